This is an optimization exercise on Yosys and OpenROAD, whose aim is small area, a short achievable clock period and few clock cycles, not a production implementation. Only simulation tests tie the RTL to the original design; equivalence was not proved. Order is by start time. A run may have started before the one above it ended, and the first run may already hold edits. The series may have gaps, and a smaller design here may also do less where the tests do not look. No activity file was given, so power comes from the tool's default toggle rates.

## design/flow/run.sh

```bash
#!/bin/bash
# synth_recipe.tcl (not shown) runs the flow's synth.tcl, then flattens the netlist and writes it again
# the make line also repeats each setting of config.mk as NAME=value (left out here)
make -C /OpenROAD-flow-scripts/flow DESIGN_CONFIG=/design/flow/config.mk WORK_HOME=/design/flow/orfs CLKGATE_MAP_FILE= SYNTH_SCRIPT=/design/flow/synth_recipe.tcl finish
```

## design/flow/config.mk

```make
export PLATFORM = sky130hd
export DESIGN_NAME = cmp_coder
export DESIGN_NICKNAME = cmp_coder
export VERILOG_FILES = /design/flow/design.v
export SDC_FILE = /design/flow/constraint.sdc
export NUM_CORES = 4
export LEC_CHECK = 0
export CAP_MARGIN = 20
export CORE_MARGIN = 2
export CORE_UTILIZATION = 40
export SLEW_MARGIN = 20
```

## design/flow/constraint.sdc

```tcl
create_clock -name core_clock -period 15.0 [get_ports {clk}]
set_input_delay 3.0000 -clock core_clock [delete_from_list [all_inputs] [get_ports {clk}]]
set_output_delay 3.0000 -clock core_clock [all_outputs]
set_load 0.01 [all_outputs]
```

## design/flow/design.v

```verilog
module cmp_coder (
    input  wire        clk,
    input  wire        rst,
    input  wire        in_valid,
    output wire        in_ready,
    input  wire [15:0] in_x,
    input  wire [15:0] in_nb,
    input  wire [8:0]  cfg_nwords,     
    input  wire [2:0]  cfg_avg,        
    input  wire [3:0]  cfg_k,          
    input  wire [7:0]  cfg_a,
    input  wire [7:0]  cfg_b,
    input  wire [7:0]  cfg_c,
    input  wire [9:0]  cfg_neighbour,
    input  wire        cfg_nb_use,
    output reg         out_valid,
    input  wire        out_ready,
    output reg  [31:0] out_data,
    output reg         out_last,
    output reg  [23:0] out_bits,
    output reg  [8:0]  out_escapes,
    output reg  [63:0] out_header,
    output reg         out_coded
);
    reg        busy;           
    reg [8:0]  in_cnt;         
    reg [8:0]  n_words;
    reg [4:0]  w;
    reg [3:0]  k;
    reg signed [7:0] ca, cb, cc;
    reg [9:0]  neighbour;
    reg        nb_use;
    reg [15:0] x1, x2;         
    reg        p_valid;
    reg [8:0]  p_ones;
    reg [15:0] p_tail;
    reg [4:0]  p_len;
    reg [63:0] acc;
    reg [6:0]  acc_cnt;
    reg [23:0] bits;
    reg [8:0]  escapes;
    wire [15:0] wmask = (16'hFFFF >> (5'd16 - w));
    wire [15:0] xin   = in_x & wmask;
    wire [15:0] nbin  = nb_use ? (in_nb & wmask) : 16'd0;
    wire signed [25:0] sum = ca * $signed({1'b0, x1})
                           + cb * $signed({1'b0, x2})
                           + cc * $signed({1'b0, nbin});
    wire signed [25:0] sum_sh = sum >>> 6;
    wire signed [19:0] pre = sum_sh[19:0];
    wire [15:0] pred = (pre < 0)                          ? 16'd0 :
                       (pre > $signed({4'd0, wmask}))     ? wmask :
                                                            pre[15:0];
    wire signed [17:0] e = $signed({2'b00, xin}) - $signed({2'b00, pred});
    wire [17:0] u = e[17] ? (~e << 1) | 18'd1 : (e << 1);      
    wire [17:0] qfull = u >> k;
    wire        esc = |(u >> ({1'b0, k} + 5'd8));
    wire [15:0] kmask = ~(16'hFFFF << k);
    wire [15:0] rem = u[15:0] & kmask;
    wire        first = !busy;
    reg  [8:0]  c_ones;
    reg  [15:0] c_tail;
    reg  [4:0]  c_len;
    always @(*) begin
        if (first) begin
            c_ones = 9'd0;
            c_tail = in_x & (16'hFFFF >> (5'd16 - (5'd12 + {2'b00, cfg_avg})));
            c_len  = 5'd12 + {2'b00, cfg_avg};
        end else if (esc) begin
            c_ones = 9'd256;
            c_tail = xin;
            c_len  = w;
        end else begin
            c_ones = qfull[8:0];
            c_tail = rem << 1;
            c_len  = {1'b0, k} + 5'd1;
        end
    end
    wire        all_in   = busy && (in_cnt == n_words);
    wire        out_free = !out_valid || out_ready;
    wire        pop_mid  = out_free && (acc_cnt > 7'd32);
    wire        pop_last = out_free && all_in && !p_valid && (acc_cnt <= 7'd32);
    wire        pop      = pop_mid || pop_last;
    wire [6:0]  cnt_pop  = pop_mid  ? acc_cnt - 7'd32 :
                           pop_last ? 7'd0 : acc_cnt;
    wire        can_app  = p_valid && (cnt_pop <= 7'd32);
    wire [9:0]  p_total  = {1'b0, p_ones} + {5'd0, p_len};
    wire        p_whole  = (p_total <= 10'd32);
    reg  [31:0] chunk;
    reg  [5:0]  chunk_n;
    always @(*) begin
        if (p_whole) begin
            chunk   = ~(32'hFFFFFFFF << p_ones) | ({16'd0, p_tail} << p_ones);
            chunk_n = p_total[5:0];
        end else if (p_ones >= 9'd32) begin
            chunk   = 32'hFFFFFFFF;
            chunk_n = 6'd32;
        end else begin
            chunk   = ~(32'hFFFFFFFF << p_ones);
            chunk_n = p_ones[5:0];
        end
    end
    wire        p_done  = can_app && p_whole;
    assign in_ready = !rst && (!busy || (in_cnt != n_words && (!p_valid || p_done)));
    wire        in_fire = in_valid && in_ready;
    wire [63:0] acc_pop = pop_mid  ? {32'd0, acc[63:32]} :
                          pop_last ? 64'd0 : acc;
    wire [12:0] raw_bits  = n_words * w;
    wire [7:0]  raw_words = raw_bits[12:5] + {7'd0, |raw_bits[4:0]};
    wire [18:0] cod_words = bits[23:5] + {18'd0, |bits[4:0]} + 19'd2;
    always @(posedge clk) begin
        if (rst) begin
            busy      <= 1'b0;
            in_cnt    <= 9'd0;
            p_valid   <= 1'b0;
            acc       <= 64'd0;
            acc_cnt   <= 7'd0;
            out_valid <= 1'b0;
        end else begin
            if (out_valid && out_ready)
                out_valid <= 1'b0;
            if (pop) begin
                out_valid <= 1'b1;
                out_data  <= acc[31:0];
                out_last  <= pop_last;
                out_bits  <= bits;
                out_escapes <= escapes;
                out_header  <= {neighbour, cc, cb, ca, 2'b00, k, bits};
                out_coded   <= cod_words < {11'd0, raw_words};
            end
            if (can_app) begin
                acc     <= acc_pop | ({32'd0, chunk} << cnt_pop);
                acc_cnt <= cnt_pop + {1'b0, chunk_n};
                bits    <= bits + {18'd0, chunk_n};
            end else begin
                acc     <= acc_pop;
                acc_cnt <= cnt_pop;
            end
            if (can_app) begin
                if (p_whole)
                    p_valid <= 1'b0;
                else
                    p_ones <= p_ones - {3'd0, chunk_n};
            end
            if (pop_last)
                busy <= 1'b0;
            if (in_fire) begin
                p_valid <= 1'b1;
                p_ones  <= c_ones;
                p_tail  <= c_tail;
                p_len   <= c_len;
                if (first) begin
                    busy      <= 1'b1;
                    in_cnt    <= 9'd1;
                    n_words   <= cfg_nwords;
                    w         <= 5'd12 + {2'b00, cfg_avg};
                    k         <= cfg_k;
                    ca        <= cfg_a;
                    cb        <= cfg_b;
                    cc        <= cfg_c;
                    neighbour <= cfg_neighbour;
                    nb_use    <= cfg_nb_use;
                    x1        <= c_tail;
                    x2        <= c_tail;
                    bits      <= 24'd0;
                    escapes   <= 9'd0;
                end else begin
                    in_cnt  <= in_cnt + 9'd1;
                    x1      <= xin;
                    x2      <= x1;
                    if (esc)
                        escapes <= escapes + 9'd1;
                end
            end
        end
    end
endmodule
```

==> impl_metrics.csv, run 1 <==
group,metric,value,unit
global_route,first_global_vias,30700,
logic_synthesis,netlist-cell-type-count,94,
place,placed_cells,5476,
global_route,grt_max_degree,75,
final_layout,drive_gt1_share,9.30,%
floorplanning,initial_core_util,40.3,%
worst_setup_path,setup.worst_path.end_class,"flip-flop",
timing,fin_ws,0.432,ns
worst_setup_path,startpoint_type,"primary input",
final_layout,mostFrequentLayoutCell,"inv_1",
place,pre_cts_ws,-0.940,ns
clock_tree,numClockSinks,335,
logic_synthesis,asyncSetResetFlopFracSynth,0,%
timing,fmaxAchievable,68.6,MHz
worst_setup_path,worst-path-max-fanout,7,
worst_setup_path,cpMaxStageDelayCell,"fa_1",
routing,dr_total_vias,31400,
run_status,status,"no timing/DRC/antenna violations",
worst_setup_path,critical_path.n_buffers_inverters,8,
global_route,grt_util_all_layers,25.1,%
worst_setup_path,timing.setup.critical_path_class,"primary input to flip-flop",
final_layout,finalCoreUtilization,47.1,%
job,drv_cap,0,
clock_tree,clock_latency,0.63,ns
timing,finClkSkew,0.0623,ns
worst_setup_path,critPathRequiredTime,15.34,ns
worst_setup_path,critical_path_arrival,14.91,ns
timing,tightestPinTransition,1.10,ns
routing,post_drt_via_cell_ratio,5.65,
clock_tree,clk_root_buffer_cell,"clkbuf_16",
floorplanning,die_area,94700,sq um
floorplanning,rows,111,
routing,wirelength,118000,um
clock_tree,cts_inserted_buffers,42,
place,gpl.final_weighted_congestion,0.983,
worst_setup_path,critical-path-top-delay-family,"adder cells",
logic_synthesis,ys_ff_latch,335,
timing,timing.final.crit_share,97.1,%
clock_tree,cts_tree,"done",
floorplanning,die_height,308,um
place,detailed_place_hpwl,91800,um
clock_tree,cts-hold-fix-buffers,0,
timing,period_minus_slack,14.57,ns
routing,drc_errors,0,
timing,final-setup-viol-count,0,
final_layout,fin_cells,5561,
clock_tree,max-clock-path-buffers,3,
floorplanning,design.portCount,220,
final_layout,layout.cells.most_common_list,"inv_1, nand2_1, fa_1, nor2_1, and2_1",
final_layout,fillerInstances,8802,
final_layout,layout.nets,5018,
logic_synthesis,yosysWarnings,1,
routing,routed_wl_per_cell,21.2,um
worst_hold_path,hold_class,"flip-flop to flip-flop",
logic_synthesis,synth-seq-area-share,25.0,%
timing,slew_headroom,26.4,%
logic_synthesis,synthFlopType,"edfxtp_1",
routing,dr.first_iter.drc_count,3359,
logic_synthesis,netlist_instances,4078,
logic_synthesis,synth_enable_flop_cells,252,
worst_setup_path,timing.critical_path.slowest_cell_delay,0.55,ns
timing,finalMaxSlewViolations,0,
worst_setup_path,worst-r2r-setup-slack,0.96,ns
clock_tree,path_clk_slew,0.06,ns
final_layout,area_growth_syn_to_layout,16.7,%
floorplanning,core_area,91500,sq um
routing,drt_pre_antenna_iters,8,
place,buffer_ports.inserted,217,
floorplanning,fp.dieW,308,um
logic_synthesis,avgSynthCellArea,9.05,sq um
routing,drt.antenna.violating_nets,0,
worst_setup_path,crit_top_cell,"fa_1",
timing,final-hold-violation-count,0,
global_route,grt_pass1_wl,185000,um
global_route,antenna_violations_before_repair,2,
logic_synthesis,summed_instance_area_of_the_synthesized_netlist,36900,sq um
global_route,grt_overflow_total,0,
clock_tree,cts_max_level,2,
[layer usage]
| layer | GRT usage (%) | wire (um) |
|---|---|---|
| met1 | 37.5 | 54400 |
| met2 | 38.3 | 51400 |
| met3 | 3.59 | 9070 |
| met4 | 5.65 | 2820 |
| met5 | 0 | 11 |
[final timing paths]
| kind | startpoint | depth (start not counted) | end |
|---|---|---|---|
| worst max-delay path | in_nb[5] | 48 | p_tail[14] |
| worst min-delay path | neighbour[8] | 0 | out_header[62] |
| worst max register to register | w[0] | 54 | p_tail[14] |
| worst min register to register | neighbour[8] | 0 | out_header[62] |
[cell families after synthesis]
| logic type | after synthesis | share of synthesized area (%) |
|---|---|---|
| simple gates | 1295 | 17.2 |
| compound gates | 848 | 15.8 |
| buf+inv | 781 | 8.31 |
| fa+ha+maj | 591 | 27.5 |
| flops | 335 | 25.0 |
| xor+xnor | 145 | 3.44 |
| mux | 82 | 2.80 |
| other cells | 1 | 0.0102 |
[cell usage after synthesis, types with 17 or more instances]
cell type	count	share of area, %
inv_1	533	5.4
mux2i_1	46	1.2
buf_2	17	0.23
nand3_1	75	1.0
a21oi_1	206	2.8
buf_4	29	0.59
or3_1	25	0.42
xor2_1	49	1.2
o211ai_1	44	0.89
nand2b_1	47	0.80
and3_1	43	0.73
xnor2_1	96	2.3
nor2_1	260	2.6
nand4_1	22	0.37
a31oi_1	27	0.46
nand2_1	402	4.1
dfxtp_1	83	4.5
buf_1	26	0.26
o22ai_1	24	0.41
nor3_1	72	0.98
a22oi_1	37	0.75
o21ai_0	129	1.7
a211oi_1	66	1.3
a21o_1	46	0.94
edfxtp_1	252	20
and2_1	257	4.4
o21a_1	17	0.35
clkbuf_1	167	1.7
fa_1	365	20
ha_1	226	7.7
mux2_2	21	0.64
nor2b_1	31	0.53
o31ai_1	23	0.47
[stage by stage]
stage / area [sq um] / hold WS, ns / setup TNS, ns
after floorplan: 36900 / 0.400 / 0
after global placement: 41400 / 0.401 / -21.42
after detailed placement: 41400 / 0.405 / -31.41
after CTS: 42900 / 0.416 / 0
after global routing: 43100 / 0.426 / -0.000171
final: 43100 / 0.416 / 0
[final cells by class]
| cell class | count | area, sq um | area share, % |
|---|---|---|---|
| diodes | 1 | 2.50 | 0.00581 |
| clock buffers | 53 | 1130 | 2.63 |
| clock inverters | 25 | 325 | 0.755 |
| inverters | 541 | 2030 | 4.71 |
| multi-input cells | 2963 | 24800 | 57.7 |
| flip-flops and latches | 335 | 9230 | 21.4 |
| well taps | 1186 | 1480 | 3.44 |
| repair buffers | 457 | 4030 | 9.36 |
[worst register-to-register path, delay by kind of cell (launching register included)]
| kind | cells | cell delay, ns |
|---|---|---|
| compound gates | 16 | 3.16 |
| buf+inv | 11 | 1.35 |
| simple gates | 10 | 2.75 |
| mux | 2 | 0.86 |
| xor+xnor | 3 | 0.45 |
| fa+ha+maj | 12 | 4.83 |
| flops | 1 | 0.34 |
[state kept, by name, indices dropped and copies added, names as in the netlist, 16 cells and up]
name and cells:
x1 16, out_data 32, p_tail 16, out_header 39, bits 24, acc 64, out_bits 23, x2 16
[repair_timing]
action	CTS	global route
pin swaps	0	12
resized for setup	4	39
setup endpoints to repair	38	39
setup buffers	0	5
Testbench counts, summed over its fixed seeds: cycles 26,356.
Power of run 1 is not shown: the default activity estimate is doubtful for this run.
==> run 2, diff against run 1 <==
==> design/flow/design.v (replaced) <==
module cmp_coder (
    input  wire        clk,
    input  wire        rst,
    input  wire        in_valid,
    output wire        in_ready,
    input  wire [15:0] in_x,
    input  wire [15:0] in_nb,
    input  wire [8:0]  cfg_nwords,
    input  wire [2:0]  cfg_avg,
    input  wire [3:0]  cfg_k,
    input  wire [7:0]  cfg_a,
    input  wire [7:0]  cfg_b,
    input  wire [7:0]  cfg_c,
    input  wire [9:0]  cfg_neighbour,
    input  wire        cfg_nb_use,
    output reg         out_valid,
    input  wire        out_ready,
    output reg  [31:0] out_data,
    output reg         out_last,
    output wire [23:0] out_bits,
    output wire [8:0]  out_escapes,
    output wire [63:0] out_header,
    output reg         out_coded
);
    function [15:0] wmask;
        input [2:0] avg;
        case (avg)
            3'd0: wmask = 16'h0FFF;
            3'd1: wmask = 16'h1FFF;
            3'd2: wmask = 16'h3FFF;
            3'd3: wmask = 16'h7FFF;
            default: wmask = 16'hFFFF;
        endcase
    endfunction
    wire adv;         
    wire adv0;        
    wire hold0;
    reg        v0, first0, last0;
    reg [15:0] x0, nb0;
    reg [7:0]  a0, b0, c0;
    reg [3:0]  k0;
    reg [2:0]  avg0;
    reg [9:0]  nbr0;
    reg [8:0]  n0;
    reg [8:0]  cnt;
    reg [15:0] hx1, hx2;
    reg        lastpend;
    assign in_ready = adv0;
    wire in_fire  = in_valid && adv0 && !rst;
    wire [15:0] imask  = wmask(cfg_avg);
    wire        ifirst = (cnt == 9'd0);
    wire [8:0]  cnt1   = cnt + 9'd1;
    wire        ilast  = (cnt1 == cfg_nwords);
    always @(posedge clk) begin
        if (rst) begin
            v0  <= 1'b0;
            cnt <= 9'd0;
        end else if (in_fire) begin
            v0  <= 1'b1;
            cnt <= ilast ? 9'd0 : cnt1;
        end else if (adv0) begin
            v0  <= 1'b0;
        end
        if (in_fire) begin
            x0     <= in_x & imask;
            nb0    <= cfg_nb_use ? (in_nb & imask) : 16'd0;
            a0     <= cfg_a;
            b0     <= cfg_b;
            c0     <= cfg_c;
            k0     <= cfg_k;
            avg0   <= cfg_avg;
            nbr0   <= cfg_neighbour;
            n0     <= cfg_nwords;
            first0 <= ifirst;
            last0  <= ilast;
        end
        if (adv0 && v0) begin
            hx1 <= x0;
            hx2 <= first0 ? x0 : hx1;
        end
    end
    function [25:0] brow;
        input [7:0]  k;
        input [15:0] x;
        input [1:0]  j;
        input        pneg;      
        reg b2, b1, b0, neg, one, two;
        reg [16:0] m;
        reg [17:0] r;
        reg [25:0] v;
        begin
            b2 = k[2*j+1];
            b1 = k[2*j];
            b0 = (j == 2'd0) ? 1'b0 : k[2*j-1];
            neg = b2;
            one = b1 ^ b0;
            two = (b2 & ~b1 & ~b0) | (~b2 & b1 & b0);
            m = ({17{one}} & {1'b0, x}) | ({17{two}} & {x, 1'b0});
            r = {~neg, m ^ {17{neg}}};
            v = {8'd0, r} << (2*j);
            if (j != 2'd0)
                v[2*j-2] = pneg;
            brow = v;
        end
    endfunction
    function bneg;
        input [7:0] k;
        input [1:0] j;
        bneg = k[2*j+1];
    endfunction
    wire [25:0] rw [0:12];
    genvar gi;
    generate
        for (gi = 0; gi < 4; gi = gi + 1) begin : g_rows
            assign rw[gi]     = brow(a0, hx1, gi, (gi == 0) ? 1'b0 : bneg(a0, gi - 1));
            assign rw[4 + gi] = brow(b0, hx2, gi, (gi == 0) ? 1'b0 : bneg(b0, gi - 1));
            assign rw[8 + gi] = brow(c0, nb0, gi, (gi == 0) ? 1'b0 : bneg(c0, gi - 1));
        end
    endgenerate
    wire [1:0]  nsum = {1'b0, a0[7]} + {1'b0, b0[7]} + {1'b0, c0[7]};
    assign rw[12] = 26'h201FFC0 + {18'd0, nsum, 6'd0};
    function [51:0] csa;
        input [25:0] p, q, r;
        begin
            csa[25:0]  = p ^ q ^ r;
            csa[51:26] = ((p & q) | (p & r) | (q & r)) << 1;
        end
    endfunction
    wire [51:0] l1a = csa(rw[0], rw[1], rw[2]);
    wire [51:0] l1b = csa(rw[3], rw[4], rw[5]);
    wire [51:0] l1c = csa(rw[6], rw[7], rw[8]);
    wire [51:0] l1d = csa(rw[9], rw[10], rw[11]);
    wire [51:0] l2a = csa(l1a[25:0], l1a[51:26], l1b[25:0]);
    wire [51:0] l2b = csa(l1b[51:26], l1c[25:0], l1c[51:26]);
    wire [51:0] l2c = csa(l1d[25:0], l1d[51:26], rw[12]);
    wire [51:0] l3a = csa(l2a[25:0], l2a[51:26], l2b[25:0]);
    wire [51:0] l3b = csa(l2b[51:26], l2c[25:0], l2c[51:26]);
    wire [51:0] l4a = csa(l3a[25:0], l3a[51:26], l3b[25:0]);
    wire [51:0] l5a = csa(l4a[25:0], l4a[51:26], l3b[51:26]);
    reg        v1, first1, last1;
    reg [25:0] s1s, s1c;
    reg [15:0] x1;
    reg [3:0]  k1;
    reg [2:0]  avg1;
    always @(posedge clk) begin
        if (rst)
            v1 <= 1'b0;
        else if (adv)
            v1 <= v0 && adv0;
        if (adv) begin
            s1s    <= l5a[25:0];
            s1c    <= l5a[51:26];
            x1     <= x0;
            k1     <= k0;
            avg1   <= avg0;
            first1 <= first0;
            last1  <= last0;
        end
    end
    wire [15:0] m1    = wmask(avg1);
    wire [25:0] ssum  = s1s + s1c;
    wire [19:0] pre   = ssum[25:6];
    wire        p_neg = pre[19] & ~(&pre);
    wire        p_ovr = ~pre[19] & ((pre[19:4] & ~{4'd0, m1[15:4]}) != 16'd0 ||
                                    ((pre[15:0] & m1) == m1));
    wire [23:0] vx    = {x1, 6'd0};
    wire [23:0] vs    = ~s1s[23:0];
    wire [23:0] vc    = ~s1c[23:0];
    wire [23:0] vp    = vx ^ vs ^ vc;
    wire [23:0] vq    = {(vx[22:0] & vs[22:0]) | (vx[22:0] & vc[22:0]) | (vs[22:0] & vc[22:0]), 1'b1};
    wire [23:0] vsum  = vp + vq;
    wire [17:0] e_raw = vsum[23:6];
    wire [17:0] e_ovr = {2'b00, x1} - {2'b00, m1};
    wire [17:0] e     = p_neg ? {2'b00, x1} : p_ovr ? e_ovr : e_raw;
    wire [16:0] u     = {e[15:0], 1'b0} ^ {17{e[17]}};
    reg        v2, first2, last2;
    reg [16:0] u2;
    reg [15:0] x2;
    reg [3:0]  k2;
    reg [2:0]  avg2;
    always @(posedge clk) begin
        if (rst)
            v2 <= 1'b0;
        else if (adv)
            v2 <= v1;
        if (adv) begin
            u2     <= u;
            x2     <= x1;
            k2     <= k1;
            avg2   <= avg1;
            first2 <= first1;
            last2  <= last1;
        end
    end
    wire [16:0] q2    = u2 >> k2;
    wire        esc   = |q2[16:8];
    wire [11:0] kmsk  = ~(12'hFFF << k2);
    wire [11:0] rem2  = u2[11:0] & kmsk;
    wire [4:0]  w2    = 5'd12 + {2'd0, avg2};
    reg  [8:0]  co;
    reg  [15:0] ct;
    reg  [4:0]  cl;
    always @(*) begin
        if (first2) begin
            co = 9'd0;   ct = x2;   cl = w2;
        end else if (esc) begin
            co = 9'd256; ct = x2;   cl = w2;
        end else begin
            co = {1'b0, q2[7:0]};
            ct = {3'd0, rem2, 1'b0};
            cl = {1'b0, k2} + 5'd1;
        end
    end
    wire [8:0] clen = co + {4'd0, cl};
    reg        v3, first3, last3, esc3, long3;
    reg [8:0]  o3, len3;
    reg [15:0] t3;
    reg [4:0]  l3;
    always @(posedge clk) begin
        if (rst)
            v3 <= 1'b0;
        else if (adv)
            v3 <= v2;
        if (adv) begin
            o3     <= co;
            t3     <= ct;
            l3     <= cl;
            len3   <= clen;
            long3  <= (clen > 9'd32);
            esc3   <= esc & ~first2;
            first3 <= first2;
            last3  <= last2;
        end
    end
    wire [4:0]  sh   = long3 ? (5'd0 - l3) : o3[4:0];    
    wire [31:0] spat = ~(32'hFFFFFFFF << sh) | ({16'd0, t3} << sh);
    wire [8:0]  rlen = long3 ? (len3 - 9'd32) : 9'd0;
    wire [5:0]  slen = long3 ? 6'd32 : len3[5:0];
    reg        vC, lastC;
    reg [8:0]  rC;
    reg [31:0] sC;
    reg [5:0]  lsC;
    reg [16:0] bacc, bits_o;
    reg [8:0]  eacc, esc_o;
    wire [16:0] bnext = (first3 ? 17'd0 : bacc) + {8'd0, len3};
    wire [8:0]  enext = (first3 ? 9'd0 : eacc) + {8'd0, esc3};
    reg  [31:0] acc;
    reg  [4:0]  p;
    reg         flush;
    reg         kv, k_last;
    reg  [31:0] k_data;
    wire        run      = !kv;
    wire [5:0]  pr       = {1'b0, p} + {1'b0, rC[4:0]};
    wire        longstep = (rC[8:5] != 4'd0) | pr[5];
    wire        consume  = run && vC && (flush ? !lastC : !longstep);
    assign adv   = !vC || consume;
    assign hold0 = v0 && last0 && lastpend;
    assign adv0  = adv && !hold0;
    wire [4:0]  pe   = flush ? 5'd0 : p;
    wire [31:0] ae   = flush ? 32'd0 : acc;
    wire [4:0]  qpos = flush ? 5'd0 : pr[4:0];
    wire [31:0] omsk = (32'hFFFFFFFF << pe) & ~(32'hFFFFFFFF << qpos);
    wire [63:0] comb = {32'd0, ae | omsk} | ({32'd0, sC} << qpos);
    wire [6:0]  tpos = {2'd0, qpos} + {1'b0, lsC};
    reg         em_v, em_last;
    reg  [31:0] em_d;
    reg  [31:0] acc_n;
    reg  [4:0]  p_n;
    reg         flush_n;
    reg  [8:0]  r_n;
    always @(*) begin
        em_v = 1'b0; em_last = 1'b0; em_d = comb[31:0];
        acc_n = acc; p_n = p; flush_n = flush; r_n = rC;
        if (run) begin
            if (flush) begin
                em_v = 1'b1; em_last = 1'b1; em_d = acc;
                flush_n = 1'b0;
                acc_n = 32'd0; p_n = 5'd0;
                if (vC && !lastC) begin
                    acc_n = comb[31:0];
                    p_n   = tpos[4:0];
                end
            end else if (vC && longstep) begin
                em_v = 1'b1; em_d = acc | (32'hFFFFFFFF << p);
                r_n  = rC - (9'd32 - {4'd0, p});
                acc_n = 32'd0; p_n = 5'd0;
            end else if (vC) begin
                if (tpos[5]) begin
                    em_v    = 1'b1;
                    em_last = lastC && (tpos[4:0] == 5'd0);
                    acc_n   = comb[63:32];
                    p_n     = tpos[4:0];
                    flush_n = lastC && (tpos[4:0] != 5'd0);
                end else if (lastC) begin
                    em_v = 1'b1; em_last = 1'b1;
                    acc_n = 32'd0; p_n = 5'd0;
                end else begin
                    acc_n = comb[31:0];
                    p_n   = tpos[4:0];
                end
            end
        end
    end
    wire otake = out_valid && out_ready;
    reg [39:0] hdr;
    reg [7:0]  rawr;
    wire [12:0] nw   = n0 * (5'd12 + {2'd0, avg0});
    wire [7:0]  rawn = nw[12:5] + {7'd0, |nw[4:0]};
    wire [11:0] codw = bits_o[16:5] + {11'd0, |bits_o[4:0]} + 12'd2;
    assign out_bits    = {7'd0, bits_o};
    assign out_escapes = esc_o;
    assign out_header  = {hdr, 7'd0, bits_o};
    always @(posedge clk) begin
        if (rst) begin
            vC        <= 1'b0;
            acc       <= 32'd0;
            p         <= 5'd0;
            flush     <= 1'b0;
            kv        <= 1'b0;
            out_valid <= 1'b0;
            lastpend  <= 1'b0;
        end else begin
            if (adv)
                vC <= v3;
            else if (consume)
                vC <= 1'b0;
            acc   <= acc_n;
            p     <= p_n;
            flush <= flush_n;
            if (kv) begin
                if (otake || !out_valid) begin
                    out_valid <= 1'b1;
                    out_data  <= k_data;
                    out_last  <= k_last;
                    kv        <= 1'b0;
                end
            end else if (em_v) begin
                if (otake || !out_valid) begin
                    out_valid <= 1'b1;
                    out_data  <= em_d;
                    out_last  <= em_last;
                end else begin
                    kv     <= 1'b1;
                    k_data <= em_d;
                    k_last <= em_last;
                end
            end else if (otake) begin
                out_valid <= 1'b0;
            end
            if (adv0 && v0 && last0)
                lastpend <= 1'b1;
            else if (otake && out_last)
                lastpend <= 1'b0;
        end
        if (adv) begin
            rC    <= rlen;
            sC    <= spat;
            lsC   <= slen;
            lastC <= last3;
        end else if (run && vC && !flush && longstep) begin
            rC    <= r_n;
        end
        if (adv && v3) begin
            bacc <= bnext;
            eacc <= enext;
            if (last3) begin
                bits_o <= bnext;
                esc_o  <= enext;
            end
        end
        if (adv0 && v0 && last0) begin
            hdr  <= {nbr0, c0, b0, a0, 2'b00, k0};
            rawr <= rawn;
        end
        out_coded <= codw < {4'd0, rawr};
    end
endmodule
==> run 2 against run 1 <==
Net effect:
- still clean on timing, DRC and antenna
- hold slack improved by 0.00082 ns
- routed wire length grew 2.8%
- fmax rose by 98%
==> impl_metrics.csv, run 2 <==
group,metric,value,unit
final_layout,insertedDiodeCount,0,
logic_synthesis,synth_comb_area_leader,"adder cells",
routing,drt.antenna.violating_nets,0,
clock_tree,clk_root_buffer_cell,"clkbuf_16",
clock_tree,cts.repair_timing.setup_buffer_count,0,
place,gpl.final_weighted_congestion,0.964,
worst_setup_path,critPathRequiredTime,12.00,ns
logic_synthesis,post_synth_xor_area_fraction,3.71,%
logic_synthesis,synthFlopType,"edfxtp_1",
floorplanning,die_area,111000,sq um
timing,final-hold-violation-count,0,
timing,tns,0,ns
worst_setup_path,critical_path_arrival,4.36,ns
routing,drt_pre_antenna_iters,7,
clock_tree,cts_inserted_buffers,67,
logic_synthesis,summed_instance_area_of_the_synthesized_netlist,43200,sq um
worst_setup_path,timing.setup.critical_path_class,"flip-flop to output pin",
place,placed_cells,5896,
final_layout,largest_register_ff_count,38,
clock_tree,cts_max_level,3,
worst_setup_path,worst-r2r-cell-count,17,
timing,fmaxAchievable,136,MHz
clock_tree,cts_repair_resize_count,0,
worst_setup_path,timing.rr.start,"p[2]",
final_layout,layout.cells.most_common_list,"nand2_1, edfxtp_1, inv_1, a21oi_1, nor2_1",
global_route,first_global_vias,32000,
global_route,grt_overflow_total,0,
run_status,status,"no timing/DRC/antenna violations",
timing,slew_headroom,25.8,%
logic_synthesis,yosys.area.top_type_share,33.6,%
clock_tree,max-clock-path-buffers,3,
timing,finClkSkew,0.0389,ns
worst_setup_path,timing.critical_path.slowest_cell_delay,0.77,ns
final_layout,mostFrequentLayoutCell,"nand2_1",
logic_synthesis,avgSynthCellArea,9.44,sq um
global_route,antenna_violations_before_repair,0,
logic_synthesis,synth.area.top_cells,"edfxtp_1, fa_1, ha_1",
logic_synthesis,synthSimpleGateAreaFrac,12.7,%
timing,final-setup-viol-count,0,
global_route,grt_pass1_wl,187000,um
floorplanning,fp.dieW,332,um
timing,period_minus_slack,7.36,ns
floorplanning,initial_core_util,40.3,%
worst_hold_path,min_from,"nbr0[5]",
logic_synthesis,ys_ff_latch,539,
final_layout,fin_cells,6016,
final_layout,layout.cell_area.non_filler,48100,sq um
worst_setup_path,worst-path-max-fanout,88,
logic_synthesis,netlist_top_cells_count,"nand2_1, edfxtp_1, inv_1",
worst_setup_path,crit_path_cell_trace,"ha_1, a21oi_1, o21bai_1, a211o_1, nor2_1, a21oi_1, o21a_1, inv_8, and2_1, clkdlybuf4s50_1",
floorplanning,rows,120,
job,drv_cap,0,
worst_setup_path,rr_endpoint,"acc[27]",
worst_setup_path,crit_end,"in_ready",
routing,wirelength,121000,um
power_and_ir_drop,vdd_ir_drop_max,0.101,mV
logic_synthesis,netlist-cell-type-count,95,
worst_setup_path,critical_path.startpoint,"p[2]",
timing,finalMaxSlewViolations,0,
floorplanning,design.portCount,220,
final_layout,area_growth_syn_to_layout,11.4,%
logic_synthesis,synth_enable_flop_cells,483,
logic_synthesis,asyncSetResetFlopFracSynth,0,%
timing,timing.final.crit_share,49.1,%
power_and_ir_drop,total_leakage_power,19.0,nW
logic_synthesis,yosysWarnings,1,
place,detailed_place_hpwl,90600,um
floorplanning,core_area,107000,sq um
clock_tree,clock_latency,0.66,ns
routing,post_drt_via_cell_ratio,5.54,
worst_hold_path,hold_class,"flip-flop to flip-flop",
clock_tree,path_clk_slew,0.06,ns
worst_setup_path,cpMaxStageDelayCell,"dfxtp_1",
logic_synthesis,synthDominantAreaCellType,"edfxtp_1",
global_route,grt_util_all_layers,21.5,%
power_and_ir_drop,cellPowerDensity,190,nW/um^2
timing,tightestPinTransition,1.11,ns
logic_synthesis,synth_compound_area_share,17.2,%
worst_setup_path,setup.worst_path.end_class,"output pin",
final_layout,drive_gt1_share,6.00,%
routing,dr_total_vias,33400,
logic_synthesis,netlist_instances,4574,
clock_tree,numClockSinks,539,
worst_setup_path,crit_top_cell,"a21oi_1",
logic_synthesis,synth-seq-area-share,36.2,%
global_route,grt_max_degree,89,
logic_synthesis,yosys-mux-area-fraction,5.51,%
worst_hold_path,worst_hold_path.num_cells,0,
routing,routed_wl_per_cell,20.1,um
final_layout,layout.nets,5067,
timing,setup_repair_after_global_routing_missed_its_margin,"false",
routing,dr.first_iter.drc_count,2580,
clock_tree,cts_tree,"done",
floorplanning,die_height,332,um
worst_setup_path,startpoint_type,"flip-flop",
logic_synthesis,synth.most_common_cell,"nand2_1",
clock_tree,cts-hold-fix-buffers,0,
logic_synthesis,synthAdderAreaFrac,17.7,%
place,placed_area,46000,sq um
final_layout,largest-register,"hdr",
routing,drc_errors,0,
worst_setup_path,worst-r2r-setup-slack,9.11,ns
place,buffer_ports.inserted,203,
[run 2: cell count changes after synthesis, moves of 124 or more]
| cell | before | now |
|---|---|---|
| fa_1 | 365 | 220 |
| edfxtp_1 | 252 | 483 |
| o21ai_0 | 129 | 280 |
| a21oi_1 | 206 | 330 |
| and2_1 | 257 | 53 |
| inv_1 | 533 | 404 |
[run 2: cell type report]
type	count	area (sq um)
Inverter	410	1550
Clock buffer	91	1810
Fill cell	10200	59000
Tap cell	1403	1760
Timing Repair Buffer	261	2460
Multi-Input combinational cell	3283	24600
Sequential cell	539	15600
Clock inverter	29	294
[run 2: power by group]
group | switching [mW] | total (mW) | internal, mW
sequential | 0.214 | 2.37 | 2.16
clock | 0.687 | 1.55 | 0.862
combinational | 3.09 | 5.20 | 2.11
[run 2: metrics by stage]
step	setup WS, ns	power [mW]	hold slack [ns]	utilization [%]
5_1_grt	7.29	9.85	0.422	44.9
4_1_cts	7.55	9.16	0.420	44.9
6_report	7.64	9.12	0.417	44.9
3_5_place_dp	8.25	7.59	0.405	43.0
3_3_place_gp	8.33	7.51	0.401	43.0
2_1_floorplan	5.70	6.11	0.400	-
[run 2: logic make-up (layout without fill, tap and decap cells)]
kind of cell	count (synthesis)	after routing
compound gates	1171	1171
buf+inv	767	791
other cells	1	16
fa+ha+maj	493	493
mux	205	205
simple gates	1215	1215
xor+xnor	183	183
flops	539	539
[run 2: per-layer routing]
| metal | track usage (%) | up-vias | share of wire (%) |
|---|---|---|---|
| met2 | 37.2 | 969 | 49 |
| met4 | 9.98 | 0 | 4.8 |
| li1 | - | 16100 | - |
| met5 | 0 | - | 0 |
| met3 | 2.48 | 231 | 4.8 |
| met1 | 26.9 | 16000 | 41 |
[run 2: worst min path at each step]
stage / slack, ns / end
CTS: 0.42 / last3
global route: 0.42 / hdr[35]
detailed placement: 0.41 / last3
floorplan: 0.40 / first2
finish: 0.42 / hdr[35]
global placement: 0.40 / hdr[34]
[run 2: worst max-delay path, delay by kind of cell, from the launching register on]
family          cells  cell delay [ns]
compound gates      5             1.12
buf+inv             2             0.95
simple gates        2             0.46
fa+ha+maj           1             0.39
flops               1             0.77
Testbench counts for the RTL of run 2, summed over its fixed seeds: cycles 24,457.
==> run 3, diff against run 2 <==
==> design/flow/flow/run.sh (new file) <==
#!/bin/bash
set -euo pipefail
cd "$(dirname "$0")/.."
MARGIN=$(cat flow/margin.txt)
bash standard.sh SETUP_SLACK_MARGIN=$MARGIN TNS_END_PERCENT=100 finish > flow_make.log 2>&1
==> design/flow/flow/margin.txt (new file) <==
10.5
==> design/flow/standard.sh (new file) <==
#!/bin/bash
# synth_recipe.tcl (not shown) runs the flow's synth.tcl, then flattens the netlist and writes it again
# the make line also repeats each setting of config.mk as NAME=value (left out here)
make -C /OpenROAD-flow-scripts/flow DESIGN_CONFIG=/design/flow/config.mk WORK_HOME=/design/flow/orfs CLKGATE_MAP_FILE= SYNTH_SCRIPT=/design/flow/synth_recipe.tcl "${@:-finish}"
removed: design/flow/run.sh
==> run 3 against run 2 <==
Net effect:
- still clean on timing, DRC and antenna
- die area stayed put
- cell count up 1.4%
- clock power is about 10% higher
- largest power group unchanged
- routed wire length up 5.7%
- non-clock buffer count is 76 higher
- largest cell class unchanged
- synthesized cell count unchanged
- critical endpoint unchanged
- sequential share of layout area fell by 0.98 points
- hold slack better by 0.0012 ns
==> impl_metrics.csv, run 3 <==
group,metric,value,unit
logic_synthesis,yosysWarnings,1,
global_route,grt_util_all_layers,22.5,%
worst_setup_path,worst-path-max-fanout,3,
place,gpl.final_weighted_congestion,0.961,
clock_tree,numClockSinks,539,
logic_synthesis,synth.most_common_cell,"nand2_1",
final_layout,layout.cells.most_common_list,"edfxtp_1, nand2_1, inv_1, a21oi_1, nor2_1",
routing,dr_total_vias,34100,
clock_tree,clk_root_buffer_cell,"clkbuf_16",
logic_synthesis,synthDominantAreaCellType,"edfxtp_1",
final_layout,largest-register,"hdr",
timing,slew_headroom,29.6,%
timing,tns,0,ns
place,placed_area,46100,sq um
run_status,status,"no timing/DRC/antenna violations",
floorplanning,core_area,107000,sq um
worst_setup_path,critical_path_arrival,2.81,ns
worst_setup_path,cpMaxStageDelayCell,"edfxtp_1",
final_layout,mostFrequentLayoutCell,"edfxtp_1",
worst_hold_path,hold_class,"flip-flop to flip-flop",
timing,finClkSkew,0.0382,ns
logic_synthesis,synth-seq-area-share,36.2,%
logic_synthesis,netlist_top_cells_count,"nand2_1, edfxtp_1, inv_1",
routing,post_drt_via_cell_ratio,5.58,
timing,tightestPinTransition,1.06,ns
final_layout,layout.nets,5151,
clock_tree,cts_inserted_buffers,68,
logic_synthesis,synth.area.top_cells,"edfxtp_1, fa_1, ha_1",
worst_setup_path,timing.setup.critical_path_class,"flip-flop to output pin",
place,detailed_place_hpwl,91900,um
final_layout,insertedDiodeCount,0,
routing,drt.antenna.violating_nets,0,
floorplanning,die_height,332,um
timing,timing.final.crit_share,38.7,%
routing,drc_errors,0,
logic_synthesis,netlist-cell-type-count,95,
place,buffer_ports.inserted,203,
clock_tree,path_clk_slew,0.06,ns
power_and_ir_drop,vdd_ir_drop_max,0.104,mV
global_route,grt_overflow_total,0,
power_and_ir_drop,share_seq_of_total_power,25.2,%
final_layout,area_growth_syn_to_layout,15.0,%
final_layout,multi_input_comb_area,25100,sq um
global_route,grt_max_degree,89,
final_layout,layout.cell_area.non_filler,49600,sq um
global_route,antenna_violations_before_repair,1,
floorplanning,fp.dieW,332,um
logic_synthesis,avgSynthCellArea,9.44,sq um
floorplanning,initial_core_util,40.3,%
worst_setup_path,crit_path_cell_trace,"ha_1, a21o_1, a21oi_2, o21bai_1, a211o_2, nor2_4, a21oi_1, o21a_4, inv_16, and2_4, buf_6",
logic_synthesis,synthFlopType,"edfxtp_1",
logic_synthesis,ys_ff_latch,539,
logic_synthesis,summed_instance_area_of_the_synthesized_netlist,43200,sq um
power_and_ir_drop,clkPwrFrac,18.1,%
power_and_ir_drop,power_switching_share,43.3,%
timing,final-setup-viol-count,0,
timing,holdWs,0.418,ns
power_and_ir_drop,share_comb_of_total_power,56.7,%
timing,finalMaxSlewViolations,0,
timing,fmaxAchievable,172,MHz
routing,dr.first_iter.drc_count,2799,
routing,drt_pre_antenna_iters,6,
final_layout,finalCoreUtilization,46.4,%
logic_synthesis,yosys.area.top_type_share,33.6,%
routing,routed_wl_per_cell,20.9,um
worst_setup_path,setup.worst_path.end_class,"output pin",
clock_tree,max-clock-path-buffers,3,
floorplanning,rows,120,
floorplanning,design.portCount,220,
clock_tree,clock_latency,0.67,ns
worst_setup_path,timing.critical_path.slowest_cell_delay,0.41,ns
job,drv_cap,0,
final_layout,fillerInstances,10100,
worst_setup_path,startpoint_type,"flip-flop",
power_and_ir_drop,switching_component_of_the_power,4.10,mW
floorplanning,die_area,111000,sq um
final_layout,drive_gt1_share,9.77,%
timing,setup_repair_after_global_routing_missed_its_margin,"true",
logic_synthesis,synth_enable_flop_cells,483,
final_layout,largest_register_ff_count,38,
final_layout,seq_area,15600,sq um
power_and_ir_drop,power.total,9.47,mW
power_and_ir_drop,cellPowerDensity,191,nW/um^2
logic_synthesis,netlist_instances,4574,
timing,period_minus_slack,5.81,ns
clock_tree,cts_max_level,3,
power_and_ir_drop,cellInternalPower,5.37,mW
global_route,first_global_vias,32900,
power_and_ir_drop,total_leakage_power,19.9,nW
routing,wirelength,128000,um
worst_setup_path,critPathRequiredTime,12.00,ns
logic_synthesis,asyncSetResetFlopFracSynth,0,%
global_route,grt_pass1_wl,195000,um
timing,final-hold-violation-count,0,
clock_tree,cts_tree,"done",
==> run 3: changes by cell type in the layout (fill, tap and decap cells not counted), sizes merged <==
| cell | change |
|---|---|
| and2 | +4 |
| buf | +69 |
| dlymetal6s2s | +1 |
| clkdlybuf4s50 | -119 |
| bufbuf | +1 |
| clkinvlp | +5 |
| clkdlybuf4s15 | +3 |
| clkbuf | -1 |
| dlygate4sd2 | +111 |
| clkinv | +1 |
| inv | +1 |
| bufinv | +9 |
| nor2 | +1 |
==> run 3: cell families after synthesis <==
group	count (synthesis)	share of synthesized area (%)
xor gates and xnor gates	183	3.71
DFF	539	36.2
buffers and inverters	767	7.02
and+or+nand+nor	1215	12.7
other	1	0.00869
adders and majority gates	493	17.7
AOI/OAI and AO/OA	1171	17.2
muxes	205	5.51
==> run 3: layout make-up <==
cell class                      instances  area share, %
Multi-Input combinational cell       3288           50.5
Inverter                              410           3.19
Clock buffer                           80           3.54
Sequential cell                       539           31.5
Timing Repair Buffer                  337           6.50
Clock inverter                         43           1.17
Tap cell                             1403           3.54
Timing Repair inverter                  2         0.0353
==> run 3: worst paths after layout <==
kind	endpoint	from	cells past startpoint	slack, ns
worst min-delay path	hdr[33]	nbr0[3]	0	0.42
worst min register to register	hdr[33]	nbr0[3]	0	0.42
worst max-delay path	in_ready	rC[1]	11	9.19
worst max register to register	s1s[8]	a0[2]	14	10.53
==> run 3: stage by stage <==
step,cells,worst slack [ns]
6_report,6102,9.19
5_1_grt,6102,9.06
4_1_cts,6067,9.12
3_5_place_dp,5896,8.51
3_3_place_gp,5896,8.56
2_1_floorplan,4589,9.82
==> run 3: timing repair <==
action                                  4_1_cts  5_1_grt
setup buffers                                41       29
hold buffers                                  0        0
cloned                                        7        6
pin swaps                                     9       11
endpoints found under the setup margin      384      223
resized for setup                           207      116
==> run 3: power by group through the flow <==
stage                     Sequential [mW]  Combinational, mW  Clock, mW
after floorplan                      2.29               3.82          0
after global routing                 2.41               5.95       1.81
after detailed placement             2.41               5.20          0
final                                2.38               5.37       1.71
after CTS                            2.38               5.28       1.76
after global placement               2.41               5.12          0
==> run 3: metal layers <==
metal | wire [um] | GRT usage, % | up-vias
met5 | 11 | 0 | -
met4 | 6570 | 10.9 | 2
met3 | 5950 | 3.11 | 276
met2 | 64800 | 39.8 | 1043
met1 | 50500 | 26.8 | 16500
li1 | - | - | 16300
==> run 3: worst max-delay path, delay by kind of cell, from the launching register on <==
kind,cells,cell delay [ns]
simple gates,2,0.23
flops,1,0.41
fa+ha+maj,1,0.29
compound gates,6,1.09
buf+inv,2,0.15
==> run 4, diff against run 3 <==
--- a/design/flow/design.v
+++ b/design/flow/design.v
@@ -34,5 +34,5 @@
     endfunction
-    wire adv;         
-    wire adv0;        
-    wire hold0;
+    reg  adv;         
+    reg  adv0;        
+    reg  adv0_o;      
     reg        v0, first0, last0;
@@ -47,3 +47,3 @@
     reg        lastpend;
-    assign in_ready = adv0;
+    assign in_ready = adv0_o;
     wire in_fire  = in_valid && adv0 && !rst;
@@ -253,7 +253,4 @@
     wire [5:0]  pr       = {1'b0, p} + {1'b0, rC[4:0]};
-    wire        longstep = (rC[8:5] != 4'd0) | pr[5];
+    reg         longstep;     
     wire        consume  = run && vC && (flush ? !lastC : !longstep);
-    assign adv   = !vC || consume;
-    assign hold0 = v0 && last0 && lastpend;
-    assign adv0  = adv && !hold0;
     wire [4:0]  pe   = flush ? 5'd0 : p;
@@ -376,2 +373,27 @@
     end
+    wire        vC_n    = adv ? v3 : vC;
+    wire        lastC_n = adv ? last3 : lastC;
+    wire [8:0]  rC_n    = adv ? rlen :
+                          (run && vC && !flush && longstep) ? r_n : rC;
+    wire [5:0]  pr_n    = {1'b0, p_n} + {1'b0, rC_n[4:0]};
+    wire        ls_n    = (rC_n[8:5] != 4'd0) | pr_n[5];
+    wire        kv_n    = kv ? (out_valid && !out_ready) : (em_v && out_valid && !out_ready);
+    wire        adv_n   = !vC_n || (!kv_n && (flush_n ? !lastC_n : !ls_n));
+    wire        v0_n    = in_fire || (v0 && !adv0);
+    wire        last0_n = in_fire ? ilast : last0;
+    wire        lp_n    = (adv0 && v0 && last0) || (lastpend && !(otake && out_last));
+    wire        adv0_n  = adv_n && !(v0_n && last0_n && lp_n);
+    always @(posedge clk) begin
+        if (rst) begin
+            adv      <= 1'b1;
+            adv0     <= 1'b1;
+            adv0_o   <= 1'b1;
+            longstep <= 1'b0;
+        end else begin
+            adv      <= adv_n;
+            adv0     <= adv0_n;
+            adv0_o   <= adv0_n;
+            longstep <= ls_n;
+        end
+    end
 endmodule
==> design/flow/run.sh (new file) <==
#!/bin/bash
# synth_recipe.tcl (not shown) runs the flow's synth.tcl, then flattens the netlist and writes it again
# the make line also repeats each setting of config.mk as NAME=value (left out here)
make -C /OpenROAD-flow-scripts/flow DESIGN_CONFIG=/design/flow/config.mk WORK_HOME=/design/flow/orfs CLKGATE_MAP_FILE= SYNTH_SCRIPT=/design/flow/synth_recipe.tcl finish
removed: design/flow/flow/run.sh
removed: design/flow/flow/margin.txt
removed: design/flow/standard.sh
==> run 4 against run 3 <==
Net effect:
- total power fell by 11%
- global-route usage is 0.33 points lower
- cell count shrank 1.2%
- flip-flop and latch count grew 3
- sequential share of layout area up 0.62 points
- fmax fell by 4.8%
- sequential power decreased by 5%
- design area fell by 2.3%
- critical path type is now flip-flop to flip-flop
- via count decreased by 2.0%
==> impl_metrics.csv, run 4 <==
group,metric,value,unit
routing,dr.first_iter.drc_count,2444,
clock_tree,path_clk_slew,0.06,ns
floorplanning,core_area,107000,sq um
worst_hold_path,hold-path-endpoint,"hdr[31]",
routing,dr_total_vias,33400,
worst_setup_path,timing.setup.critical_path_class,"flip-flop to flip-flop",
place,gpl.final_weighted_congestion,0.940,
place,placed_cells,5905,
logic_synthesis,synth.area.top_cells,"edfxtp_1, fa_1, ha_1",
clock_tree,cts.repair_timing.setup_buffer_count,0,
worst_setup_path,critical_path_arrival,6.70,ns
power_and_ir_drop,total_leakage_power,19.3,nW
global_route,grt_pass1_wl,193000,um
place,buffer_ports.inserted,203,
final_layout,layout.cells.most_common_list,"edfxtp_1, nand2_1, inv_1, a21oi_1, nor2_1",
timing,fmaxAchievable,164,MHz
global_route,grt_max_degree,88,
worst_hold_path,hold_class,"flip-flop to flip-flop",
worst_setup_path,rr_endpoint,"adv0_o",
routing,met1_length,50900,um
final_layout,fillerInstances,10200,
power_and_ir_drop,cellPowerDensity,174,nW/um^2
timing,finClkSkew,0.0331,ns
logic_synthesis,asyncSetResetFlopFracSynth,0,%
timing,timing.final.crit_share,40.7,%
global_route,antenna_violations_before_repair,0,
logic_synthesis,yosys.area.top_type_share,32.7,%
final_layout,largest_register_ff_count,38,
clock_tree,cts_tree,"done",
final_layout,largest-register,"hdr",
final_layout,area_growth_syn_to_layout,11.8,%
logic_synthesis,ys_ff_latch,542,
worst_setup_path,worst-r2r-setup-slack,8.90,ns
timing,finalMaxSlewViolations,0,
floorplanning,design.portCount,220,
clock_tree,cts_inserted_buffers,68,
timing,fin_ws,8.90,ns
logic_synthesis,synth_enable_flop_cells,472,
final_layout,mostFrequentLayoutCell,"edfxtp_1",
worst_setup_path,timing.rr.start,"p[0]",
place,detailed_place_hpwl,94300,um
final_layout,drive_gt1_share,6.19,%
timing,tightestPinTransition,1.08,ns
floorplanning,fp.dieW,333,um
logic_synthesis,synth-seq-area-share,35.9,%
global_route,grt_overflow_total,0,
timing,final-hold-violation-count,0,
routing,wirelength,125000,um
final_layout,layout.nets,5080,
routing,drc_errors,0,
global_route,grt_util_all_layers,22.1,%
run_status,status,"no timing/DRC/antenna violations",
worst_setup_path,worst-r2r-cell-count,23,
routing,drt.antenna.violating_nets,0,
worst_setup_path,worst-path-max-fanout,41,
logic_synthesis,synthFlopType,"edfxtp_1",
clock_tree,cts-hold-fix-buffers,0,
clock_tree,cts_repair_resize_count,0,
routing,drt_pre_antenna_iters,6,
floorplanning,initial_core_util,40.4,%
timing,tns,0,ns
timing,slew_headroom,27.8,%
routing,post_drt_via_cell_ratio,5.54,
logic_synthesis,avgSynthCellArea,9.46,sq um
worst_setup_path,critPathRequiredTime,15.60,ns
power_and_ir_drop,vdd_ir_drop_max,0.0874,mV
logic_synthesis,netlist_instances,4586,
clock_tree,numClockSinks,542,
worst_hold_path,worst_hold_path.num_cells,0,
worst_setup_path,startpoint_type,"flip-flop",
timing,holdWs,0.388,ns
floorplanning,rows,120,
place,pre_cts_ws,8.98,ns
worst_setup_path,setup.worst_path.end_class,"flip-flop",
worst_hold_path,min_from,"nbr0[1]",
global_route,first_global_vias,32500,
clock_tree,clk_root_buffer_cell,"clkbuf_16",
logic_synthesis,summed_instance_area_of_the_synthesized_netlist,43400,sq um
power_and_ir_drop,power.total,8.46,mW
timing,final-setup-viol-count,0,
timing,setup_repair_after_global_routing_missed_its_margin,"false",
routing,met2RoutedLength,62300,um
logic_synthesis,netlist_top_cells_count,"edfxtp_1, nand2_1, inv_1",
clock_tree,clock_latency,0.65,ns
routing,routed.top_layer,"met4",
logic_synthesis,netlist-cell-type-count,98,
job,drv_cap,0,
clock_tree,cts_max_level,3,
routing,routed_wl_per_cell,20.8,um
final_layout,fin_cells,6027,
clock_tree,max-clock-path-buffers,3,
logic_synthesis,synth.most_common_cell,"edfxtp_1",
floorplanning,die_height,333,um
floorplanning,die_area,111000,sq um
timing,period_minus_slack,6.10,ns
logic_synthesis,synthDominantAreaCellType,"edfxtp_1",
routing,routed-wl-met3,5230,um
logic_synthesis,yosysWarnings,1,
## run 4: cell count changes after synthesis, moves of 15 or more
cell,previous run,this run
maj3_1,75,60
mux4_2,20,4
o21ai_0,280,255
a221oi_1,48,66
nand2_1,489,449
mux2i_1,125,177
a211oi_1,36,62
## run 4: layout make-up
type / count / area, sq um / share of cell area (%)
flip-flops and latches: 542 / 15600 / 32.1
clock inverters: 37 / 459 / 0.947
well taps: 1403 / 1760 / 3.62
diodes: 2 / 5.00 / 0.0103
inverters: 421 / 1580 / 3.26
clock buffers: 83 / 1840 / 3.79
repair buffers: 260 / 2460 / 5.08
multi-input cells: 3279 / 24800 / 51.2
## run 4: metrics by stage
step | area (sq um) | util [%]
2_1_floorplan | 43400 | -
5_1_grt | 48500 | 45.2
3_5_place_dp | 46200 | 43.0
4_1_cts | 48500 | 45.2
6_report | 48500 | 45.2
3_3_place_gp | 46200 | 43.0
## run 4: worst max-delay path, stage by stage, from the launching register on
cell and delay (ns):
dfxtp_1 0.59, ha_1 0.26, inv_1 0.06, fa_1 0.40
xnor2_1 0.16, nand2_2 0.07, buf_4 0.47, inv_1 0.46
ha_1 0.45, a21oi_1 0.24, o21bai_1 0.09, a21oi_1 0.18
xor2_1 0.43, o21ai_0 0.17, and2_1 0.24, a22o_1 0.26
ha_1 0.31, and4_1 0.22, nand4_1 0.09, nand4bb_1 0.11
nor3_1 0.21, a41oi_1 0.14, o21ai_0 0.24, and2_1 0.16
## run 4: worst max path at each step
stage	from	to	slack, ns	cells after the start
after floorplan	in_valid	cnt[3]	6.70	5
after global placement	p[0]	adv0_o	9.04	23
after detailed placement	p[0]	adv0_o	8.98	23
after CTS	p[0]	adv0_o	8.94	23
after global routing	p[0]	adv0_o	8.45	23
final	p[0]	adv0_o	8.90	23
## run 4: where the power goes
part,switching [mW],internal (mW)
Combinational,2.72,1.80
Sequential,0.181,2.07
Clock,0.699,0.992
## run 4: cells by family after synthesis
| logic type | count (synthesis) | share of synthesized area, % |
|---|---|---|
| AND/OR/NAND/NOR | 1170 | 12.3 |
| AO/OA/AOI/OAI | 1183 | 17.7 |
| other | 1 | 0.00864 |
| adder cells (fa/ha/maj) | 481 | 17.3 |
| XOR/XNOR | 183 | 3.71 |
| multiplexers | 246 | 5.98 |
| flip-flops | 542 | 35.9 |
| buffers and inverters | 780 | 7.12 |
## run 4: routing by layer
| layer | vias up | global-route usage (%) |
|---|---|---|
| li1 | 16200 | - |
| met1 | 16100 | 26.9 |
| met2 | 927 | 38.9 |
| met3 | 243 | 2.54 |
| met4 | 0 | 10.8 |
| met5 | - | 0 |
Testbench counts for the RTL of run 4, summed over its fixed seeds: cycles 24,457.
==> run 5, diff against run 4 <==
==> design/flow/flow/run.sh (new file) <==
#!/bin/bash
set -euo pipefail
cd "$(dirname "$0")/.."
MARGIN=$(cat flow/margin.txt)
bash standard.sh SETUP_SLACK_MARGIN=$MARGIN TNS_END_PERCENT=100 finish > flow_make.log 2>&1
==> design/flow/flow/margin.txt (new file) <==
10.5
==> design/flow/standard.sh (new file) <==
#!/bin/bash
# synth_recipe.tcl (not shown) runs the flow's synth.tcl, then flattens the netlist and writes it again
# the make line also repeats each setting of config.mk as NAME=value (left out here)
make -C /OpenROAD-flow-scripts/flow DESIGN_CONFIG=/design/flow/config.mk WORK_HOME=/design/flow/orfs CLKGATE_MAP_FILE= SYNTH_SCRIPT=/design/flow/synth_recipe.tcl "${@:-finish}"
removed: design/flow/run.sh
==> run 5 against run 4 <==
Net effect:
- still clean
- critical path depth decreased by 5
- clock-buffer cell count decreased by 5
- register-to-register slack improved by 1.4 ns
- fmax increased by 31%
- cell count increased by 2.0%
- total power increased by 5.2%
- combinational power increased by 8.9%
- flip-flop and latch count unchanged
==> impl_metrics.csv, run 5 <==
group,metric,value,unit
run_status,status,"no timing/DRC/antenna violations",
worst_hold_path,hold_class,"flip-flop to flip-flop",
routing,drt_pre_antenna_iters,8,
timing,period_minus_slack,4.66,ns
worst_setup_path,critical_path_arrival,5.05,ns
routing,drt.antenna.violating_nets,0,
power_and_ir_drop,switching_component_of_the_power,3.84,mW
logic_synthesis,yosys-mux-area-fraction,5.98,%
power_and_ir_drop,vdd_ir_drop_max,0.116,mV
logic_synthesis,synth_enable_flop_cells,472,
final_layout,mostFrequentLayoutCell,"edfxtp_1",
timing,finalMaxSlewViolations,0,
routing,dr_total_vias,34700,
worst_setup_path,critPathRequiredTime,15.39,ns
clock_tree,clock_latency,0.68,ns
global_route,grt_max_degree,89,
logic_synthesis,yosysWarnings,1,
timing,fmaxAchievable,214,MHz
place,gpl.final_weighted_congestion,0.946,
power_and_ir_drop,clkPwrFrac,19.3,%
timing,fin_ws,10.34,ns
final_layout,largest-register,"hdr",
final_layout,layout.cell_area.non_filler,50300,sq um
logic_synthesis,asyncSetResetFlopFracSynth,0,%
logic_synthesis,netlist-cell-type-count,98,
timing,final-setup-viol-count,0,
floorplanning,initial_core_util,40.4,%
routing,post_drt_via_cell_ratio,5.64,
global_route,grt_util_all_layers,22.8,%
floorplanning,fp.dieW,333,um
power_and_ir_drop,share_comb_of_total_power,55.3,%
worst_setup_path,cpMaxStageDelayCell,"mux4_2",
clock_tree,clk_root_buffer_cell,"clkbuf_16",
clock_tree,max-clock-path-buffers,3,
logic_synthesis,synth_comb_area_leader,"compound AO/OA/AOI/OAI gates",
power_and_ir_drop,cellInternalPower,5.05,mW
logic_synthesis,avgSynthCellArea,9.46,sq um
clock_tree,numClockSinks,542,
logic_synthesis,synthAdderAreaFrac,17.3,%
logic_synthesis,synth.most_common_cell,"edfxtp_1",
logic_synthesis,synth-seq-area-share,35.9,%
logic_synthesis,summed_instance_area_of_the_synthesized_netlist,43400,sq um
logic_synthesis,synth.area.top_cells,"edfxtp_1, fa_1, ha_1",
place,detailed_place_hpwl,94400,um
worst_setup_path,crit_top_cell,"inv_2",
global_route,grt_pass1_wl,198000,um
power_and_ir_drop,total_leakage_power,20.3,nW
routing,drc_errors,0,
place,buffer_ports.inserted,203,
final_layout,multi_input_comb_area,25400,sq um
final_layout,fin_cells,6147,
place,placed_area,46300,sq um
final_layout,area_growth_syn_to_layout,16.0,%
logic_synthesis,netlist_top_cells_count,"edfxtp_1, nand2_1, inv_1",
final_layout,layout.nets,5198,
floorplanning,design.portCount,220,
floorplanning,die_area,111000,sq um
final_layout,largest_register_ff_count,38,
floorplanning,core_area,107000,sq um
timing,tns,0,ns
logic_synthesis,synthFlopType,"edfxtp_1",
timing,tightestPinTransition,1.12,ns
timing,setup_repair_after_global_routing_missed_its_margin,"true",
place,placed_cells,5906,
logic_synthesis,yosys.area.top_type_share,32.7,%
final_layout,finalCoreUtilization,46.9,%
routing,wirelength,132000,um
worst_setup_path,timing.setup.critical_path_class,"flip-flop to flip-flop",
global_route,antenna_violations_before_repair,2,
final_layout,seq_area,15600,sq um
worst_setup_path,worst-path-max-fanout,4,
timing,final-hold-violation-count,0,
final_layout,insertedDiodeCount,0,
routing,routed_wl_per_cell,21.4,um
power_and_ir_drop,share_seq_of_total_power,25.5,%
floorplanning,die_height,333,um
worst_setup_path,critical-path-top-delay-family,"compound AO/OA/AOI/OAI gates",
job,drv_cap,0,
logic_synthesis,netlist_instances,4586,
timing,finClkSkew,0.0400,ns
timing,timing.final.crit_share,31.1,%
final_layout,drive_gt1_share,10.9,%
worst_setup_path,setup.worst_path.end_class,"flip-flop",
worst_setup_path,critical_path.n_buffers_inverters,3,
power_and_ir_drop,power_switching_share,43.2,%
logic_synthesis,post_synth_xor_area_fraction,3.71,%
clock_tree,cts_inserted_buffers,69,
floorplanning,rows,120,
global_route,grt_overflow_total,0,
clock_tree,cts_tree,"done",
place,pre_cts_ws,8.79,ns
worst_setup_path,crit_path_cell_trace,"buf_4, mux4_2, mux2i_1, o311ai_1, a211oi_2, o32ai_2, or2_4, a311oi_4, ha_4, inv_2, fa_2, inv_2, a21oi_2, o21bai_1, xor2_1, nor2_1, or4b_4, a2111o_1",
worst_setup_path,timing.critical_path.slowest_cell_delay,0.50,ns
logic_synthesis,ys_ff_latch,542,
routing,dr.first_iter.drc_count,3302,
power_and_ir_drop,cellPowerDensity,177,nW/um^2
worst_setup_path,startpoint_type,"flip-flop",
logic_synthesis,synthDominantAreaCellType,"edfxtp_1",
clock_tree,path_clk_slew,0.06,ns
final_layout,layout.cells.most_common_list,"edfxtp_1, nand2_1, inv_1, a21oi_1, nor2_1",
timing,slew_headroom,25.1,%
global_route,first_global_vias,33100,
clock_tree,cts_max_level,3,
logic_synthesis,synthSimpleGateAreaFrac,12.3,%
logic_synthesis,synth_compound_area_share,17.7,%
final_layout,fillerInstances,10100,
==> run 5: cell types whose count changed in the layout (fill, tap and decap cells not counted), moves of 14 or more <==
| cell | change |
|---|---|
| a221oi_1 | -14 |
| a221oi_2 | +14 |
| buf_4 | +72 |
| clkdlybuf4s50_1 | -119 |
| dlygate4sd2_1 | +116 |
| inv_1 | -14 |
| o21ai_0 | -19 |
| o21ai_1 | +16 |
==> run 5: per-layer routing <==
layer  global-route usage, %  routed length (um)
met3                    2.54                6730
met1                    29.1               54600
met2                    39.9               65500
met4                    8.06                4740
met5                       0                   0
==> run 5: worst paths after layout <==
kind	to	cells past startpoint	slack (ns)	from
worst max-delay path	long3	18	10.34	k2[0]
worst min-delay path	hdr[30]	0	0.42	nbr0[0]
worst max register to register	long3	18	10.34	k2[0]
worst min register to register	hdr[30]	0	0.42	nbr0[0]
==> run 5: worst register-to-register path, delay by kind of cell, from the launching register on <==
kind	cells	cell delay (ns)
DFF	1	0.45
xor gates and xnor gates	1	0.11
AOI/OAI and AO/OA	7	1.46
buffers and inverters	3	0.25
and+or+nand+nor	3	0.84
adders and majority gates	2	0.60
muxes	2	0.70
==> run 5: power by group through the flow <==
stage	clock network [mW]	logic, mW	registers (mW)
after detailed placement	0	4.63	2.29
after global routing	1.81	5.42	2.29
final	1.71	4.91	2.26
after floorplan	0	3.35	2.19
after CTS	1.76	4.74	2.26
after global placement	0	4.57	2.29
==> run 5: area by class of cell <==
class                           count  share of cell area [%]
Multi-Input combinational cell   3284                    50.5
Timing Repair Buffer              371                    7.13
Inverter                          421                    3.21
Sequential cell                   542                    31.0
Timing Repair inverter              1                  0.0149
Clock inverter                     47                    1.08
Tap cell                         1403                    3.49
Clock buffer                       78                    3.58
==> run 5: cell families after synthesis <==
logic type | after synthesis
other | 1
XOR/XNOR | 183
multiplexers | 246
AND/OR/NAND/NOR | 1170
AO/OA/AOI/OAI | 1183
buffers and inverters | 780
adder cells (fa/ha/maj) | 481
flip-flops | 542
==> run 5: timing repair <==
| item | in CTS | in global routing |
|---|---|---|
| setup buffers | 48 | 52 |
| pin swaps | 9 | 27 |
| setup endpoints to repair | 375 | 157 |
| hold buffers | 0 | 0 |
| gates resized for setup | 222 | 105 |
| gates cloned | 8 | 8 |
==> run 5: stage by stage <==
step	power [mW]	hold WS (ns)
floorplan	5.54	0.400
global placement	6.86	0.400
detailed placement	6.93	0.405
CTS	8.76	0.418
global route	9.52	0.422
finish	8.89	0.418
==> run 6, diff against run 5 <==
--- a/design/flow/design.v
+++ b/design/flow/design.v
@@ -63,3 +63,3 @@
         end
-        if (in_fire) begin
+        if (adv0) begin
             x0     <= in_x & imask;
@@ -214,3 +214,3 @@
     wire [8:0] clen = co + {4'd0, cl};
-    reg        v3, first3, last3, esc3, long3;
+    reg        v3, first3, last3, esc3;
     reg [8:0]  o3, len3;
@@ -228,3 +228,2 @@
             len3   <= clen;
-            long3  <= (clen > 9'd32);
             esc3   <= esc & ~first2;
@@ -234,6 +233,7 @@
     end
+    wire        long3 = (len3[8:6] != 3'd0) | (len3[5] & (len3[4:0] != 5'd0));
     wire [4:0]  sh   = long3 ? (5'd0 - l3) : o3[4:0];    
     wire [31:0] spat = ~(32'hFFFFFFFF << sh) | ({16'd0, t3} << sh);
-    wire [8:0]  rlen = long3 ? (len3 - 9'd32) : 9'd0;
-    wire [5:0]  slen = long3 ? 6'd32 : len3[5:0];
+    wire [8:0]  rlen = !v3 ? 9'd0 : long3 ? (len3 - 9'd32) : 9'd0;
+    wire [5:0]  slen = !v3 ? 6'd0 : long3 ? 6'd32 : len3[5:0];
     reg        vC, lastC;
@@ -252,11 +252,9 @@
     wire        run      = !kv;
-    wire [5:0]  pr       = {1'b0, p} + {1'b0, rC[4:0]};
+    reg  [4:0]  q;            
     reg         longstep;     
     wire        consume  = run && vC && (flush ? !lastC : !longstep);
-    wire [4:0]  pe   = flush ? 5'd0 : p;
     wire [31:0] ae   = flush ? 32'd0 : acc;
-    wire [4:0]  qpos = flush ? 5'd0 : pr[4:0];
-    wire [31:0] omsk = (32'hFFFFFFFF << pe) & ~(32'hFFFFFFFF << qpos);
-    wire [63:0] comb = {32'd0, ae | omsk} | ({32'd0, sC} << qpos);
-    wire [6:0]  tpos = {2'd0, qpos} + {1'b0, lsC};
+    wire [31:0] omsk = (32'hFFFFFFFF << p) & ~(32'hFFFFFFFF << q);
+    wire [63:0] comb = {32'd0, ae | omsk} | ({32'd0, sC} << q);
+    wire [6:0]  tpos = {2'd0, q} + {1'b0, lsC};
     reg         em_v, em_last;
@@ -312,2 +310,4 @@
             vC        <= 1'b0;
+            rC        <= 9'd0;
+            lsC       <= 6'd0;
             acc       <= 32'd0;
@@ -352,6 +352,9 @@
         if (adv) begin
-            rC    <= rlen;
             sC    <= spat;
-            lsC   <= slen;
             lastC <= last3;
+        end
+        if (rst) begin
+        end else if (adv) begin
+            rC    <= rlen;
+            lsC   <= slen;
         end else if (run && vC && !flush && longstep) begin
@@ -375,6 +378,23 @@
     wire        lastC_n = adv ? last3 : lastC;
-    wire [8:0]  rC_n    = adv ? rlen :
-                          (run && vC && !flush && longstep) ? r_n : rC;
-    wire [5:0]  pr_n    = {1'b0, p_n} + {1'b0, rC_n[4:0]};
-    wire        ls_n    = (rC_n[8:5] != 4'd0) | pr_n[5];
+    wire [6:0]  xq      = {2'd0, q} + {1'b0, lsC} + {2'd0, rlen[4:0]};
+    wire        xls     = (rlen[8:5] != 4'd0) | (tpos[5] ? xq[6] : (xq[6] | xq[5]));
+    reg  [4:0]  q_n;
+    reg         ls_n;
+    always @(*) begin
+        q_n = xq[4:0]; ls_n = xls;
+        if (!run && vC) begin
+            q_n = q; ls_n = longstep;
+        end else if (!run) begin
+        end else if (flush) begin
+            if (vC && lastC) begin
+                q_n = 5'd0; ls_n = 1'b0;
+            end
+        end else if (vC && longstep) begin
+            q_n = q; ls_n = (r_n[8:5] != 4'd0);
+        end else if (vC && lastC && !tpos[5]) begin
+            q_n = rlen[4:0]; ls_n = (rlen[8:5] != 4'd0);
+        end else if (vC && lastC && tpos[4:0] != 5'd0) begin
+            q_n = 5'd0; ls_n = 1'b0;
+        end
+    end
     wire        kv_n    = kv ? (out_valid && !out_ready) : (em_v && out_valid && !out_ready);
@@ -382,3 +402,3 @@
     wire        v0_n    = in_fire || (v0 && !adv0);
-    wire        last0_n = in_fire ? ilast : last0;
+    wire        last0_n = adv0 ? ilast : last0;
     wire        lp_n    = (adv0 && v0 && last0) || (lastpend && !(otake && out_last));
@@ -391,2 +411,3 @@
             longstep <= 1'b0;
+            q        <= 5'd0;
         end else begin
@@ -396,2 +417,3 @@
             longstep <= ls_n;
+            q        <= q_n;
         end
==> run 6 against run 5 <==
Net effect:
- still clean
- via count is 0.49% higher
- clock skew is 0.012 ns lower
- global-route usage is 1.0 points lower
- design area is 0.82% lower
- worst setup slack better by 0.20 ns
- critical path type is now flip-flop to output pin
==> impl_metrics.csv, run 6 <==
group,metric,value,unit
run_status,status,"no timing/DRC/antenna violations",
logic_synthesis,summed_instance_area_of_the_synthesized_netlist,43800,sq um
global_route,grt_pass1_wl,192000,um
place,buffer_ports.inserted,203,
logic_synthesis,synth_comb_area_leader,"compound AO/OA/AOI/OAI gates",
routing,drt.antenna.violating_nets,0,
logic_synthesis,synth.area.top_cells,"edfxtp_1, fa_1, ha_1",
final_layout,largest-register,"hdr",
floorplanning,fp.dieW,335,um
routing,met2RoutedLength,59800,um
worst_setup_path,timing.setup.critical_path_class,"flip-flop to output pin",
global_route,first_global_vias,32700,
timing,finalMaxSlewViolations,0,
place,placed_area,46500,sq um
logic_synthesis,netlist-cell-type-count,98,
logic_synthesis,yosys-mux-area-fraction,5.54,%
power_and_ir_drop,vdd_ir_drop_max,0.107,mV
worst_setup_path,crit_path_cell_trace,"clkdlybuf4s50_1",
timing,tns,0,ns
logic_synthesis,synthAdderAreaFrac,17.3,%
worst_setup_path,timing.critical_path.slowest_cell_delay,0.52,ns
routing,met1_length,55200,um
worst_setup_path,setup.worst_path.end_class,"output pin",
floorplanning,design.portCount,220,
logic_synthesis,synth-seq-area-share,35.7,%
timing,slew_headroom,22.7,%
clock_tree,cts_max_level,3,
clock_tree,clock_latency,0.65,ns
global_route,grt_max_degree,87,
worst_hold_path,hold-path-endpoint,"hdr[31]",
timing,timing.final.crit_share,29.7,%
final_layout,seq_area,15600,sq um
timing,fmaxAchievable,224,MHz
floorplanning,die_area,112000,sq um
timing,tightestPinTransition,1.15,ns
logic_synthesis,synth_compound_area_share,17.7,%
logic_synthesis,synth.most_common_cell,"nand2_1",
timing,period_minus_slack,4.46,ns
routing,dr.first_iter.drc_count,2917,
final_layout,layout.cells.most_common_list,"edfxtp_1, nand2_1, inv_1, nor2_1, a21oi_1",
global_route,grt_util_all_layers,21.8,%
logic_synthesis,synthSimpleGateAreaFrac,12.8,%
timing,setup_repair_after_global_routing_missed_its_margin,"true",
final_layout,largest_register_ff_count,38,
logic_synthesis,synthDominantAreaCellType,"edfxtp_1",
clock_tree,clk_root_buffer_cell,"clkbuf_16",
worst_setup_path,critPathRequiredTime,12.00,ns
timing,final-hold-violation-count,0,
final_layout,layout.nets,5247,
worst_setup_path,critical_path.n_buffers_inverters,1,
routing,drc_errors,0,
worst_setup_path,critical_path.startpoint,"hdr[37]",
worst_hold_path,worst_hold_path.num_cells,0,
clock_tree,cts_inserted_buffers,68,
final_layout,multi_input_comb_area,25500,sq um
clock_tree,path_clk_slew,0.05,ns
logic_synthesis,ys_ff_latch,546,
floorplanning,initial_core_util,40.3,%
global_route,grt_overflow_total,0,
clock_tree,cts_tree,"done",
worst_setup_path,worst-r2r-setup-slack,10.59,ns
logic_synthesis,netlist_instances,4675,
floorplanning,die_height,335,um
logic_synthesis,post_synth_xor_area_fraction,3.80,%
timing,finClkSkew,0.0283,ns
power_and_ir_drop,total_leakage_power,20.1,nW
clock_tree,cts-hold-fix-buffers,0,
final_layout,fillerInstances,10400,
final_layout,drive_gt1_share,9.70,%
worst_setup_path,critical-path-top-delay-family,"buffers and inverters",
worst_setup_path,rr_endpoint,"s1s[7]",
worst_setup_path,startpoint_type,"flip-flop",
routing,wirelength,126000,um
worst_setup_path,worst-r2r-cell-count,11,
worst_setup_path,worst-path-max-fanout,1,
routing,drt_pre_antenna_iters,7,
final_layout,area_growth_syn_to_layout,14.0,%
global_route,antenna_violations_before_repair,4,
routing,routed-wl-met3,7690,um
job,drv_cap,0,
logic_synthesis,synth_enable_flop_cells,470,
logic_synthesis,yosys.area.top_type_share,32.2,%
worst_setup_path,cpMaxStageDelayCell,"clkdlybuf4s50_1",
logic_synthesis,synthFlopType,"edfxtp_1",
clock_tree,numClockSinks,546,
logic_synthesis,yosysWarnings,1,
routing,dr_total_vias,34800,
timing,final-setup-viol-count,0,
routing,post_drt_via_cell_ratio,5.61,
floorplanning,rows,121,
logic_synthesis,netlist_top_cells_count,"nand2_1, edfxtp_1, inv_1",
place,gpl.final_weighted_congestion,0.918,
worst_setup_path,timing.rr.start,"b0[2]",
logic_synthesis,avgSynthCellArea,9.36,sq um
final_layout,layout.cell_area.non_filler,49900,sq um
clock_tree,max-clock-path-buffers,3,
routing,routed_wl_per_cell,20.3,um
worst_setup_path,critical_path_arrival,1.46,ns
worst_hold_path,min_from,"nbr0[1]",
routing,routed.top_layer,"met5",
worst_hold_path,hold_class,"flip-flop to flip-flop",
place,detailed_place_hpwl,90300,um
floorplanning,core_area,109000,sq um
power_and_ir_drop,cellPowerDensity,163,nW/um^2
logic_synthesis,asyncSetResetFlopFracSynth,0,%
final_layout,mostFrequentLayoutCell,"edfxtp_1",
## run 6: repair_timing
action	CTS	global route
gates cloned	1	7
hold endpoints to repair	0	0
setup endpoints to repair	188	88
setup buffers	39	48
pin swaps	2	14
resized for setup	161	93
## run 6: metal layers
metal | vias up | GRT usage, %
li1 | 16600 | -
met1 | 16900 | 29.4
met2 | 1205 | 36.4
met3 | 164 | 2.60
met4 | 2 | 6.73
met5 | - | 0
## run 6: report_power, final
group          internal (mW)  switching [mW]
clock network          0.981           0.697
registers               2.06           0.177
logic                   1.79            2.43
total                   4.84            3.31
## run 6: area by class of cell
class / count / area share (%)
inverter: 412 / 3.14
sequential: 546 / 31.3
timing repair inverter: 2 / 0.0251
timing repair buffer: 349 / 6.40
tap: 1414 / 3.54
clock buffer: 86 / 3.67
multi-input combinational: 3363 / 51.0
clock inverter: 37 / 0.855
antenna: 3 / 0.0150
## run 6: how the worst max path moves through the flow
stage	end	slack [ns]	depth (start not counted)
CTS	out_header[4]	10.46	2
global placement	cnt[4]	9.53	10
global route	u2[12]	10.46	16
floorplan	out_data[0]	10.41	3
finish	out_header[61]	10.54	1
detailed placement	cnt[2]	9.60	10
## run 6: cell families after synthesis
group                    after synthesis
other                                  2
adder cells (fa/ha/maj)              485
AND/OR/NAND/NOR                     1249
multiplexers                         210
flip-flops                           546
AO/OA/AOI/OAI                       1209
XOR/XNOR                             188
buffers and inverters                786
## run 6: per-stage QoR
stage / power (mW) / std cells / utilization [%] / hold slack [ns] / worst slack (ns)
after CTS: 8.03 / 6154 / 45.1 / 0.418 / 10.46
after detailed placement: 6.26 / 5991 / 42.8 / 0.405 / 9.60
final: 8.14 / 6212 / 45.9 / 0.418 / 10.54
after global placement: 6.17 / 5991 / 42.8 / 0.401 / 9.53
after global routing: 8.77 / 6209 / 45.9 / 0.426 / 10.46
after floorplan: 5.23 / 4694 / - / 0.400 / 10.41
Testbench counts for the RTL of run 6, summed over its fixed seeds: cycles 24,457.
==> run 7, diff against run 6 <==
--- a/design/flow/config.mk
+++ b/design/flow/config.mk
@@ -7,2 +7,3 @@
 export LEC_CHECK = 0
+export ABC_AREA = 1
 export CAP_MARGIN = 20
==> run 7 against run 6 <==
Net effect:
- die area shrank 4.7%
- combinational power grew 5%
- utilization grew 0.37 points
- register-to-register slack gained 0.07 ns
- total power grew 2.1%
- clock skew grew 0.017 ns
- non-clock buffer count shrank 11
- critical path depth is the same
- routed wire length shrank 1.1%
- sequential power is essentially flat
- synthesized cell count grew 5.2%
- critical endpoint is now out_header[27]
- largest power group unchanged
- highest routed layer is now met4
==> impl_metrics.csv, run 7 <==
group,metric,value,unit
floorplanning,initial_core_util,40.3,%
place,placed_area,45000,sq um
logic_synthesis,synthDominantAreaCellType,"edfxtp_1",
logic_synthesis,synth-seq-area-share,37.5,%
power_and_ir_drop,power.total,8.31,mW
floorplanning,design.portCount,220,
final_layout,layout.nets,5627,
worst_setup_path,critical_path_arrival,1.47,ns
clock_tree,clock_latency,0.66,ns
final_layout,layout.cells.most_common_list,"nand2_1, inv_1, edfxtp_1, o21ai_0, nor2_1",
final_layout,largest_register_ff_count,38,
floorplanning,core_area,103000,sq um
final_layout,drive_gt1_share,6.65,%
final_layout,largest-register,"hdr",
clock_tree,cts_max_level,3,
logic_synthesis,asyncSetResetFlopFracSynth,0,%
run_status,status,"no timing/DRC/antenna violations",
routing,routed-wl-met3,7710,um
routing,drt.antenna.violating_nets,0,
clock_tree,path_clk_slew,0.06,ns
final_layout,finalCoreUtilization,46.3,%
logic_synthesis,synth.area.top_cells,"edfxtp_1, fa_1, nand2_1",
timing,timing.final.crit_share,29.8,%
clock_tree,numClockSinks,546,
floorplanning,die_area,107000,sq um
routing,met1_length,53300,um
routing,routed_wl_per_cell,19.0,um
routing,dr.first_iter.drc_count,3017,
power_and_ir_drop,share_comb_of_total_power,53.2,%
job,drv_cap,0,
routing,dr_total_vias,34100,
worst_setup_path,critPathRequiredTime,12.00,ns
clock_tree,cts-hold-fix-buffers,0,
timing,tightestPinTransition,1.02,ns
worst_setup_path,startpoint_type,"flip-flop",
timing,slew_headroom,31.9,%
final_layout,layout.cell_area.non_filler,47900,sq um
logic_synthesis,netlist_instances,4920,
logic_synthesis,synth.most_common_cell,"nand2_1",
global_route,antenna_violations_before_repair,2,
global_route,grt_overflow_total,0,
routing,drc_errors,0,
worst_setup_path,critical-path-top-delay-family,"flip-flops",
global_route,grt_util_all_layers,23.0,%
logic_synthesis,yosysWarnings,1,
power_and_ir_drop,power_switching_share,44.1,%
power_and_ir_drop,total_leakage_power,21.9,nW
logic_synthesis,synth_enable_flop_cells,470,
worst_setup_path,critical_path.n_buffers_inverters,1,
timing,holdWs,0.419,ns
power_and_ir_drop,cellInternalPower,4.65,mW
clock_tree,max-clock-path-buffers,3,
logic_synthesis,yosys.area.top_type_share,33.9,%
logic_synthesis,avgSynthCellArea,8.47,sq um
power_and_ir_drop,switching_component_of_the_power,3.67,mW
worst_setup_path,timing.critical_path.slowest_cell_delay,0.49,ns
logic_synthesis,netlist-cell-type-count,65,
global_route,grt_pass1_wl,190000,um
timing,finalMaxSlewViolations,0,
clock_tree,clk_root_buffer_cell,"clkbuf_16",
worst_setup_path,timing.setup.critical_path_class,"flip-flop to output pin",
logic_synthesis,synthFlopType,"edfxtp_1",
final_layout,area_growth_syn_to_layout,14.9,%
place,detailed_place_hpwl,93600,um
timing,finClkSkew,0.0448,ns
routing,drt_pre_antenna_iters,6,
clock_tree,cts_inserted_buffers,67,
place,buffer_ports.inserted,203,
power_and_ir_drop,clkPwrFrac,20.1,%
timing,tns,0,ns
worst_setup_path,crit_path_cell_trace,"dlygate4sd2_1",
worst_setup_path,worst-path-max-fanout,1,
routing,routed.top_layer,"met4",
worst_setup_path,setup.worst_path.end_class,"output pin",
floorplanning,die_height,327,um
logic_synthesis,netlist_top_cells_count,"nand2_1, inv_1, edfxtp_1",
timing,setup_repair_after_global_routing_missed_its_margin,"true",
global_route,grt_max_degree,79,
timing,final-hold-violation-count,0,
power_and_ir_drop,cellPowerDensity,174,nW/um^2
global_route,first_global_vias,32500,
worst_setup_path,cpMaxStageDelayCell,"edfxtp_1",
floorplanning,fp.dieW,327,um
routing,met2RoutedLength,59700,um
clock_tree,cts_tree,"done",
worst_hold_path,hold_class,"flip-flop to flip-flop",
timing,final-setup-viol-count,0,
power_and_ir_drop,vdd_ir_drop_max,0.159,mV
place,gpl.final_weighted_congestion,0.947,
timing,fmaxAchievable,224,MHz
routing,post_drt_via_cell_ratio,5.20,
timing,period_minus_slack,4.47,ns
routing,wirelength,125000,um
final_layout,mostFrequentLayoutCell,"nand2_1",
logic_synthesis,summed_instance_area_of_the_synthesized_netlist,41700,sq um
floorplanning,rows,118,
power_and_ir_drop,share_seq_of_total_power,26.6,%
logic_synthesis,ys_ff_latch,546,
## run 7: layout make-up
type	count	area [sq um]
Multi-Input combinational cell	3293	22000
Clock inverter	39	463
Inverter	876	3330
Timing Repair Buffer	338	3000
Fill cell	10100	55600
Antenna cell	2	5.00
Sequential cell	546	15600
Clock buffer	80	1760
Tap cell	1380	1730
## run 7: logic make-up after synthesis
group           synth area share (%)
flops                           37.5
other cells                   0.0180
simple gates                    15.7
buf+inv                         10.3
compound gates                  13.0
mux                            0.816
fa+ha+maj                       16.5
xor+xnor                        6.14
## run 7: timing repair
action	CTS	global route
setup buffers	39	41
setup endpoints to repair	192	47
pin swaps	1	14
cloned	0	4
gates resized for setup	156	47
## run 7: worst paths after layout
kind,startpoint,end,slack [ns],cells after the start
max reg2reg,b0[3],s1s[17],10.66,15
min,nbr0[7],hdr[37],0.42,0
min reg2reg,nbr0[7],hdr[37],0.42,0
max,hdr[3],out_header[27],10.53,1
## run 7: power groups by stage
stage | Combinational, mW | Sequential [mW] | Clock (mW)
6_report | 4.43 | 2.21 | 1.67
5_1_grt | 5.10 | 2.23 | 1.77
4_1_cts | 4.40 | 2.21 | 1.72
3_5_place_dp | 4.36 | 2.25 | 0
3_3_place_gp | 4.29 | 2.25 | 0
2_1_floorplan | 3.23 | 2.17 | 0
## run 7: routing by layer
metal | vias up | global-route usage (%)
met3 | 184 | 2.84
met4 | 0 | 7.99
met2 | 1171 | 38.9
li1 | 16500 | -
met1 | 16200 | 30.3
met5 | - | 0
## run 7: through the flow
step / setup slack (ns) / std cells
global route: 10.43 / 6552
finish: 10.53 / 6554
CTS: 10.37 / 6506
detailed placement: 9.79 / 6348
floorplan: 10.29 / 4939
global placement: 9.81 / 6347
==> run 8, diff against run 7 <==
--- a/design/flow/design.v
+++ b/design/flow/design.v
@@ -44,3 +44,3 @@
     reg [8:0]  n0;
-    reg [8:0]  cnt;
+    reg [8:0]  left;           
     reg [15:0] hx1, hx2;
@@ -50,5 +50,4 @@
     wire [15:0] imask  = wmask(cfg_avg);
-    wire        ifirst = (cnt == 9'd0);
-    wire [8:0]  cnt1   = cnt + 9'd1;
-    wire        ilast  = (cnt1 == cfg_nwords);
+    wire        ifirst = (left == 9'd0);
+    wire        ilast  = ifirst ? (cfg_nwords == 9'd1) : (left == 9'd1);
     always @(posedge clk) begin
@@ -56,6 +55,6 @@
             v0  <= 1'b0;
-            cnt <= 9'd0;
+            left <= 9'd0;
         end else if (in_fire) begin
             v0  <= 1'b1;
-            cnt <= ilast ? 9'd0 : cnt1;
+            left <= ifirst ? cfg_nwords - 9'd1 : left - 9'd1;
         end else if (adv0) begin
--- a/design/flow/config.mk
+++ b/design/flow/config.mk
@@ -11,2 +11,4 @@
 export CORE_UTILIZATION = 40
+export CTS_CLUSTER_DIAMETER = 100
+export CTS_CLUSTER_SIZE = 30
 export SLEW_MARGIN = 20
==> run 8 against run 7 <==
Net effect:
- design area is 2.4% lower
- non-clock buffer count down 23
- hold slack lost 0.0027 ns
- utilization fell by 1.2 points
- via count shrank 1.0%
- first-iteration DRC count down 10%
- synthesized area rose by 0.31%
- clock skew is 0.0082 ns lower
- largest cell class unchanged
- highest routed layer is now met5
==> impl_metrics.csv, run 8 <==
group,metric,value,unit
floorplanning,fp.dieW,327,um
floorplanning,die_height,327,um
final_layout,drive_gt1_share,5.35,%
timing,finalMaxSlewViolations,0,
global_route,grt_pass1_wl,187000,um
power_and_ir_drop,switching_component_of_the_power,3.95,mW
global_route,grt_util_all_layers,22.1,%
worst_setup_path,setup.worst_path.end_class,"output pin",
logic_synthesis,summed_instance_area_of_the_synthesized_netlist,41800,sq um
power_and_ir_drop,cellPowerDensity,179,nW/um^2
clock_tree,numClockSinks,546,
floorplanning,initial_core_util,40.3,%
floorplanning,core_area,104000,sq um
worst_setup_path,timing.critical_path.slowest_cell_delay,0.46,ns
timing,setup_repair_after_global_routing_missed_its_margin,"true",
final_layout,layout.nets,5586,
worst_hold_path,hold_class,"flip-flop to flip-flop",
worst_setup_path,worst-r2r-setup-slack,10.65,ns
global_route,grt_max_degree,69,
logic_synthesis,netlist-cell-type-count,67,
power_and_ir_drop,share_comb_of_total_power,59.8,%
worst_setup_path,critical_path_arrival,1.51,ns
clock_tree,max-clock-path-buffers,3,
power_and_ir_drop,vdd_ir_drop_max,0.113,mV
logic_synthesis,ys_ff_latch,546,
logic_synthesis,synth.area.top_cells,"edfxtp_1, fa_1, nand2_1",
place,gpl.final_weighted_congestion,0.919,
routing,routed_wl_per_cell,18.6,um
timing,finClkSkew,0.0366,ns
worst_hold_path,worst_hold_path.num_cells,0,
timing,tightestPinTransition,1.03,ns
final_layout,multi_input_comb_area,22000,sq um
worst_setup_path,timing.setup.critical_path_class,"flip-flop to output pin",
floorplanning,design.portCount,220,
power_and_ir_drop,cellInternalPower,4.42,mW
logic_synthesis,synthDominantAreaCellType,"edfxtp_1",
floorplanning,rows,118,
clock_tree,cts_tree,"done",
timing,holdWs,0.416,ns
routing,drt.antenna.violating_nets,0,
place,detailed_place_hpwl,92600,um
logic_synthesis,synthFlopType,"edfxtp_1",
clock_tree,clock_latency,0.69,ns
worst_setup_path,cpMaxStageDelayCell,"edfxtp_1",
run_status,status,"no timing/DRC/antenna violations",
worst_setup_path,worst-r2r-cell-count,14,
place,buffer_ports.inserted,203,
final_layout,layout.cells.most_common_list,"nand2_1, inv_1, edfxtp_1, o21ai_0, nor2_1",
worst_setup_path,worst-path-max-fanout,2,
global_route,grt_overflow_total,0,
power_and_ir_drop,total_leakage_power,21.3,nW
timing,tns,0,ns
clock_tree,clk_root_buffer_cell,"clkbuf_16",
final_layout,largest_register_ff_count,38,
worst_setup_path,crit_path_cell_trace,"buf_6, buf_6, buf_6",
routing,post_drt_via_cell_ratio,5.20,
logic_synthesis,yosys.area.top_type_share,33.8,%
logic_synthesis,asyncSetResetFlopFracSynth,0,%
logic_synthesis,avgSynthCellArea,8.47,sq um
logic_synthesis,synth.most_common_cell,"nand2_1",
logic_synthesis,netlist_instances,4937,
worst_setup_path,critPathRequiredTime,12.00,ns
clock_tree,path_clk_slew,0.12,ns
power_and_ir_drop,share_seq_of_total_power,27.6,%
floorplanning,die_area,107000,sq um
routing,drc_errors,0,
routing,wirelength,121000,um
timing,slew_headroom,30.5,%
logic_synthesis,netlist_top_cells_count,"nand2_1, inv_1, edfxtp_1",
power_and_ir_drop,power_switching_share,47.2,%
worst_hold_path,min_from,"nbr0[6]",
clock_tree,cts_max_level,1,
worst_setup_path,critical-path-top-delay-family,"flip-flops",
timing,final-hold-violation-count,0,
final_layout,seq_area,15600,sq um
final_layout,fillerInstances,10300,
worst_setup_path,rr_endpoint,"s1s[13]",
power_and_ir_drop,clkPwrFrac,12.6,%
clock_tree,cts_inserted_buffers,31,
final_layout,insertedDiodeCount,0,
timing,period_minus_slack,4.51,ns
logic_synthesis,yosysWarnings,1,
routing,dr.first_iter.drc_count,2708,
final_layout,mostFrequentLayoutCell,"nand2_1",
global_route,first_global_vias,32700,
logic_synthesis,synth_enable_flop_cells,470,
timing,fmaxAchievable,222,MHz
timing,timing.final.crit_share,30.1,%
logic_synthesis,synth-seq-area-share,37.4,%
worst_setup_path,crit_top_cell,"buf_6",
worst_hold_path,hold-path-endpoint,"hdr[36]",
timing,final-setup-viol-count,0,
final_layout,area_growth_syn_to_layout,11.9,%
worst_setup_path,critical_path.n_buffers_inverters,3,
job,drv_cap,0,
final_layout,largest-register,"hdr",
worst_setup_path,timing.rr.start,"c0[1]",
routing,drt_pre_antenna_iters,6,
global_route,antenna_violations_before_repair,3,
routing,dr_total_vias,33700,
worst_setup_path,startpoint_type,"flip-flop",
run 8: cells by family (layout without fill, tap and decap cells):
group | count (synthesis) | count (layout) | share of synthesized area [%]
other cells | 2 | 21 | 0.0180
compound gates | 952 | 952 | 13.1
buf+inv | 1108 | 1256 | 10.4
fa+ha+maj | 420 | 420 | 16.5
mux | 25 | 25 | 0.598
simple gates | 1590 | 1590 | 15.8
xor+xnor | 294 | 294 | 6.16
flops | 546 | 546 | 37.4
run 8: layer usage:
| layer | vias to the layer above | track usage, % | wire [um] |
|---|---|---|---|
| li1 | 16400 | - | - |
| met1 | 16000 | 28.8 | 51600 |
| met2 | 1050 | 37.6 | 57200 |
| met3 | 190 | 3.53 | 7550 |
| met4 | 2 | 7.10 | 4350 |
| met5 | - | 0 | 13 |
run 8: power groups by stage:
| stage | clock network [mW] | logic [mW] | registers (mW) |
|---|---|---|---|
| floorplan | 0 | 3.69 | 2.27 |
| global placement | 0 | 4.82 | 2.35 |
| detailed placement | 0 | 4.94 | 2.35 |
| CTS | 1.09 | 4.97 | 2.31 |
| global route | 1.13 | 5.76 | 2.33 |
| finish | 1.05 | 5.00 | 2.31 |
run 8: how the worst max path moves through the flow:
stage / start / end / depth (start not counted)
3_5_place_dp: b0[1] / s1s[5] / 9
6_report: bits_o[3] / out_bits[3] / 3
2_1_floorplan: rst / k_data[0] / 4
3_3_place_gp: a0[1] / s1s[13] / 10
4_1_cts: bits_o[3] / out_bits[3] / 3
5_1_grt: bits_o[3] / out_bits[3] / 3
run 8: area by class of cell:
type                    instances  area share [%]
well taps                    1380            3.69
repair buffers                315            6.15
clock inverters                22           0.778
multi-input cells            3302            47.1
clock buffers                  36            1.72
inverters                     883            7.17
flip-flops and latches        546            33.4
run 8: timing repair:
item                       CTS  global route
pin swaps                    0             4
setup endpoints to repair  161            42
gates resized for setup    183            25
setup buffers               50            17
hold endpoints to repair     0             0
hold buffers                 0             0
run 8: through the flow:
| stage | area, sq um | total power, mW | instances | setup slack [ns] | util [%] |
|---|---|---|---|---|---|
| 3_5_place_dp | 45100 | 7.29 | 6359 | 9.84 | 43.5 |
| 3_3_place_gp | 45000 | 7.17 | 6356 | 9.81 | 43.4 |
| 6_report | 46800 | 8.36 | 6484 | 10.49 | 45.1 |
| 4_1_cts | 46600 | 8.37 | 6467 | 10.42 | 44.9 |
| 2_1_floorplan | 42000 | 5.96 | 4956 | 10.47 | - |
| 5_1_grt | 46800 | 9.22 | 6484 | 10.41 | 45.1 |
Testbench counts for the RTL of run 8, summed over its fixed seeds: cycles 24,457.
==> run 9, diff against run 8 <==
--- a/design/flow/config.mk
+++ b/design/flow/config.mk
@@ -10,5 +10,3 @@
 export CORE_MARGIN = 2
-export CORE_UTILIZATION = 40
-export CTS_CLUSTER_DIAMETER = 100
-export CTS_CLUSTER_SIZE = 30
+export CORE_UTILIZATION = 60
 export SLEW_MARGIN = 20
==> run 9 against run 8 <==
Net effect:
- hold slack got worse by 0.011 ns
- sequential share of layout area decreased by 0.059 points
- critical endpoint is now out_header[27]
- synthesized area stayed put
- worst setup slack gained 0.044 ns
- routed wire length increased by 5.0%
- critical path type unchanged
- total power increased by 6.8%
- utilization is 23 points higher
- cell count decreased by 6.2%
- still clean on timing, DRC and antenna
- design area increased by 0.21%
- non-clock buffer count shrank 6
- flip-flop and latch count stayed put
- via count up 3.3%
==> impl_metrics.csv, run 9 <==
group,metric,value,unit
final_layout,largest_register_ff_count,38,
logic_synthesis,ys_ff_latch,546,
power_and_ir_drop,vdd_ir_drop_max,0.207,mV
final_layout,finalCoreUtilization,68.1,%
timing,tns,0,ns
final_layout,largest-register,"hdr",
power_and_ir_drop,cellPowerDensity,191,nW/um^2
power_and_ir_drop,share_comb_of_total_power,56.8,%
timing,tightestPinTransition,1.12,ns
worst_setup_path,timing.critical_path.slowest_cell_delay,0.50,ns
timing,fin_ws,10.53,ns
clock_tree,cts_tree,"done",
timing,final-hold-violation-count,0,
floorplanning,rows,96,
logic_synthesis,synthFlopType,"edfxtp_1",
worst_setup_path,worst-r2r-setup-slack,10.54,ns
worst_setup_path,critical-path-top-delay-family,"flip-flops",
final_layout,fillerInstances,5833,
worst_setup_path,setup.worst_path.end_class,"output pin",
worst_setup_path,startpoint_type,"flip-flop",
routing,drt.antenna.violating_nets,0,
clock_tree,cts-hold-fix-buffers,0,
final_layout,layout.nets,5609,
worst_hold_path,hold_class,"flip-flop to flip-flop",
global_route,first_global_vias,33300,
logic_synthesis,synthDominantAreaCellType,"edfxtp_1",
clock_tree,numClockSinks,546,
logic_synthesis,netlist_top_cells_count,"nand2_1, inv_1, edfxtp_1",
final_layout,multi_input_comb_area,22000,sq um
routing,dr_total_vias,34800,
worst_setup_path,critical_path.n_buffers_inverters,1,
routing,routed_wl_per_cell,20.8,um
clock_tree,cts_inserted_buffers,59,
logic_synthesis,summed_instance_area_of_the_synthesized_netlist,41800,sq um
worst_setup_path,timing.setup.critical_path_class,"flip-flop to output pin",
timing,slew_headroom,25.4,%
routing,post_drt_via_cell_ratio,5.72,
logic_synthesis,asyncSetResetFlopFracSynth,0,%
floorplanning,die_height,268,um
power_and_ir_drop,switching_component_of_the_power,4.11,mW
final_layout,seq_area,15600,sq um
clock_tree,path_clk_slew,0.07,ns
run_status,status,"no timing/DRC/antenna violations",
place,detailed_place_hpwl,94700,um
final_layout,layout.cells.most_common_list,"nand2_1, inv_1, edfxtp_1, o21ai_0, nor2_1",
logic_synthesis,synth.most_common_cell,"nand2_1",
place,pre_cts_ws,9.86,ns
timing,fmaxAchievable,224,MHz
routing,drc_errors,0,
clock_tree,max-clock-path-buffers,3,
floorplanning,core_area,68800,sq um
logic_synthesis,netlist_instances,4937,
floorplanning,die_area,71800,sq um
floorplanning,fp.dieW,268,um
power_and_ir_drop,total_leakage_power,21.6,nW
global_route,grt_max_degree,73,
timing,timing.final.crit_share,29.8,%
worst_setup_path,worst-path-max-fanout,1,
place,buffer_ports.inserted,203,
power_and_ir_drop,power_switching_share,46.0,%
routing,wirelength,127000,um
global_route,grt_overflow_total,0,
logic_synthesis,yosys.area.top_type_share,33.8,%
clock_tree,clk_root_buffer_cell,"clkbuf_16",
job,drv_cap,0,
logic_synthesis,synth.area.top_cells,"edfxtp_1, fa_1, nand2_1",
clock_tree,cts_max_level,2,
logic_synthesis,synth_enable_flop_cells,470,
logic_synthesis,avgSynthCellArea,8.47,sq um
clock_tree,clock_latency,0.65,ns
floorplanning,design.portCount,220,
power_and_ir_drop,power.total,8.93,mW
final_layout,drive_gt1_share,5.69,%
power_and_ir_drop,cellInternalPower,4.83,mW
worst_setup_path,critical_path_arrival,1.47,ns
logic_synthesis,yosysWarnings,1,
timing,period_minus_slack,4.47,ns
logic_synthesis,netlist-cell-type-count,67,
place,gpl.final_weighted_congestion,0.999,
worst_setup_path,critPathRequiredTime,12.00,ns
global_route,grt_util_all_layers,35.1,%
power_and_ir_drop,clkPwrFrac,16.5,%
global_route,grt_pass1_wl,192000,um
global_route,antenna_violations_before_repair,0,
timing,setup_repair_after_global_routing_missed_its_margin,"false",
timing,finClkSkew,0.0316,ns
logic_synthesis,synth-seq-area-share,37.4,%
routing,drt_pre_antenna_iters,6,
final_layout,mostFrequentLayoutCell,"nand2_1",
routing,dr.first_iter.drc_count,3714,
final_layout,area_growth_syn_to_layout,12.1,%
timing,finalMaxSlewViolations,0,
worst_setup_path,crit_path_cell_trace,"dlygate4sd2_1",
worst_setup_path,cpMaxStageDelayCell,"edfxtp_1",
timing,final-setup-viol-count,0,
floorplanning,initial_core_util,60.8,%
power_and_ir_drop,share_seq_of_total_power,26.7,%
run 9: worst paths after layout:
check / from / endpoint / cells past startpoint
max reg2reg: c0[1] / s1s[14] / 15
min: last2 / last3 / 0
max: hdr[3] / out_header[27] / 1
min reg2reg: last2 / last3 / 0
run 9: area by class of cell:
type | count | share of cell area, %
tap | 931 | 2.48
sequential | 546 | 33.4
clock buffer | 72 | 3.27
inverter | 883 | 7.16
antenna | 1 | 0.00534
multi-input combinational | 3303 | 47.0
clock inverter | 38 | 0.817
timing repair buffer | 309 | 5.91
run 9: cells by family after synthesis:
group / after synthesis / synth area share [%]
adders and majority gates: 420 / 16.5
muxes: 25 / 0.598
xor gates and xnor gates: 294 / 6.16
AOI/OAI and AO/OA: 952 / 13.1
and+or+nand+nor: 1590 / 15.8
DFF: 546 / 37.4
other: 2 / 0.0180
buffers and inverters: 1108 / 10.4
run 9: repair_timing:
item	in CTS	in global routing
setup endpoints to repair	166	64
setup buffers	37	29
resized for setup	136	23
cloned	0	1
pin swaps	0	1
run 9: power by group through the flow:
stage / clock network (mW) / logic (mW) / registers, mW
2_1_floorplan: 0 / 3.69 / 2.27
3_3_place_gp: 0 / 4.84 / 2.41
3_5_place_dp: 0 / 5.00 / 2.42
4_1_cts: 1.50 / 5.03 / 2.38
5_1_grt: 1.55 / 5.76 / 2.40
6_report: 1.48 / 5.08 / 2.38
run 9: per-stage QoR:
step	cells	cell area (sq um)	hold WS (ns)
6_report	6083	46900	0.405
3_3_place_gp	5905	44400	0.401
2_1_floorplan	4956	42000	0.400
5_1_grt	6082	46900	0.420
3_5_place_dp	5905	44400	0.405
4_1_cts	6052	46600	0.408
run 9: per-layer routing:
layer | vias up | global-route usage (%) | routed length [um]
li1 | 16500 | - | -
met1 | 16500 | 43.5 | 48300
met2 | 1523 | 58.6 | 60700
met3 | 354 | 5.01 | 9150
met4 | 0 | 20.8 | 8710
met5 | - | 0 | 0
==> run 10, diff against run 9 <==
--- a/design/flow/design.v
+++ b/design/flow/design.v
@@ -302,3 +302,3 @@
     wire [7:0]  rawn = nw[12:5] + {7'd0, |nw[4:0]};
-    wire [11:0] codw = bits_o[16:5] + {11'd0, |bits_o[4:0]} + 12'd2;
+    wire [11:0] codw = bnext[16:5] + {11'd0, |bnext[4:0]} + 12'd2;
     assign out_bits    = {7'd0, bits_o};
@@ -365,4 +365,5 @@
             if (last3) begin
-                bits_o <= bnext;
-                esc_o  <= enext;
+                bits_o    <= bnext;
+                esc_o     <= enext;
+                out_coded <= codw < {4'd0, rawr};
             end
@@ -373,3 +374,2 @@
         end
-        out_coded <= codw < {4'd0, rawr};
     end
==> design/flow/flow/run.sh (replaced) <==
#!/bin/bash
set -euo pipefail
cd "$(dirname "$0")/.."
MARGIN=$(cat flow/margin.txt)
PORTBUF=$(cat flow/portbuf.txt)
bash standard.sh SETUP_SLACK_MARGIN=$MARGIN TNS_END_PERCENT=100 \
  "BUFFER_PORTS_ARGS=-buffer_cell $PORTBUF" finish > flow_make.log 2>&1
==> design/flow/flow/portbuf.txt (new file) <==
sky130_fd_sc_hd__buf_2
--- a/design/flow/config.mk
+++ b/design/flow/config.mk
@@ -10,3 +10,5 @@
 export CORE_MARGIN = 2
-export CORE_UTILIZATION = 60
+export CORE_UTILIZATION = 40
+export CTS_CLUSTER_DIAMETER = 100
+export CTS_CLUSTER_SIZE = 30
 export SLEW_MARGIN = 20
==> run 10 against run 9 <==
Net effect:
- hold slack improved by 0.010 ns
- worst setup slack improved by 0.078 ns
- synthesized area increased by 0.23%
- sequential share of layout area increased by 0.74 points
- design area decreased by 2.1%
- largest power group unchanged
- cell count increased by 6.7%
- flip-flop and latch count unchanged
- combinational power increased by 2%
- first-iteration DRC count decreased by 26%
- critical endpoint is now k_data[16]
- utilization decreased by 24 points
- critical path type is now primary input to flip-flop
- critical path depth increased by 5
- fmax increased by 1.8%
==> impl_metrics.csv, run 10 <==
group,metric,value,unit
run_status,status,"no timing/DRC/antenna violations",
global_route,grt_util_all_layers,22.9,%
final_layout,area_growth_syn_to_layout,9.47,%
worst_setup_path,critPathRequiredTime,15.29,ns
timing,final-setup-viol-count,0,
power_and_ir_drop,vdd_ir_drop_max,0.102,mV
logic_synthesis,synthFlopType,"edfxtp_1",
place,placed_area,44100,sq um
floorplanning,die_area,107000,sq um
timing,finClkSkew,0.0433,ns
worst_setup_path,critical_path_arrival,4.68,ns
clock_tree,max-clock-path-buffers,3,
clock_tree,cts_max_level,2,
global_route,antenna_violations_before_repair,4,
timing,timing.final.crit_share,29.3,%
routing,dr.first_iter.drc_count,2762,
logic_synthesis,ys_ff_latch,546,
timing,slew_headroom,33.5,%
final_layout,layout.cells.most_common_list,"nand2_1, inv_1, edfxtp_1, o21ai_0, nor2_1",
global_route,grt_overflow_total,0,
routing,drt_pre_antenna_iters,7,
logic_synthesis,synth_enable_flop_cells,471,
floorplanning,rows,118,
final_layout,fillerInstances,10200,
routing,wirelength,125000,um
clock_tree,cts_inserted_buffers,34,
final_layout,insertedDiodeCount,0,
final_layout,largest-register,"hdr",
floorplanning,initial_core_util,40.4,%
logic_synthesis,asyncSetResetFlopFracSynth,0,%
timing,finalMaxSlewViolations,0,
final_layout,mostFrequentLayoutCell,"nand2_1",
routing,post_drt_via_cell_ratio,5.20,
logic_synthesis,yosys.area.top_type_share,33.7,%
place,buffer_ports.inserted,203,
routing,drc_errors,0,
floorplanning,design.portCount,220,
logic_synthesis,synth-seq-area-share,37.3,%
clock_tree,clock_latency,0.64,ns
worst_setup_path,setup.worst_path.end_class,"flip-flop",
clock_tree,numClockSinks,546,
logic_synthesis,netlist-cell-type-count,69,
timing,setup_repair_after_global_routing_missed_its_margin,"true",
global_route,grt_max_degree,78,
final_layout,largest_register_ff_count,38,
logic_synthesis,synth.area.top_cells,"edfxtp_1, fa_1, nand2_1",
global_route,first_global_vias,32700,
logic_synthesis,synth.most_common_cell,"nand2_1",
worst_setup_path,timing.setup.critical_path_class,"primary input to flip-flop",
worst_setup_path,startpoint_type,"primary input",
floorplanning,fp.dieW,328,um
logic_synthesis,netlist_instances,4953,
routing,drt.antenna.violating_nets,0,
floorplanning,core_area,104000,sq um
logic_synthesis,yosysWarnings,1,
final_layout,drive_gt1_share,9.06,%
clock_tree,clk_root_buffer_cell,"clkbuf_16",
final_layout,layout.cell_area.non_filler,45900,sq um
power_and_ir_drop,total_leakage_power,21.0,nW
power_and_ir_drop,cellPowerDensity,186,nW/um^2
job,drv_cap,0,
worst_setup_path,worst-path-max-fanout,42,
logic_synthesis,summed_instance_area_of_the_synthesized_netlist,41900,sq um
global_route,grt_pass1_wl,190000,um
floorplanning,die_height,328,um
place,detailed_place_hpwl,96600,um
timing,tns,0,ns
logic_synthesis,synthDominantAreaCellType,"edfxtp_1",
timing,period_minus_slack,4.39,ns
worst_hold_path,hold_class,"flip-flop to flip-flop",
timing,tightestPinTransition,0.995,ns
logic_synthesis,avgSynthCellArea,8.46,sq um
clock_tree,path_clk_slew,0.10,ns
timing,fmaxAchievable,228,MHz
logic_synthesis,netlist_top_cells_count,"nand2_1, inv_1, edfxtp_1",
final_layout,layout.nets,5591,
timing,final-hold-violation-count,0,
routing,routed_wl_per_cell,19.2,um
place,gpl.final_weighted_congestion,0.974,
clock_tree,cts_tree,"done",
worst_setup_path,worst-r2r-setup-slack,10.64,ns
routing,dr_total_vias,33700,
## run 10: cell count changes in the layout (fill, tap and decap cells not counted), sizes merged, moves of 18 or more
cell and delta:
dlygate4sd2 -115, clkdlybuf4s50 -85, buf +194, clkbuf -38
nor2 +34, clkinv -18
## run 10: worst max-delay path: stages
cell     delay, ns
buf_2         0.10
buf_4         0.27
inv_4         0.47
nand3_4       0.12
nor3_4        0.24
buf_4         0.43
## run 10: cells by family after synthesis
| logic type | count (synthesis) | share of synthesized area [%] |
|---|---|---|
| xor+xnor | 294 | 6.16 |
| fa+ha+maj | 420 | 16.5 |
| flops | 546 | 37.3 |
| simple gates | 1638 | 16.2 |
| other cells | 2 | 0.0179 |
| compound gates | 932 | 12.8 |
| buf+inv | 1091 | 10.3 |
| mux | 30 | 0.717 |
## run 10: worst paths after layout
kind              startpoint          to  cells after the start
setup / recovery         rst  k_data[16]                      6
hold / removal         k1[0]       k2[0]                      0
setup reg to reg       c0[1]     s1s[15]                     13
hold reg to reg        k1[0]       k2[0]                      0
## run 10: through the flow
stage	power (mW)	hold WS, ns	utilization (%)	setup WS [ns]	cells
detailed placement	7.43	0.405	42.5	9.85	6373
global route	9.39	0.419	44.2	10.46	6489
floorplan	5.97	0.400	-	10.29	4972
global placement	7.32	0.401	42.5	9.91	6373
finish	8.55	0.415	44.2	10.61	6489
CTS	8.58	0.418	43.9	10.49	6465
## run 10: area by class of cell
cell class              count  area [sq um]  share of cell area [%]
clock inverters            26           370                   0.807
multi-input cells        3335         22100                    48.3
clock buffers              35           876                    1.91
well taps                1380          1730                    3.76
flip-flops and latches    546         15700                    34.1
repair buffers            300          1820                    3.96
inverters                 867          3290                    7.16
## run 10: power by group
part           internal (mW)  switching, mW  leakage, nW
clock                  0.505          0.614        0.601
sequential              2.13          0.141         5.33
combinational           1.86           3.30         15.1
total                   4.50           4.06         21.0
## run 10: repair_timing
| action | in CTS | in global routing |
|---|---|---|
| cloned | 0 | 0 |
| setup buffers | 31 | 24 |
| gates resized for setup | 12 | 26 |
| hold endpoints to repair | 0 | 0 |
| hold buffers | 0 | 0 |
| pin swaps | 0 | 0 |
| setup endpoints to repair | 48 | 35 |
## run 10: metal layers
layer	GRT usage [%]	vias up	share of wire (%)
li1	-	16400	-
met4	9.27	6	4.3
met2	38.9	1056	47
met1	29.0	16100	42
met3	3.64	207	6.1
met5	0	-	0.026
Testbench counts for the RTL of run 10, summed over its fixed seeds: cycles 24,457.
==> run 11, diff against run 10 <==
==> design/flow/flow/run.sh (replaced) <==
#!/bin/bash
set -euo pipefail
cd "$(dirname "$0")/.."
MARGIN=$(cat flow/margin.txt)
bash standard.sh SETUP_SLACK_MARGIN=$MARGIN TNS_END_PERCENT=100 finish > flow_make.log 2>&1
--- a/design/flow/config.mk
+++ b/design/flow/config.mk
@@ -10,3 +10,3 @@
 export CORE_MARGIN = 2
-export CORE_UTILIZATION = 40
+export CORE_UTILIZATION = 60
 export CTS_CLUSTER_DIAMETER = 100
removed: design/flow/flow/portbuf.txt
==> run 11 against run 10 <==
Net effect:
- still clean on timing, DRC and antenna
- utilization is 23 points higher
- non-clock buffer count is 3 higher
- worst setup slack worse by 0.11 ns
- flip-flop and latch count stayed put
- die area down 33%
- first-iteration DRC count rose by 37%
- synthesized area is the same
- sequential share of layout area is 0.33 points lower
- combinational power grew 0.8%
- register-to-register slack got worse by 0.14 ns
- global-route usage is 11 points higher
==> impl_metrics.csv, run 11 <==
group,metric,value,unit
timing,final-setup-viol-count,0,
logic_synthesis,synth_compound_area_share,12.8,%
worst_setup_path,worst-r2r-setup-slack,10.50,ns
place,buffer_ports.inserted,203,
final_layout,layout.cells.most_common_list,"nand2_1, inv_1, edfxtp_1, o21ai_0, nor2_1",
floorplanning,die_height,268,um
logic_synthesis,ys_ff_latch,546,
worst_setup_path,critPathRequiredTime,15.39,ns
final_layout,mostFrequentLayoutCell,"nand2_1",
logic_synthesis,synth-seq-area-share,37.3,%
worst_setup_path,worst-r2r-cell-count,15,
final_layout,layout.nets,5592,
final_layout,insertedDiodeCount,0,
clock_tree,numClockSinks,546,
routing,drc_errors,0,
worst_setup_path,critical_path_arrival,4.89,ns
power_and_ir_drop,power.total,8.59,mW
logic_synthesis,synth.area.top_cells,"edfxtp_1, fa_1, nand2_1",
timing,setup_repair_after_global_routing_missed_its_margin,"true",
final_layout,drive_gt1_share,5.60,%
clock_tree,cts_inserted_buffers,31,
logic_synthesis,yosys-mux-area-fraction,0.717,%
global_route,first_global_vias,32900,
logic_synthesis,post_synth_xor_area_fraction,6.16,%
floorplanning,die_area,72000,sq um
global_route,grt_pass1_wl,189000,um
logic_synthesis,avgSynthCellArea,8.46,sq um
routing,dr_total_vias,34800,
timing,period_minus_slack,4.50,ns
logic_synthesis,netlist-cell-type-count,69,
logic_synthesis,netlist_instances,4953,
place,gpl.final_weighted_congestion,0.999,
final_layout,fillerInstances,5881,
floorplanning,rows,96,
routing,post_drt_via_cell_ratio,5.77,
worst_hold_path,worst_hold_path.num_cells,0,
clock_tree,max-clock-path-buffers,3,
floorplanning,core_area,68800,sq um
floorplanning,design.portCount,220,
job,drv_cap,0,
routing,wirelength,124000,um
worst_hold_path,hold-path-endpoint,"last3",
clock_tree,clock_latency,0.67,ns
run_status,status,"no timing/DRC/antenna violations",
final_layout,area_growth_syn_to_layout,10.5,%
logic_synthesis,synth_enable_flop_cells,471,
logic_synthesis,synth.most_common_cell,"nand2_1",
logic_synthesis,netlist_top_cells_count,"nand2_1, inv_1, edfxtp_1",
clock_tree,path_clk_slew,0.11,ns
global_route,grt_util_all_layers,34.2,%
logic_synthesis,synthDominantAreaCellType,"edfxtp_1",
final_layout,seq_area,15700,sq um
power_and_ir_drop,vdd_ir_drop_max,0.249,mV
worst_setup_path,timing.rr.start,"c0[3]",
logic_synthesis,synthAdderAreaFrac,16.5,%
logic_synthesis,synth_comb_area_leader,"adder cells",
routing,drt.antenna.violating_nets,0,
routing,drt_pre_antenna_iters,7,
timing,finClkSkew,0.0512,ns
worst_setup_path,setup.worst_path.end_class,"flip-flop",
final_layout,multi_input_comb_area,22300,sq um
timing,tightestPinTransition,1.07,ns
clock_tree,cts_tree,"done",
floorplanning,fp.dieW,268,um
power_and_ir_drop,total_leakage_power,21.2,nW
logic_synthesis,yosys.area.top_type_share,33.7,%
global_route,grt_max_degree,75,
timing,slew_headroom,28.4,%
floorplanning,initial_core_util,60.9,%
timing,final-hold-violation-count,0,
timing,finalMaxSlewViolations,0,
final_layout,largest_register_ff_count,38,
timing,timing.final.crit_share,30.0,%
global_route,antenna_violations_before_repair,1,
logic_synthesis,synthSimpleGateAreaFrac,16.2,%
logic_synthesis,yosysWarnings,1,
logic_synthesis,asyncSetResetFlopFracSynth,0,%
worst_hold_path,hold_class,"flip-flop to flip-flop",
place,detailed_place_hpwl,93500,um
logic_synthesis,summed_instance_area_of_the_synthesized_netlist,41900,sq um
worst_setup_path,worst-path-max-fanout,7,
logic_synthesis,synthFlopType,"edfxtp_1",
clock_tree,cts_max_level,1,
global_route,grt_overflow_total,0,
routing,dr.first_iter.drc_count,3789,
final_layout,largest-register,"hdr",
worst_setup_path,rr_endpoint,"s1s[10]",
timing,tns,0,ns
timing,fmaxAchievable,222,MHz
worst_setup_path,timing.setup.critical_path_class,"flip-flop to flip-flop",
power_and_ir_drop,cellPowerDensity,185,nW/um^2
worst_setup_path,critical_path.startpoint,"c0[3]",
clock_tree,clk_root_buffer_cell,"clkbuf_16",
worst_hold_path,min_from,"last2",
routing,routed_wl_per_cell,20.6,um
worst_setup_path,startpoint_type,"flip-flop",
==> run 11: cell counts after synthesis <==
Identical to the previous run, type by type.
==> run 11: kinds of logic after synthesis <==
family                   Yosys count
flip-flops                       546
AO/OA/AOI/OAI                    932
XOR/XNOR                         294
multiplexers                      30
buffers and inverters           1091
adder cells (fa/ha/maj)          420
other                              2
AND/OR/NAND/NOR                 1638
==> run 11: timing repair <==
action / 4_1_cts / 5_1_grt
setup buffers: 31 / 27
pin swaps: 0 / 28
resized for setup: 138 / 69
endpoints found under the setup margin: 167 / 67
cloned: 0 / 2
hold buffers: 0 / 0
==> run 11: worst max-delay path by stage <==
stage	endpoint	slack, ns
floorplan	k_data[0]	10.29
global placement	s1s[10]	9.74
detailed placement	s1s[9]	9.68
CTS	out_header[32]	10.50
global route	s1s[10]	10.43
finish	s1s[10]	10.50
==> run 11: metal layers <==
| metal | share of wire, % | track usage, % | vias up |
|---|---|---|---|
| li1 | - | - | 16400 |
| met1 | 39 | 44.4 | 16400 |
| met2 | 47 | 56.3 | 1659 |
| met3 | 7.3 | 4.05 | 354 |
| met4 | 6.5 | 18.7 | 0 |
| met5 | 0 | 0 | - |
==> run 11: stage by stage <==
step	setup slack, ns	cells	hold WS, ns	instance area [sq um]	util [%]
floorplan	10.29	4972	0.400	42100	-
global placement	9.74	5923	0.401	44500	64.7
detailed placement	9.68	5923	0.406	44500	64.7
CTS	10.50	6010	0.424	45900	66.6
global route	10.43	6039	0.431	46300	67.3
finish	10.50	6039	0.420	46300	67.3
==> run 11: layout make-up <==
| type | count | share of cell area (%) |
|---|---|---|
| Clock inverter | 23 | 0.832 |
| Tap cell | 931 | 2.51 |
| Multi-Input combinational cell | 3335 | 48.1 |
| Timing Repair Buffer | 303 | 5.95 |
| Sequential cell | 546 | 33.8 |
| Inverter | 867 | 7.12 |
| Clock buffer | 33 | 1.69 |
| Timing Repair inverter | 1 | 0.0162 |
==> run 11: report_power, final <==
part / switching (mW) / internal (mW)
Clock: 0.615 / 0.442
Sequential: 0.197 / 2.14
Combinational: 3.32 / 1.88
==> run 11: critical path, stage by stage (launching register included) <==
cell,delay [ns]
edfxtp_1,0.49
buf_6,0.16
buf_6,0.11
buf_6,0.12
a21oi_4,0.22
buf_12,0.16
o22ai_2,0.07
xor2_1,0.18
fa_1,0.54
inv_2,0.04
fa_1,0.54
inv_2,0.06
fa_1,0.48
fa_1,0.56
inv_2,0.04
fa_1,0.45
==> run 12, diff against run 11 <==
==> design/flow/flow/run.sh (replaced) <==
#!/bin/bash
set -euo pipefail
cd "$(dirname "$0")/.."
MARGIN=$(cat flow/margin.txt)
PORTBUF=$(cat flow/portbuf.txt)
bash standard.sh SETUP_SLACK_MARGIN=$MARGIN TNS_END_PERCENT=100 \
  "BUFFER_PORTS_ARGS=-buffer_cell $PORTBUF" finish > flow_make.log 2>&1
==> design/flow/flow/portbuf.txt (new file) <==
sky130_fd_sc_hd__buf_2
==> run 12 against run 11 <==
Net effect:
- critical path depth unchanged
- worst setup slack improved by 0.071 ns
- critical path type unchanged
- via count down 1.3%
- utilization down 1.7 points
- total power fell by 0.98%
- first-iteration DRC count decreased by 2.2%
- highest routed layer is now met5
- non-clock buffer count down 7
- sequential share of layout area grew 0.87 points
- synthesized area stayed put
- clock power fell by 4%
- design area fell by 2.5%
==> impl_metrics.csv, run 12 <==
group,metric,value,unit
global_route,grt_util_all_layers,33.5,%
routing,dr_total_vias,34400,
global_route,grt_overflow_total,0,
clock_tree,cts_tree,"done",
logic_synthesis,yosys.area.top_type_share,33.7,%
clock_tree,path_clk_slew,0.11,ns
global_route,grt_pass1_wl,185000,um
timing,final-setup-viol-count,0,
power_and_ir_drop,vdd_ir_drop_max,0.180,mV
timing,tightestPinTransition,1.18,ns
worst_setup_path,worst-path-max-fanout,15,
place,detailed_place_hpwl,93800,um
routing,routed_wl_per_cell,20.3,um
routing,met1_length,48700,um
final_layout,layout.nets,5582,
logic_synthesis,ys_ff_latch,546,
power_and_ir_drop,share_comb_of_total_power,60.7,%
final_layout,mostFrequentLayoutCell,"nand2_1",
power_and_ir_drop,clkPwrFrac,12.0,%
power_and_ir_drop,share_seq_of_total_power,27.3,%
place,gpl.final_weighted_congestion,0.999,
timing,tns,0,ns
final_layout,largest_register_ff_count,38,
timing,final-hold-violation-count,0,
logic_synthesis,synth-seq-area-share,37.3,%
logic_synthesis,netlist-cell-type-count,69,
logic_synthesis,synth_enable_flop_cells,471,
clock_tree,clock_latency,0.66,ns
power_and_ir_drop,cellInternalPower,4.42,mW
timing,setup_repair_after_global_routing_missed_its_margin,"true",
timing,finalMaxSlewViolations,0,
final_layout,layout.cell_area.non_filler,45200,sq um
worst_setup_path,cpMaxStageDelayCell,"fa_1",
logic_synthesis,yosysWarnings,1,
floorplanning,initial_core_util,60.9,%
floorplanning,core_area,68800,sq um
worst_setup_path,startpoint_type,"flip-flop",
worst_setup_path,crit_top_cell,"fa_1",
worst_setup_path,critical-path-top-delay-family,"adder cells",
routing,drc_errors,0,
worst_setup_path,setup.worst_path.end_class,"flip-flop",
run_status,status,"no timing/DRC/antenna violations",
final_layout,area_growth_syn_to_layout,7.78,%
timing,timing.final.crit_share,29.5,%
routing,dr.first_iter.drc_count,3707,
place,placed_area,43500,sq um
worst_setup_path,timing.setup.critical_path_class,"flip-flop to flip-flop",
final_layout,drive_gt1_share,8.99,%
logic_synthesis,synthDominantAreaCellType,"edfxtp_1",
logic_synthesis,asyncSetResetFlopFracSynth,0,%
power_and_ir_drop,switching_component_of_the_power,4.09,mW
routing,routed-wl-met3,7970,um
routing,post_drt_via_cell_ratio,5.70,
routing,routed.top_layer,"met5",
logic_synthesis,netlist_top_cells_count,"nand2_1, inv_1, edfxtp_1",
floorplanning,die_area,72000,sq um
worst_setup_path,timing.critical_path.slowest_cell_delay,0.54,ns
worst_setup_path,crit_path_cell_trace,"nand2_1, inv_1, nor2_2, clkinvlp_4, buf_4, o22ai_1, xor2_1, fa_1, inv_1, fa_1, inv_1, fa_1, fa_1, inv_1, fa_1",
final_layout,layout.cells.most_common_list,"nand2_1, inv_1, edfxtp_1, o21ai_0, nor2_1",
worst_setup_path,critical_path.n_buffers_inverters,6,
routing,drt_pre_antenna_iters,9,
logic_synthesis,avgSynthCellArea,8.46,sq um
timing,fmaxAchievable,226,MHz
routing,drt.antenna.violating_nets,0,
timing,slew_headroom,21.3,%
floorplanning,fp.dieW,268,um
worst_setup_path,critical_path_arrival,4.83,ns
place,buffer_ports.inserted,203,
floorplanning,design.portCount,220,
power_and_ir_drop,total_leakage_power,20.9,nW
worst_hold_path,hold_class,"flip-flop to flip-flop",
timing,finClkSkew,0.0359,ns
clock_tree,cts_max_level,1,
clock_tree,cts_inserted_buffers,29,
logic_synthesis,netlist_instances,4953,
global_route,first_global_vias,32300,
logic_synthesis,synthFlopType,"edfxtp_1",
logic_synthesis,synth.most_common_cell,"nand2_1",
worst_setup_path,critPathRequiredTime,15.40,ns
logic_synthesis,summed_instance_area_of_the_synthesized_netlist,41900,sq um
clock_tree,numClockSinks,546,
final_layout,largest-register,"hdr",
global_route,grt_max_degree,84,
logic_synthesis,synth.area.top_cells,"edfxtp_1, fa_1, nand2_1",
clock_tree,clk_root_buffer_cell,"clkbuf_16",
timing,period_minus_slack,4.43,ns
floorplanning,rows,96,
job,drv_cap,0,
clock_tree,max-clock-path-buffers,3,
routing,wirelength,122000,um
routing,met2RoutedLength,58000,um
power_and_ir_drop,power_switching_share,48.1,%
floorplanning,die_height,268,um
power_and_ir_drop,cellPowerDensity,188,nW/um^2
global_route,antenna_violations_before_repair,3,
[run 12: path summary, 6_finish.rpt]
| check | startpoint | end | slack, ns | depth (start not counted) |
|---|---|---|---|---|
| hold / removal | nbr0[4] | hdr[34] | 0.43 | 0 |
| hold reg to reg | nbr0[4] | hdr[34] | 0.43 | 0 |
| setup reg to reg | b0[3] | s1s[17] | 10.57 | 15 |
| setup / recovery | b0[3] | s1s[17] | 10.57 | 15 |
[run 12: area by class of cell]
| class | instances | area (sq um) |
|---|---|---|
| Fill cell | 6026 | 23700 |
| Clock inverter | 19 | 335 |
| Multi-Input combinational cell | 3335 | 22200 |
| Timing Repair Buffer | 296 | 1780 |
| Clock buffer | 34 | 754 |
| Tap cell | 931 | 1160 |
| Sequential cell | 546 | 15700 |
| Inverter | 867 | 3290 |
| Antenna cell | 1 | 2.50 |
[run 12: metal layers]
layer | vias up | track usage, %
li1 | 16400 | -
met5 | - | 0
met3 | 327 | 3.64
met2 | 1414 | 55.6
met4 | 2 | 16.9
met1 | 16200 | 43.9
[run 12: cells by family after synthesis]
family / Yosys count / synth area share [%]
flops: 546 / 37.3
simple gates: 1638 / 16.2
compound gates: 932 / 12.8
mux: 30 / 0.717
xor+xnor: 294 / 6.16
other cells: 2 / 0.0179
buf+inv: 1091 / 10.3
fa+ha+maj: 420 / 16.5
[run 12: through the flow]
step	setup WS, ns	util [%]	hold slack (ns)	instances	power [mW]
3_3_place_gp	9.75	63.2	0.401	5922	7.33
4_1_cts	10.47	65.2	0.431	6008	8.47
6_report	10.57	65.6	0.430	6029	8.51
3_5_place_dp	9.72	63.2	0.405	5923	7.46
5_1_grt	10.48	65.6	0.440	6028	9.24
2_1_floorplan	10.29	-	0.400	4972	5.97
[run 12: what timing repair did]
item,CTS,global route
pin swaps,0,3
hold buffers,0,0
cloned,0,0
gates resized for setup,21,35
endpoints found under the setup margin,47,65
setup buffers,32,20
[run 12: power by group through the flow]
stage	clock [mW]	sequential (mW)	combinational, mW
after CTS	1.03	2.33	5.12
after detailed placement	0	2.37	5.09
after global routing	1.08	2.34	5.82
after global placement	0	2.37	4.97
final	1.02	2.33	5.16
after floorplan	0	2.24	3.73
==> run 13, diff against run 12 <==
--- a/design/flow/design.v
+++ b/design/flow/design.v
@@ -164,9 +164,3 @@
                                     ((pre[15:0] & m1) == m1));
-    wire [23:0] vx    = {x1, 6'd0};
-    wire [23:0] vs    = ~s1s[23:0];
-    wire [23:0] vc    = ~s1c[23:0];
-    wire [23:0] vp    = vx ^ vs ^ vc;
-    wire [23:0] vq    = {(vx[22:0] & vs[22:0]) | (vx[22:0] & vc[22:0]) | (vs[22:0] & vc[22:0]), 1'b1};
-    wire [23:0] vsum  = vp + vq;
-    wire [17:0] e_raw = vsum[23:6];
+    wire [17:0] e_raw = {2'b00, x1} + ~pre[17:0];       
     wire [17:0] e_ovr = {2'b00, x1} - {2'b00, m1};
--- a/design/flow/config.mk
+++ b/design/flow/config.mk
@@ -10,3 +10,3 @@
 export CORE_MARGIN = 2
-export CORE_UTILIZATION = 60
+export CORE_UTILIZATION = 40
 export CTS_CLUSTER_DIAMETER = 100
==> run 13 against run 12 <==
Net effect:
- critical path type unchanged
- combinational power down 2%
- flip-flop and latch count down 2
- utilization down 21 points
- die area up 44%
- clock-buffer cell count up 5
- non-clock buffer count up 23
- still clean on timing, DRC and antenna
- clock skew up 0.025 ns
- fmax up 0.50%
- synthesized cell count down 3.7%
==> impl_metrics.csv, run 13 <==
group,metric,value,unit
run_status,status,"no timing/DRC/antenna violations",
worst_setup_path,critical_path_arrival,4.79,ns
worst_setup_path,timing.rr.start,"c0[1]",
worst_setup_path,startpoint_type,"flip-flop",
timing,final-hold-violation-count,0,
timing,fmaxAchievable,227,MHz
timing,timing.final.crit_share,29.4,%
timing,tns,0,ns
floorplanning,fp.dieW,322,um
worst_hold_path,hold_class,"flip-flop to flip-flop",
clock_tree,clock_latency,0.64,ns
global_route,antenna_violations_before_repair,1,
final_layout,layout.cell_area.non_filler,44700,sq um
timing,slew_headroom,37.1,%
logic_synthesis,yosys.area.top_type_share,34.8,%
global_route,first_global_vias,31700,
timing,finalMaxSlewViolations,0,
clock_tree,max-clock-path-buffers,3,
timing,setup_repair_after_global_routing_missed_its_margin,"true",
routing,routed_wl_per_cell,18.6,um
worst_setup_path,critPathRequiredTime,15.38,ns
floorplanning,rows,116,
worst_setup_path,crit_top_cell,"fa_1",
worst_setup_path,setup.worst_path.end_class,"flip-flop",
final_layout,layout.nets,5374,
floorplanning,die_height,322,um
worst_setup_path,cpMaxStageDelayCell,"fa_1",
routing,drc_errors,0,
place,detailed_place_hpwl,87500,um
routing,met2RoutedLength,56800,um
clock_tree,cts_max_level,2,
clock_tree,path_clk_slew,0.09,ns
routing,dr.first_iter.drc_count,2522,
timing,fin_ws,10.59,ns
worst_setup_path,crit_path_cell_trace,"buf_6, nand2_2, inv_1, nor2_4, clkinvlp_4, buf_4, o22ai_2, xor2_1, fa_1, inv_1, fa_1, inv_2, fa_1, fa_1, inv_1, fa_1",
routing,drt_pre_antenna_iters,7,
worst_setup_path,critical_path.startpoint,"c0[1]",
clock_tree,numClockSinks,544,
logic_synthesis,avgSynthCellArea,8.49,sq um
power_and_ir_drop,vdd_ir_drop_max,0.103,mV
logic_synthesis,synth.area.top_cells,"edfxtp_1, fa_1, nand2_1",
final_layout,fillerInstances,9907,
floorplanning,core_area,100000,sq um
final_layout,area_growth_syn_to_layout,10.5,%
logic_synthesis,synthDominantAreaCellType,"edfxtp_1",
routing,routed-wl-met3,5340,um
logic_synthesis,netlist_top_cells_count,"nand2_1, inv_1, edfxtp_1",
power_and_ir_drop,cellPowerDensity,189,nW/um^2
logic_synthesis,netlist-cell-type-count,63,
routing,met1_length,48500,um
timing,finClkSkew,0.0610,ns
place,pre_cts_ws,9.41,ns
timing,final-setup-viol-count,0,
floorplanning,die_area,104000,sq um
clock_tree,cts_inserted_buffers,34,
logic_synthesis,summed_instance_area_of_the_synthesized_netlist,40500,sq um
final_layout,layout.cells.most_common_list,"nand2_1, inv_1, edfxtp_1, o21ai_0, nor2_1",
logic_synthesis,synth.most_common_cell,"nand2_1",
routing,wirelength,116000,um
final_layout,insertedDiodeCount,0,
logic_synthesis,asyncSetResetFlopFracSynth,0,%
global_route,grt_max_degree,75,
final_layout,largest-register,"hdr",
worst_setup_path,timing.setup.critical_path_class,"flip-flop to flip-flop",
power_and_ir_drop,power.total,8.47,mW
place,gpl.final_weighted_congestion,0.945,
global_route,grt_util_all_layers,22.3,%
routing,drt.antenna.violating_nets,0,
logic_synthesis,synth-seq-area-share,38.5,%
logic_synthesis,synthFlopType,"edfxtp_1",
logic_synthesis,ys_ff_latch,544,
job,drv_cap,0,
final_layout,drive_gt1_share,10.2,%
floorplanning,initial_core_util,40.4,%
worst_setup_path,worst-path-max-fanout,5,
global_route,grt_overflow_total,0,
final_layout,mostFrequentLayoutCell,"nand2_1",
logic_synthesis,netlist_instances,4768,
worst_hold_path,min_from,"k1[3]",
final_layout,largest_register_ff_count,38,
routing,dr_total_vias,32500,
worst_setup_path,timing.critical_path.slowest_cell_delay,0.55,ns
logic_synthesis,synth_enable_flop_cells,469,
logic_synthesis,yosysWarnings,1,
timing,period_minus_slack,4.41,ns
floorplanning,design.portCount,220,
place,buffer_ports.inserted,203,
clock_tree,cts_tree,"done",
timing,tightestPinTransition,0.944,ns
place,placed_area,42600,sq um
power_and_ir_drop,total_leakage_power,20.4,nW
global_route,grt_pass1_wl,180000,um
routing,post_drt_via_cell_ratio,5.21,
final_layout,finalCoreUtilization,44.6,%
routing,routed.top_layer,"met5",
clock_tree,clk_root_buffer_cell,"clkbuf_16",
run 13: cells by family (layout without fill, tap and decap cells):
family | after synthesis | count (layout) | share of synthesized area [%]
other cells | 2 | 21 | 0.0186
fa+ha+maj | 374 | 374 | 15.4
xor+xnor | 291 | 291 | 6.30
compound gates | 941 | 941 | 13.3
simple gates | 1543 | 1543 | 15.7
buf+inv | 1045 | 1197 | 10.1
mux | 28 | 28 | 0.693
flops | 544 | 544 | 38.5
run 13: final timing paths:
kind,end,slack (ns),cells after the start
worst max-delay path,s1s[14],10.59,16
worst min-delay path,k2[3],0.42,0
worst max register to register,s1s[14],10.59,16
worst min register to register,k2[3],0.42,0
run 13: timing repair:
item | 4_1_cts | 5_1_grt
hold buffers | 0 | 0
resized for setup | 28 | 47
pin swaps | 1 | 6
setup endpoints to repair | 49 | 55
gates cloned | 1 | 1
setup buffers | 46 | 29
run 13: routing by layer:
metal	global-route usage [%]	vias to the layer above
met3	2.19	221
met5	0	-
met2	39.0	972
met1	27.8	15400
li1	-	15900
met4	9.84	2
run 13: area by class of cell:
| type | instances | area [sq um] | area share (%) |
|---|---|---|---|
| well taps | 1298 | 1620 | 3.63 |
| clock inverters | 23 | 332 | 0.742 |
| repair inverters | 2 | 12.5 | 0.0280 |
| flip-flops and latches | 544 | 15600 | 34.9 |
| multi-input cells | 3198 | 21100 | 47.3 |
| repair buffers | 319 | 1980 | 4.44 |
| inverters | 814 | 3100 | 6.94 |
| clock buffers | 39 | 912 | 2.04 |
run 13: where the power goes:
group	internal [mW]	switching (mW)
Sequential	2.16	0.136
Combinational	1.82	3.25
Clock	0.496	0.607
run 13: per-stage QoR:
step	std cells	hold slack, ns
finish	6237	0.423
global route	6237	0.435
CTS	6207	0.426
detailed placement	6098	0.405
global placement	6097	0.401
floorplan	4787	0.400
run 13: critical path: cells and delay by family (launching register included):
| family | cells | cell delay (ns) |
|---|---|---|
| xor gates and xnor gates | 1 | 0.10 |
| DFF | 1 | 0.47 |
| buffers and inverters | 7 | 0.75 |
| adders and majority gates | 5 | 2.48 |
| and+or+nand+nor | 2 | 0.24 |
| AOI/OAI and AO/OA | 1 | 0.14 |
Testbench counts for the RTL of run 13, summed over its fixed seeds: cycles 24,457.
==> run 14, diff against run 13 <==
--- a/design/flow/design.v
+++ b/design/flow/design.v
@@ -45,3 +45,3 @@
     reg [8:0]  left;           
-    reg [15:0] hx1, hx2;
+    reg [15:0] hx2;            
     reg        lastpend;
@@ -76,4 +76,3 @@
         if (adv0 && v0) begin
-            hx1 <= x0;
-            hx2 <= first0 ? x0 : hx1;
+            hx2 <= first0 ? x0 : x1;
         end
@@ -113,3 +112,3 @@
         for (gi = 0; gi < 4; gi = gi + 1) begin : g_rows
-            assign rw[gi]     = brow(a0, hx1, gi, (gi == 0) ? 1'b0 : bneg(a0, gi - 1));
+            assign rw[gi]     = brow(a0, x1, gi, (gi == 0) ? 1'b0 : bneg(a0, gi - 1));
             assign rw[4 + gi] = brow(b0, hx2, gi, (gi == 0) ? 1'b0 : bneg(b0, gi - 1));
@@ -144,2 +143,6 @@
     always @(posedge clk) begin
+        if (adv && adv0 && v0)
+            x1 <= x0;
+    end
+    always @(posedge clk) begin
         if (rst)
@@ -151,3 +154,2 @@
             s1c    <= l5a[51:26];
-            x1     <= x0;
             k1     <= k0;
==> run 14 against run 13 <==
Net effect:
- utilization rose by 0.28 points
- cell count rose by 0.98%
- fmax fell by 1.4%
- largest power group unchanged
- still clean
- first-iteration DRC count rose by 23%
- die area fell by 0.42%
- sequential share of layout area fell by 1.2 points
==> impl_metrics.csv, run 14 <==
group,metric,value,unit
run_status,status,"no timing/DRC/antenna violations",
final_layout,layout.nets,5438,
floorplanning,design.portCount,220,
global_route,grt_overflow_total,0,
timing,finalMaxSlewViolations,0,
global_route,grt_max_degree,69,
logic_synthesis,yosys.area.top_type_share,33.8,%
routing,wirelength,127000,um
logic_synthesis,synthFlopType,"edfxtp_1",
logic_synthesis,synth.most_common_cell,"nand2_1",
power_and_ir_drop,clkPwrFrac,11.9,%
worst_setup_path,timing.setup.critical_path_class,"flip-flop to flip-flop",
clock_tree,path_clk_slew,0.10,ns
logic_synthesis,netlist_top_cells_count,"nand2_1, inv_1, edfxtp_1",
final_layout,largest_register_ff_count,38,
job,drv_cap,0,
timing,timing.final.crit_share,29.8,%
worst_hold_path,hold_class,"flip-flop to flip-flop",
floorplanning,fp.dieW,321,um
logic_synthesis,yosysWarnings,1,
timing,finClkSkew,0.0373,ns
place,gpl.final_weighted_congestion,0.963,
power_and_ir_drop,switching_component_of_the_power,4.14,mW
routing,drc_errors,0,
global_route,antenna_violations_before_repair,3,
worst_setup_path,startpoint_type,"flip-flop",
logic_synthesis,summed_instance_area_of_the_synthesized_netlist,40300,sq um
final_layout,drive_gt1_share,11.8,%
clock_tree,cts_max_level,1,
logic_synthesis,synth.area.top_cells,"edfxtp_1, fa_1, nand2_1",
power_and_ir_drop,cellPowerDensity,190,nW/um^2
routing,post_drt_via_cell_ratio,5.33,
timing,period_minus_slack,4.47,ns
logic_synthesis,synth_enable_flop_cells,453,
timing,setup_repair_after_global_routing_missed_its_margin,"true",
worst_setup_path,worst-path-max-fanout,4,
global_route,grt_util_all_layers,24.2,%
logic_synthesis,synthDominantAreaCellType,"edfxtp_1",
final_layout,mostFrequentLayoutCell,"nand2_1",
floorplanning,initial_core_util,40.3,%
timing,tns,0,ns
logic_synthesis,synth-seq-area-share,37.5,%
final_layout,largest-register,"hdr",
worst_setup_path,setup.worst_path.end_class,"flip-flop",
routing,drt_pre_antenna_iters,6,
final_layout,finalCoreUtilization,44.9,%
floorplanning,rows,116,
clock_tree,clock_latency,0.68,ns
worst_setup_path,timing.critical_path.slowest_cell_delay,0.52,ns
clock_tree,max-clock-path-buffers,3,
clock_tree,clk_root_buffer_cell,"clkbuf_16",
final_layout,layout.cells.most_common_list,"nand2_1, inv_1, edfxtp_1, o21ai_0, nor2_1",
timing,fmaxAchievable,224,MHz
routing,dr.first_iter.drc_count,3105,
final_layout,area_growth_syn_to_layout,11.5,%
logic_synthesis,asyncSetResetFlopFracSynth,0,%
global_route,first_global_vias,32300,
worst_setup_path,crit_top_cell,"fa_1",
clock_tree,numClockSinks,528,
floorplanning,core_area,100000,sq um
floorplanning,die_height,321,um
power_and_ir_drop,share_seq_of_total_power,26.2,%
power_and_ir_drop,total_leakage_power,20.5,nW
power_and_ir_drop,cellInternalPower,4.39,mW
timing,final-hold-violation-count,0,
timing,final-setup-viol-count,0,
power_and_ir_drop,power_switching_share,48.6,%
worst_setup_path,cpMaxStageDelayCell,"fa_1",
global_route,grt_pass1_wl,193000,um
clock_tree,cts_tree,"done",
routing,dr_total_vias,33600,
worst_setup_path,crit_path_cell_trace,"buf_12, nand2_1, inv_1, nor2_4, clkinvlp_4, buf_4, o22ai_4, xor2_2, fa_1, fa_1, inv_1, fa_1, fa_1, inv_1, fa_1",
worst_setup_path,critPathRequiredTime,15.42,ns
routing,drt.antenna.violating_nets,0,
logic_synthesis,netlist-cell-type-count,66,
power_and_ir_drop,vdd_ir_drop_max,0.146,mV
place,detailed_place_hpwl,95800,um
logic_synthesis,avgSynthCellArea,8.37,sq um
worst_setup_path,critical_path_arrival,4.89,ns
timing,tightestPinTransition,1.10,ns
clock_tree,cts_inserted_buffers,31,
power_and_ir_drop,share_comb_of_total_power,61.9,%
logic_synthesis,ys_ff_latch,528,
floorplanning,die_area,103000,sq um
timing,slew_headroom,26.4,%
place,buffer_ports.inserted,203,
logic_synthesis,netlist_instances,4815,
routing,routed_wl_per_cell,20.2,um
==> run 14: changes by cell type after synthesis, sizes merged, moves of 13 or more <==
cell,previous run,this run
clkbuf,152,166
nand3,178,195
inv,787,824
edfxtp,469,453
clkinv,27,14
nand2,965,1005
==> run 14: routing by layer <==
metal	up-vias	GRT usage [%]	routed length [um]
met5	-	0	0
met4	0	8.58	5240
met3	246	2.96	8110
met2	1266	40.4	59600
met1	16000	32.3	54100
li1	16100	-	-
==> run 14: cells by family after synthesis <==
| family | Yosys count | synth area share (%) |
|---|---|---|
| buffers and inverters | 1077 | 10.5 |
| XOR/XNOR | 287 | 6.26 |
| multiplexers | 28 | 0.696 |
| AND/OR/NAND/NOR | 1577 | 16.2 |
| AO/OA/AOI/OAI | 942 | 13.4 |
| other | 2 | 0.0186 |
| flip-flops | 528 | 37.5 |
| adder cells (fa/ha/maj) | 374 | 15.4 |
==> run 14: timing repair <==
action	CTS	global route
pin swaps	8	39
endpoints found under the setup margin	43	46
gates resized for setup	44	81
hold buffers	0	0
setup buffers	45	53
cloned	1	3
==> run 14: layout make-up <==
cell class | count | area, sq um
inverter | 838 | 3210
tap | 1298 | 1620
clock buffer | 31 | 776
timing repair buffer | 348 | 2370
clock inverter | 24 | 305
multi-input combinational | 3229 | 21500
sequential | 528 | 15100
antenna | 1 | 2.50
timing repair inverter | 1 | 7.51
fill | 9846 | 55100
==> run 14: stage by stage <==
| step | area (sq um) | std cells | setup slack [ns] | hold WS, ns | power [mW] |
|---|---|---|---|---|---|
| floorplan | 40500 | 4834 | 10.32 | 0.400 | 5.92 |
| global placement | 42400 | 6140 | 9.74 | 0.401 | 7.34 |
| detailed placement | 42400 | 6140 | 9.73 | 0.405 | 7.42 |
| CTS | 44000 | 6241 | 10.48 | 0.404 | 8.48 |
| global route | 44900 | 6297 | 10.36 | 0.432 | 9.33 |
| finish | 44900 | 6298 | 10.53 | 0.418 | 8.53 |
==> run 14: worst paths after layout <==
check / slack (ns) / startpoint / end / depth (start not counted)
setup reg to reg: 10.53 / b0[3] / s1s[7] / 15
setup / recovery: 10.53 / b0[3] / s1s[7] / 15
hold / removal: 0.42 / last2 / last3 / 0
hold reg to reg: 0.42 / last2 / last3 / 0
==> run 14: worst max-delay path, delay by kind of cell, from the launching register on <==
| family | cells | cell delay, ns |
|---|---|---|
| AO/OA/AOI/OAI | 1 | 0.18 |
| buffers and inverters | 6 | 0.68 |
| XOR/XNOR | 1 | 0.24 |
| AND/OR/NAND/NOR | 2 | 0.20 |
| flip-flops | 1 | 0.44 |
| adder cells (fa/ha/maj) | 5 | 2.48 |
==> run 14: power by group through the flow <==
stage / sequential, mW / combinational (mW) / clock (mW)
finish: 2.23 / 5.28 / 1.02
global route: 2.25 / 5.99 / 1.09
CTS: 2.23 / 5.20 / 1.04
detailed placement: 2.27 / 5.14 / 0
global placement: 2.28 / 5.07 / 0
floorplan: 2.19 / 3.72 / 0
Testbench counts for the RTL of run 14, summed over its fixed seeds: cycles 24,457.
==> run 15, diff against run 14 <==
==> design/flow/flow/margin.txt (replaced) <==
10.8
==> run 15 against run 14 <==
Net effect:
- still clean on timing, DRC and antenna
- cell count increased by 0.73%
- clock-buffer cell count increased by 8
- die area unchanged
- hold slack got worse by 0.021 ns
- total power increased by 1.4%
- worst setup slack improved by 0.057 ns
- clock power increased by 9.8%
- sequential share of layout area decreased by 0.97 points
- critical endpoint is now s1s[16]
- highest routed layer is now met5
==> impl_metrics.csv, run 15 <==
group,metric,value,unit
power_and_ir_drop,clkPwrFrac,13.0,%
worst_setup_path,timing.setup.critical_path_class,"flip-flop to flip-flop",
global_route,grt_overflow_total,0,
final_layout,largest_register_ff_count,38,
clock_tree,path_clk_slew,0.12,ns
final_layout,fin_cells,6344,
logic_synthesis,yosysWarnings,1,
floorplanning,rows,116,
global_route,grt_pass1_wl,190000,um
place,buffer_ports.inserted,203,
clock_tree,max-clock-path-buffers,3,
worst_setup_path,rr_endpoint,"s1s[16]",
timing,finalMaxSlewViolations,0,
final_layout,largest-register,"hdr",
timing,final-hold-violation-count,0,
worst_setup_path,worst-r2r-setup-slack,10.59,ns
power_and_ir_drop,switching_component_of_the_power,4.06,mW
timing,finClkSkew,0.0458,ns
global_route,first_global_vias,32200,
clock_tree,clock_latency,0.64,ns
routing,dr.first_iter.drc_count,3014,
timing,timing.final.crit_share,29.4,%
run_status,status,"no timing/DRC/antenna violations",
worst_setup_path,worst-r2r-cell-count,16,
global_route,grt_util_all_layers,23.7,%
logic_synthesis,netlist_top_cells_count,"nand2_1, inv_1, edfxtp_1",
timing,tns,0,ns
worst_setup_path,setup.worst_path.end_class,"flip-flop",
logic_synthesis,netlist-cell-type-count,66,
final_layout,mostFrequentLayoutCell,"nand2_1",
power_and_ir_drop,cellInternalPower,4.59,mW
final_layout,fillerInstances,9577,
worst_setup_path,worst-path-max-fanout,5,
timing,final-setup-viol-count,0,
routing,routed_wl_per_cell,19.7,um
routing,drt_pre_antenna_iters,6,
worst_setup_path,startpoint_type,"flip-flop",
logic_synthesis,synth.most_common_cell,"nand2_1",
worst_setup_path,critical_path_arrival,4.77,ns
final_layout,drive_gt1_share,15.4,%
global_route,antenna_violations_before_repair,1,
logic_synthesis,synth_enable_flop_cells,453,
logic_synthesis,synthDominantAreaCellType,"edfxtp_1",
routing,wirelength,125000,um
clock_tree,clk_root_buffer_cell,"clkbuf_16",
timing,holdWs,0.397,ns
routing,post_drt_via_cell_ratio,5.33,
logic_synthesis,synth-seq-area-share,37.5,%
place,placed_cells,6130,
worst_hold_path,min_from,"k1[1]",
floorplanning,fp.dieW,321,um
timing,setup_repair_after_global_routing_missed_its_margin,"true",
logic_synthesis,synthFlopType,"edfxtp_1",
power_and_ir_drop,vdd_ir_drop_max,0.146,mV
global_route,grt_max_degree,144,
logic_synthesis,synth.area.top_cells,"edfxtp_1, fa_1, nand2_1",
worst_hold_path,hold_class,"flip-flop to flip-flop",
clock_tree,cts_tree,"done",
logic_synthesis,yosys.area.top_type_share,33.8,%
floorplanning,design.portCount,220,
worst_setup_path,critPathRequiredTime,15.35,ns
routing,dr_total_vias,33800,
power_and_ir_drop,total_leakage_power,20.9,nW
clock_tree,cts_inserted_buffers,34,
worst_hold_path,worst_hold_path.num_cells,0,
power_and_ir_drop,power_switching_share,47.0,%
floorplanning,die_area,103000,sq um
clock_tree,cts_max_level,2,
clock_tree,numClockSinks,528,
timing,fmaxAchievable,227,MHz
logic_synthesis,ys_ff_latch,528,
final_layout,layout.cells.most_common_list,"nand2_1, inv_1, edfxtp_1, o21ai_0, xor2_1",
timing,period_minus_slack,4.41,ns
logic_synthesis,asyncSetResetFlopFracSynth,0,%
logic_synthesis,avgSynthCellArea,8.37,sq um
floorplanning,core_area,100000,sq um
floorplanning,initial_core_util,40.3,%
logic_synthesis,summed_instance_area_of_the_synthesized_netlist,40300,sq um
final_layout,area_growth_syn_to_layout,14.8,%
logic_synthesis,netlist_instances,4815,
power_and_ir_drop,share_comb_of_total_power,61.1,%
floorplanning,die_height,321,um
timing,slew_headroom,29.0,%
final_layout,layout.nets,5481,
worst_setup_path,timing.rr.start,"a0[5]",
power_and_ir_drop,cellPowerDensity,187,nW/um^2
job,drv_cap,0,
place,detailed_place_hpwl,91400,um
worst_hold_path,hold-path-endpoint,"k2[1]",
routing,drc_errors,0,
timing,tightestPinTransition,1.06,ns
power_and_ir_drop,share_seq_of_total_power,25.9,%
power_and_ir_drop,power.total,8.64,mW
routing,drt.antenna.violating_nets,0,
place,gpl.final_weighted_congestion,0.970,
[run 15: repair_timing]
item / 4_1_cts / 5_1_grt
resized for setup: 229 / 104
cloned: 7 / 3
setup buffers: 111 / 31
setup endpoints to repair: 181 / 213
pin swaps: 79 / 49
hold buffers: 0 / 0
[run 15: area by class of cell]
cell class | instances | area [sq um] | area share, %
clock buffer | 39 | 933 | 2.02
inverter | 838 | 3240 | 7.01
timing repair buffer | 384 | 2820 | 6.10
tap | 1298 | 1620 | 3.51
sequential | 528 | 15100 | 32.7
antenna | 1 | 2.50 | 0.00541
multi-input combinational | 3231 | 22100 | 47.9
timing repair inverter | 3 | 22.5 | 0.0487
clock inverter | 22 | 335 | 0.725
[run 15: worst max path at each step]
stage                     startpoint         to
after floorplan                  rst  k_data[0]
after global placement         b0[3]     s1s[7]
after detailed placement       b0[3]     s1s[8]
after CTS                      c0[3]     s1s[9]
after global routing           c0[3]     s1s[9]
final                          a0[5]    s1s[16]
[run 15: kinds of logic (layout without fill, tap and decap cells)]
group                    count (synthesis)  in the layout  synth area share, %
adder cells (fa/ha/maj)                374            374                 15.4
multiplexers                            28             28                0.696
buffers and inverters                 1077           1286                 10.5
other                                    2             22               0.0186
AND/OR/NAND/NOR                       1577           1579                 16.2
XOR/XNOR                               287            287                 6.26
flip-flops                             528            528                 37.5
AO/OA/AOI/OAI                          942            942                 13.4
[run 15: worst max-delay path: stages (launching register included)]
cell	delay, ns
edfxtp_1	0.44
buf_12	0.17
buf_8	0.13
nor2_4	0.14
a21oi_4	0.06
buf_6	0.13
buf_12	0.13
buf_6	0.11
o22ai_2	0.10
xor2_1	0.27
fa_2	0.48
inv_2	0.09
fa_2	0.44
fa_2	0.54
fa_1	0.41
inv_1	0.08
fa_2	0.42
[run 15: power by group through the flow]
stage,Sequential (mW),Combinational (mW),Clock (mW)
final,2.24,5.28,1.12
after global routing,2.26,6.06,1.20
after CTS,2.23,5.07,1.15
after detailed placement,2.28,4.86,0
after global placement,2.28,4.74,0
after floorplan,2.19,3.73,0
[run 15: metrics by stage]
step / util, % / setup slack, ns / cell area [sq um]
floorplan: - / 10.32 / 40700
global placement: 42.3 / 9.86 / 42300
detailed placement: 42.3 / 9.82 / 42300
CTS: 45.6 / 10.55 / 45600
global route: 46.2 / 10.44 / 46200
finish: 46.2 / 10.59 / 46200
[run 15: per-layer routing]
| layer | vias up | track usage [%] | part of all wire (%) |
|---|---|---|---|
| met5 | - | 0 | 0.010 |
| met4 | 2 | 7.74 | 3.5 |
| met3 | 218 | 3.88 | 7.0 |
| met2 | 1285 | 37.9 | 45 |
| met1 | 16200 | 32.8 | 44 |
| li1 | 16200 | - | - |
==> run 16, diff against run 15 <==
--- a/design/flow/design.v
+++ b/design/flow/design.v
@@ -34,2 +34,21 @@
     endfunction
+    function [11:0] benc;
+        input [7:0] k;
+        integer j;
+        reg b2, b1, b0;
+        begin
+            for (j = 0; j < 4; j = j + 1) begin
+                b2 = k[2*j+1];
+                b1 = k[2*j];
+                b0 = (j == 0) ? 1'b0 : k[2*j-1];
+                benc[j]     = b2;
+                benc[4 + j] = b1 ^ b0;
+                benc[8 + j] = (b2 & ~b1 & ~b0) | (~b2 & b1 & b0);
+            end
+        end
+    endfunction
+    function [7:0] bdec;
+        input [11:0] e;
+        bdec = {e[3], e[7] ^ e[2], e[2], e[6] ^ e[1], e[1], e[5] ^ e[0], e[0], e[4]};
+    endfunction
     reg  adv;         
@@ -39,3 +58,3 @@
     reg [15:0] x0, nb0;
-    reg [7:0]  a0, b0, c0;
+    reg [11:0] a0, b0, c0;
     reg [3:0]  k0;
@@ -45,3 +64,3 @@
     reg [8:0]  left;           
-    reg [15:0] hx2;            
+    reg [15:0] hx1, hx2;
     reg        lastpend;
@@ -65,5 +84,5 @@
             nb0    <= cfg_nb_use ? (in_nb & imask) : 16'd0;
-            a0     <= cfg_a;
-            b0     <= cfg_b;
-            c0     <= cfg_c;
+            a0     <= benc(cfg_a);
+            b0     <= benc(cfg_b);
+            c0     <= benc(cfg_c);
             k0     <= cfg_k;
@@ -76,3 +95,4 @@
         if (adv0 && v0) begin
-            hx2 <= first0 ? x0 : x1;
+            hx1 <= x0;
+            hx2 <= first0 ? x0 : hx1;
         end
@@ -80,3 +100,3 @@
     function [25:0] brow;
-        input [7:0]  k;
+        input [11:0] k;
         input [15:0] x;
@@ -84,3 +104,3 @@
         input        pneg;      
-        reg b2, b1, b0, neg, one, two;
+        reg neg, one, two;
         reg [16:0] m;
@@ -89,8 +109,5 @@
         begin
-            b2 = k[2*j+1];
-            b1 = k[2*j];
-            b0 = (j == 2'd0) ? 1'b0 : k[2*j-1];
-            neg = b2;
-            one = b1 ^ b0;
-            two = (b2 & ~b1 & ~b0) | (~b2 & b1 & b0);
+            neg = k[j];
+            one = k[4 + j];
+            two = k[8 + j];
             m = ({17{one}} & {1'b0, x}) | ({17{two}} & {x, 1'b0});
@@ -104,5 +121,5 @@
     function bneg;
-        input [7:0] k;
+        input [11:0] k;
         input [1:0] j;
-        bneg = k[2*j+1];
+        bneg = k[j];
     endfunction
@@ -112,3 +129,3 @@
         for (gi = 0; gi < 4; gi = gi + 1) begin : g_rows
-            assign rw[gi]     = brow(a0, x1, gi, (gi == 0) ? 1'b0 : bneg(a0, gi - 1));
+            assign rw[gi]     = brow(a0, hx1, gi, (gi == 0) ? 1'b0 : bneg(a0, gi - 1));
             assign rw[4 + gi] = brow(b0, hx2, gi, (gi == 0) ? 1'b0 : bneg(b0, gi - 1));
@@ -117,3 +134,3 @@
     endgenerate
-    wire [1:0]  nsum = {1'b0, a0[7]} + {1'b0, b0[7]} + {1'b0, c0[7]};
+    wire [1:0]  nsum = {1'b0, a0[3]} + {1'b0, b0[3]} + {1'b0, c0[3]};
     assign rw[12] = 26'h201FFC0 + {18'd0, nsum, 6'd0};
@@ -143,6 +160,2 @@
     always @(posedge clk) begin
-        if (adv && adv0 && v0)
-            x1 <= x0;
-    end
-    always @(posedge clk) begin
         if (rst)
@@ -154,2 +167,3 @@
             s1c    <= l5a[51:26];
+            x1     <= x0;
             k1     <= k0;
@@ -367,3 +381,3 @@
         if (adv0 && v0 && last0) begin
-            hdr  <= {nbr0, c0, b0, a0, 2'b00, k0};
+            hdr  <= {nbr0, bdec(c0), bdec(b0), bdec(a0), 2'b00, k0};
             rawr <= rawn;
==> design/flow/flow/margin.txt (replaced) <==
10.5
==> run 16 against run 15 <==
Net effect:
- design area fell by 3.2%
- critical path depth fell by 6
- fmax barely moved
- first-iteration DRC count fell by 2.7%
- utilization fell by 2.2 points
- largest power group unchanged
- synthesized cell count fell by 0.27%
- non-clock buffer count fell by 114
- critical endpoint is now s1s[7]
- clock skew fell by 0.0077 ns
- clock-buffer cell count rose by 1
==> impl_metrics.csv, run 16 <==
group,metric,value,unit
timing,tightestPinTransition,1.03,ns
timing,finClkSkew,0.0381,ns
place,detailed_place_hpwl,91900,um
worst_setup_path,worst-path-max-fanout,15,
global_route,grt_overflow_total,0,
final_layout,largest-register,"hdr",
place,buffer_ports.inserted,203,
power_and_ir_drop,total_leakage_power,20.5,nW
place,gpl.final_weighted_congestion,0.955,
clock_tree,cts_max_level,2,
routing,drc_errors,0,
floorplanning,die_area,105000,sq um
place,placed_cells,6200,
final_layout,mostFrequentLayoutCell,"nand2_1",
worst_setup_path,worst-r2r-cell-count,10,
worst_setup_path,critPathRequiredTime,15.36,ns
routing,dr.first_iter.drc_count,2932,
logic_synthesis,netlist-cell-type-count,65,
floorplanning,initial_core_util,40.3,%
worst_setup_path,setup.worst_path.end_class,"flip-flop",
logic_synthesis,synth.most_common_cell,"nand2_1",
routing,routed_wl_per_cell,19.0,um
routing,dr_total_vias,32800,
worst_hold_path,hold-path-endpoint,"hdr[37]",
timing,final-setup-viol-count,0,
worst_hold_path,worst_hold_path.num_cells,0,
timing,finalMaxSlewViolations,0,
routing,drt.antenna.violating_nets,0,
final_layout,layout.cell_area.non_filler,44800,sq um
worst_hold_path,min_from,"nbr0[7]",
floorplanning,core_area,102000,sq um
timing,tns,0,ns
routing,drt_pre_antenna_iters,6,
job,drv_cap,0,
worst_setup_path,timing.critical_path.slowest_cell_delay,0.56,ns
worst_setup_path,startpoint_type,"flip-flop",
worst_setup_path,crit_path_cell_trace,"clkinvlp_4, o22ai_1, xor2_1, fa_1, inv_1, fa_1, fa_1, fa_1, inv_1, fa_1",
floorplanning,design.portCount,220,
floorplanning,fp.dieW,324,um
logic_synthesis,netlist_top_cells_count,"nand2_1, inv_1, edfxtp_1",
clock_tree,numClockSinks,556,
global_route,first_global_vias,31300,
routing,post_drt_via_cell_ratio,5.21,
worst_setup_path,timing.rr.start,"a0[6]",
clock_tree,path_clk_slew,0.11,ns
worst_setup_path,timing.setup.critical_path_class,"flip-flop to flip-flop",
worst_setup_path,cpMaxStageDelayCell,"fa_1",
logic_synthesis,summed_instance_area_of_the_synthesized_netlist,41000,sq um
routing,wirelength,119000,um
logic_synthesis,synthFlopType,"edfxtp_1",
power_and_ir_drop,vdd_ir_drop_max,0.126,mV
clock_tree,clock_latency,0.65,ns
logic_synthesis,avgSynthCellArea,8.54,sq um
logic_synthesis,ys_ff_latch,556,
global_route,grt_pass1_wl,183000,um
final_layout,layout.cells.most_common_list,"nand2_1, inv_1, edfxtp_1, o21ai_0, xor2_1",
timing,period_minus_slack,4.41,ns
global_route,grt_max_degree,77,
logic_synthesis,synth-seq-area-share,38.9,%
global_route,antenna_violations_before_repair,7,
clock_tree,cts-hold-fix-buffers,0,
logic_synthesis,synth.area.top_cells,"edfxtp_1, fa_1, nand2_1",
worst_setup_path,critical_path.n_buffers_inverters,3,
worst_setup_path,critical-path-top-delay-family,"adder cells",
logic_synthesis,synthDominantAreaCellType,"edfxtp_1",
clock_tree,max-clock-path-buffers,3,
worst_hold_path,hold_class,"flip-flop to flip-flop",
run_status,status,"no timing/DRC/antenna violations",
global_route,grt_util_all_layers,22.6,%
floorplanning,rows,117,
worst_setup_path,crit_top_cell,"fa_1",
final_layout,area_growth_syn_to_layout,9.23,%
clock_tree,cts_inserted_buffers,37,
worst_setup_path,worst-r2r-setup-slack,10.59,ns
place,placed_area,43100,sq um
final_layout,largest_register_ff_count,38,
timing,slew_headroom,31.5,%
final_layout,fillerInstances,10000,
timing,holdWs,0.426,ns
power_and_ir_drop,cellPowerDensity,208,nW/um^2
timing,final-hold-violation-count,0,
final_layout,drive_gt1_share,8.67,%
logic_synthesis,netlist_instances,4802,
final_layout,layout.nets,5361,
logic_synthesis,asyncSetResetFlopFracSynth,0,%
timing,setup_repair_after_global_routing_missed_its_margin,"false",
logic_synthesis,yosys.area.top_type_share,35.2,%
logic_synthesis,yosysWarnings,1,
clock_tree,cts_tree,"done",
worst_setup_path,rr_endpoint,"s1s[7]",
timing,timing.final.crit_share,29.4,%
worst_setup_path,critical_path_arrival,4.77,ns
timing,fmaxAchievable,227,MHz
floorplanning,die_height,324,um
logic_synthesis,synth_enable_flop_cells,481,
clock_tree,clk_root_buffer_cell,"clkbuf_16",
final_layout,fin_cells,6295,
==> run 16: cell count changes after synthesis, moves of 19 or more <==
cell,change
o21ai_0,-54
xor2_1,+29
edfxtp_1,+28
inv_1,-26
clkbuf_1,-24
a31oi_1,+20
buf_1,+19
==> run 16: per-layer routing <==
| layer | routed length, um | global-route usage [%] | up-vias |
|---|---|---|---|
| met5 | 57 | 0 | - |
| met4 | 4000 | 7.10 | 8 |
| met3 | 7360 | 3.43 | 191 |
| met2 | 53800 | 36.0 | 1131 |
| met1 | 54100 | 31.4 | 15500 |
| li1 | - | - | 16000 |
==> run 16: what timing repair did <==
action | 4_1_cts | 5_1_grt
pin swaps | 0 | 1
gates cloned | 0 | 1
setup buffers | 6 | 22
setup endpoints to repair | 20 | 39
gates resized for setup | 3 | 14
==> run 16: area by class of cell <==
cell class | count | area (sq um) | area share (%)
diodes | 1 | 2.50 | 0.00559
flip-flops and latches | 556 | 16000 | 35.6
inverters | 810 | 3090 | 6.91
repair buffers | 270 | 1520 | 3.39
multi-input cells | 3224 | 21100 | 47.2
repair inverters | 1 | 5.00 | 0.0112
clock buffers | 40 | 947 | 2.12
clock inverters | 25 | 432 | 0.964
well taps | 1368 | 1710 | 3.82
==> run 16: worst max-delay path by stage <==
stage,from,to,slack [ns],cells after the start
floorplan,rst,k_data[0],10.47,4
global placement,rst,k_data[28],10.16,5
detailed placement,rst,k_data[29],10.14,5
CTS,k2[2],len3[6],10.52,15
global route,a0[6],s1s[7],10.49,10
finish,a0[6],s1s[7],10.59,10
==> run 16: logic make-up (layout without fill, tap and decap cells) <==
| kind of cell | count (synthesis) | after routing | synth area share (%) |
|---|---|---|---|
| AO/OA/AOI/OAI | 906 | 906 | 12.7 |
| adder cells (fa/ha/maj) | 374 | 374 | 15.2 |
| XOR/XNOR | 308 | 308 | 6.58 |
| flip-flops | 556 | 556 | 38.9 |
| other | 2 | 22 | 0.0183 |
| AND/OR/NAND/NOR | 1587 | 1587 | 16.0 |
| buffers and inverters | 1041 | 1146 | 9.97 |
| multiplexers | 28 | 28 | 0.714 |
==> run 16: report_power, final <==
group | leakage [nW] | switching, mW | total [mW] | internal [mW]
registers | 5.45 | 0.156 | 2.42 | 2.26
logic | 14.4 | 3.64 | 5.70 | 2.06
clock network | 0.650 | 0.665 | 1.20 | 0.531
total | 20.5 | 4.46 | 9.32 | 4.86
==> run 16: stage by stage <==
step           utilization (%)  total power, mW  setup slack, ns
2_1_floorplan                -             6.45            10.47
3_3_place_gp              42.4             7.99            10.16
3_5_place_dp              42.4             8.11            10.14
4_1_cts                   43.8             9.34            10.52
5_1_grt                   44.0             10.2            10.49
6_report                  44.0             9.32            10.59
Testbench counts for the RTL of run 16, summed over its fixed seeds: cycles 24,457.
==> run 17, diff against run 16 <==
--- a/design/flow/design.v
+++ b/design/flow/design.v
@@ -64,3 +64,3 @@
     reg [8:0]  left;           
-    reg [15:0] hx1, hx2;
+    reg [15:0] hx2;            
     reg        lastpend;
@@ -95,4 +95,3 @@
         if (adv0 && v0) begin
-            hx1 <= x0;
-            hx2 <= first0 ? x0 : hx1;
+            hx2 <= first0 ? x0 : x1;
         end
@@ -129,3 +128,3 @@
         for (gi = 0; gi < 4; gi = gi + 1) begin : g_rows
-            assign rw[gi]     = brow(a0, hx1, gi, (gi == 0) ? 1'b0 : bneg(a0, gi - 1));
+            assign rw[gi]     = brow(a0, x1, gi, (gi == 0) ? 1'b0 : bneg(a0, gi - 1));
             assign rw[4 + gi] = brow(b0, hx2, gi, (gi == 0) ? 1'b0 : bneg(b0, gi - 1));
@@ -160,2 +159,6 @@
     always @(posedge clk) begin
+        if (adv && adv0 && v0)
+            x1 <= x0;
+    end
+    always @(posedge clk) begin
         if (rst)
@@ -167,3 +170,2 @@
             s1c    <= l5a[51:26];
-            x1     <= x0;
             k1     <= k0;
==> run 17 against run 16 <==
Net effect:
- still clean
- non-clock buffer count grew 32
- critical path depth is the same
- worst setup slack improved by 0.0027 ns
- critical path type unchanged
==> impl_metrics.csv, run 17 <==
group,metric,value,unit
logic_synthesis,synth.area.top_cells,"edfxtp_1, fa_1, nand2_1",
logic_synthesis,netlist_instances,4881,
global_route,antenna_violations_before_repair,1,
worst_hold_path,hold_class,"flip-flop to flip-flop",
logic_synthesis,netlist-cell-type-count,66,
worst_setup_path,critical-path-top-delay-family,"adder cells",
final_layout,fin_cells,6384,
clock_tree,cts-hold-fix-buffers,0,
logic_synthesis,synth.most_common_cell,"nand2_1",
clock_tree,cts_tree,"done",
global_route,grt_util_all_layers,22.2,%
logic_synthesis,avgSynthCellArea,8.39,sq um
run_status,status,"no timing/DRC/antenna violations",
final_layout,layout.cells.most_common_list,"nand2_1, inv_1, edfxtp_1, o21ai_0, xor2_1",
timing,slew_headroom,28.2,%
final_layout,largest-register,"hdr",
place,pre_cts_ws,9.83,ns
routing,dr.first_iter.drc_count,2978,
final_layout,multi_input_comb_area,21400,sq um
floorplanning,initial_core_util,40.3,%
global_route,gr_util_met3,2.28,%
timing,fmaxAchievable,227,MHz
final_layout,drive_gt1_share,9.39,%
final_layout,layout.cell_area.non_filler,44600,sq um
place,buffer_ports.inserted,203,
routing,drt.antenna.violating_nets,0,
timing,finClkSkew,0.0339,ns
routing,routed_wl_per_cell,18.6,um
power_and_ir_drop,power.total,8.36,mW
routing,dr_total_vias,33300,
place,detailed_place_hpwl,90500,um
logic_synthesis,synth-seq-area-share,37.8,%
floorplanning,design.portCount,220,
timing,finalMaxSlewViolations,0,
worst_setup_path,critPathRequiredTime,15.40,ns
worst_setup_path,critical_path.n_buffers_inverters,3,
place,placed_cells,6270,
logic_synthesis,netlist_top_cells_count,"nand2_1, inv_1, edfxtp_1",
routing,drt_pre_antenna_iters,9,
timing,period_minus_slack,4.41,ns
logic_synthesis,yosysWarnings,1,
job,drv_cap,0,
routing,drc_errors,0,
timing,final-hold-violation-count,0,
global_route,gr_met2_demand_resource,37.5,%
logic_synthesis,synthDominantAreaCellType,"edfxtp_1",
global_route,grtUsageMet1,30.1,%
final_layout,largest_register_ff_count,38,
clock_tree,numClockSinks,540,
global_route,grt_busiest_layer,"met2",
worst_setup_path,worst-path-max-fanout,12,
worst_setup_path,crit_path_cell_trace,"inv_1, o22ai_1, xor2_1, fa_1, inv_1, fa_1, fa_1, fa_1, inv_1, fa_1",
worst_setup_path,cpMaxStageDelayCell,"fa_1",
routing,wirelength,119000,um
logic_synthesis,asyncSetResetFlopFracSynth,0,%
clock_tree,cts_max_level,1,
clock_tree,clock_latency,0.66,ns
final_layout,area_growth_syn_to_layout,9.07,%
logic_synthesis,synth_enable_flop_cells,465,
worst_setup_path,setup.worst_path.end_class,"flip-flop",
final_layout,fillerInstances,10300,
worst_setup_path,critical_path_arrival,4.81,ns
place,placed_area,43000,sq um
logic_synthesis,synthFlopType,"edfxtp_1",
floorplanning,die_area,105000,sq um
routing,post_drt_via_cell_ratio,5.21,
timing,final-setup-viol-count,0,
floorplanning,core_area,102000,sq um
global_route,grt_overflow_total,0,
worst_setup_path,crit_top_cell,"fa_1",
timing,tns,0,ns
timing,fin_ws,10.59,ns
global_route,grt_pass1_wl,182000,um
worst_setup_path,timing.critical_path.slowest_cell_delay,0.58,ns
floorplanning,fp.dieW,324,um
power_and_ir_drop,total_leakage_power,20.5,nW
power_and_ir_drop,vdd_ir_drop_max,0.127,mV
floorplanning,die_height,324,um
worst_setup_path,timing.setup.critical_path_class,"flip-flop to flip-flop",
global_route,grt_max_degree,69,
logic_synthesis,yosys.area.top_type_share,34.1,%
worst_setup_path,startpoint_type,"flip-flop",
final_layout,seq_area,15500,sq um
final_layout,layout.nets,5457,
final_layout,insertedDiodeCount,0,
place,gpl.final_weighted_congestion,0.956,
logic_synthesis,ys_ff_latch,540,
floorplanning,rows,117,
final_layout,mostFrequentLayoutCell,"nand2_1",
power_and_ir_drop,cellPowerDensity,187,nW/um^2
clock_tree,max-clock-path-buffers,3,
global_route,first_global_vias,31800,
timing,setup_repair_after_global_routing_missed_its_margin,"false",
timing,tightestPinTransition,1.08,ns
logic_synthesis,summed_instance_area_of_the_synthesized_netlist,40900,sq um
timing,timing.final.crit_share,29.4,%
clock_tree,clk_root_buffer_cell,"clkbuf_16",
clock_tree,path_clk_slew,0.12,ns
clock_tree,cts_inserted_buffers,29,
run 17: cells by family (layout without fill, tap and decap cells):
family / after synthesis / after routing / share of synthesized area (%)
flip-flops: 540 / 540 / 37.8
AND/OR/NAND/NOR: 1639 / 1642 / 16.6
AO/OA/AOI/OAI: 911 / 911 / 12.9
XOR/XNOR: 313 / 313 / 6.70
adder cells (fa/ha/maj): 374 / 374 / 15.2
multiplexers: 22 / 22 / 0.572
other: 2 / 21 / 0.0183
buffers and inverters: 1080 / 1193 / 10.3
run 17: what timing repair did:
| action | 4_1_cts | 5_1_grt |
|---|---|---|
| gates resized for setup | 6 | 19 |
| gates cloned | 0 | 3 |
| endpoints found under the setup margin | 28 | 45 |
| pin swaps | 0 | 3 |
| setup buffers | 10 | 50 |
run 17: final timing paths:
check         from      to  slack, ns  cells past startpoint
min reg2reg  k1[3]   k2[3]       0.42                      0
max          x1[8]  s1s[8]      10.59                     10
min          k1[3]   k2[3]       0.42                      0
max reg2reg  x1[8]  s1s[8]      10.59                     10
run 17: worst reg2reg max path, cell delays in order, from the launching register on:
cell	delay (ns)
edfxtp_1	0.54
inv_1	0.44
o22ai_1	0.20
xor2_1	0.19
fa_1	0.51
inv_1	0.07
fa_1	0.53
fa_1	0.58
fa_1	0.55
inv_1	0.05
fa_1	0.52
run 17: power by group:
group	internal (mW)	switching, mW
combinational	1.80	3.34
clock	0.405	0.578
sequential	2.11	0.132
total	4.31	4.05
run 17: layout make-up:
| cell class | instances | area share [%] |
|---|---|---|
| multi-input cells | 3283 | 48.0 |
| flip-flops and latches | 540 | 34.7 |
| inverters | 840 | 7.14 |
| repair buffers | 302 | 4.00 |
| well taps | 1368 | 3.83 |
| clock buffers | 32 | 1.70 |
| clock inverters | 19 | 0.633 |
run 17: routing by layer:
metal	vias up	wire length, um	share of wire (%)
met5	-	0	0
met4	0	4140	3.5
met3	214	6970	5.9
met2	1168	55700	47
met1	15700	51800	44
li1	16200	-	-
run 17: stage by stage:
stage,hold WS (ns),util [%]
floorplan,0.400,-
global placement,0.400,42.3
detailed placement,0.405,42.3
CTS,0.428,43.5
global route,0.422,43.9
finish,0.423,43.9
Testbench counts for the RTL of run 17, summed over its fixed seeds: cycles 24,457.
==> run 18, diff against run 17 <==
==> design/flow/flow/margin.txt (replaced) <==
10.3
==> run 18 against run 17 <==
Net effect:
- global-route usage down 0.097 points
- clock-buffer cell count unchanged
- flip-flop and latch count stayed put
- fmax down 4.0%
- routed wire length shrank 0.81%
- critical path depth unchanged
- worst setup slack got worse by 0.18 ns
- utilization fell by 0.47 points
- clock skew decreased by 0.0011 ns
- total power shrank 0.50%
- highest routed layer unchanged
==> impl_metrics.csv, run 18 <==
group,metric,value,unit
worst_hold_path,hold-path-endpoint,"k2[3]",
worst_hold_path,hold_class,"flip-flop to flip-flop",
timing,final-setup-viol-count,0,
logic_synthesis,synth.area.top_cells,"edfxtp_1, fa_1, nand2_1",
worst_setup_path,worst-r2r-cell-count,10,
final_layout,layout.cells.most_common_list,"nand2_1, inv_1, edfxtp_1, o21ai_0, xor2_1",
place,pre_cts_ws,9.83,ns
place,placed_area,43000,sq um
timing,slew_headroom,31.4,%
clock_tree,max-clock-path-buffers,3,
run_status,status,"no timing/DRC/antenna violations",
routing,routed_wl_per_cell,18.6,um
logic_synthesis,avgSynthCellArea,8.39,sq um
logic_synthesis,ys_ff_latch,540,
power_and_ir_drop,switching_component_of_the_power,4.03,mW
clock_tree,cts_tree,"done",
floorplanning,fp.dieW,324,um
power_and_ir_drop,cellInternalPower,4.29,mW
routing,drc_errors,0,
routing,post_drt_via_cell_ratio,5.19,
timing,final-hold-violation-count,0,
timing,finClkSkew,0.0328,ns
global_route,grt_overflow_total,0,
timing,tns,0,ns
power_and_ir_drop,share_comb_of_total_power,61.2,%
global_route,grt_pass1_wl,181000,um
floorplanning,rows,117,
power_and_ir_drop,vdd_ir_drop_max,0.125,mV
worst_setup_path,timing.rr.start,"x1[3]",
logic_synthesis,summed_instance_area_of_the_synthesized_netlist,40900,sq um
final_layout,largest-register,"hdr",
clock_tree,cts_max_level,1,
place,buffer_ports.inserted,203,
worst_setup_path,rr_endpoint,"s1s[7]",
clock_tree,clock_latency,0.66,ns
timing,fmaxAchievable,218,MHz
final_layout,drive_gt1_share,8.06,%
global_route,first_global_vias,31700,
final_layout,mostFrequentLayoutCell,"nand2_1",
logic_synthesis,synth-seq-area-share,37.8,%
final_layout,fin_cells,6332,
power_and_ir_drop,clkPwrFrac,11.8,%
logic_synthesis,synthDominantAreaCellType,"edfxtp_1",
final_layout,insertedDiodeCount,0,
floorplanning,die_area,105000,sq um
final_layout,finalCoreUtilization,43.5,%
logic_synthesis,yosys.area.top_type_share,34.1,%
timing,tightestPinTransition,1.03,ns
final_layout,largest_register_ff_count,38,
routing,drt.antenna.violating_nets,0,
timing,period_minus_slack,4.59,ns
power_and_ir_drop,cellPowerDensity,188,nW/um^2
worst_setup_path,timing.setup.critical_path_class,"flip-flop to flip-flop",
clock_tree,cts-hold-fix-buffers,0,
floorplanning,die_height,324,um
timing,setup_repair_after_global_routing_missed_its_margin,"false",
logic_synthesis,synthFlopType,"edfxtp_1",
logic_synthesis,asyncSetResetFlopFracSynth,0,%
timing,finalMaxSlewViolations,0,
power_and_ir_drop,power_switching_share,48.4,%
worst_setup_path,startpoint_type,"flip-flop",
logic_synthesis,netlist_top_cells_count,"nand2_1, inv_1, edfxtp_1",
clock_tree,path_clk_slew,0.11,ns
global_route,antenna_violations_before_repair,1,
global_route,grt_util_all_layers,22.1,%
clock_tree,numClockSinks,540,
worst_setup_path,worst-r2r-setup-slack,10.41,ns
floorplanning,core_area,102000,sq um
clock_tree,cts_inserted_buffers,29,
final_layout,area_growth_syn_to_layout,7.90,%
timing,timing.final.crit_share,30.6,%
floorplanning,initial_core_util,40.3,%
floorplanning,design.portCount,220,
logic_synthesis,synth.most_common_cell,"nand2_1",
worst_hold_path,min_from,"k1[3]",
final_layout,layout.nets,5405,
logic_synthesis,synth_enable_flop_cells,465,
logic_synthesis,yosysWarnings,1,
logic_synthesis,netlist-cell-type-count,66,
worst_setup_path,worst-path-max-fanout,13,
global_route,grt_max_degree,69,
routing,dr.first_iter.drc_count,2830,
routing,dr_total_vias,32800,
job,drv_cap,0,
clock_tree,clk_root_buffer_cell,"clkbuf_16",
routing,wirelength,118000,um
final_layout,layout.cell_area.non_filler,44200,sq um
logic_synthesis,netlist_instances,4881,
worst_setup_path,critPathRequiredTime,15.41,ns
worst_setup_path,critical_path_arrival,5.00,ns
timing,fin_ws,10.41,ns
routing,drt_pre_antenna_iters,6,
worst_hold_path,worst_hold_path.num_cells,0,
power_and_ir_drop,share_seq_of_total_power,27.0,%
place,detailed_place_hpwl,90500,um
place,placed_cells,6270,
place,gpl.final_weighted_congestion,0.956,
power_and_ir_drop,total_leakage_power,20.3,nW
worst_setup_path,setup.worst_path.end_class,"flip-flop",
## run 18: cell counts after synthesis
Identical to the previous run, type by type.
## run 18: power by group through the flow
stage	sequential (mW)	combinational (mW)	clock (mW)
global placement	2.29	4.93	0
CTS	2.25	5.06	1.02
detailed placement	2.29	5.03	0
global route	2.27	5.80	1.06
finish	2.25	5.09	0.982
floorplan	2.21	3.64	0
## run 18: kinds of logic after synthesis
logic type                 synth area share (%)
DFF                                        37.8
xor gates and xnor gates                   6.70
buffers and inverters                      10.3
muxes                                     0.572
AOI/OAI and AO/OA                          12.9
adders and majority gates                  15.2
and+or+nand+nor                            16.6
other                                    0.0183
## run 18: cell type report
| cell class | count | area (sq um) |
|---|---|---|
| Inverter | 840 | 3170 |
| Timing Repair Buffer | 252 | 1380 |
| Fill cell | 10300 | 57400 |
| Multi-Input combinational cell | 3281 | 21400 |
| Tap cell | 1368 | 1710 |
| Sequential cell | 540 | 15500 |
| Clock buffer | 32 | 758 |
| Clock inverter | 19 | 283 |
## run 18: routing by layer
layer / share of wire [%] / up-vias / routed length, um / global-route usage [%]
met5: 0 / - / 0 / 0
met1: 44 / 15500 / 51800 / 30.0
met2: 47 / 1066 / 55500 / 37.3
met4: 3.3 / 0 / 3930 / 6.93
li1: - / 16100 / - / -
met3: 5.5 / 194 / 6430 / 2.25
## run 18: worst max path at each step
| stage | from | end | cells after the start |
|---|---|---|---|
| floorplan | out_ready | k_data[0] | 3 |
| global placement | k2[0] | len3[7] | 23 |
| detailed placement | k2[0] | len3[6] | 19 |
| CTS | c0[3] | s1s[14] | 10 |
| global route | k2[0] | len3[7] | 23 |
| finish | x1[3] | s1s[7] | 10 |
## run 18: critical path, stage by stage (launching register included)
cell	delay, ns
edfxtp_1	0.58
inv_1	0.50
o22ai_1	0.19
xor2_1	0.19
fa_1	0.55
inv_1	0.07
fa_1	0.56
fa_1	0.59
fa_1	0.56
inv_1	0.05
fa_1	0.50
## run 18: what timing repair did
item                                    4_1_cts  5_1_grt
setup buffers                                 1        9
gates cloned                                  0        1
endpoints found under the setup margin        6       37
pin swaps                                     0        1
gates resized for setup                       1        5
## run 18: metrics by stage
step	hold WS [ns]	power, mW
final	0.424	8.32
after global routing	0.422	9.13
after CTS	0.428	8.33
after detailed placement	0.405	7.32
after global placement	0.400	7.22
after floorplan	0.400	5.85
==> run 19, diff against run 18 <==
==> design/flow/flow/margin.txt (replaced) <==
10.5
==> design/flow/flow/portbuf.txt (replaced) <==
sky130_fd_sc_hd__buf_1
==> run 19 against run 18 <==
Net effect:
- still clean
- non-clock buffer count is 42 higher
- total power grew 0.42%
- hold slack got worse by 0.0012 ns
- combinational power about the same
- utilization grew 0.23 points
- clock-buffer cell count rose by 4
- design area up 0.52%
- die area is the same
- critical path type unchanged
==> impl_metrics.csv, run 19 <==
group,metric,value,unit
power_and_ir_drop,vdd_ir_drop_max,0.118,mV
clock_tree,cts_inserted_buffers,30,
routing,routed_wl_per_cell,18.5,um
final_layout,layout.nets,5449,
logic_synthesis,yosys.area.top_type_share,34.1,%
logic_synthesis,synthSimpleGateAreaFrac,16.6,%
timing,tightestPinTransition,1.05,ns
job,drv_cap,0,
worst_setup_path,timing.critical_path.slowest_cell_delay,0.61,ns
place,gpl.final_weighted_congestion,0.965,
timing,finClkSkew,0.0386,ns
logic_synthesis,synth.most_common_cell,"nand2_1",
routing,drt.antenna.violating_nets,0,
worst_hold_path,hold_class,"flip-flop to flip-flop",
worst_setup_path,crit_path_cell_trace,"clkinvlp_4, buf_4, o22ai_1, xor2_1, fa_1, inv_1, fa_1, fa_1, fa_1, inv_1, fa_1",
routing,drc_errors,0,
floorplanning,die_height,324,um
floorplanning,fp.dieW,324,um
logic_synthesis,synth_comb_area_leader,"simple AND/OR/NAND/NOR gates",
worst_setup_path,critical_path_arrival,4.90,ns
floorplanning,core_area,102000,sq um
global_route,grt_max_degree,67,
logic_synthesis,asyncSetResetFlopFracSynth,0,%
routing,drt_pre_antenna_iters,6,
clock_tree,clock_latency,0.67,ns
logic_synthesis,synthFlopType,"edfxtp_1",
power_and_ir_drop,cellPowerDensity,188,nW/um^2
global_route,grt_util_all_layers,22.2,%
timing,final-setup-viol-count,0,
logic_synthesis,netlist_top_cells_count,"nand2_1, inv_1, edfxtp_1",
final_layout,seq_area,15500,sq um
logic_synthesis,yosys-mux-area-fraction,0.572,%
timing,period_minus_slack,4.48,ns
place,buffer_ports.inserted,203,
final_layout,mostFrequentLayoutCell,"nand2_1",
routing,post_drt_via_cell_ratio,5.18,
worst_setup_path,cpMaxStageDelayCell,"edfxtp_1",
logic_synthesis,netlist_instances,4881,
final_layout,area_growth_syn_to_layout,8.46,%
final_layout,largest-register,"hdr",
floorplanning,rows,117,
clock_tree,cts_max_level,1,
final_layout,finalCoreUtilization,43.7,%
floorplanning,design.portCount,220,
final_layout,insertedDiodeCount,0,
run_status,status,"no timing/DRC/antenna violations",
timing,final-hold-violation-count,0,
clock_tree,clk_root_buffer_cell,"clkbuf_16",
place,detailed_place_hpwl,90300,um
logic_synthesis,synth_compound_area_share,12.9,%
timing,fmaxAchievable,223,MHz
floorplanning,initial_core_util,40.3,%
final_layout,fillerInstances,10200,
timing,tns,0,ns
timing,fin_ws,10.52,ns
worst_setup_path,crit_top_cell,"fa_1",
logic_synthesis,avgSynthCellArea,8.39,sq um
timing,timing.final.crit_share,29.9,%
logic_synthesis,synthDominantAreaCellType,"edfxtp_1",
logic_synthesis,netlist-cell-type-count,66,
timing,setup_repair_after_global_routing_missed_its_margin,"true",
power_and_ir_drop,total_leakage_power,20.0,nW
logic_synthesis,synth_enable_flop_cells,465,
clock_tree,numClockSinks,540,
clock_tree,cts_tree,"done",
final_layout,layout.cells.most_common_list,"nand2_1, inv_1, edfxtp_1, o21ai_0, xor2_1",
final_layout,largest_register_ff_count,38,
worst_setup_path,startpoint_type,"flip-flop",
logic_synthesis,ys_ff_latch,540,
worst_setup_path,timing.setup.critical_path_class,"flip-flop to flip-flop",
logic_synthesis,synthAdderAreaFrac,15.2,%
worst_setup_path,setup.worst_path.end_class,"flip-flop",
routing,dr.first_iter.drc_count,2855,
logic_synthesis,synth-seq-area-share,37.8,%
final_layout,drive_gt1_share,4.99,%
routing,wirelength,118000,um
place,pre_cts_ws,9.77,ns
clock_tree,path_clk_slew,0.11,ns
timing,finalMaxSlewViolations,0,
worst_setup_path,critPathRequiredTime,15.41,ns
logic_synthesis,post_synth_xor_area_fraction,6.70,%
logic_synthesis,synth.area.top_cells,"edfxtp_1, fa_1, nand2_1",
global_route,grt_overflow_total,0,
logic_synthesis,yosysWarnings,1,
clock_tree,max-clock-path-buffers,3,
global_route,antenna_violations_before_repair,1,
logic_synthesis,summed_instance_area_of_the_synthesized_netlist,40900,sq um
floorplanning,die_area,105000,sq um
routing,dr_total_vias,33000,
global_route,grt_pass1_wl,181000,um
timing,slew_headroom,29.7,%
global_route,first_global_vias,31300,
worst_setup_path,worst-path-max-fanout,9,
final_layout,multi_input_comb_area,21400,sq um
-- run 19: changes by cell type in the layout (fill, tap and decap cells not counted), moves of 2 or more --
cell,before,now
buf_1,0,202
buf_12,0,2
buf_2,203,0
buf_4,49,88
clkbuf_1,2,4
clkinv_2,0,3
clkinvlp_4,3,8
inv_1,807,800
inv_16,4,6
-- run 19: worst paths after layout --
kind | to | startpoint | slack, ns | cells past startpoint
setup / recovery | s1s[7] | x1[6] | 10.52 | 11
hold / removal | hdr[35] | nbr0[5] | 0.42 | 0
setup reg to reg | s1s[7] | x1[6] | 10.52 | 11
hold reg to reg | hdr[35] | nbr0[5] | 0.42 | 0
-- run 19: final cells by class --
cell class	count	share of cell area [%]
well taps	1368	3.86
inverters	840	7.18
multi-input cells	3282	48.2
clock inverters	19	0.733
repair buffers	294	3.36
clock buffers	36	1.81
flip-flops and latches	540	34.8
-- run 19: worst max-delay path: cells and delay by family (launching register included) --
| kind | cells | cell delay, ns |
|---|---|---|
| buffers and inverters | 4 | 0.69 |
| AO/OA/AOI/OAI | 1 | 0.15 |
| flip-flops | 1 | 0.61 |
| adder cells (fa/ha/maj) | 5 | 2.70 |
| XOR/XNOR | 1 | 0.10 |
-- run 19: kinds of logic (layout without fill, tap and decap cells) --
kind of cell,after synthesis,count (layout)
muxes,22,22
other,2,21
and+or+nand+nor,1639,1641
DFF,540,540
AOI/OAI and AO/OA,911,911
xor gates and xnor gates,313,313
adders and majority gates,374,374
buffers and inverters,1080,1189
-- run 19: metal layers --
layer	up-vias	GRT usage (%)	routed length [um]
met5	-	0	0
met4	0	6.88	4140
met3	190	1.82	5730
met2	1102	37.6	55900
met1	15600	30.1	52000
li1	16100	-	-
-- run 19: repair_timing --
item                       CTS  global route
resized for setup            5            10
pin swaps                    0             1
setup buffers                6            44
setup endpoints to repair   31            46
gates cloned                 0             2
hold buffers                 0             0
-- run 19: through the flow --
stage | power [mW] | instances | instance area, sq um | hold slack (ns)
after floorplan | 5.85 | 4900 | 41000 | 0.400
after global placement | 7.22 | 6271 | 42800 | 0.400
after detailed placement | 7.27 | 6272 | 42800 | 0.405
after CTS | 8.33 | 6333 | 44000 | 0.429
after global routing | 9.16 | 6379 | 44400 | 0.436
final | 8.35 | 6379 | 44400 | 0.423
-- run 19: power by group --
part / internal [mW] / total, mW / switching, mW
clock: 0.443 / 1.03 / 0.589
sequential: 2.11 / 2.24 / 0.130
combinational: 1.78 / 5.08 / 3.30
total: 4.33 / 8.35 / 4.02
==> run 20, diff against run 19 <==
==> design/flow/design.v: back to that of run 13 <==
==> design/flow/flow/portbuf.txt (replaced) <==
sky130_fd_sc_hd__buf_2
--- a/design/flow/config.mk
+++ b/design/flow/config.mk
@@ -10,3 +10,3 @@
 export CORE_MARGIN = 2
-export CORE_UTILIZATION = 40
+export CORE_UTILIZATION = 50
 export CTS_CLUSTER_DIAMETER = 100
==> run 20 against run 19 <==
Net effect:
- flip-flop and latch count up 4
- worst setup slack gained 0.10 ns
- fmax increased by 2.4%
- die area decreased by 21%
- design area is 0.50% lower
- still clean on timing, DRC and antenna
- register-to-register slack better by 0.10 ns
==> impl_metrics.csv, run 20 <==
group,metric,value,unit
worst_setup_path,setup.worst_path.end_class,"flip-flop",
job,drv_cap,0,
logic_synthesis,synth.most_common_cell,"nand2_1",
logic_synthesis,ys_ff_latch,544,
worst_hold_path,hold_class,"flip-flop to flip-flop",
clock_tree,cts_tree,"done",
final_layout,drive_gt1_share,9.83,%
final_layout,multi_input_comb_area,21100,sq um
routing,routed_wl_per_cell,19.3,um
global_route,grt_pass1_wl,177000,um
final_layout,mostFrequentLayoutCell,"nand2_1",
global_route,grt_overflow_total,0,
logic_synthesis,yosysWarnings,1,
place,placed_cells,5860,
timing,tightestPinTransition,1.04,ns
worst_setup_path,rr_endpoint,"s1s[11]",
routing,post_drt_via_cell_ratio,5.40,
logic_synthesis,asyncSetResetFlopFracSynth,0,%
floorplanning,rows,104,
clock_tree,max-clock-path-buffers,3,
power_and_ir_drop,vdd_ir_drop_max,0.117,mV
worst_setup_path,worst-r2r-setup-slack,10.62,ns
final_layout,seq_area,15600,sq um
routing,drt.antenna.violating_nets,0,
logic_synthesis,synthDominantAreaCellType,"edfxtp_1",
worst_setup_path,crit_end,"s1s[11]",
global_route,grt_util_all_layers,27.4,%
clock_tree,cts_max_level,1,
worst_setup_path,critical_path.startpoint,"c0[3]",
clock_tree,clk_root_buffer_cell,"clkbuf_16",
place,placed_area,42200,sq um
worst_setup_path,critPathRequiredTime,15.39,ns
timing,setup_repair_after_global_routing_missed_its_margin,"true",
final_layout,layout.cells.most_common_list,"nand2_1, inv_1, edfxtp_1, o21ai_0, nor2_1",
final_layout,largest_register_ff_count,38,
timing,final-hold-violation-count,0,
worst_setup_path,timing.setup.critical_path_class,"flip-flop to flip-flop",
logic_synthesis,synthFlopType,"edfxtp_1",
final_layout,layout.nets,5362,
global_route,antenna_violations_before_repair,0,
place,detailed_place_hpwl,87300,um
worst_setup_path,worst-r2r-cell-count,11,
final_layout,area_growth_syn_to_layout,9.16,%
floorplanning,die_height,288,um
routing,drt_pre_antenna_iters,5,
logic_synthesis,netlist-cell-type-count,63,
clock_tree,numClockSinks,544,
place,buffer_ports.inserted,203,
clock_tree,cts_inserted_buffers,29,
final_layout,layout.cell_area.non_filler,44200,sq um
routing,dr.first_iter.drc_count,2451,
power_and_ir_drop,cellPowerDensity,190,nW/um^2
power_and_ir_drop,total_leakage_power,20.3,nW
place,gpl.final_weighted_congestion,0.962,
timing,period_minus_slack,4.38,ns
logic_synthesis,summed_instance_area_of_the_synthesized_netlist,40500,sq um
logic_synthesis,synth.area.top_cells,"edfxtp_1, fa_1, nand2_1",
floorplanning,core_area,80300,sq um
final_layout,largest-register,"hdr",
worst_setup_path,critical_path_arrival,4.76,ns
logic_synthesis,netlist_top_cells_count,"nand2_1, inv_1, edfxtp_1",
timing,fmaxAchievable,228,MHz
timing,slew_headroom,30.7,%
floorplanning,die_area,83200,sq um
logic_synthesis,synth-seq-area-share,38.5,%
routing,drc_errors,0,
global_route,first_global_vias,31100,
worst_setup_path,worst-path-max-fanout,12,
clock_tree,clock_latency,0.67,ns
timing,timing.final.crit_share,29.2,%
timing,finClkSkew,0.0551,ns
routing,dr_total_vias,32300,
timing,final-setup-viol-count,0,
clock_tree,path_clk_slew,0.11,ns
logic_synthesis,netlist_instances,4768,
floorplanning,design.portCount,220,
routing,wirelength,115000,um
logic_synthesis,synth_enable_flop_cells,469,
floorplanning,initial_core_util,50.4,%
global_route,grt_max_degree,71,
worst_setup_path,startpoint_type,"flip-flop",
final_layout,insertedDiodeCount,0,
final_layout,fin_cells,5983,
run_status,status,"no timing/DRC/antenna violations",
logic_synthesis,avgSynthCellArea,8.49,sq um
floorplanning,fp.dieW,288,um
timing,finalMaxSlewViolations,0,
timing,tns,0,ns
logic_synthesis,yosys.area.top_type_share,34.8,%
final_layout,fillerInstances,7527,
worst_setup_path,timing.rr.start,"c0[3]",
-- run 20: cell families after synthesis --
kind of cell             synth area share (%)
adder cells (fa/ha/maj)                  15.4
multiplexers                            0.693
AND/OR/NAND/NOR                          15.7
flip-flops                               38.5
AO/OA/AOI/OAI                            13.3
buffers and inverters                    10.1
XOR/XNOR                                 6.30
other                                  0.0186
-- run 20: per-layer routing --
layer | vias up | global-route usage, % | wire, um
li1 | 15900 | - | -
met1 | 15200 | 33.6 | 46400
met2 | 984 | 48.4 | 57300
met3 | 267 | 2.27 | 4770
met4 | 0 | 14.0 | 6960
met5 | - | 0 | 0
-- run 20: final cells by class --
cell class	instances	area share, %
Clock buffer	34	1.69
Clock inverter	19	0.768
Inverter	814	7.04
Multi-Input combinational cell	3198	47.8
Sequential cell	544	35.3
Tap cell	1060	3.00
Timing Repair Buffer	312	4.37
Timing Repair inverter	2	0.0283
-- run 20: report_power, final --
part           internal [mW]  switching [mW]  total [mW]
combinational           1.83            3.28        5.11
sequential              2.16           0.136        2.30
clock                  0.414           0.583       0.997
-- run 20: critical path, cell delays in order, from the launching register on --
cell        delay [ns]
edfxtp_1          0.51
buf_4             0.26
clkinvlp_4        0.35
xor2_1            0.28
fa_1              0.49
inv_1             0.05
fa_1              0.51
inv_1             0.09
fa_1              0.54
fa_1              0.55
inv_1             0.05
fa_1              0.43
-- run 20: timing repair --
action / in CTS / in global routing
gates resized for setup: 27 / 50
gates cloned: 1 / 2
setup buffers: 44 / 22
pin swaps: 2 / 6
endpoints found under the setup margin: 47 / 79
hold buffers: 0 / 0
-- run 20: per-stage QoR --
step                util (%)  hold slack (ns)  setup slack, ns  power [mW]
finish                  55.0            0.407            10.62        8.40
global placement        52.6            0.401             9.45        7.25
detailed placement      52.6            0.405             9.56        7.36
floorplan                  -            0.400            10.47        5.99
CTS                     54.5            0.390            10.51        8.39
global route            55.0            0.420            10.48        9.23
-- run 20: worst min path at each step --
stage               startpoint       to  slack (ns)  cells after the start
finish                   k1[1]    k2[1]        0.41                      0
global route             k1[1]    k2[1]        0.42                      0
CTS                      k1[1]    k2[1]        0.39                      0
detailed placement      first1   first2        0.40                      0
global placement       nbr0[5]  hdr[35]        0.40                      0
floorplan               first1   first2        0.40                      0
Testbench counts for the RTL of run 20, summed over its fixed seeds: cycles 24,457.
==> run 21, diff against run 20 <==
==> design/flow/design.v: back to that of run 17 <==
==> run 21 against run 20 <==
Net effect:
- combinational power about the same
- largest power group unchanged
- register-to-register slack got worse by 0.05 ns
- highest routed layer unchanged
- clock skew shrank 0.032 ns
- critical path type unchanged
==> impl_metrics.csv, run 21 <==
group,metric,value,unit
run_status,status,"no timing/DRC/antenna violations",
power_and_ir_drop,total_leakage_power,20.6,nW
floorplanning,design.portCount,220,
power_and_ir_drop,cellPowerDensity,186,nW/um^2
clock_tree,max-clock-path-buffers,3,
logic_synthesis,yosys.area.top_type_share,34.1,%
routing,drt_pre_antenna_iters,7,
worst_hold_path,min_from,"k1[3]",
final_layout,fin_cells,6095,
logic_synthesis,synth.area.top_cells,"edfxtp_1, fa_1, nand2_1",
logic_synthesis,synth_comb_area_leader,"simple AND/OR/NAND/NOR gates",
floorplanning,core_area,80800,sq um
logic_synthesis,post_synth_xor_area_fraction,6.70,%
power_and_ir_drop,power_switching_share,48.2,%
place,placed_cells,5958,
logic_synthesis,asyncSetResetFlopFracSynth,0,%
timing,fmaxAchievable,226,MHz
timing,finalMaxSlewViolations,0,
floorplanning,fp.dieW,290,um
routing,dr_total_vias,33300,
timing,setup_repair_after_global_routing_missed_its_margin,"false",
clock_tree,cts_max_level,1,
clock_tree,path_clk_slew,0.11,ns
worst_hold_path,hold_class,"flip-flop to flip-flop",
logic_synthesis,synthDominantAreaCellType,"edfxtp_1",
worst_setup_path,critical_path.startpoint,"x1[2]",
place,gpl.final_weighted_congestion,0.953,
final_layout,finalCoreUtilization,55.0,%
power_and_ir_drop,cellInternalPower,4.29,mW
worst_setup_path,timing.rr.start,"x1[2]",
global_route,grt_max_degree,81,
worst_setup_path,worst-path-max-fanout,11,
power_and_ir_drop,share_comb_of_total_power,61.4,%
final_layout,drive_gt1_share,9.75,%
logic_synthesis,summed_instance_area_of_the_synthesized_netlist,40900,sq um
timing,tns,0,ns
routing,drt.antenna.violating_nets,0,
power_and_ir_drop,vdd_ir_drop_max,0.145,mV
power_and_ir_drop,share_seq_of_total_power,27.1,%
power_and_ir_drop,switching_component_of_the_power,3.99,mW
final_layout,mostFrequentLayoutCell,"nand2_1",
logic_synthesis,netlist-cell-type-count,66,
floorplanning,die_height,290,um
floorplanning,die_area,84200,sq um
worst_setup_path,startpoint_type,"flip-flop",
logic_synthesis,yosysWarnings,1,
place,buffer_ports.inserted,203,
timing,final-hold-violation-count,0,
clock_tree,cts_tree,"done",
logic_synthesis,synth_enable_flop_cells,465,
clock_tree,clock_latency,0.64,ns
global_route,first_global_vias,31500,
power_and_ir_drop,clkPwrFrac,11.5,%
logic_synthesis,ys_ff_latch,540,
worst_setup_path,setup.worst_path.end_class,"flip-flop",
clock_tree,clk_root_buffer_cell,"clkbuf_16",
routing,drc_errors,0,
global_route,grt_pass1_wl,185000,um
timing,tightestPinTransition,1.01,ns
logic_synthesis,synth-seq-area-share,37.8,%
logic_synthesis,netlist_instances,4881,
worst_setup_path,timing.setup.critical_path_class,"flip-flop to flip-flop",
logic_synthesis,yosys-mux-area-fraction,0.572,%
timing,finClkSkew,0.0231,ns
logic_synthesis,avgSynthCellArea,8.39,sq um
timing,timing.final.crit_share,29.5,%
logic_synthesis,synthSimpleGateAreaFrac,16.6,%
final_layout,layout.cells.most_common_list,"nand2_1, inv_1, edfxtp_1, o21ai_0, xor2_1",
routing,wirelength,120000,um
logic_synthesis,synth_compound_area_share,12.9,%
final_layout,largest_register_ff_count,38,
clock_tree,cts_inserted_buffers,28,
final_layout,layout.cell_area.non_filler,44500,sq um
floorplanning,initial_core_util,50.7,%
timing,final-setup-viol-count,0,
global_route,antenna_violations_before_repair,1,
logic_synthesis,synthAdderAreaFrac,15.2,%
job,drv_cap,0,
routing,dr.first_iter.drc_count,3090,
global_route,grt_util_all_layers,27.9,%
worst_setup_path,critPathRequiredTime,15.38,ns
worst_setup_path,critical_path_arrival,4.82,ns
final_layout,largest-register,"hdr",
clock_tree,numClockSinks,540,
place,placed_area,42600,sq um
place,detailed_place_hpwl,91100,um
clock_tree,cts-hold-fix-buffers,0,
logic_synthesis,netlist_top_cells_count,"nand2_1, inv_1, edfxtp_1",
final_layout,area_growth_syn_to_layout,8.65,%
logic_synthesis,synthFlopType,"edfxtp_1",
floorplanning,rows,104,
final_layout,layout.nets,5474,
logic_synthesis,synth.most_common_cell,"nand2_1",
timing,slew_headroom,32.9,%
global_route,grt_overflow_total,0,
timing,period_minus_slack,4.43,ns
routing,post_drt_via_cell_ratio,5.47,
power_and_ir_drop,power.total,8.28,mW
routing,routed_wl_per_cell,19.6,um
==> run 21: kinds of logic after synthesis <==
group	Yosys count
and+or+nand+nor	1639
AOI/OAI and AO/OA	911
xor gates and xnor gates	313
muxes	22
other	2
adders and majority gates	374
DFF	540
buffers and inverters	1080
==> run 21: area by class of cell <==
type	instances	area [sq um]
diodes	1	2.50
clock buffers	32	737
clock inverters	19	263
fillers	7673	36300
inverters	840	3220
multi-input cells	3282	21400
flip-flops and latches	540	15500
well taps	1060	1330
repair buffers	321	2010
==> run 21: power by group through the flow <==
stage,Clock (mW),Sequential (mW),Combinational (mW)
3_5_place_dp,0,2.29,4.98
6_report,0.949,2.24,5.09
3_3_place_gp,0,2.29,4.91
5_1_grt,1.03,2.26,5.81
4_1_cts,0.979,2.25,5.02
2_1_floorplan,0,2.21,3.64
==> run 21: final timing paths <==
kind                  to  slack (ns)  cells after the start
setup / recovery  s1s[7]       10.57                     10
hold / removal     k2[3]        0.43                      0
setup reg to reg  s1s[7]       10.57                     10
hold reg to reg    k2[3]        0.43                      0
==> run 21: metal layers <==
layer | vias up | global-route usage, % | share of wire, %
li1 | 16200 | - | -
met1 | 15800 | 39.5 | 45
met2 | 1130 | 46.4 | 47
met3 | 147 | 3.06 | 6.0
met4 | 0 | 6.29 | 2.3
met5 | - | 0 | 0
==> run 21: repair_timing <==
action	in CTS	in global routing
setup buffers	14	67
pin swaps	0	3
gates cloned	2	2
setup endpoints to repair	37	54
resized for setup	11	23
hold endpoints to repair	0	0
==> run 21: critical path: stages (launching register included) <==
cell and delay (ns):
edfxtp_1 0.57, clkinvlp_4 0.35, o22ai_1 0.26, xor2_1 0.14, fa_1 0.56, inv_1 0.05, fa_1 0.56, fa_1 0.60
fa_1 0.56, inv_1 0.05, fa_1 0.46
==> run 21: stage by stage <==
stage / setup WS, ns / hold WS, ns
after floorplan: 10.20 / 0.400
after global placement: 9.81 / 0.401
after detailed placement: 9.81 / 0.407
after CTS: 10.51 / 0.434
after global routing: 10.49 / 0.442
final: 10.57 / 0.429
Testbench counts for the RTL of run 21, summed over its fixed seeds: cycles 24,457.

static timing again, ports no longer ideal:
How much do the figures lean on ideal ports? The routed layouts below were timed once more, with nothing changed but the port constraints. Step 1 sets driving cells, clkbuf_16 on the clock port and buf_2 on the other inputs (assumed; they add their load-dependent delay and slew). Step 2 adds t to the input delays and takes it off the output delays; t is the mean of the earliest and latest rising clock arrival at the registers after step 1. Input paths then give back, and output paths get back, about the clock's delay inside the block. Three values: no drivers, after step 1, after step 2; two values: the first two.
| run | shift t [ns] | slack for setup (ns) | hold WS [ns] | latest minus earliest clock arrival (ns) | worst slew at a driven data input, ns |
|---|---|---|---|---|---|
| run 1 | 0.658 | 0.432 / 0.474 / -0.184 | 0.416 / 0.416 / 0.416 | 0.063 / 0.063 | 0.13 |
| run 2 | 0.712 | 7.636 / 7.567 / 8.279 | 0.417 / 0.417 / 0.417 | 0.041 / 0.041 | 0.04 |
| run 3 | 0.719 | 9.191 / 9.120 / 9.674 | 0.418 / 0.418 / 0.418 | 0.040 / 0.040 | 0.07 |
| run 4 | 0.707 | 8.901 / 8.901 / 8.901 | 0.388 / 0.388 / 0.388 | 0.037 / 0.036 | 0.15 |
| run 5 | 0.722 | 10.337 / 10.337 / 9.763 | 0.418 / 0.418 / 0.418 | 0.048 / 0.049 | 0.08 |
| run 6 | 0.703 | 10.539 / 10.471 / 9.970 | 0.418 / 0.418 / 0.418 | 0.036 / 0.035 | 0.10 |
| run 7 | 0.702 | 10.527 / 10.459 / 10.078 | 0.419 / 0.419 / 0.419 | 0.048 / 0.048 | 0.12 |
| run 8 | 0.738 | 10.486 / 10.417 / 10.021 | 0.416 / 0.416 / 0.416 | 0.039 / 0.039 | 0.16 |
| run 9 | 0.703 | 10.529 / 10.459 / 9.990 | 0.405 / 0.405 / 0.405 | 0.031 / 0.032 | 0.09 |
| run 10 | 0.690 | 10.607 / 10.638 / 9.963 | 0.415 / 0.415 / 0.415 | 0.046 / 0.046 | 0.14 |
| run 11 | 0.718 | 10.500 / 10.484 / 9.982 | 0.420 / 0.420 / 0.420 | 0.054 / 0.055 | 0.12 |
| run 12 | 0.712 | 10.571 / 10.571 / 9.969 | 0.430 / 0.430 / 0.430 | 0.036 / 0.036 | 0.09 |
| run 13 | 0.673 | 10.593 / 10.593 / 10.176 | 0.423 / 0.423 / 0.423 | 0.061 / 0.061 | 0.12 |
| run 14 | 0.737 | 10.531 / 10.531 / 10.004 | 0.418 / 0.418 / 0.418 | 0.048 / 0.048 | 0.11 |
| run 15 | 0.696 | 10.587 / 10.587 / 10.259 | 0.397 / 0.397 / 0.397 | 0.048 / 0.047 | 0.07 |
| run 16 | 0.698 | 10.589 / 10.589 / 10.146 | 0.426 / 0.426 / 0.426 | 0.054 / 0.054 | 0.14 |
| run 17 | 0.714 | 10.592 / 10.527 / 10.287 | 0.423 / 0.423 / 0.423 | 0.037 / 0.037 | 0.04 |
| run 18 | 0.716 | 10.408 / 10.408 / 10.273 | 0.424 / 0.424 / 0.424 | 0.033 / 0.033 | 0.04 |
| run 19 | 0.723 | 10.517 / 10.517 / 10.300 | 0.423 / 0.423 / 0.423 | 0.044 / 0.044 | 0.04 |
| run 20 | 0.713 | 10.621 / 10.599 / 10.253 | 0.407 / 0.407 / 0.407 | 0.057 / 0.057 | 0.07 |
| run 21 | 0.702 | 10.568 / 10.519 / 10.161 | 0.429 / 0.429 / 0.429 | 0.027 / 0.027 | 0.08 |
Met with ideal ports but missed after step 2: setup timing in run 1. The setup slack of run 10, which loses most, moves by +0.031 ns with the drivers and by -0.644 ns with both steps.
